This design comes from an exercise in tuning for small area, a short achievable clock period and few clock cycles on the open sky130 flow, not from production work.
Only simulation tests tie the RTL to the original design; equivalence was not proved.
The runs stand in the order in which they began. Some may have run side by side, so a run need not build on the results above it, and the first need not be the original design.
Some runs may be left out. An edit can pass the tests and still lose a function that they never use.
No activity file was given, so power comes from the tool's default toggle rates.

===== design/flow/design.v =====
module nyate_core (
    input  wire        clk,
    input  wire        rst,           
    input  wire [15:0] ilen,          
    input  wire [10:0] dlen,          
    output wire [14:0] imem_addr,
    input  wire [35:0] imem_rdata,
    output reg  [15:0] dmem_addr,
    output reg         dmem_we,
    output reg  [17:0] dmem_wdata,
    input  wire [17:0] dmem_rdata,
    output reg         halted,
    output reg  [3:0]  fault_cause,
    output reg  [17:0] fault_detail
);
    localparam [3:0] F_ILLEGAL    = 4'd1;
    localparam [3:0] F_CODE_RANGE = 4'd2;
    localparam [3:0] F_DATA_RANGE = 4'd3;
    localparam [3:0] F_DIV_ZERO   = 4'd5;
    localparam [3:0] F_TRAP       = 4'd9;
    localparam SW_Z = 0, SW_N = 1, SW_C = 2, SW_V = 3, SW_SO = 4, SW_DZ = 5,
               SW_TRAP_DZ = 8;
    localparam [8:0] SW_MASK = 9'h13F;
    localparam [2:0] S_FETCH = 3'd0, S_EXEC = 3'd1, S_LOAD = 3'd2,
                     S_DIV = 3'd3, S_HALT = 3'd4;
    reg [2:0]  state;
    reg [15:0] pc;
    reg [8:0]  sw;
    reg [35:0] ir;
    reg [17:0] regs [0:15];
    reg [17:0] div_q;      
    reg [18:0] div_r;      
    reg [17:0] div_d;      
    reg [4:0]  div_cnt;
    reg        div_qneg;   
    reg        div_rneg;   
    reg        div_signed;
    integer i;
    assign imem_addr = pc[14:0];
    wire [35:0] instr = (state == S_EXEC) ? imem_rdata : ir;
    wire [17:0] imm = instr[35:18];
    wire [5:0]  op  = instr[17:12];
    wire [3:0]  rd  = instr[11:8];
    wire [3:0]  ra  = instr[7:4];
    wire [3:0]  rb  = instr[3:0];
    wire [17:0] a_val  = regs[ra];
    wire [17:0] b_reg  = regs[rb];
    wire [17:0] d_val  = regs[rd];
    wire [17:0] b_val  = op[0] ? imm : b_reg;    
    wire rd0 = (rd == 4'd0), ra0 = (ra == 4'd0), rb0 = (rb == 4'd0),
         imm0 = (imm == 18'd0);
    reg illegal;
    always @(*) begin
        illegal = 1'b0;
        if (op == 6'h00)                           
            illegal = !(rd0 && ra0 && rb0 && imm0);
        else if (op == 6'h01)                      
            illegal = !(ra0 && rb0);
        else if (op >= 6'h02 && op <= 6'h1B && op != 6'h10 && op != 6'h11)
            illegal = op[0] ? !rb0 : !imm0;        
        else if (op == 6'h10)                      
            illegal = !(rd0 && imm0);
        else if (op == 6'h11)                      
            illegal = !(rd0 && rb0);
        else if (op == 6'h1C || op == 6'h1D)       
            illegal = !(rb0 && imm0);
        else if (op >= 6'h1E && op <= 6'h21)       
            illegal = !imm0 || rd[0];
        else if (op == 6'h22)                      
            illegal = !(ra0 && rb0 && imm0);
        else if (op == 6'h23)                      
            illegal = !(rd0 && rb0 && imm0);
        else if (op == 6'h24 || op == 6'h25)       
            illegal = !rb0;
        else if (op == 6'h36)                      
            illegal = !(ra0 && rb0) || (imm[17:15] != 3'd0);
        else if (op == 6'h37)                      
            illegal = !(ra0 && rb0);
        else if (op == 6'h38)                      
            illegal = !(rd0 && rb0 && imm0);
        else if (op == 6'h3A)                      
            illegal = !(rd0 && ra0 && rb0);
        else
            illegal = 1'b1;
    end
    wire cin = sw[SW_C];
    wire        add_ci  = (op[5:1] == 5'h02) ? cin : 1'b0;           
    wire [18:0] add_t   = {1'b0, a_val} + {1'b0, b_val} + {18'd0, add_ci};
    wire [17:0] add_r   = add_t[17:0];
    wire        add_v   = (a_val[17] == b_val[17]) && (add_r[17] != a_val[17]);
    wire        sub_ci  = (op[5:1] == 5'h04) ? cin : 1'b0;           
    wire [18:0] sub_t   = {1'b0, a_val} - {1'b0, b_val} - {18'd0, sub_ci};
    wire [17:0] sub_r   = sub_t[17:0];
    wire        sub_v   = (a_val[17] != b_val[17]) && (sub_r[17] != a_val[17]);
    wire        k_small = (b_val < 18'd19);
    wire [4:0]  k5      = b_val[4:0];
    wire [36:0] shl_w   = {19'd0, a_val} << k5;
    wire [18:0] shr_w   = {a_val, 1'b0} >> k5;
    wire [4:0]  k_sar   = (b_val >= 18'd18) ? 5'd18 : b_val[4:0];
    wire [18:0] sar_w   = $signed({a_val, 1'b0}) >>> k_sar;
    wire [17:0] rot_m   = b_val % 18'd18;
    wire [35:0] rol_w   = {a_val, a_val} << rot_m[4:0];
    wire [35:0] ror_w   = {a_val, a_val} >> rot_m[4:0];
    wire [17:0] rol_r   = rol_w[35:18];
    wire [17:0] ror_r   = ror_w[17:0];
    wire [35:0] mulu_p  = a_val * b_reg;
    wire signed [35:0] muls_p = $signed(a_val) * $signed(b_reg);
    wire [35:0] mul_p   = (op == 6'h1E) ? mulu_p : muls_p;
    wire [17:0] neg_r   = 18'd0 - a_val;
    wire [17:0] abs_r   = a_val[17] ? neg_r : a_val;
    wire        a_min   = (a_val == 18'h20000);
    reg cond;
    always @(*) begin
        case (rd)
            4'd0:  cond = 1'b1;
            4'd1:  cond = sw[SW_Z];
            4'd2:  cond = !sw[SW_Z];
            4'd3:  cond = sw[SW_C];
            4'd4:  cond = !sw[SW_C];
            4'd5:  cond = sw[SW_N];
            4'd6:  cond = !sw[SW_N];
            4'd7:  cond = sw[SW_V];
            4'd8:  cond = !sw[SW_V];
            4'd9:  cond = !sw[SW_C] && !sw[SW_Z];
            4'd10: cond = sw[SW_C] || sw[SW_Z];
            4'd11: cond = (sw[SW_N] == sw[SW_V]);
            4'd12: cond = (sw[SW_N] != sw[SW_V]);
            4'd13: cond = !sw[SW_Z] && (sw[SW_N] == sw[SW_V]);
            4'd14: cond = sw[SW_Z] || (sw[SW_N] != sw[SW_V]);
            default: cond = sw[SW_SO];
        endcase
    end
    wire [17:0] maddr    = a_val + imm;
    wire [17:0] dlimit   = {1'b0, dlen, 6'd0};
    wire        mrange   = (maddr >= dlimit);
    wire [14:0] tgt      = (op == 6'h38) ? a_val[14:0] : imm[14:0];
    wire        trange   = ({1'b0, tgt} >= ilen);
    wire [15:0] pc_next  = pc + 16'd1;
    reg        x_fault;
    reg [3:0]  x_cause;
    reg [17:0] x_detail;
    reg        x_wr;           
    reg        x_wr2;          
    reg [17:0] x_res, x_res2;
    reg [8:0]  x_sw;
    reg [15:0] x_pc;
    reg        x_load, x_store, x_div;
    function [8:0] flags_zncv(input [8:0] s, input [17:0] r, input c, input v);
        begin
            flags_zncv = s;
            flags_zncv[SW_Z] = (r == 18'd0);
            flags_zncv[SW_N] = r[17];
            flags_zncv[SW_C] = c;
            flags_zncv[SW_V] = v;
            if (v) flags_zncv[SW_SO] = 1'b1;
        end
    endfunction
    function [8:0] flags_zn(input [8:0] s, input [17:0] r);
        begin
            flags_zn = s;
            flags_zn[SW_Z] = (r == 18'd0);
            flags_zn[SW_N] = r[17];
        end
    endfunction
    always @(*) begin
        x_fault  = 1'b0;
        x_cause  = 4'd0;
        x_detail = 18'd0;
        x_wr     = 1'b0;
        x_wr2    = 1'b0;
        x_res    = 18'd0;
        x_res2   = 18'd0;
        x_sw     = sw;
        x_pc     = pc_next;
        x_load   = 1'b0;
        x_store  = 1'b0;
        x_div    = 1'b0;
        if (illegal) begin
            x_fault  = 1'b1;
            x_cause  = F_ILLEGAL;
            x_detail = instr[17:0];
        end else begin
            case (op)
                6'h00: ;                                         
                6'h01: begin x_wr = 1'b1; x_res = imm; end       
                6'h02, 6'h03, 6'h04, 6'h05: begin                
                    x_wr = 1'b1; x_res = add_r;
                    x_sw = flags_zncv(sw, add_r, add_t[18], add_v);
                end
                6'h06, 6'h07, 6'h08, 6'h09, 6'h10, 6'h11: begin  
                    x_wr = (op[5:1] != 5'h08); x_res = sub_r;
                    x_sw = flags_zncv(sw, sub_r, sub_t[18], sub_v);
                end
                6'h0A, 6'h0B: begin
                    x_wr = 1'b1; x_res = a_val & b_val; x_sw = flags_zn(sw, a_val & b_val);
                end
                6'h0C, 6'h0D: begin
                    x_wr = 1'b1; x_res = a_val | b_val; x_sw = flags_zn(sw, a_val | b_val);
                end
                6'h0E, 6'h0F: begin
                    x_wr = 1'b1; x_res = a_val ^ b_val; x_sw = flags_zn(sw, a_val ^ b_val);
                end
                6'h12, 6'h13: begin                              
                    x_wr = 1'b1;
                    x_res = k_small ? shl_w[17:0] : 18'd0;
                    x_sw = flags_zn(sw, x_res);
                    x_sw[SW_C] = k_small ? shl_w[18] : 1'b0;
                end
                6'h14, 6'h15: begin                              
                    x_wr = 1'b1;
                    x_res = k_small ? shr_w[18:1] : 18'd0;
                    x_sw = flags_zn(sw, x_res);
                    x_sw[SW_C] = k_small ? shr_w[0] : 1'b0;
                end
                6'h16, 6'h17: begin                              
                    x_wr = 1'b1;
                    x_res = sar_w[18:1];
                    x_sw = flags_zn(sw, x_res);
                    x_sw[SW_C] = sar_w[0];
                end
                6'h18, 6'h19: begin                              
                    x_wr = 1'b1;
                    x_res = rol_r;
                    x_sw = flags_zn(sw, x_res);
                    x_sw[SW_C] = (rot_m != 18'd0) ? rol_r[0] : 1'b0;
                end
                6'h1A, 6'h1B: begin                              
                    x_wr = 1'b1;
                    x_res = ror_r;
                    x_sw = flags_zn(sw, x_res);
                    x_sw[SW_C] = (rot_m != 18'd0) ? ror_r[17] : 1'b0;
                end
                6'h1C: begin                                     
                    x_wr = 1'b1; x_res = neg_r;
                    x_sw = flags_zncv(sw, neg_r, !(a_val == 18'd0), a_min);
                end
                6'h1D: begin                                     
                    x_wr = 1'b1; x_res = abs_r;
                    x_sw = flags_zncv(sw, abs_r, sw[SW_C], a_min);
                end
                6'h1E, 6'h1F: begin                              
                    x_wr = 1'b1; x_wr2 = 1'b1;
                    x_res = mul_p[17:0]; x_res2 = mul_p[35:18];
                    x_sw[SW_Z] = (mul_p == 36'd0);
                    x_sw[SW_N] = mul_p[35];
                    x_sw[SW_C] = 1'b0;
                    x_sw[SW_V] = 1'b0;
                end
                6'h20, 6'h21: begin                              
                    if (b_reg == 18'd0) begin
                        if (sw[SW_TRAP_DZ]) begin
                            x_fault = 1'b1; x_cause = F_DIV_ZERO; x_detail = 18'd0;
                        end else begin
                            x_wr = 1'b1; x_wr2 = 1'b1;
                            x_res = 18'd0; x_res2 = a_val;
                            x_sw[SW_Z] = 1'b1; x_sw[SW_N] = 1'b0;
                            x_sw[SW_C] = 1'b0; x_sw[SW_V] = 1'b0;
                            x_sw[SW_DZ] = 1'b1;
                        end
                    end else begin
                        x_div = 1'b1;
                    end
                end
                6'h22: begin x_wr = 1'b1; x_res = {9'd0, sw}; end    
                6'h23: x_sw = a_val[8:0] & SW_MASK;                  
                6'h24, 6'h25: begin                                  
                    if (mrange) begin
                        x_fault = 1'b1; x_cause = F_DATA_RANGE; x_detail = maddr;
                    end else if (op == 6'h24) begin
                        x_load = 1'b1;
                    end else begin
                        x_store = 1'b1;
                    end
                end
                6'h36, 6'h37, 6'h38: begin                           
                    if (op != 6'h36 || cond) begin
                        if (trange) begin
                            x_fault = 1'b1; x_cause = F_CODE_RANGE; x_detail = {3'd0, tgt};
                        end else begin
                            x_pc = {1'b0, tgt};
                            if (op == 6'h37) begin
                                x_wr = 1'b1; x_res = {2'd0, pc_next};
                            end
                        end
                    end
                end
                6'h3A: begin                                         
                    x_fault = 1'b1; x_cause = F_TRAP; x_detail = imm;
                end
                default: ;
            endcase
        end
    end
    always @(*) begin
        dmem_addr  = maddr[15:0];
        dmem_we    = (state == S_EXEC) && x_store;
        dmem_wdata = d_val;
    end
    wire [18:0] div_t    = {div_r[17:0], div_q[17]};
    wire        div_ge   = (div_t >= {1'b0, div_d});
    wire [18:0] div_rn   = div_ge ? (div_t - {1'b0, div_d}) : div_t;
    wire [17:0] div_qn   = {div_q[16:0], div_ge};
    wire [17:0] div_a_mag = (op == 6'h21 && a_val[17]) ? neg_r : a_val;
    wire [17:0] div_b_mag = (op == 6'h21 && b_reg[17]) ? (18'd0 - b_reg) : b_reg;
    wire [17:0] div_qf   = div_qneg ? (18'd0 - div_q) : div_q;
    wire [17:0] div_rf   = div_rneg ? (18'd0 - div_r[17:0]) : div_r[17:0];
    wire        div_vf   = div_signed && !div_qneg && div_q[17];
    always @(posedge clk) begin
        if (rst) begin
            state        <= S_FETCH;
            pc           <= 16'd0;
            sw           <= 9'd0;
            ir           <= 36'd0;
            halted       <= 1'b0;
            fault_cause  <= 4'd0;
            fault_detail <= 18'd0;
            div_q        <= 18'd0;
            div_r        <= 19'd0;
            div_d        <= 18'd0;
            div_cnt      <= 5'd0;
            div_qneg     <= 1'b0;
            div_rneg     <= 1'b0;
            div_signed   <= 1'b0;
            for (i = 0; i < 16; i = i + 1)
                regs[i] <= 18'd0;
        end else begin
            case (state)
                S_FETCH: begin
                    if (pc >= ilen) begin
                        halted       <= 1'b1;
                        fault_cause  <= F_CODE_RANGE;
                        fault_detail <= {2'd0, pc};
                        state        <= S_HALT;
                    end else begin
                        state <= S_EXEC;
                    end
                end
                S_EXEC: begin
                    ir <= imem_rdata;
                    if (x_fault) begin
                        halted       <= 1'b1;
                        fault_cause  <= x_cause;
                        fault_detail <= x_detail;
                        state        <= S_HALT;
                    end else if (x_load) begin
                        state <= S_LOAD;
                    end else if (x_div) begin
                        div_q      <= div_a_mag;
                        div_r      <= 19'd0;
                        div_d      <= div_b_mag;
                        div_cnt    <= 5'd0;
                        div_signed <= (op == 6'h21);
                        div_qneg   <= (op == 6'h21) && (a_val[17] != b_reg[17]);
                        div_rneg   <= (op == 6'h21) && a_val[17];
                        state      <= S_DIV;
                    end else begin
                        if (x_wr)  regs[rd] <= x_res;
                        if (x_wr2) regs[{rd[3:1], 1'b1}] <= x_res2;
                        sw    <= x_sw;
                        pc    <= x_pc;
                        state <= S_FETCH;
                    end
                end
                S_LOAD: begin
                    regs[rd] <= dmem_rdata;
                    pc       <= pc_next;
                    state    <= S_FETCH;
                end
                S_DIV: begin
                    if (div_cnt == 5'd18) begin
                        regs[rd]                 <= div_qf;
                        regs[{rd[3:1], 1'b1}]    <= div_rf;
                        sw[SW_Z] <= (div_qf == 18'd0);
                        sw[SW_N] <= div_qf[17];
                        sw[SW_C] <= 1'b0;
                        sw[SW_V] <= div_vf;
                        if (div_vf) sw[SW_SO] <= 1'b1;
                        pc    <= pc_next;
                        state <= S_FETCH;
                    end else begin
                        div_q   <= div_qn;
                        div_r   <= div_rn;
                        div_cnt <= div_cnt + 5'd1;
                    end
                end
                default: ;    
            endcase
        end
    end
endmodule

===== design/flow/run.sh =====
#!/bin/bash
# synth_recipe.tcl (not shown) runs the flow's synth.tcl, then flattens the netlist and writes it again
# the make line also repeats each setting of config.mk as NAME=value (left out here)
make -C /OpenROAD-flow-scripts/flow DESIGN_CONFIG=/design/flow/config.mk WORK_HOME=/design/flow/orfs CLKGATE_MAP_FILE= SYNTH_SCRIPT=/design/flow/synth_recipe.tcl finish

===== design/flow/config.mk =====
export PLATFORM = sky130hd
export DESIGN_NAME = nyate_core
export DESIGN_NICKNAME = nyate_core
export VERILOG_FILES = /design/flow/design.v
export SDC_FILE = /design/flow/constraint.sdc
export NUM_CORES = 4
export LEC_CHECK = 0
export CAP_MARGIN = 20
export CORE_MARGIN = 2
export CORE_UTILIZATION = 40
export SLEW_MARGIN = 20

===== design/flow/constraint.sdc =====
create_clock -name core_clock -period 14.0 [get_ports {clk}]
set_input_delay 2.8000 -clock core_clock [delete_from_list [all_inputs] [get_ports {clk}]]
set_output_delay 2.8000 -clock core_clock [all_outputs]
set_load 0.01 [all_outputs]

==> results.cfg, run 1 <==
[run_status]
status = finished clean

[route]
vias_per_cell = 6.348
post-route-drc-count = 0
routed_wl_um = 325100
dr.pass1.iters = 6
vias = 65160
post_drt_wl_per_cell_um = 31.67
drt.antenna.violating_nets = 0
first_iter_violations = 9054

[setup_path]
timing.rr.start = state[1]
reg2reg_slack_ns = 1.32
reg2regPathDepth = 44
crit_top_cell = a21oi_1
r2r-end = regs[1][2]
crit_fanout = 12
critPathLaunch = imem_rdata[5]
slowest_delay_ns = 0.53
slowest_stage = clkdlybuf4s50_1
timing_worst_setup_path_type = in -> out
cp.required_ns = 11.20
cp-endpoint = dmem_we
critical_path.endpoint_type = output port
cp-start-kind = primary input
crit_arrival_ns = 10.81

[synthesis]
synthMuxAreaShare_pct = 6.867
synth_comb_area_leader = adder cells
synth_area_mm2 = 0.06068
synth_compound_area_share_pct = 20.99
yosysMostFrequentCell = nand2_1
yosys.area.top_type = fa_1
synth-adder-area-share_pct = 21.81
yosysWarnings = 1
ys_ff_latch = 435
synth_cells = 7602
syn_area_per_cell_um2 = 7.982
seq_area_frac_synth_pct = 19.10
yosysTopAreaCellShare_pct = 15.11
synthArstFlopShare_pct = 0
synth.distinct_cells = 115
synthSimpleGateAreaFrac_pct = 20.05
synth_xor_area_share_pct = 3.334
yosys-top-cells-count = nand2_1 (1197), nor2_1 (705), inv_1 (655)
synth_edf_count = 288
ys_top_cells_by_area = fa_1 (15%), edfxtp_1 (14%), nand2_1 (7.4%)
ys.flop_type = edfxtp_1

[clocking]
root_buffer = clkbuf_16
cts_sinks = 435
holdBufCountCts = 0
h-tree-depth = 2
clk_path_buf_depth = 3
cts_inserted_buffers = 47
clk_latency_ns = 0.67
tritoncts = done
clk_pin_slew_ns = 0.06

[timing]
skew_ns = 0.03246
hold_viol_final = 0
max_freq_mhz = 73.46
worstMarginPinSlew_ns = 1.254
finalCritPeriodShare_pct = 97.23
final-setup-viol-count = 0
setup_slack_ns = 0.3876
post-route-min-period_ns = 13.61
slew_headroom_pct = 16.17
finalMaxSlewViolations = 0
fin_hold_ws_ns = 0.4499

[die]
die_w_um = 393.5
fp.dieArea_mm2 = 0.1548
fp.dieH_um = 393.5
ioPinCount = 156
coreArea_mm2 = 0.1503
start_util_pct = 40.37
rows = 142

[flow_run]
drv_cap = 0

[layout]
num-fill-cells = 14830
fin_nets = 9069
multi_input_area_mm2 = 0.04523
layout-drive-gt1-share_pct = 16.32
seq_area_mm2 = 0.01159
layoutNonFillerInstCount = 10260
final_util_pct = 48.59
syn_to_final_growth_pct = 20.36

[place]
gp_congestion = 1.057
dpl_worst_slack_ns = -0.8673
portBuffers = 155
hpwl_um = 252900
post-place-cells = 10160

[global_route]
grt_max_degree = 155
antenna_found_initial = 13
gr-usage-all-layers_pct = 40.71
grt_pass1_wl_um = 459900
grt_overflow_total = 0
grt_pass1_vias = 62210

[worst_hold_path]
min_path_type = reg -> reg
what timing repair did:
action | 4_1_cts | 5_1_grt
pin swaps | 0 | 10
gates resized for setup | 4 | 69
cloned | 0 | 1
endpoints found under the setup margin | 42 | 292
setup buffers | 0 | 7
per-stage QoR:
stage,setup TNS [ns],cell area (µm²)
floorplan,0,60770
global placement,-61.46,70930
detailed placement,-94.24,70940
CTS,0,72620
global route,-0.09810,73020
finish,0,73030
worst max-delay path, delay by kind of cell:
kind / cells / cell delay [ns]
fa+ha+maj: 2 / 0.64
mux: 4 / 1.11
xor+xnor: 1 / 0.17
compound gates: 15 / 2.52
simple gates: 7 / 1.43
buf+inv: 7 / 2.10
layout make-up:
type                    count  area share, %
repair buffers           1102          12.99
clock inverters            32         0.5568
clock buffers              55          1.722
diodes                      6        0.02056
multi-input cells        5948          61.94
inverters                 670          3.444
flip-flops and latches    435          15.87
well taps                2016          3.454
registers in the layout (all words and copies together) (netlist names):
signal        cells
div_cnt           5
div_d            18
div_q            18
div_qneg          1
div_r            18
div_rneg          1
div_signed        1
fault_cause       4
fault_detail     18
halted            1
ir               36
pc               16
regs            288
state             3
sw                7
cell usage in the layout, fill, tap and decap left out, types with 69 or more instances in the layout:
cell type / n
mux4_2: 92
a31oi_1: 74
o211ai_1: 69
nand2_1: 1192
inv_1: 655
edfxtp_1: 288
and3_1: 72
mux2i_1: 155
o22ai_1: 131
dfxtp_1: 147
o21bai_1: 77
fa_1: 458
nand3_1: 294
nor2_1: 699
clkdlybuf4s50_1: 154
a311oi_1: 82
buf_4: 872
ha_1: 324
o21ai_0: 298
xnor2_1: 177
a21oi_1: 409
nor3_1: 118
a211oi_1: 119
layer usage:
layer	GRT usage, %	part of all wire, %
met4	23.97	7.4
met1	53.91	39
met3	10.54	12
met2	59.67	42
met5	0	0.039
logic make-up (layout without fill, tap and decap cells):
| family | count (synthesis) | count (layout) |
|---|---|---|
| other | 0 | 6 |
| flip-flops | 435 | 435 |
| adder cells (fa/ha/maj) | 783 | 783 |
| XOR/XNOR | 231 | 231 |
| buffers and inverters | 1220 | 1859 |
| AND/OR/NAND/NOR | 2755 | 2755 |
| multiplexers | 298 | 298 |
| AO/OA/AOI/OAI | 1880 | 1881 |
worst min path at each step:
stage / from / end / cells past startpoint / slack [ns]
6_report: halted / halted / 2 / 0.45
5_1_grt: div_d[0] / div_d[0] / 2 / 0.48
4_1_cts: halted / halted / 2 / 0.45
3_5_place_dp: halted / halted / 2 / 0.44
3_3_place_gp: halted / halted / 2 / 0.43
2_1_floorplan: div_d[12] / div_d[12] / 2 / 0.43
Testbench counts, summed over its fixed seeds: cycles 117,681.
Power of run 1 is not shown: default switching activity piles up to over one toggle a cycle in this logic, so the estimate is an artifact.
==> inputs of run 2 (changes only) <==
==> design/flow/design.v (replaced) <==
module nyate_core (
    input  wire        clk,
    input  wire        rst,           
    input  wire [15:0] ilen,          
    input  wire [10:0] dlen,          
    output wire [14:0] imem_addr,
    input  wire [35:0] imem_rdata,
    output wire [15:0] dmem_addr,
    output wire        dmem_we,
    output wire [17:0] dmem_wdata,
    input  wire [17:0] dmem_rdata,
    output reg         halted,
    output reg  [3:0]  fault_cause,
    output reg  [17:0] fault_detail
);
    localparam K  = 3;           
    localparam NM = 18 / K;      
    localparam [3:0] F_ILLEGAL    = 4'd1;
    localparam [3:0] F_CODE_RANGE = 4'd2;
    localparam [3:0] F_DATA_RANGE = 4'd3;
    localparam [3:0] F_DIV_ZERO   = 4'd5;
    localparam [3:0] F_TRAP       = 4'd9;
    localparam SW_Z = 0, SW_N = 1, SW_C = 2, SW_V = 3, SW_SO = 4, SW_DZ = 5,
               SW_TRAP_DZ = 8;
    localparam [8:0] SW_MASK = 9'h13F;
    reg [17:0] regs [0:15];
    reg [8:0]  sw;
    reg [15:0] d_pc;             
    reg        e_valid;
    reg [3:0]  e_step;
    reg [3:0]  e_rd;
    reg [17:0] e_a, e_b, e_imm;
    reg [18:0] e_acc;            
    reg        e_qneg, e_rneg;
    reg        e_pf;             
    reg [3:0]  e_pcause;
    reg        e_arith, e_sub, e_usec, e_wr, e_neg, e_abs, e_log, e_shf;
    reg [1:0]  e_lop;
    reg [2:0]  e_sop;
    reg        e_rdsw, e_wrsw, e_mul, e_div, e_sgn, e_ld, e_st;
    reg        e_br, e_jal, e_jr, e_trap;
    wire run = !halted;
    wire [35:0] ins = imem_rdata;
    wire [17:0] imm = ins[35:18];
    wire [5:0]  op  = ins[17:12];
    wire [3:0]  rd  = ins[11:8];
    wire [3:0]  ra  = ins[7:4];
    wire [3:0]  rb  = ins[3:0];
    wire rd0 = (rd == 4'd0), ra0 = (ra == 4'd0), rb0 = (rb == 4'd0),
         imm0 = (imm == 18'd0);
    reg illegal;
    always @(*) begin
        illegal = 1'b0;
        if (op == 6'h00)                           
            illegal = !(rd0 && ra0 && rb0 && imm0);
        else if (op == 6'h01)                      
            illegal = !(ra0 && rb0);
        else if (op >= 6'h02 && op <= 6'h1B && op != 6'h10 && op != 6'h11)
            illegal = op[0] ? !rb0 : !imm0;        
        else if (op == 6'h10)                      
            illegal = !(rd0 && imm0);
        else if (op == 6'h11)                      
            illegal = !(rd0 && rb0);
        else if (op == 6'h1C || op == 6'h1D)       
            illegal = !(rb0 && imm0);
        else if (op >= 6'h1E && op <= 6'h21)       
            illegal = !imm0 || rd[0];
        else if (op == 6'h22)                      
            illegal = !(ra0 && rb0 && imm0);
        else if (op == 6'h23)                      
            illegal = !(rd0 && rb0 && imm0);
        else if (op == 6'h24 || op == 6'h25)       
            illegal = !rb0;
        else if (op == 6'h36)                      
            illegal = !(ra0 && rb0) || (imm[17:15] != 3'd0);
        else if (op == 6'h37)                      
            illegal = !(ra0 && rb0);
        else if (op == 6'h38)                      
            illegal = !(rd0 && rb0 && imm0);
        else if (op == 6'h3A)                      
            illegal = !(rd0 && ra0 && rb0);
        else
            illegal = 1'b1;
    end
    wire d_pcflt = (d_pc >= ilen);
    wire d_pf    = d_pcflt || illegal;
    wire ok      = !d_pf;
    wire is_alu  = (op >= 6'h02 && op <= 6'h1B);
    wire is_st   = (op == 6'h25);
    wire is_jal  = (op == 6'h37);
    wire use_imm = (is_alu && op[0]) || op == 6'h01 || op == 6'h1C || op == 6'h1D;
    wire [15:0] wen;
    wire [17:0] bus_e, bus_o;
    wire [3:0]  bidx = is_st ? rd : rb;
    wire [17:0] fwd_a = wen[ra]   ? (ra[0]   ? bus_o : bus_e) : regs[ra];
    wire [17:0] fwd_b = wen[bidx] ? (bidx[0] ? bus_o : bus_e) : regs[bidx];
    wire [15:0] d_pc1 = d_pc + 16'd1;
    wire e_first = e_valid && (e_step == 4'd0);
    wire cin     = sw[SW_C];
    wire        swap   = e_neg || ((e_abs || (e_div && e_sgn)) && e_a[17]);
    wire [17:0] add_x  = swap ? 18'd0 : e_a;
    wire [17:0] add_y0 = swap ? e_a : e_b;
    wire [17:0] add_y  = e_sub ? ~add_y0 : add_y0;
    wire        add_ci = e_sub ? !(e_usec && cin) : (e_usec && cin);
    wire [18:0] add_t  = {1'b0, add_x} + {1'b0, add_y} + {18'd0, add_ci};
    wire [17:0] add_r  = add_t[17:0];
    wire        add_c  = e_sub ? !add_t[18] : add_t[18];
    wire        add_v  = (add_x[17] == add_y[17]) && (add_r[17] != add_x[17]);
    reg [17:0] log_r;
    always @(*) begin
        case (e_lop)
            2'd0: log_r = e_a & e_b;
            2'd1: log_r = e_a | e_b;
            2'd2: log_r = e_a ^ e_b;
            default: log_r = e_b;
        endcase
    end
    wire [17:0] k      = e_b;
    wire        k_hi0  = (k[17:5] == 13'd0);
    wire        k_lt19 = k_hi0 && (k[4:0] < 5'd19);
    wire        k_ge18 = !(k_hi0 && (k[4:0] < 5'd18));
    wire [16:0] kq     = k[17:1];
    wire [4:0]  kpos   = kq[2:0] + kq[8:6] + kq[14:12];
    wire [4:0]  kneg   = kq[5:3] + kq[11:9] + {1'b0, kq[16:15]};
    wire [5:0]  kalt   = {1'b0, kpos} + 6'd18 - {1'b0, kneg};    
    reg  [3:0]  kmod9;
    always @(*) begin
        case (kalt)
            6'd0, 6'd9,  6'd18, 6'd27, 6'd36: kmod9 = 4'd0;
            6'd1, 6'd10, 6'd19, 6'd28, 6'd37: kmod9 = 4'd1;
            6'd2, 6'd11, 6'd20, 6'd29, 6'd38: kmod9 = 4'd2;
            6'd3, 6'd12, 6'd21, 6'd30, 6'd39: kmod9 = 4'd3;
            6'd4, 6'd13, 6'd22, 6'd31:        kmod9 = 4'd4;
            6'd5, 6'd14, 6'd23, 6'd32:        kmod9 = 4'd5;
            6'd6, 6'd15, 6'd24, 6'd33:        kmod9 = 4'd6;
            6'd7, 6'd16, 6'd25, 6'd34:        kmod9 = 4'd7;
            default:                          kmod9 = 4'd8;
        endcase
    end
    wire [4:0]  rot_m  = {kmod9, k[0]};
    reg  [4:0]  sh_s;
    reg  [37:0] sh_v;
    always @(*) begin
        case (e_sop)
            3'd0:    begin sh_v = {1'b0, e_a, 18'd0, 1'b0};      sh_s = 5'd18 - k[4:0]; end
            3'd1:    begin sh_v = {19'd0, e_a, 1'b0};            sh_s = k[4:0]; end
            3'd2:    begin sh_v = {{19{e_a[17]}}, e_a, 1'b0};    sh_s = k_ge18 ? 5'd18 : k[4:0]; end
            3'd3:    begin sh_v = {1'b0, e_a, e_a, 1'b0};        sh_s = 5'd18 - rot_m; end
            default: begin sh_v = {1'b0, e_a, e_a, 1'b0};        sh_s = rot_m; end
        endcase
    end
    wire [37:0] sh_w   = sh_v >> sh_s;
    wire        sh_zero = (e_sop[2:1] == 2'd0) && !k_lt19;         
    wire [17:0] sh_r   = sh_zero ? 18'd0 : sh_w[18:1];
    reg         sh_c;
    always @(*) begin
        case (e_sop)
            3'd0:    sh_c = sh_zero ? 1'b0 : sh_w[19];
            3'd1:    sh_c = sh_zero ? 1'b0 : sh_w[0];
            3'd2:    sh_c = sh_w[0];
            3'd3:    sh_c = (rot_m != 5'd0) && sh_w[1];
            default: sh_c = (rot_m != 5'd0) && sh_w[18];
        endcase
    end
    reg [19:0] mul_acc;
    reg [17:0] mul_q;
    reg [19:0] mul_s;
    reg [19:0] mul_x;
    integer j;
    always @(*) begin
        mul_acc = {e_acc[18], e_acc};
        mul_q   = e_b;
        for (j = 0; j < K; j = j + 1) begin
            mul_x = mul_q[0] ? (e_sgn ? {{2{e_a[17]}}, e_a} : {2'b0, e_a}) : 20'd0;
            if (e_sgn && j == K - 1 && e_step == NM - 1)
                mul_s = mul_acc - mul_x;
            else
                mul_s = mul_acc + mul_x;
            mul_q   = {mul_s[0], mul_q[17:1]};
            mul_acc = {mul_s[19], mul_s[19:1]};
        end
    end
    wire        bneg  = e_sgn && e_b[17];
    wire [19:0] dv_y  = bneg ? {{2{e_b[17]}}, e_b} : ~{2'b0, e_b};
    reg  [18:0] dv_r;
    reg  [17:0] dv_q;
    reg  [18:0] dv_t;
    reg  [19:0] dv_d;
    always @(*) begin
        dv_r = e_acc;
        dv_q = e_imm;
        for (j = 0; j < K; j = j + 1) begin
            dv_t = {dv_r[17:0], dv_q[17]};
            dv_d = {1'b0, dv_t} + dv_y + {19'd0, !bneg};
            dv_q = {dv_q[16:0], !dv_d[19]};
            dv_r = dv_d[19] ? dv_t : dv_d[18:0];
        end
    end
    wire [17:0] dv_qf = e_qneg ? (18'd0 - e_imm) : e_imm;
    wire [17:0] dv_rf = e_rneg ? (18'd0 - e_acc[17:0]) : e_acc[17:0];
    wire        dv_vf = e_sgn && !e_qneg && e_imm[17];
    wire        bzero = (e_b == 18'd0);
    reg cond;
    always @(*) begin
        case (e_rd)
            4'd0:  cond = 1'b1;
            4'd1:  cond = sw[SW_Z];
            4'd2:  cond = !sw[SW_Z];
            4'd3:  cond = sw[SW_C];
            4'd4:  cond = !sw[SW_C];
            4'd5:  cond = sw[SW_N];
            4'd6:  cond = !sw[SW_N];
            4'd7:  cond = sw[SW_V];
            4'd8:  cond = !sw[SW_V];
            4'd9:  cond = !sw[SW_C] && !sw[SW_Z];
            4'd10: cond = sw[SW_C] || sw[SW_Z];
            4'd11: cond = (sw[SW_N] == sw[SW_V]);
            4'd12: cond = (sw[SW_N] != sw[SW_V]);
            4'd13: cond = !sw[SW_Z] && (sw[SW_N] == sw[SW_V]);
            4'd14: cond = sw[SW_Z] || (sw[SW_N] != sw[SW_V]);
            default: cond = sw[SW_SO];
        endcase
    end
    wire [14:0] tgt    = e_jr ? e_a[14:0] : e_imm[14:0];
    wire        trange = ({1'b0, tgt} >= ilen);
    wire        take   = e_valid && (e_jal || e_jr || (e_br && cond));
    wire [17:0] maddr  = e_a + e_imm;
    wire        mrange = (maddr >= {1'b0, dlen, 6'd0});
    reg        flt;
    reg [3:0]  flt_cause;
    reg [17:0] flt_detail;
    always @(*) begin
        flt = 1'b0; flt_cause = 4'd0; flt_detail = 18'd0;
        if (e_first) begin
            if (e_pf) begin
                flt = 1'b1; flt_cause = e_pcause; flt_detail = e_imm;
            end else if (e_trap) begin
                flt = 1'b1; flt_cause = F_TRAP; flt_detail = e_imm;
            end else if ((e_ld || e_st) && mrange) begin
                flt = 1'b1; flt_cause = F_DATA_RANGE; flt_detail = maddr;
            end else if (take && trange) begin
                flt = 1'b1; flt_cause = F_CODE_RANGE; flt_detail = {3'd0, tgt};
            end else if (e_div && bzero && sw[SW_TRAP_DZ]) begin
                flt = 1'b1; flt_cause = F_DIV_ZERO; flt_detail = 18'd0;
            end
        end
    end
    wire mul_end = e_mul && (e_step == NM);
    wire div_end = e_div && (e_step == NM + 1);
    wire div_dz  = e_div && (e_step == 4'd0) && bzero;
    wire ld_end  = e_ld && (e_step == 4'd1);
    reg  e_last;
    always @(*) begin
        if (e_ld)       e_last = ld_end;
        else if (e_mul) e_last = mul_end;
        else if (e_div) e_last = div_end || div_dz;
        else            e_last = 1'b1;
    end
    wire stall = e_valid && !e_last;
    wire blk   = (e_jal && trange) || (e_div && bzero && sw[SW_TRAP_DZ]);
    wire act   = e_valid && run && !blk;
    wire single = e_first && (e_arith || e_abs || e_log || e_shf || e_rdsw);
    reg [17:0] res;
    always @(*) begin
        res = 18'd0;
        if (e_arith || e_abs) res = add_r;
        if (e_log)            res = log_r;
        if (e_shf)            res = sh_r;
        if (e_rdsw)           res = {9'd0, sw};
    end
    reg        we1, we2;
    reg [17:0] wd1, wd2;
    always @(*) begin
        we1 = 1'b0; we2 = 1'b0;
        wd1 = res;  wd2 = res;
        if (ld_end) begin
            we1 = 1'b1; wd1 = dmem_rdata; wd2 = dmem_rdata;
        end else if (mul_end) begin
            we1 = 1'b1; we2 = 1'b1; wd1 = e_b; wd2 = e_acc[17:0];
        end else if (div_end) begin
            we1 = 1'b1; we2 = 1'b1; wd1 = dv_qf; wd2 = dv_rf;
        end else if (div_dz) begin
            we1 = 1'b1; we2 = 1'b1; wd1 = 18'd0; wd2 = e_a;
        end else if (single) begin
            we1 = e_wr;
        end
        if (!act) begin
            we1 = 1'b0; we2 = 1'b0;
        end
    end
    wire [3:0] rd_hi = {e_rd[3:1], 1'b1};
    genvar g;
    generate
        for (g = 0; g < 16; g = g + 1) begin : g_wen
            assign wen[g] = (we1 && e_rd == g) || (we2 && rd_hi == g);
        end
    endgenerate
    assign bus_e = wd1;
    assign bus_o = we2 ? wd2 : wd1;
    reg [8:0] sw_n;
    always @(*) begin
        sw_n = sw;
        if (e_wrsw) begin
            sw_n = e_a[8:0] & SW_MASK;
        end else if (mul_end) begin
            sw_n[SW_Z] = (e_b == 18'd0) && (e_acc[17:0] == 18'd0);
            sw_n[SW_N] = e_acc[17];
            sw_n[SW_C] = 1'b0;
            sw_n[SW_V] = 1'b0;
        end else if (div_end || div_dz) begin
            sw_n[SW_Z] = (wd1 == 18'd0);
            sw_n[SW_N] = wd1[17];
            sw_n[SW_C] = 1'b0;
            sw_n[SW_V] = div_end && dv_vf;
            if (div_end && dv_vf) sw_n[SW_SO] = 1'b1;
            if (div_dz) sw_n[SW_DZ] = 1'b1;
        end else if (e_arith || e_abs || (e_log && e_lop != 2'd3) || e_shf) begin
            sw_n[SW_Z] = (res == 18'd0);
            sw_n[SW_N] = res[17];
            if (e_arith)  sw_n[SW_C] = add_c;
            if (e_shf)    sw_n[SW_C] = sh_c;
            if (e_arith || e_abs) begin
                sw_n[SW_V] = add_v;
                if (add_v) sw_n[SW_SO] = 1'b1;
            end
        end
    end
    wire sw_we = act && (e_first ? (e_wrsw || e_arith || e_abs || e_log || e_shf || div_dz)
                                 : (mul_end || div_end));
    wire [15:0] next_pc = take ? {1'b0, tgt} : (stall ? d_pc : d_pc1);
    assign imem_addr = rst ? 15'd0 : next_pc[14:0];
    wire d_go = run && !stall && !take;
    assign dmem_addr  = maddr[15:0];
    assign dmem_we    = e_valid && run && e_st && !mrange;
    assign dmem_wdata = e_b;
    integer i;
    always @(posedge clk) begin
        for (i = 0; i < 16; i = i + 1)
            if (rst || wen[i])
                regs[i] <= rst ? 18'd0 : (i[0] ? bus_o : bus_e);
        if (rst) begin
            sw           <= 9'd0;
            d_pc         <= 16'd0;
            e_valid      <= 1'b0;
            e_step       <= 4'd0;
            halted       <= 1'b0;
            fault_cause  <= 4'd0;
            fault_detail <= 18'd0;
        end else if (run) begin
            if (sw_we) sw <= sw_n;
            if (e_valid && flt) begin
                halted       <= 1'b1;
                fault_cause  <= flt_cause;
                fault_detail <= flt_detail;
            end
            d_pc <= next_pc;
            if (stall) begin
                e_step <= e_step + 4'd1;
                if (e_mul) begin
                    e_acc <= mul_acc[18:0];
                    e_b   <= mul_q;
                end
                if (e_div) begin
                    if (e_step == 4'd0) begin
                        e_imm  <= (e_sgn && e_a[17]) ? add_r : e_a;
                        e_acc  <= 19'd0;
                        e_qneg <= e_sgn && (e_a[17] != e_b[17]);
                        e_rneg <= e_sgn && e_a[17];
                    end else begin
                        e_imm <= dv_q;
                        e_acc <= dv_r;
                    end
                end
            end else begin
                e_valid <= d_go;
                e_step  <= 4'd0;
                e_acc   <= 19'd0;
                e_rd    <= rd;
                e_a     <= fwd_a;
                e_b     <= use_imm ? imm : (is_jal ? {2'd0, d_pc1} : fwd_b);
                e_imm   <= d_pcflt ? {2'd0, d_pc} : (illegal ? ins[17:0] : imm);
                e_pf    <= d_pf;
                e_pcause <= d_pcflt ? F_CODE_RANGE : F_ILLEGAL;
                e_arith <= ok && ((op >= 6'h02 && op <= 6'h11) && !(op >= 6'h0A && op <= 6'h0F)
                                  || op == 6'h1C);
                e_sub   <= (op >= 6'h06 && op <= 6'h11) || op == 6'h1C || op == 6'h1D
                           || op == 6'h21;
                e_usec  <= (op >= 6'h04 && op <= 6'h05) || (op >= 6'h08 && op <= 6'h09);
                e_wr    <= !(op == 6'h10 || op == 6'h11);
                e_neg   <= (op == 6'h1C);
                e_abs   <= ok && (op == 6'h1D);
                e_log   <= ok && ((op >= 6'h0A && op <= 6'h0F) || op == 6'h01 || op == 6'h37);
                e_lop   <= (op == 6'h0A || op == 6'h0B) ? 2'd0 :
                           (op == 6'h0C || op == 6'h0D) ? 2'd1 :
                           (op == 6'h0E || op == 6'h0F) ? 2'd2 : 2'd3;
                e_shf   <= ok && (op >= 6'h12 && op <= 6'h1B);
                e_sop   <= (op - 6'h12) >> 1;
                e_rdsw  <= ok && (op == 6'h22);
                e_wrsw  <= ok && (op == 6'h23);
                e_mul   <= ok && (op == 6'h1E || op == 6'h1F);
                e_div   <= ok && (op == 6'h20 || op == 6'h21);
                e_sgn   <= (op == 6'h1F || op == 6'h21);
                e_ld    <= ok && (op == 6'h24);
                e_st    <= ok && (op == 6'h25);
                e_br    <= ok && (op == 6'h36);
                e_jal   <= ok && (op == 6'h37);
                e_jr    <= ok && (op == 6'h38);
                e_trap  <= ok && (op == 6'h3A);
            end
        end
    end
endmodule
==> run 2 against run 1 <==
Net effect: register-to-register slack improved by 0.39 ns; non-clock buffer count shrank 798; cell count decreased by 44%; clock-buffer cell count is 3 higher; fmax increased by 11%; clock skew is 0.033 ns higher; synthesized cell count down 43%; worst hold slack improved by 0.0047 ns; die area decreased by 37%; sequential cell count is 10 higher; worst setup slack gained 1.3 ns; area after synthesis down 37%.
==> results.cfg, run 2 <==
[run_status]
status = finished clean

[place]
gp_congestion = 1.002
hpwl_um = 129900
post-place-cells = 5609
portBuffers = 155

[setup_path]
crit_arrival_ns = 12.68
slowest_stage = xnor2_1
cp-start-kind = flop
slowest_delay_ns = 0.84
crit_fanout = 33
timing_worst_setup_path_type = reg -> reg
crit_top_cell = a21oi_1
critical_path.endpoint_type = flop
reg2regPathDepth = 44
cp.required_ns = 14.40

[layout]
largest_reg_flops = 288
final_common_cell = nor2_1
seq_area_mm2 = 0.01285
reg.largest.list = regs: 288 flops, e_acc: 19 flops
syn_to_final_growth_pct = 13.23
final_util_pct = 45.53
fin_nets = 4754
multi_input_area_mm2 = 0.02344
layoutNonFillerInstCount = 5706
final_cell_mix = nor2_1 (421), edfxtp_1 (394), a21oi_1 (340)
layout-drive-gt1-share_pct = 8.108
regMostFlops = regs
num-fill-cells = 9191

[clocking]
clk_path_buf_depth = 3
clk_latency_ns = 0.70
tritoncts = done
holdBufCountCts = 0
cts_inserted_buffers = 51
cts_sinks = 445
cts_resized = 0
root_buffer = clkbuf_16
clk_pin_slew_ns = 0.06
h-tree-depth = 2
cts_setup_buffers = 0

[timing]
final-setup-viol-count = 0
finalCritPeriodShare_pct = 87.76
worstMarginPinSlew_ns = 1.123
hold_viol_final = 0
post-route-min-period_ns = 12.29
finalMaxSlewViolations = 0
setup_tns_ns = 0
fin_hold_ws_ns = 0.4546
max_freq_mhz = 81.39
slew_headroom_pct = 24.70
rsz0062_at_grt = no
skew_ns = 0.06533

[synthesis]
synth.distinct_cells = 102
synth-adder-area-share_pct = 9.289
synthMuxAreaShare_pct = 5.533
yosysWarnings = 2
yosys-top-cells-count = nor2_1 (421), edfxtp_1 (394), a21oi_1 (342)
ys_top_cells_by_area = edfxtp_1 (31%), ha_1 (8.3%), a21oi_1 (4.5%)
yosysMostFrequentCell = nor2_1
syn_area_per_cell_um2 = 8.795
synth_edf_count = 394
yosys.area.top_type = edfxtp_1
yosysTopAreaCellShare_pct = 31.10
synth_cells = 4325
synth_comb_area_leader = compound AO/OA/AOI/OAI gates
ys_ff_latch = 445
ys.flop_type = edfxtp_1
synth_xor_area_share_pct = 5.332
synthArstFlopShare_pct = 0
seq_area_frac_synth_pct = 33.79
synthSimpleGateAreaFrac_pct = 15.64
synth_area_mm2 = 0.03804
synth_compound_area_share_pct = 25.44

[die]
fp.dieH_um = 312.4
ioPinCount = 156
die_w_um = 312.4
coreArea_mm2 = 0.09459
start_util_pct = 40.21
fp.dieArea_mm2 = 0.09758
rows = 113

[worst_hold_path]
min_path_type = reg -> reg
hold_depth = 2

[route]
vias = 38400
drt.antenna.violating_nets = 0
routed_wl_um = 179500
post-route-drc-count = 0
vias_per_cell = 6.729
first_iter_violations = 5947
dr.pass1.iters = 8
post_drt_wl_per_cell_um = 31.47

[global_route]
gr-usage-all-layers_pct = 35.53
grt_overflow_total = 0
grt_max_degree = 66
antenna_found_initial = 3
grt_pass1_vias = 35770
grt_pass1_wl_um = 254200

[flow_run]
drv_cap = 0
run 2: cell count changes after synthesis, sizes merged, moves of 96 or more:
cell / change
a22oi: +161
o21ai: -105
clkbuf: -158
dfxtp: -96
nand2: -901
inv: -457
edfxtp: +106
a21oi: -116
fa: -439
nand3: -201
nor2: -285
buf: -108
run 2: stage by stage:
stage          setup WS (ns)  instance area, µm²
2_1_floorplan          4.011               38050
3_3_place_gp           2.033               41300
3_5_place_dp           2.002               41310
4_1_cts                1.864               43030
5_1_grt               0.6957               43070
6_report               1.714               43070
run 2: kinds of logic (layout without fill, tap and decap cells):
kind of cell             Yosys count  after routing
buffers and inverters            493            606
other                              1              4
AND/OR/NAND/NOR                 1269           1269
adder cells (fa/ha/maj)          271            271
XOR/XNOR                         230            230
flip-flops                       445            445
AO/OA/AOI/OAI                   1430           1430
multiplexers                     186            186
run 2: cell type report:
type | count | area share [%]
antenna | 1 | 0.005810
clock buffer | 58 | 3.047
clock inverter | 35 | 0.9616
inverter | 209 | 1.822
multi-input combinational | 3389 | 54.43
sequential | 445 | 29.84
tap | 1265 | 3.675
timing repair buffer | 304 | 6.214
run 2: critical path, delay by kind of cell, from the launching register on:
| kind | cells | cell delay [ns] |
|---|---|---|
| xor+xnor | 3 | 1.27 |
| buf+inv | 1 | 0.36 |
| compound gates | 31 | 7.28 |
| mux | 1 | 0.23 |
| simple gates | 5 | 1.30 |
| fa+ha+maj | 3 | 0.86 |
| flops | 1 | 0.71 |
run 2: per-layer routing:
layer / track usage, % / wire length, µm / up-vias
met1: 46.22 / 67830 / 18410
met2: 52.70 / 75520 / 2802
met5: 0 / 29 / -
met4: 20.61 / 12760 / 4
li1: - / - / 16500
met3: 10.01 / 23410 / 689
run 2: worst paths after layout:
kind / from / endpoint / slack [ns]
hold reg to reg: fault_detail[2] / fault_detail[2] / 0.45
hold / removal: fault_detail[2] / fault_detail[2] / 0.45
setup / recovery: e_b[17] / e_acc[18] / 1.71
setup reg to reg: e_b[17] / e_acc[18] / 1.71
Testbench counts for the RTL of run 2, summed over its fixed seeds: cycles 75,763.
Power of run 2 is not shown: the default activity estimate is doubtful for this run.
==> inputs of run 3 (changes only) <==
--- a/design/flow/design.v
+++ b/design/flow/design.v
@@ -14,5 +14,5 @@
     output reg  [17:0] fault_detail
 );
-    localparam K  = 3;           
+    localparam K  = 2;           
     localparam NM = 18 / K;      
     localparam [3:0] F_ILLEGAL    = 4'd1;
@@ -119,5 +119,6 @@
     wire        k_hi0  = (k[17:5] == 13'd0);
     wire        k_lt19 = k_hi0 && (k[4:0] < 5'd19);
-    wire        k_ge18 = !(k_hi0 && (k[4:0] < 5'd18));
+    wire        k_lt18 = k_hi0 && (k[4:0] < 5'd18);
+    wire        k_ge18 = !k_lt18;
     wire [16:0] kq     = k[17:1];
     wire [4:0]  kpos   = kq[2:0] + kq[8:6] + kq[14:12];
@@ -138,5 +139,7 @@
         endcase
     end
-    wire [4:0]  rot_m  = {kmod9, k[0]};
+    wire        rot_pre = e_shf && e_sop[2:1] != 2'd0 && e_sop != 3'd2 && !k_lt18
+                          && e_step == 4'd0;
+    wire [4:0]  rot_m  = (e_step != 4'd0) ? e_imm[4:0] : k[4:0];
     reg  [4:0]  sh_s;
     reg  [37:0] sh_v;
@@ -255,4 +258,5 @@
         else if (e_mul) e_last = mul_end;
         else if (e_div) e_last = div_end || div_dz;
+        else if (e_shf) e_last = !rot_pre;
         else            e_last = 1'b1;
     end
@@ -260,5 +264,5 @@
     wire blk   = (e_jal && trange) || (e_div && bzero && sw[SW_TRAP_DZ]);
     wire act   = e_valid && run && !blk;
-    wire single = e_first && (e_arith || e_abs || e_log || e_shf || e_rdsw);
+    wire single = e_valid && e_last && (e_arith || e_abs || e_log || e_shf || e_rdsw);
     reg [17:0] res;
     always @(*) begin
@@ -326,6 +330,6 @@
         end
     end
-    wire sw_we = act && (e_first ? (e_wrsw || e_arith || e_abs || e_log || e_shf || div_dz)
-                                 : (mul_end || div_end));
+    wire sw_we = act && ((e_first && (e_wrsw || e_arith || e_abs || e_log || div_dz))
+                         || (e_shf && !rot_pre) || mul_end || div_end);
     wire [15:0] next_pc = take ? {1'b0, tgt} : (stall ? d_pc : d_pc1);
     assign imem_addr = rst ? 15'd0 : next_pc[14:0];
@@ -361,4 +365,6 @@
                     e_b   <= mul_q;
                 end
+                if (e_shf)
+                    e_imm[4:0] <= {kmod9, k[0]};
                 if (e_div) begin
                     if (e_step == 4'd0) begin
==> run 3 against run 2 <==
Net effect: clock skew fell by 0.019 ns; critical path depth fell by 23; via count rose by 0.80%; routed wire length rose by 3.6%; final area fell by 2.5%; core utilization rose by 0.16 points; fmax rose by 40%; clock-buffer cell count rose by 5; non-clock buffer count rose by 1.
==> results.cfg, run 3 <==
[synthesis]
synth_cells = 4246
ys_top_cells_by_area = edfxtp_1 (32%), ha_1 (7.2%), nor2_1 (4.3%)
synth.distinct_cells = 111
yosysMostFrequentCell = nor2_1
yosysTopAreaCellShare_pct = 31.78
synth_edf_count = 394
yosys-top-cells-count = nor2_1 (431), edfxtp_1 (394), nand2_1 (332)
synth_area_mm2 = 0.03723
seq_area_frac_synth_pct = 34.53
ys_ff_latch = 445
syn_area_per_cell_um2 = 8.767
yosys.area.top_type = edfxtp_1
yosysWarnings = 2
ys.flop_type = edfxtp_1
synthArstFlopShare_pct = 0

[global_route]
antenna_found_initial = 5
grt_max_degree = 83
grt_pass1_wl_um = 261200
gr-usage-all-layers_pct = 37.66
grt_pass1_vias = 35950
grt_overflow_total = 0

[layout]
final_common_cell = nor2_1
regMostFlops = regs
num-fill-cells = 9047
largest_reg_flops = 288
layout-drive-gt1-share_pct = 8.423
fin_nets = 4620
final_cell_mix = nor2_1 (425), edfxtp_1 (394), nand2_1 (332)
reg.largest.list = regs: 288 flops, e_acc: 19 flops
syn_to_final_growth_pct = 12.84

[place]
dpl_worst_slack_ns = 5.324
hpwl_um = 134000
gp_congestion = 1.060
portBuffers = 155

[die]
die_w_um = 309.1
ioPinCount = 156
rows = 111
coreArea_mm2 = 0.09194
start_util_pct = 40.49
fp.dieH_um = 309.1
fp.dieArea_mm2 = 0.09552

[route]
post_drt_wl_per_cell_um = 33.26
routed_wl_um = 186000
vias = 38700
post-route-drc-count = 0
vias_per_cell = 6.919
first_iter_violations = 6121
dr.pass1.iters = 7
drt.antenna.violating_nets = 0

[timing]
finalMaxSlewViolations = 0
max_freq_mhz = 113.6
worstMarginPinSlew_ns = 1.168
skew_ns = 0.04625
rsz0062_at_grt = no
finalCritPeriodShare_pct = 62.88
setup_tns_ns = 0
slew_headroom_pct = 21.77
final-setup-viol-count = 0
setup_slack_ns = 5.197
hold_viol_final = 0
post-route-min-period_ns = 8.803

[setup_path]
crit_fanout = 13
critical_path.endpoint_type = output port
path_cells = buf_4, ha_1, fa_1, a21o_1, a21oi_1, o21bai_1, a21oi_1, nor2b_1, o21a_1, o21a_1, o21ai_0, a21o_1, xnor2_1, ha_1, a21o_1, a211oi_1, o21ai_0, o211a_1, o41ai_1, and4_1, clkdlybuf4s50_1
cp-start-kind = flop
timing_worst_setup_path_type = reg -> out
cp.required_ns = 11.20
slowest_stage = o41ai_1
slowest_delay_ns = 0.58
critPathLaunch = e_a[0]
crit_top_cell = a21o_1
timing.rr.start = e_sgn
crit_arrival_ns = 6.00

[clocking]
cts_resized = 0
cts_inserted_buffers = 47
tritoncts = done
holdBufCountCts = 0
root_buffer = clkbuf_16
clk_pin_slew_ns = 0.06
cts_sinks = 445
clk_path_buf_depth = 3
clk_latency_ns = 0.64
cts_setup_buffers = 0
h-tree-depth = 2

[run_status]
status = finished clean

[worst_hold_path]
hold_start = fault_detail[2]
min_path_type = reg -> reg

[flow_run]
drv_cap = 0
[run 3: per-stage QoR]
stage	hold WS, ns	utilization [%]	cell area [µm²]	instances
2_1_floorplan	0.4585	-	37230	4247
3_3_place_gp	0.4460	43.99	40440	5499
3_5_place_dp	0.4477	44.00	40460	5500
4_1_cts	0.4560	45.65	41970	5588
5_1_grt	0.4773	45.67	41990	5588
6_report	0.4535	45.69	42010	5594
[run 3: final cells by class]
class,instances,area (µm²),area share [%]
Multi-Input combinational cell,3339,22760,54.18
Sequential cell,445,12850,30.60
Timing Repair Buffer,305,2683,6.386
Tap cell,1243,1555,3.702
Clock buffer,63,1287,3.065
Inverter,168,630.6,1.501
Clock inverter,25,222.7,0.5302
Antenna cell,6,15.01,0.03574
[run 3: logic make-up after synthesis]
| kind of cell | Yosys count | synth area share, % |
|---|---|---|
| other | 1 | 0.01007 |
| multiplexers | 117 | 3.314 |
| adder cells (fa/ha/maj) | 232 | 8.134 |
| buffers and inverters | 463 | 4.934 |
| flip-flops | 445 | 34.53 |
| AO/OA/AOI/OAI | 1474 | 27.78 |
| AND/OR/NAND/NOR | 1312 | 16.51 |
| XOR/XNOR | 202 | 4.790 |
[run 3: worst paths after layout]
| path | slack (ns) | cells after the start | end |
|---|---|---|---|
| setup / recovery | 5.20 | 21 | dmem_we |
| hold / removal | 0.45 | 2 | fault_detail[2] |
| setup reg to reg | 5.74 | 28 | e_imm[0] |
| hold reg to reg | 0.45 | 2 | fault_detail[2] |
[run 3: critical path: cells and delay by family, from the launching register on]
kind | cells | cell delay (ns)
XOR/XNOR | 1 | 0.20
adder cells (fa/ha/maj) | 3 | 0.97
flip-flops | 1 | 0.36
buffers and inverters | 2 | 0.77
AO/OA/AOI/OAI | 13 | 2.71
AND/OR/NAND/NOR | 2 | 0.35
[run 3: layer usage]
| metal | vias up | global-route usage [%] | share of wire, % |
|---|---|---|---|
| met5 | - | 0 | 0.014 |
| met4 | 4 | 23.27 | 7.7 |
| met3 | 798 | 9.749 | 13 |
| met2 | 2985 | 56.38 | 42 |
| met1 | 18420 | 48.49 | 38 |
| li1 | 16500 | - | - |
Testbench counts for the RTL of run 3, summed over its fixed seeds: cycles 83,756.
Power of run 3 is not shown: the default activity estimate is doubtful for this run.
==> inputs of run 4 (changes only) <==
--- a/design/flow/design.v
+++ b/design/flow/design.v
@@ -16,4 +16,6 @@
     localparam K  = 2;           
     localparam NM = 18 / K;      
+    localparam KM = 6;           
+    localparam NMM = 18 / KM;    
     localparam [3:0] F_ILLEGAL    = 4'd1;
     localparam [3:0] F_CODE_RANGE = 4'd2;
@@ -32,4 +34,5 @@
     reg [17:0] e_a, e_b, e_imm;
     reg [18:0] e_acc;            
+    reg [12:0] e_w;              
     reg        e_qneg, e_rneg;
     reg        e_pf;             
@@ -39,5 +42,5 @@
     reg [2:0]  e_sop;
     reg        e_rdsw, e_wrsw, e_mul, e_div, e_sgn, e_ld, e_st;
-    reg        e_br, e_jal, e_jr, e_trap;
+    reg        e_br, e_jal, e_jr, e_trap, e_pred;
     wire run = !halted;
     wire [35:0] ins = imem_rdata;
@@ -89,8 +92,10 @@
     wire is_st   = (op == 6'h25);
     wire is_jal  = (op == 6'h37);
+    wire is_br   = (op == 6'h36);
+    wire d_pred  = is_jal || (is_br && (rd0 || ({1'b0, imm[14:0]} <= d_pc)));
     wire use_imm = (is_alu && op[0]) || op == 6'h01 || op == 6'h1C || op == 6'h1D;
     wire [15:0] wen;
     wire [17:0] bus_e, bus_o;
-    wire [3:0]  bidx = is_st ? rd : rb;
+    wire [3:0]  bidx = (op[5] && op[2]) ? rd : rb;
     wire [17:0] fwd_a = wen[ra]   ? (ra[0]   ? bus_o : bus_e) : regs[ra];
     wire [17:0] fwd_b = wen[bidx] ? (bidx[0] ? bus_o : bus_e) : regs[bidx];
@@ -102,5 +107,5 @@
     wire [17:0] add_y0 = swap ? e_a : e_b;
     wire [17:0] add_y  = e_sub ? ~add_y0 : add_y0;
-    wire        add_ci = e_sub ? !(e_usec && cin) : (e_usec && cin);
+    wire        add_ci = e_sub ? !(e_usec && cin) : ((e_usec && cin) || (e_mul && e_sgn));
     wire [18:0] add_t  = {1'b0, add_x} + {1'b0, add_y} + {18'd0, add_ci};
     wire [17:0] add_r  = add_t[17:0];
@@ -166,38 +171,40 @@
         endcase
     end
-    reg [19:0] mul_acc;
-    reg [17:0] mul_q;
-    reg [19:0] mul_s;
-    reg [19:0] mul_x;
+    reg [17:0] ms, mc, mq, pp, fs;
     integer j;
     always @(*) begin
-        mul_acc = {e_acc[18], e_acc};
-        mul_q   = e_b;
-        for (j = 0; j < K; j = j + 1) begin
-            mul_x = mul_q[0] ? (e_sgn ? {{2{e_a[17]}}, e_a} : {2'b0, e_a}) : 20'd0;
-            if (e_sgn && j == K - 1 && e_step == NM - 1)
-                mul_s = mul_acc - mul_x;
-            else
-                mul_s = mul_acc + mul_x;
-            mul_q   = {mul_s[0], mul_q[17:1]};
-            mul_acc = {mul_s[19], mul_s[19:1]};
+        ms = e_acc[17:0];
+        mc = e_imm;
+        mq = e_b;
+        for (j = 0; j < KM; j = j + 1) begin
+            pp = mq[0] ? e_a : 18'd0;
+            if (e_sgn) begin
+                if (j == KM - 1 && e_step == NMM - 1)
+                    pp[16:0] = ~pp[16:0];
+                else
+                    pp[17] = ~pp[17];
+            end
+            fs = ms ^ mc ^ pp;
+            mc = (ms & mc) | (ms & pp) | (mc & pp);
+            mq = {fs[0], mq[17:1]};
+            ms = {1'b0, fs[17:1]};
         end
     end
+    wire [17:0] mul_hi = {add_r[17] ^ e_sgn, add_r[16:0]};
     wire        bneg  = e_sgn && e_b[17];
-    wire [19:0] dv_y  = bneg ? {{2{e_b[17]}}, e_b} : ~{2'b0, e_b};
-    reg  [18:0] dv_r;
-    reg  [17:0] dv_q;
-    reg  [18:0] dv_t;
-    reg  [19:0] dv_d;
-    always @(*) begin
-        dv_r = e_acc;
-        dv_q = e_imm;
-        for (j = 0; j < K; j = j + 1) begin
-            dv_t = {dv_r[17:0], dv_q[17]};
-            dv_d = {1'b0, dv_t} + dv_y + {19'd0, !bneg};
-            dv_q = {dv_q[16:0], !dv_d[19]};
-            dv_r = dv_d[19] ? dv_t : dv_d[18:0];
-        end
-    end
+    wire        bpos1 = !bneg;
+    wire [20:0] dv_y  = bneg ? {{3{e_b[17]}}, e_b} : ~{3'b0, e_b};
+    wire [20:0] dv_y2 = {dv_y[19:0], bpos1};
+    wire [20:0] dv_T  = {1'b0, e_acc[17:0], e_imm[17:16]};
+    wire [20:0] dv_d1 = dv_T + dv_y + {20'd0, bpos1};
+    wire [20:0] dv_d2 = dv_T + dv_y2 + {20'd0, bpos1};
+    wire [20:0] dv_cs = dv_T ^ dv_y ^ dv_y2;
+    wire [20:0] dv_cc = {(dv_T[19:0] & dv_y[19:0]) | (dv_T[19:0] & dv_y2[19:0]) |
+                         (dv_y[19:0] & dv_y2[19:0]), bpos1};
+    wire [20:0] dv_d3 = dv_cs + dv_cc + {20'd0, bpos1};
+    wire        dv_ge1 = !dv_d1[20], dv_ge2 = !dv_d2[20], dv_ge3 = !dv_d3[20];
+    wire [17:0] dv_r  = dv_ge3 ? dv_d3[17:0] : dv_ge2 ? dv_d2[17:0] :
+                        dv_ge1 ? dv_d1[17:0] : dv_T[17:0];
+    wire [17:0] dv_q  = {e_imm[15:0], dv_ge2, dv_ge3 || (dv_ge1 && !dv_ge2)};
     wire [17:0] dv_qf = e_qneg ? (18'd0 - e_imm) : e_imm;
     wire [17:0] dv_rf = e_rneg ? (18'd0 - e_acc[17:0]) : e_acc[17:0];
@@ -228,6 +235,11 @@
     wire        trange = ({1'b0, tgt} >= ilen);
     wire        take   = e_valid && (e_jal || e_jr || (e_br && cond));
+    wire        redir  = e_valid && (e_jr || (e_br && (cond != e_pred)));
+    wire [15:0] redir_pc = (e_br && e_pred) ? e_b[15:0] : {1'b0, tgt};
     wire [17:0] maddr  = e_a + e_imm;
-    wire        mrange = (maddr >= {1'b0, dlen, 6'd0});
+    wire [6:0]  m_lo   = {1'b0, e_a[5:0]} + {1'b0, e_imm[5:0]};
+    wire [12:0] m_u    = {1'b0, e_a[17:6]} + {1'b0, e_imm[17:6]} + {12'd0, m_lo[6]};
+    wire [13:0] m_v    = {2'b0, e_a[17:6]} + {e_w[12], e_w} + {13'd0, m_lo[6]};
+    wire        mrange = !m_v[13] && (!m_u[12] || m_v[12]);
     reg        flt;
     reg [3:0]  flt_cause;
@@ -249,5 +261,5 @@
         end
     end
-    wire mul_end = e_mul && (e_step == NM);
+    wire mul_end = e_mul && (e_step == NMM);
     wire div_end = e_div && (e_step == NM + 1);
     wire div_dz  = e_div && (e_step == 4'd0) && bzero;
@@ -281,5 +293,5 @@
             we1 = 1'b1; wd1 = dmem_rdata; wd2 = dmem_rdata;
         end else if (mul_end) begin
-            we1 = 1'b1; we2 = 1'b1; wd1 = e_b; wd2 = e_acc[17:0];
+            we1 = 1'b1; we2 = 1'b1; wd1 = e_imm; wd2 = mul_hi;
         end else if (div_end) begin
             we1 = 1'b1; we2 = 1'b1; wd1 = dv_qf; wd2 = dv_rf;
@@ -308,6 +320,6 @@
             sw_n = e_a[8:0] & SW_MASK;
         end else if (mul_end) begin
-            sw_n[SW_Z] = (e_b == 18'd0) && (e_acc[17:0] == 18'd0);
-            sw_n[SW_N] = e_acc[17];
+            sw_n[SW_Z] = (e_imm == 18'd0) && (mul_hi == 18'd0);
+            sw_n[SW_N] = mul_hi[17];
             sw_n[SW_C] = 1'b0;
             sw_n[SW_V] = 1'b0;
@@ -332,7 +344,8 @@
     wire sw_we = act && ((e_first && (e_wrsw || e_arith || e_abs || e_log || div_dz))
                          || (e_shf && !rot_pre) || mul_end || div_end);
-    wire [15:0] next_pc = take ? {1'b0, tgt} : (stall ? d_pc : d_pc1);
+    wire [15:0] next_pc = redir ? redir_pc :
+                          stall ? d_pc : (d_pred ? {1'b0, imm[14:0]} : d_pc1);
     assign imem_addr = rst ? 15'd0 : next_pc[14:0];
-    wire d_go = run && !stall && !take;
+    wire d_go = run && !stall && !redir;
     assign dmem_addr  = maddr[15:0];
     assign dmem_we    = e_valid && run && e_st && !mrange;
@@ -362,6 +375,13 @@
                 e_step <= e_step + 4'd1;
                 if (e_mul) begin
-                    e_acc <= mul_acc[18:0];
-                    e_b   <= mul_q;
+                    if (e_step == NMM - 1) begin
+                        e_a   <= ms;
+                        e_b   <= mc;
+                        e_imm <= mq;
+                    end else begin
+                        e_acc <= {1'b0, ms};
+                        e_imm <= mc;
+                        e_b   <= mq;
+                    end
                 end
                 if (e_shf)
@@ -375,5 +395,5 @@
                     end else begin
                         e_imm <= dv_q;
-                        e_acc <= dv_r;
+                        e_acc <= {1'b0, dv_r};
                     end
                 end
@@ -384,5 +404,7 @@
                 e_rd    <= rd;
                 e_a     <= fwd_a;
-                e_b     <= use_imm ? imm : (is_jal ? {2'd0, d_pc1} : fwd_b);
+                e_b     <= use_imm ? imm : ((is_jal || is_br) ? {2'd0, d_pc1} : fwd_b);
+                e_pred  <= d_pred;
+                e_w     <= {1'b0, imm[17:6]} - {2'b0, dlen};
                 e_imm   <= d_pcflt ? {2'd0, d_pc} : (illegal ? ins[17:0] : imm);
                 e_pf    <= d_pf;
==> run 4 against run 3 <==
Net effect: largest cell class unchanged; clock-buffer cell count shrank 3; via count grew 9.9%; synthesized cell count grew 11%; area after synthesis grew 11%; critical path type is now in -> out; sequential share of layout area shrank 2.0 points; non-clock buffer count grew 30; fmax shrank 15%; routed wire length grew 12%.
==> results.cfg, run 4 <==
[timing]
slew_headroom_pct = 14.99
final-setup-viol-count = 0
worstMarginPinSlew_ns = 1.268
hold_viol_final = 0
setup_slack_ns = 3.641
rsz0062_at_grt = no
finalMaxSlewViolations = 0
finalCritPeriodShare_pct = 73.99
max_freq_mhz = 96.54
setup_tns_ns = 0
skew_ns = 0.05877
post-route-min-period_ns = 10.36

[global_route]
grt_max_degree = 73
grt_util_met2_pct = 54.12
antenna_found_initial = 13
grt_pass1_vias = 39200
grtUsageMet3_pct = 12.49
top_usage_layer = met2
gr-usage-all-layers_pct = 37.87
grt_overflow_total = 0
grtUsageMet1_pct = 49.00
grt_pass1_wl_um = 291500

[synthesis]
synthSimpleGateAreaFrac_pct = 15.61
yosysWarnings = 2
synthMuxAreaShare_pct = 2.388
yosys-top-cells-count = nor2_1 (432), edfxtp_1 (407), nand2_1 (398)
synth_compound_area_share_pct = 26.32
ys_ff_latch = 458
synth.distinct_cells = 104
synth_area_mm2 = 0.04118
yosysMostFrequentCell = nor2_1
synthArstFlopShare_pct = 0
synth_comb_area_leader = compound AO/OA/AOI/OAI gates
seq_area_frac_synth_pct = 32.16
synth-adder-area-share_pct = 13.74
synth_edf_count = 407
yosysTopAreaCellShare_pct = 29.68
ys.flop_type = edfxtp_1
syn_area_per_cell_um2 = 8.749
yosys.area.top_type = edfxtp_1
ys_top_cells_by_area = edfxtp_1 (30%), ha_1 (7.0%), fa_1 (6.7%)
synth_cells = 4707
synth_xor_area_share_pct = 4.168

[route]
post-route-drc-count = 0
vias_per_cell = 6.861
first_iter_violations = 6750
routed_wl_um = 207800
vias = 42530
drt.antenna.violating_nets = 0
dr.pass1.iters = 8
post_drt_wl_per_cell_um = 33.52

[place]
dpl_worst_slack_ns = 3.852
portBuffers = 155
hpwl_um = 151200
post-place-cells = 6097
gp_congestion = 1.067

[clocking]
cts_sinks = 458
clk_pin_slew_ns = 0.06
clk_path_buf_depth = 3
cts_setup_buffers = 0
tritoncts = done
cts_resized = 0
h-tree-depth = 2
holdBufCountCts = 0
cts_inserted_buffers = 51
clk_latency_ns = 0.68
root_buffer = clkbuf_16

[layout]
final_common_cell = nor2_1
syn_to_final_growth_pct = 12.58
layoutNonFillerInstCount = 6198
final_cell_mix = nor2_1 (428), edfxtp_1 (407), nand2_1 (398)
fin_nets = 5234
final_util_pct = 45.50
regMostFlops = regs
layout-drive-gt1-share_pct = 7.460
largest_reg_flops = 288

[flow_run]
drv_cap = 0

[setup_path]
timing.rr.start = e_abs
critical_path.endpoint_type = output port
reg2reg_slack_ns = 6.37
timing_worst_setup_path_type = in -> out
crit_arrival_ns = 7.56
cp-start-kind = primary input
reg2regPathDepth = 19
crit_fanout = 29
r2r-end = regs[15][10]
cp.required_ns = 11.20

[die]
fp.dieArea_mm2 = 0.1055
rows = 117
die_w_um = 324.9
ioPinCount = 156
fp.dieH_um = 324.9
coreArea_mm2 = 0.1019
start_util_pct = 40.42

[run_status]
status = finished clean

[worst_hold_path]
holdPathEnd = fault_cause[3]
min_path_type = reg -> reg
hold_start = fault_cause[3]
hold_depth = 2
run 4: worst max-delay path by stage:
| stage | startpoint | endpoint | slack [ns] | cells after the start |
|---|---|---|---|---|
| after detailed placement | imem_rdata[14] | imem_addr[4] | 3.85 | 12 |
| after floorplan | imem_rdata[19] | imem_addr[4] | 5.83 | 17 |
| after global routing | imem_rdata[14] | imem_addr[4] | 3.42 | 12 |
| after global placement | imem_rdata[14] | imem_addr[4] | 3.86 | 12 |
| final | imem_rdata[14] | imem_addr[4] | 3.64 | 12 |
| after CTS | imem_rdata[14] | imem_addr[4] | 3.83 | 12 |
run 4: final cells by class:
type / count / area, µm²
Tap cell: 1368 / 1712
Sequential cell: 458 / 13240
Fill cell: 10050 / 55520
Multi-Input combinational cell: 3654 / 25760
Inverter: 283 / 1062
Clock buffer: 60 / 1310
Timing Repair Buffer: 335 / 2895
Antenna cell: 4 / 10.01
Clock inverter: 36 / 366.6
run 4: kinds of logic after synthesis:
kind of cell	count (synthesis)
compound gates	1605
simple gates	1387
buf+inv	596
flops	458
fa+ha+maj	370
xor+xnor	196
mux	94
other cells	1
run 4: metal layers:
layer / up-vias / share of wire, %
met5: - / 0.064
met3: 882 / 14
li1: 17820 / -
met1: 20410 / 37
met2: 3395 / 41
met4: 20 / 7.9
run 4: through the flow:
step / area, µm² / hold WS, ns
4_1_cts: 46340 / 0.4525
3_5_place_dp: 44660 / 0.4444
3_3_place_gp: 44650 / 0.4430
2_1_floorplan: 41190 / 0.4607
5_1_grt: 46360 / 0.4707
6_report: 46360 / 0.4517
run 4: critical path, stage by stage:
cell and delay, ns:
clkdlybuf4s50_1 0.95, nand2_1 0.48, nor3b_1 0.52, and2_1 0.74
o21ai_2 0.13, buf_4 0.27, inv_1 0.38, o21ai_0 0.13
a22oi_1 0.27, a21oi_1 0.18, nor2_1 0.13, clkdlybuf4s50_1 0.55
Testbench counts for the RTL of run 4, summed over its fixed seeds: cycles 70,415.
Power of run 4 is not shown: the default activity estimate is doubtful for this run.
==> inputs of run 5 (changes only) <==
--- a/design/flow/design.v
+++ b/design/flow/design.v
@@ -42,5 +42,5 @@
     reg [2:0]  e_sop;
     reg        e_rdsw, e_wrsw, e_mul, e_div, e_sgn, e_ld, e_st;
-    reg        e_br, e_jal, e_jr, e_trap, e_pred;
+    reg        e_br, e_jal, e_jr, e_trap;
     wire run = !halted;
     wire [35:0] ins = imem_rdata;
@@ -92,6 +92,4 @@
     wire is_st   = (op == 6'h25);
     wire is_jal  = (op == 6'h37);
-    wire is_br   = (op == 6'h36);
-    wire d_pred  = is_jal || (is_br && (rd0 || ({1'b0, imm[14:0]} <= d_pc)));
     wire use_imm = (is_alu && op[0]) || op == 6'h01 || op == 6'h1C || op == 6'h1D;
     wire [15:0] wen;
@@ -235,6 +233,4 @@
     wire        trange = ({1'b0, tgt} >= ilen);
     wire        take   = e_valid && (e_jal || e_jr || (e_br && cond));
-    wire        redir  = e_valid && (e_jr || (e_br && (cond != e_pred)));
-    wire [15:0] redir_pc = (e_br && e_pred) ? e_b[15:0] : {1'b0, tgt};
     wire [17:0] maddr  = e_a + e_imm;
     wire [6:0]  m_lo   = {1'b0, e_a[5:0]} + {1'b0, e_imm[5:0]};
@@ -344,8 +340,7 @@
     wire sw_we = act && ((e_first && (e_wrsw || e_arith || e_abs || e_log || div_dz))
                          || (e_shf && !rot_pre) || mul_end || div_end);
-    wire [15:0] next_pc = redir ? redir_pc :
-                          stall ? d_pc : (d_pred ? {1'b0, imm[14:0]} : d_pc1);
+    wire [15:0] next_pc = take ? {1'b0, tgt} : (stall ? d_pc : d_pc1);
     assign imem_addr = rst ? 15'd0 : next_pc[14:0];
-    wire d_go = run && !stall && !redir;
+    wire d_go = run && !stall && !take;
     assign dmem_addr  = maddr[15:0];
     assign dmem_we    = e_valid && run && e_st && !mrange;
@@ -404,6 +399,5 @@
                 e_rd    <= rd;
                 e_a     <= fwd_a;
-                e_b     <= use_imm ? imm : ((is_jal || is_br) ? {2'd0, d_pc1} : fwd_b);
-                e_pred  <= d_pred;
+                e_b     <= use_imm ? imm : (is_jal ? {2'd0, d_pc1} : fwd_b);
                 e_w     <= {1'b0, imm[17:6]} - {2'b0, dlen};
                 e_imm   <= d_pcflt ? {2'd0, d_pc} : (illegal ? ins[17:0] : imm);
==> run 5 against run 4 <==
Net effect: critical path type is now reg -> out; global-route usage fell by 0.70 points; core utilization up 0.13 points; non-clock buffer count is 14 lower; worst hold slack improved by 0.018 ns; still clean on timing, DRC and antenna; synthesized cell count down 0.19%.
==> results.cfg, run 5 <==
[run_status]
status = finished clean

[global_route]
grtUsageMet3_pct = 8.958
grtUsageMet1_pct = 47.52
grt_util_met2_pct = 56.41
antenna_found_initial = 10
grt_overflow_total = 0
top_usage_layer = met2
grt_pass1_vias = 38950
gr-usage-all-layers_pct = 37.17
grt_max_degree = 67
grt_pass1_wl_um = 287400

[die]
ioPinCount = 156
fp.dieH_um = 324.8
die_w_um = 324.8
rows = 117
start_util_pct = 40.40
coreArea_mm2 = 0.1019
fp.dieArea_mm2 = 0.1055

[setup_path]
crit_fanout = 66
slowest_stage = o31a_1
r2r-end = e_b[8]
path_cells = inv_1, ha_1, or3b_1, o31a_1, nand2_1, o21ai_0, nand3_2, buf_4, nand2_1, xor2_1, nor2_1, a21oi_1, nor2_1, clkdlybuf4s50_1
slowest_delay_ns = 0.79
cp.required_ns = 11.20
crit_family = simple AND/OR/NAND/NOR gates
reg2reg_slack_ns = 6.64
critical_path.endpoint_type = output port
crit_arrival_ns = 5.33
timing.rr.start = e_a[17]
cp_num_buf_inv = 3
reg2regPathDepth = 22
cp-start-kind = flop
timing_worst_setup_path_type = reg -> out

[synthesis]
ys.flop_type = edfxtp_1
synth_xor_area_share_pct = 4.384
synthMuxAreaShare_pct = 2.949
yosysTopAreaCellShare_pct = 29.62
ys_ff_latch = 457
yosysWarnings = 2
synthArstFlopShare_pct = 0
synth.distinct_cells = 106
syn_area_per_cell_um2 = 8.761
synth_compound_area_share_pct = 25.81
synth_cells = 4698
yosys.area.top_type = edfxtp_1
synth_comb_area_leader = compound AO/OA/AOI/OAI gates
synth_edf_count = 406
yosysMostFrequentCell = nor2_1
synth-adder-area-share_pct = 13.30
synthSimpleGateAreaFrac_pct = 15.91
synth_area_mm2 = 0.04116
seq_area_frac_synth_pct = 32.10
ys_top_cells_by_area = edfxtp_1 (30%), fa_1 (6.7%), ha_1 (6.5%)
yosys-top-cells-count = nor2_1 (447), nand2_1 (416), edfxtp_1 (406)

[timing]
setup_tns_ns = 0
post-route-min-period_ns = 8.127
hold_viol_final = 0
rsz0062_at_grt = no
final-setup-viol-count = 0
worstMarginPinSlew_ns = 1.157
finalCritPeriodShare_pct = 58.05
skew_ns = 0.02851
slew_headroom_pct = 22.15
finalMaxSlewViolations = 0
max_freq_mhz = 123.0

[clocking]
cts_inserted_buffers = 53
clk_latency_ns = 0.64
cts_setup_buffers = 0
holdBufCountCts = 0
cts_sinks = 457
h-tree-depth = 2
clk_path_buf_depth = 3
clk_pin_slew_ns = 0.06
cts_resized = 0
root_buffer = clkbuf_16
tritoncts = done

[worst_hold_path]
min_path_type = reg -> reg
hold_start = fault_cause[2]
holdPathEnd = fault_cause[2]
hold_depth = 2

[place]
portBuffers = 155
gp_congestion = 1.062
hpwl_um = 151400

[layout]
fin_nets = 5184
final_common_cell = nor2_1
regMostFlops = regs
layout-drive-gt1-share_pct = 7.824
syn_to_final_growth_pct = 12.96
seq_area_mm2 = 0.01321
largest_reg_flops = 288
num-fill-cells = 9974
final_cell_mix = nor2_1 (443), nand2_1 (416), edfxtp_1 (406)
multi_input_area_mm2 = 0.02591

[route]
post-route-drc-count = 0
vias_per_cell = 6.766
post_drt_wl_per_cell_um = 33.07
drt.antenna.violating_nets = 0
dr.pass1.iters = 9
first_iter_violations = 6588
routed_wl_um = 204000
vias = 41730

[flow_run]
drv_cap = 0
[run 5: worst min-delay path, stage by stage (launching register included)]
cell      delay, ns
dfxtp_1        0.31
nand2b_1       0.06
a21oi_1        0.05
[run 5: metrics by stage]
| step | hold WS, ns | cells | instance area, µm² | worst slack, ns | util, % |
|---|---|---|---|---|---|
| after CTS | 0.4719 | 6161 | 46450 | 5.993 | 45.59 |
| after global routing | 0.4839 | 6163 | 46480 | 5.658 | 45.62 |
| after floorplan | 0.4498 | 4699 | 41160 | 7.561 | - |
| final | 0.4699 | 6167 | 46490 | 5.873 | 45.63 |
| after global placement | 0.4552 | 6061 | 44600 | 6.232 | 43.77 |
| after detailed placement | 0.4631 | 6061 | 44610 | 6.174 | 43.78 |
[run 5: final cells by class]
| cell class | instances | share of cell area (%) |
|---|---|---|
| inverters | 266 | 2.148 |
| multi-input cells | 3649 | 55.74 |
| well taps | 1368 | 3.682 |
| diodes | 6 | 0.03229 |
| repair buffers | 321 | 6.012 |
| clock inverters | 38 | 0.9769 |
| clock buffers | 62 | 2.993 |
| flip-flops and latches | 457 | 28.42 |
[run 5: how the worst max path moves through the flow]
stage          cells after the start             to      startpoint
2_1_floorplan                     16   imem_addr[0]          e_b[1]
4_1_cts                           14  imem_addr[11]       e_step[0]
6_report                          14  imem_addr[11]       e_step[0]
3_5_place_dp                      15         e_b[1]  imem_rdata[14]
5_1_grt                           14  imem_addr[13]       e_step[0]
3_3_place_gp                      15         e_b[1]  imem_rdata[14]
[run 5: logic make-up (layout without fill, tap and decap cells)]
logic type	count (synthesis)	after routing
compound gates	1560	1560
simple gates	1412	1412
buf+inv	593	687
flops	457	457
fa+ha+maj	355	355
xor+xnor	206	206
mux	114	114
other cells	1	8
[run 5: layer usage]
metal | vias up | wire, µm
li1 | 17670 | -
met1 | 20240 | 76610
met2 | 3040 | 87580
met3 | 771 | 24050
met4 | 4 | 15700
met5 | - | 27
Testbench counts for the RTL of run 5, summed over its fixed seeds: cycles 73,190.
Power of run 5 is not shown: the default activity estimate is doubtful for this run.
==> inputs of run 6 (changes only) <==
--- a/design/flow/design.v
+++ b/design/flow/design.v
@@ -29,4 +29,5 @@
     reg [8:0]  sw;
     reg [15:0] d_pc;             
+    reg        d_nv;             
     reg        e_valid;
     reg [3:0]  e_step;
@@ -43,4 +44,5 @@
     reg        e_rdsw, e_wrsw, e_mul, e_div, e_sgn, e_ld, e_st;
     reg        e_br, e_jal, e_jr, e_trap;
+    reg        e_jtr;            
     wire run = !halted;
     wire [35:0] ins = imem_rdata;
@@ -88,5 +90,4 @@
     wire d_pcflt = (d_pc >= ilen);
     wire d_pf    = d_pcflt || illegal;
-    wire ok      = !d_pf;
     wire is_alu  = (op >= 6'h02 && op <= 6'h1B);
     wire is_st   = (op == 6'h25);
@@ -142,31 +143,34 @@
         endcase
     end
-    wire        rot_pre = e_shf && e_sop[2:1] != 2'd0 && e_sop != 3'd2 && !k_lt18
-                          && e_step == 4'd0;
-    wire [4:0]  rot_m  = (e_step != 4'd0) ? e_imm[4:0] : k[4:0];
-    reg  [4:0]  sh_s;
-    reg  [37:0] sh_v;
-    always @(*) begin
-        case (e_sop)
-            3'd0:    begin sh_v = {1'b0, e_a, 18'd0, 1'b0};      sh_s = 5'd18 - k[4:0]; end
-            3'd1:    begin sh_v = {19'd0, e_a, 1'b0};            sh_s = k[4:0]; end
-            3'd2:    begin sh_v = {{19{e_a[17]}}, e_a, 1'b0};    sh_s = k_ge18 ? 5'd18 : k[4:0]; end
-            3'd3:    begin sh_v = {1'b0, e_a, e_a, 1'b0};        sh_s = 5'd18 - rot_m; end
-            default: begin sh_v = {1'b0, e_a, e_a, 1'b0};        sh_s = rot_m; end
-        endcase
-    end
-    wire [37:0] sh_w   = sh_v >> sh_s;
+    wire        is_rot  = (e_sop == 3'd3) || (e_sop == 3'd4);
+    wire        is_left = (e_sop == 3'd0) || (e_sop == 3'd3);
+    wire        rot_pre = e_shf && is_rot && !k_lt18 && e_step == 4'd0;
+    wire [4:0]  rot_m   = (e_step != 4'd0) ? e_imm[4:0] : k[4:0];
+    wire [4:0]  sh_amt  = is_rot ? rot_m : (k_lt18 ? k[4:0] : 5'd0);
+    wire [4:0]  sh_rr   = (is_left && sh_amt != 5'd0) ? 5'd18 - sh_amt : sh_amt;
+    wire [17:0] sh_y0   = e_a;
+    wire [17:0] sh_y1   = sh_rr[4] ? {sh_y0[15:0], sh_y0[17:16]} : sh_y0;
+    wire [17:0] sh_y2   = sh_rr[3] ? {sh_y1[7:0],  sh_y1[17:8]}  : sh_y1;
+    wire [17:0] sh_y3   = sh_rr[2] ? {sh_y2[3:0],  sh_y2[17:4]}  : sh_y2;
+    wire [17:0] sh_y4   = sh_rr[1] ? {sh_y3[1:0],  sh_y3[17:2]}  : sh_y3;
+    wire [17:0] sh_y    = sh_rr[0] ? {sh_y4[0],    sh_y4[17:1]}  : sh_y4;
+    reg  [17:0] sh_t;
+    integer jt;
+    always @(*)
+        for (jt = 0; jt < 18; jt = jt + 1)
+            sh_t[jt] = !k_lt18 || (jt < k[4:0]);
     wire        sh_zero = (e_sop[2:1] == 2'd0) && !k_lt19;         
-    wire [17:0] sh_r   = sh_zero ? 18'd0 : sh_w[18:1];
-    reg         sh_c;
-    always @(*) begin
-        case (e_sop)
-            3'd0:    sh_c = sh_zero ? 1'b0 : sh_w[19];
-            3'd1:    sh_c = sh_zero ? 1'b0 : sh_w[0];
-            3'd2:    sh_c = sh_w[0];
-            3'd3:    sh_c = (rot_m != 5'd0) && sh_w[1];
-            default: sh_c = (rot_m != 5'd0) && sh_w[18];
-        endcase
-    end
+    reg  [17:0] sh_r;
+    integer ji;
+    always @(*)
+        for (ji = 0; ji < 18; ji = ji + 1)
+            case (e_sop)
+                3'd0:    sh_r[ji] = !sh_zero && !sh_t[ji] && sh_y[ji];
+                3'd1:    sh_r[ji] = !sh_zero && !sh_t[17 - ji] && sh_y[ji];
+                3'd2:    sh_r[ji] = sh_t[17 - ji] ? e_a[17] : sh_y[ji];
+                default: sh_r[ji] = sh_y[ji];
+            endcase
+    wire        sh_nz   = is_rot ? (rot_m != 5'd0) : (k != 18'd0);
+    wire        sh_c    = sh_nz && !sh_zero && (is_left ? sh_y[0] : sh_y[17]);
     reg [17:0] ms, mc, mq, pp, fs;
     integer j;
@@ -245,5 +249,5 @@
         if (e_first) begin
             if (e_pf) begin
-                flt = 1'b1; flt_cause = e_pcause; flt_detail = e_imm;
+                flt = 1'b1; flt_cause = e_pcause; flt_detail = e_b;
             end else if (e_trap) begin
                 flt = 1'b1; flt_cause = F_TRAP; flt_detail = e_imm;
@@ -270,5 +274,5 @@
     end
     wire stall = e_valid && !e_last;
-    wire blk   = (e_jal && trange) || (e_div && bzero && sw[SW_TRAP_DZ]);
+    wire blk   = e_pf || (e_jal && e_jtr) || (e_div && bzero && sw[SW_TRAP_DZ]);
     wire act   = e_valid && run && !blk;
     wire single = e_valid && e_last && (e_arith || e_abs || e_log || e_shf || e_rdsw);
@@ -340,9 +344,9 @@
     wire sw_we = act && ((e_first && (e_wrsw || e_arith || e_abs || e_log || div_dz))
                          || (e_shf && !rot_pre) || mul_end || div_end);
-    wire [15:0] next_pc = take ? {1'b0, tgt} : (stall ? d_pc : d_pc1);
-    assign imem_addr = rst ? 15'd0 : next_pc[14:0];
-    wire d_go = run && !stall && !take;
+    wire [15:0] next_pc = take ? {1'b0, tgt} : ((stall || d_nv) ? d_pc : d_pc1);
+    assign imem_addr = next_pc[14:0];
+    wire d_go = run && !stall && !take && !d_nv;
     assign dmem_addr  = maddr[15:0];
-    assign dmem_we    = e_valid && run && e_st && !mrange;
+    assign dmem_we    = e_valid && run && e_st && !e_pf && !mrange;
     assign dmem_wdata = e_b;
     integer i;
@@ -354,4 +358,5 @@
             sw           <= 9'd0;
             d_pc         <= 16'd0;
+            d_nv         <= 1'b1;
             e_valid      <= 1'b0;
             e_step       <= 4'd0;
@@ -367,4 +372,5 @@
             end
             d_pc <= next_pc;
+            d_nv <= 1'b0;
             if (stall) begin
                 e_step <= e_step + 4'd1;
@@ -399,10 +405,12 @@
                 e_rd    <= rd;
                 e_a     <= fwd_a;
-                e_b     <= use_imm ? imm : (is_jal ? {2'd0, d_pc1} : fwd_b);
+                e_b     <= d_pcflt ? {2'd0, d_pc} : illegal ? ins[17:0] :
+                           use_imm ? imm : (is_jal ? {2'd0, d_pc1} : fwd_b);
+                e_jtr   <= ({1'b0, imm[14:0]} >= ilen);
                 e_w     <= {1'b0, imm[17:6]} - {2'b0, dlen};
-                e_imm   <= d_pcflt ? {2'd0, d_pc} : (illegal ? ins[17:0] : imm);
+                e_imm   <= imm;
                 e_pf    <= d_pf;
                 e_pcause <= d_pcflt ? F_CODE_RANGE : F_ILLEGAL;
-                e_arith <= ok && ((op >= 6'h02 && op <= 6'h11) && !(op >= 6'h0A && op <= 6'h0F)
+                e_arith <= ((op >= 6'h02 && op <= 6'h11) && !(op >= 6'h0A && op <= 6'h0F)
                                   || op == 6'h1C);
                 e_sub   <= (op >= 6'h06 && op <= 6'h11) || op == 6'h1C || op == 6'h1D
@@ -411,22 +419,22 @@
                 e_wr    <= !(op == 6'h10 || op == 6'h11);
                 e_neg   <= (op == 6'h1C);
-                e_abs   <= ok && (op == 6'h1D);
-                e_log   <= ok && ((op >= 6'h0A && op <= 6'h0F) || op == 6'h01 || op == 6'h37);
+                e_abs   <= (op == 6'h1D);
+                e_log   <= ((op >= 6'h0A && op <= 6'h0F) || op == 6'h01 || op == 6'h37);
                 e_lop   <= (op == 6'h0A || op == 6'h0B) ? 2'd0 :
                            (op == 6'h0C || op == 6'h0D) ? 2'd1 :
                            (op == 6'h0E || op == 6'h0F) ? 2'd2 : 2'd3;
-                e_shf   <= ok && (op >= 6'h12 && op <= 6'h1B);
+                e_shf   <= (op >= 6'h12 && op <= 6'h1B);
                 e_sop   <= (op - 6'h12) >> 1;
-                e_rdsw  <= ok && (op == 6'h22);
-                e_wrsw  <= ok && (op == 6'h23);
-                e_mul   <= ok && (op == 6'h1E || op == 6'h1F);
-                e_div   <= ok && (op == 6'h20 || op == 6'h21);
+                e_rdsw  <= (op == 6'h22);
+                e_wrsw  <= (op == 6'h23);
+                e_mul   <= (op == 6'h1E || op == 6'h1F);
+                e_div   <= (op == 6'h20 || op == 6'h21);
                 e_sgn   <= (op == 6'h1F || op == 6'h21);
-                e_ld    <= ok && (op == 6'h24);
-                e_st    <= ok && (op == 6'h25);
-                e_br    <= ok && (op == 6'h36);
-                e_jal   <= ok && (op == 6'h37);
-                e_jr    <= ok && (op == 6'h38);
-                e_trap  <= ok && (op == 6'h3A);
+                e_ld    <= (op == 6'h24);
+                e_st    <= (op == 6'h25);
+                e_br    <= (op == 6'h36);
+                e_jal   <= (op == 6'h37);
+                e_jr    <= (op == 6'h38);
+                e_trap  <= (op == 6'h3A);
             end
         end
==> design/flow/flow/run.sh (new file) <==
#!/bin/bash
# Layout flow: the standard layout (standard.sh), except that the port
# buffers are plain sky130_fd_sc_hd__buf_2 cells instead of the delay cells
# buffer_ports picks on its own. Every port still gets its buffer.
# The make output goes to standard_flow.log; each ORFS step keeps its own
# log under orfs/logs/.
set -euo pipefail
cd "$(dirname "$0")/.."
export BUFFER_PORTS_ARGS="-buffer_cell sky130_fd_sc_hd__buf_2"
bash standard.sh finish > standard_flow.log 2>&1
==> design/flow/standard.sh (new file) <==
#!/bin/bash
# synth_recipe.tcl (not shown) runs the flow's synth.tcl, then flattens the netlist and writes it again
# the make line also repeats each setting of config.mk as NAME=value (left out here)
make -C /OpenROAD-flow-scripts/flow DESIGN_CONFIG=/design/flow/config.mk WORK_HOME=/design/flow/orfs CLKGATE_MAP_FILE= SYNTH_SCRIPT=/design/flow/synth_recipe.tcl "${@:-finish}"
--- a/design/flow/config.mk
+++ b/design/flow/config.mk
@@ -8,4 +8,5 @@
 export CAP_MARGIN = 20
 export CORE_MARGIN = 2
-export CORE_UTILIZATION = 40
+export CORE_UTILIZATION = 60
+export CTS_BUF_LIST = sky130_fd_sc_hd__clkbuf_8
 export SLEW_MARGIN = 20
removed: design/flow/run.sh
==> run 6 against run 5 <==
Net effect: first-iteration DRC count rose by 36%; critical path depth shrank 2; fmax up 3.5%; synthesized cell count decreased by 1.9%; cell count shrank 8.7%; area after synthesis fell by 0.63%; final area shrank 4.4%; critical endpoint is now imem_addr[10]; sequential share of layout area is 1.4 points higher; global-route usage is 18 points higher; non-clock buffer count increased by 4.
==> results.cfg, run 6 <==
[global_route]
grt_pass1_vias = 39420
antenna_found_initial = 13
grt_max_degree = 67
gr-usage-all-layers_pct = 55.01
grt_overflow_total = 0
grt_pass1_wl_um = 278100

[setup_path]
critical_path.endpoint_type = output port
reg2reg_slack_ns = 6.19
timing.rr.start = e_a[17]
cp-start-kind = flop
cp.required_ns = 11.20
timing_worst_setup_path_type = reg -> out
r2r-end = e_b[7]
reg2regPathDepth = 24
crit_fanout = 12
crit_arrival_ns = 5.05

[die]
fp.dieH_um = 265.1
die_w_um = 265.1
ioPinCount = 156
fp.dieArea_mm2 = 0.07027
rows = 95
coreArea_mm2 = 0.06728
start_util_pct = 60.79

[pwr]
leakage_nw = 17.88
power.density_mw_per_mm2 = 233.3
irDropWorstVdd_uv = 388.6

[timing]
skew_ns = 0.07080
slew_headroom_pct = 7.673
worstMarginPinSlew_ns = 1.385
post-route-min-period_ns = 7.850
max_freq_mhz = 127.4
rsz0062_at_grt = no
setup_slack_ns = 6.150
finalCritPeriodShare_pct = 56.07
hold_viol_final = 0
finalMaxSlewViolations = 0
final-setup-viol-count = 0
setup_tns_ns = 0

[synthesis]
ys_ff_latch = 459
yosys.area.top_type = edfxtp_1
synth.distinct_cells = 110
synth_area_mm2 = 0.04090
ys.flop_type = edfxtp_1
yosysTopAreaCellShare_pct = 29.88
syn_area_per_cell_um2 = 8.872
synthArstFlopShare_pct = 0
seq_area_frac_synth_pct = 32.43
yosysMostFrequentCell = edfxtp_1
yosys-top-cells-count = edfxtp_1 (407), nor2_1 (398), nand2_1 (389)
synth_cells = 4610
synth_edf_count = 407
yosysWarnings = 2
ys_top_cells_by_area = edfxtp_1 (30%), ha_1 (6.9%), fa_1 (6.8%)

[route]
dr.pass1.iters = 12
wl_met3_um = 35180
top_layer = met5
post-route-drc-count = 0
post_drt_wl_per_cell_um = 35.18
dr_wl_met2_um = 78300
wirelength_met1_um = 63940
routed_wl_um = 198200
drt.antenna.violating_nets = 0
vias = 43090
vias_per_cell = 7.649
first_iter_violations = 8929

[worst_hold_path]
holdPathEnd = fault_cause[0]
hold_depth = 2
min_path_type = reg -> reg
hold_start = fault_cause[0]

[clocking]
clk_pin_slew_ns = 0.06
cts_setup_buffers = 0
h-tree-depth = 3
cts_resized = 0
cts_sinks = 459
tritoncts = done
root_buffer = clkbuf_8
holdBufCountCts = 0
clk_latency_ns = 0.74
clk_path_buf_depth = 3
cts_inserted_buffers = 79

[layout]
layout-drive-gt1-share_pct = 11.53
final_cell_mix = edfxtp_1 (407), nor2_1 (397), nand2_1 (389)
fin_nets = 5140
multi_input_area_mm2 = 0.02547
regMostFlops = regs
seq_area_mm2 = 0.01326
largest_reg_flops = 288
final_common_cell = edfxtp_1
syn_to_final_growth_pct = 8.657
num-fill-cells = 5495

[place]
portBuffers = 155
hpwl_um = 138300
dpl_worst_slack_ns = 6.882
gp_congestion = 1.168

[run_status]
status = finished clean

[flow_run]
drv_cap = 0
## run 6: final cells by class
class	count	share of cell area (%)
Clock buffer	81	2.509
Tap cell	873	2.458
Inverter	261	2.204
Antenna cell	7	0.03942
Timing Repair Buffer	325	4.623
Multi-Input combinational cell	3568	57.30
Clock inverter	59	1.016
Sequential cell	459	29.85
## run 6: worst max path at each step
stage                     cells past startpoint            end  slack, ns    start
after floorplan                               4          e_abs       7.00      rst
after global placement                       24         e_b[7]       7.06  e_a[17]
after detailed placement                     24         e_b[7]       6.88  e_a[17]
after CTS                                    21        dmem_we       6.31   e_a[0]
after global routing                         12  imem_addr[10]       5.97   e_b[6]
final                                        12  imem_addr[10]       6.15   e_b[6]
## run 6: cells by family after synthesis
group / after synthesis / synth area share, %
AO/OA/AOI/OAI: 1567 / 25.90
XOR/XNOR: 216 / 4.625
adder cells (fa/ha/maj): 364 / 13.66
buffers and inverters: 584 / 5.717
flip-flops: 459 / 32.43
multiplexers: 83 / 2.276
other: 1 / 0.009169
AND/OR/NAND/NOR: 1336 / 15.38
## run 6: per-stage QoR
step	instance area (µm²)	power (mW)	cells	util [%]	hold WS [ns]
after floorplan	40900	5.918	4611	-	0.4602
after global placement	42860	8.435	5486	63.70	0.4398
after detailed placement	42860	8.533	5486	63.70	0.4482
after CTS	44420	9.810	5626	66.03	0.4571
after global routing	44430	10.70	5629	66.04	0.4748
final	44440	10.37	5633	66.06	0.4564
## run 6: layer usage
layer  up-vias  GRT usage [%]
li1      17380              -
met1     19940          66.01
met2      4370          77.43
met3      1388          25.17
met4        16          40.19
met5         -          1.386
## run 6: where the power goes
part / internal [mW] / leakage (nW) / switching (mW)
sequential: 1.78 / 4.53 / 0.230
combinational: 2.32 / 12.5 / 4.76
clock: 0.645 / 0.869 / 0.633
## run 6: critical path, stage by stage (launching register included)
cell	delay, ns
edfxtp_1	0.71
nor3_1	0.49
and4_1	0.35
a41oi_1	0.15
buf_4	0.25
nand2_1	0.40
o21ai_1	0.22
and3_2	0.31
nor2_1	0.74
nand2_1	0.17
xor2_1	0.19
a21oi_1	0.20
buf_2	0.17
Testbench counts for the RTL of run 6, summed over its fixed seeds: cycles 73,382.
==> inputs of run 7 (changes only) <==
==> design/flow/flow/run.sh (replaced) <==
#!/bin/bash
# Layout flow: the standard layout (the make command of standard.sh),
# except that
#  - the port buffers are plain sky130_fd_sc_hd__buf_2 cells instead of the
#    delay cells buffer_ports picks on its own (every port still gets one);
#  - timing repair aims for 6.8 ns, so that the critical paths get
#    repaired although the 14 ns clock is met, and it may resize cells to
#    other footprints (MATCH_CELL_FOOTPRINT=0). The constraints are unchanged.
# The make output goes to standard_flow.log; each ORFS step keeps its own
# log under orfs/logs/.
set -euo pipefail
cd "$(dirname "$0")/.."
export BUFFER_PORTS_ARGS="-buffer_cell sky130_fd_sc_hd__buf_2"
export SETUP_SLACK_MARGIN=7.2
sed 's/"\${@:-finish}"/MATCH_CELL_FOOTPRINT=0 finish/' standard.sh > standard_nofp.sh
grep -q 'MATCH_CELL_FOOTPRINT=0 finish' standard_nofp.sh
bash standard_nofp.sh > standard_flow.log 2>&1
--- a/design/flow/config.mk
+++ b/design/flow/config.mk
@@ -8,5 +8,5 @@
 export CAP_MARGIN = 20
 export CORE_MARGIN = 2
-export CORE_UTILIZATION = 60
+export CORE_UTILIZATION = 50
 export CTS_BUF_LIST = sky130_fd_sc_hd__clkbuf_8
 export SLEW_MARGIN = 20
==> run 7 against run 6 <==
Net effect: still clean; total power increased by 3.4%; non-clock buffer count increased by 49; sequential cell count unchanged; largest cell class unchanged; largest power group unchanged.
==> results.cfg, run 7 <==
[run_status]
status = finished clean

[setup_path]
critical_path.endpoint_type = output port
cp-start-kind = flop
timing.rr.start = e_b[11]
crit_fanout = 6
crit_arrival_ns = 4.58
critPathLaunch = e_imm[4]
cp.required_ns = 11.20
reg2reg_slack_ns = 7.30
timing_worst_setup_path_type = reg -> out

[layout]
fin_nets = 5195
final_cell_mix = edfxtp_1 (407), nor2_1 (390), nand2_1 (386)
num-fill-cells = 7421
largest_reg_flops = 288
syn_to_final_growth_pct = 11.80
layout-drive-gt1-share_pct = 13.84
regMostFlops = regs
final_common_cell = edfxtp_1

[clocking]
tritoncts = done
clk_latency_ns = 0.76
clk_pin_slew_ns = 0.07
h-tree-depth = 3
cts_inserted_buffers = 81
holdBufCountCts = 0
cts_sinks = 459
root_buffer = clkbuf_8
clk_path_buf_depth = 3

[route]
vias_per_cell = 7.200
post-route-drc-count = 0
dr.pass1.iters = 8
drt.antenna.violating_nets = 0
vias = 42370
post_drt_wl_per_cell_um = 35.88
routed_wl_um = 211100
first_iter_violations = 7142

[synthesis]
synth_cells = 4610
ys_ff_latch = 459
synthArstFlopShare_pct = 0
synth_area_mm2 = 0.04090
ys_top_cells_by_area = edfxtp_1 (30%), ha_1 (6.9%), fa_1 (6.8%)
synth_edf_count = 407
synth-adder-area-share_pct = 13.66
seq_area_frac_synth_pct = 32.43
synthSimpleGateAreaFrac_pct = 15.38
ys.flop_type = edfxtp_1
synthMuxAreaShare_pct = 2.276
yosysMostFrequentCell = edfxtp_1
synth.distinct_cells = 110
synth_compound_area_share_pct = 25.90
yosysWarnings = 2
synth_xor_area_share_pct = 4.625
yosys.area.top_type = edfxtp_1
yosys-top-cells-count = edfxtp_1 (407), nor2_1 (398), nand2_1 (389)
synth_comb_area_leader = compound AO/OA/AOI/OAI gates
syn_area_per_cell_um2 = 8.872
yosysTopAreaCellShare_pct = 29.88

[global_route]
grt_max_degree = 62
antenna_found_initial = 15
grt_pass1_wl_um = 293600
grt_overflow_total = 0
gr-usage-all-layers_pct = 48.69
grt_pass1_vias = 38830

[timing]
finalMaxSlewViolations = 0
worstMarginPinSlew_ns = 1.329
finalCritPeriodShare_pct = 52.74
max_freq_mhz = 135.4
setup_slack_ns = 6.616
slew_headroom_pct = 11.37
final-setup-viol-count = 0
setup_tns_ns = 0
hold_viol_final = 0
post-route-min-period_ns = 7.384
skew_ns = 0.08651
rsz0062_at_grt = yes

[die]
die_w_um = 290.0
rows = 104
ioPinCount = 156
coreArea_mm2 = 0.08081
fp.dieArea_mm2 = 0.08411
start_util_pct = 50.61
fp.dieH_um = 290.0

[place]
portBuffers = 155
hpwl_um = 150100
dpl_worst_slack_ns = 6.733
gp_congestion = 1.129

[flow_run]
drv_cap = 0

[pwr]
leakage_nw = 18.32
power.density_mw_per_mm2 = 234.5
irDropWorstVdd_uv = 343.7

[worst_hold_path]
min_path_type = reg -> reg
hold_start = fault_detail[17]
==> run 7: cell count changes in the layout (fill, tap and decap cells not counted), sizes merged, moves of 2 or more <==
cell      before  now
clkinvlp       1    3
diode          7   11
clkbuf        81   86
nor2         401  403
buf          325  372
bufinv         5    9
==> run 7: area by class of cell <==
cell class	count	area, µm²	area share [%]
Clock inverter	63	585.6	1.281
Multi-Input combinational cell	3572	25860	56.56
Antenna cell	11	27.53	0.06020
Tap cell	1060	1326	2.901
Clock buffer	84	1156	2.528
Sequential cell	459	13270	29.01
Timing Repair Buffer	374	2516	5.503
Inverter	261	987.2	2.159
==> run 7: path summary, 6_finish.rpt <==
kind,cells past startpoint,endpoint
max,18,dmem_we
min,2,fault_detail[17]
max reg2reg,13,regs[13][11]
min reg2reg,2,fault_detail[17]
==> run 7: power by group <==
group,switching [mW],internal [mW],total (mW)
clock,0.652,0.742,1.39
sequential,0.197,1.78,1.97
combinational,4.92,2.44,7.36
==> run 7: repair_timing <==
| item | in CTS | in global routing |
|---|---|---|
| setup buffers | 12 | 23 |
| setup endpoints to repair | 59 | 192 |
| pin swaps | 9 | 18 |
| gates cloned | 2 | 4 |
| gates resized for setup | 39 | 50 |
==> run 7: layer usage <==
metal | global-route usage, % | vias up | part of all wire, %
met5 | 0 | - | 0.036
met4 | 35.16 | 12 | 9.4
met3 | 18.57 | 1009 | 15
met2 | 68.52 | 3727 | 40
met1 | 60.94 | 20120 | 35
li1 | - | 17500 | -
==> run 7: per-stage QoR <==
step / cell area, µm² / cells / util [%] / power, mW / hold WS, ns
4_1_cts: 45230 / 5846 / 55.97 / 10.21 / 0.4543
5_1_grt: 45700 / 5874 / 56.55 / 11.16 / 0.4880
3_5_place_dp: 43200 / 5685 / 53.46 / 8.759 / 0.4472
6_report: 45730 / 5884 / 56.59 / 10.72 / 0.4542
3_3_place_gp: 43190 / 5684 / 53.45 / 8.727 / 0.4399
2_1_floorplan: 40910 / 4611 / - / 5.917 / 0.4602
==> run 7: kinds of logic (layout without fill, tap and decap cells) <==
logic type,Yosys count,after routing
DFF,459,459
adders and majority gates,364,364
buffers and inverters,584,782
other,1,13
xor gates and xnor gates,216,216
AOI/OAI and AO/OA,1567,1568
and+or+nand+nor,1336,1339
muxes,83,83
==> run 7: worst max-delay path, cell delays in order (launching register included) <==
cell and delay, ns:
edfxtp_1 1.02, ha_1 0.43, inv_1 0.07, o21bai_1 0.07, a21o_1 0.17, inv_1 0.07
fa_1 0.16, nor2b_1 0.05, o21a_1 0.16, o21a_1 0.17, o21a_1 0.17, o21a_1 0.17
o21a_1 0.16, o21a_1 0.17, o21ai_2 0.12, a21oi_2 0.08, maj3_2 0.33, and3_4 0.18
buf_2 0.14
==> inputs of run 8 (changes only) <==
--- a/design/flow/design.v
+++ b/design/flow/design.v
@@ -40,4 +40,5 @@
     reg [3:0]  e_pcause;
     reg        e_arith, e_sub, e_usec, e_wr, e_neg, e_abs, e_log, e_shf;
+    reg        e_swap;           
     reg [1:0]  e_lop;
     reg [2:0]  e_sop;
@@ -45,5 +46,29 @@
     reg        e_br, e_jal, e_jr, e_trap;
     reg        e_jtr;            
+    reg        e_rreg;           
+    reg        e_dz;             
     wire run = !halted;
+    function [4:0] mod18(input [17:0] x);
+        reg [4:0] pos, neg;
+        reg [5:0] alt;
+        reg [3:0] m9;
+        begin
+            pos = x[3:1] + x[9:7] + x[15:13];
+            neg = x[6:4] + x[12:10] + {1'b0, x[17:16]};
+            alt = {1'b0, pos} + 6'd18 - {1'b0, neg};             
+            case (alt)
+                6'd0, 6'd9,  6'd18, 6'd27, 6'd36: m9 = 4'd0;
+                6'd1, 6'd10, 6'd19, 6'd28, 6'd37: m9 = 4'd1;
+                6'd2, 6'd11, 6'd20, 6'd29, 6'd38: m9 = 4'd2;
+                6'd3, 6'd12, 6'd21, 6'd30, 6'd39: m9 = 4'd3;
+                6'd4, 6'd13, 6'd22, 6'd31:        m9 = 4'd4;
+                6'd5, 6'd14, 6'd23, 6'd32:        m9 = 4'd5;
+                6'd6, 6'd15, 6'd24, 6'd33:        m9 = 4'd6;
+                6'd7, 6'd16, 6'd25, 6'd34:        m9 = 4'd7;
+                default:                          m9 = 4'd8;
+            endcase
+            mod18 = {m9, x[0]};
+        end
+    endfunction
     wire [35:0] ins = imem_rdata;
     wire [17:0] imm = ins[35:18];
@@ -102,7 +127,6 @@
     wire e_first = e_valid && (e_step == 4'd0);
     wire cin     = sw[SW_C];
-    wire        swap   = e_neg || ((e_abs || (e_div && e_sgn)) && e_a[17]);
-    wire [17:0] add_x  = swap ? 18'd0 : e_a;
-    wire [17:0] add_y0 = swap ? e_a : e_b;
+    wire [17:0] add_x  = e_swap ? 18'd0 : e_a;
+    wire [17:0] add_y0 = e_swap ? e_a : e_b;
     wire [17:0] add_y  = e_sub ? ~add_y0 : add_y0;
     wire        add_ci = e_sub ? !(e_usec && cin) : ((e_usec && cin) || (e_mul && e_sgn));
@@ -125,26 +149,8 @@
     wire        k_lt18 = k_hi0 && (k[4:0] < 5'd18);
     wire        k_ge18 = !k_lt18;
-    wire [16:0] kq     = k[17:1];
-    wire [4:0]  kpos   = kq[2:0] + kq[8:6] + kq[14:12];
-    wire [4:0]  kneg   = kq[5:3] + kq[11:9] + {1'b0, kq[16:15]};
-    wire [5:0]  kalt   = {1'b0, kpos} + 6'd18 - {1'b0, kneg};    
-    reg  [3:0]  kmod9;
-    always @(*) begin
-        case (kalt)
-            6'd0, 6'd9,  6'd18, 6'd27, 6'd36: kmod9 = 4'd0;
-            6'd1, 6'd10, 6'd19, 6'd28, 6'd37: kmod9 = 4'd1;
-            6'd2, 6'd11, 6'd20, 6'd29, 6'd38: kmod9 = 4'd2;
-            6'd3, 6'd12, 6'd21, 6'd30, 6'd39: kmod9 = 4'd3;
-            6'd4, 6'd13, 6'd22, 6'd31:        kmod9 = 4'd4;
-            6'd5, 6'd14, 6'd23, 6'd32:        kmod9 = 4'd5;
-            6'd6, 6'd15, 6'd24, 6'd33:        kmod9 = 4'd6;
-            6'd7, 6'd16, 6'd25, 6'd34:        kmod9 = 4'd7;
-            default:                          kmod9 = 4'd8;
-        endcase
-    end
     wire        is_rot  = (e_sop == 3'd3) || (e_sop == 3'd4);
     wire        is_left = (e_sop == 3'd0) || (e_sop == 3'd3);
-    wire        rot_pre = e_shf && is_rot && !k_lt18 && e_step == 4'd0;
-    wire [4:0]  rot_m   = (e_step != 4'd0) ? e_imm[4:0] : k[4:0];
+    wire        rot_pre = e_shf && e_rreg && e_step == 4'd0;
+    wire [4:0]  rot_m   = e_imm[4:0];
     wire [4:0]  sh_amt  = is_rot ? rot_m : (k_lt18 ? k[4:0] : 5'd0);
     wire [4:0]  sh_rr   = (is_left && sh_amt != 5'd0) ? 5'd18 - sh_amt : sh_amt;
@@ -263,5 +269,5 @@
     wire mul_end = e_mul && (e_step == NMM);
     wire div_end = e_div && (e_step == NM + 1);
-    wire div_dz  = e_div && (e_step == 4'd0) && bzero;
+    wire div_dz  = e_div && (e_step == 4'd1) && e_dz;
     wire ld_end  = e_ld && (e_step == 4'd1);
     reg  e_last;
@@ -280,5 +286,6 @@
     always @(*) begin
         res = 18'd0;
-        if (e_arith || e_abs) res = add_r;
+        if (e_arith)          res = add_r;
+        if (e_abs)            res = e_a[17] ? add_r : e_a;
         if (e_log)            res = log_r;
         if (e_shf)            res = sh_r;
@@ -342,5 +349,5 @@
         end
     end
-    wire sw_we = act && ((e_first && (e_wrsw || e_arith || e_abs || e_log || div_dz))
+    wire sw_we = act && ((e_first && (e_wrsw || e_arith || e_abs || e_log)) || div_dz
                          || (e_shf && !rot_pre) || mul_end || div_end);
     wire [15:0] next_pc = take ? {1'b0, tgt} : ((stall || d_nv) ? d_pc : d_pc1);
@@ -387,7 +394,8 @@
                 end
                 if (e_shf)
-                    e_imm[4:0] <= {kmod9, k[0]};
+                    e_imm[4:0] <= mod18(k);
                 if (e_div) begin
                     if (e_step == 4'd0) begin
+                        e_dz   <= bzero;
                         e_imm  <= (e_sgn && e_a[17]) ? add_r : e_a;
                         e_acc  <= 19'd0;
@@ -409,5 +417,6 @@
                 e_jtr   <= ({1'b0, imm[14:0]} >= ilen);
                 e_w     <= {1'b0, imm[17:6]} - {2'b0, dlen};
-                e_imm   <= imm;
+                e_imm   <= (op == 6'h19 || op == 6'h1B) ? {imm[17:5], mod18(imm)} : imm;
+                e_rreg  <= (op == 6'h18 || op == 6'h1A);
                 e_pf    <= d_pf;
                 e_pcause <= d_pcflt ? F_CODE_RANGE : F_ILLEGAL;
@@ -420,4 +429,5 @@
                 e_neg   <= (op == 6'h1C);
                 e_abs   <= (op == 6'h1D);
+                e_swap  <= (op == 6'h1C || op == 6'h1D || op == 6'h21);
                 e_log   <= ((op >= 6'h0A && op <= 6'h0F) || op == 6'h01 || op == 6'h37);
                 e_lop   <= (op == 6'h0A || op == 6'h0B) ? 2'd0 :
==> run 8 against run 7 <==
Net effect: area after synthesis grew 2.3%; first-iteration DRC count grew 2.3%; largest power group unchanged; non-clock buffer count shrank 21; sequential share of layout area shrank 0.37 points; sequential power is essentially flat; sequential cell count grew 2; combinational power shrank 1%; clock skew shrank 0.049 ns; die area grew 2.3%; register-to-register slack lost 0.16 ns; synthesized cell count grew 3.1%.
==> results.cfg, run 8 <==
[timing]
setup_slack_ns = 6.672
max_freq_mhz = 136.5
finalMaxSlewViolations = 0
setup_tns_ns = 0
slew_headroom_pct = 13.53
hold_viol_final = 0
skew_ns = 0.03781
worstMarginPinSlew_ns = 1.288
rsz0062_at_grt = yes
post-route-min-period_ns = 7.328
final-setup-viol-count = 0
finalCritPeriodShare_pct = 52.35

[synthesis]
synth_compound_area_share_pct = 24.52
yosysWarnings = 2
synthSimpleGateAreaFrac_pct = 15.98
syn_area_per_cell_um2 = 8.799
synth_edf_count = 409
yosys-top-cells-count = nand2_1 (495), nor2_1 (417), edfxtp_1 (409)
yosys.area.top_type = edfxtp_1
synth_cells = 4755
yosysMostFrequentCell = nand2_1
synth.distinct_cells = 106
ys_top_cells_by_area = edfxtp_1 (29%), ha_1 (7.1%), fa_1 (7.1%)
ys_ff_latch = 461
seq_area_frac_synth_pct = 31.84
synth_comb_area_leader = compound AO/OA/AOI/OAI gates
synthArstFlopShare_pct = 0
synthMuxAreaShare_pct = 3.251
synth-adder-area-share_pct = 14.22
ys.flop_type = edfxtp_1
synth_area_mm2 = 0.04184
synth_xor_area_share_pct = 4.563
yosysTopAreaCellShare_pct = 29.35

[global_route]
antenna_found_initial = 13
grt_max_degree = 63
grt_overflow_total = 0
grt_pass1_wl_um = 292300
gr-usage-all-layers_pct = 47.33
grt_pass1_vias = 40460

[pwr]
irDropWorstVdd_uv = 268.4
power.density_mw_per_mm2 = 227.9
leakage_nw = 18.69

[worst_hold_path]
holdPathEnd = fault_cause[0]
hold_depth = 2
min_path_type = reg -> reg
hold_start = fault_cause[0]

[setup_path]
r2r-end = regs[9][7]
critical_path.endpoint_type = output port
cp-start-kind = flop
reg2regPathDepth = 15
crit_arrival_ns = 4.53
slowest_stage = edfxtp_1
timing_worst_setup_path_type = reg -> out
cp_num_buf_inv = 2
crit_fanout = 2
crit_top_cell = o21a_1
crit_family = compound AO/OA/AOI/OAI gates
timing.rr.start = e_b[9]
critPathLaunch = e_imm[0]
path_cells = ha_4, fa_2, a21o_1, a21oi_2, o21bai_1, a21o_1, inv_1, fa_1, nor2b_1, o21a_1, o21a_1, o21a_1, o21a_1, o21ai_1, a21oi_1, o21ai_1, a21oi_2, maj3_2, nor3b_4, buf_2
reg2reg_slack_ns = 7.14
slowest_delay_ns = 0.52
cp.required_ns = 11.20

[die]
coreArea_mm2 = 0.08329
fp.dieH_um = 293.3
ioPinCount = 156
fp.dieArea_mm2 = 0.08601
start_util_pct = 50.24
die_w_um = 293.3
rows = 106

[route]
drt.antenna.violating_nets = 0
post-route-drc-count = 0
routed_wl_um = 208400
first_iter_violations = 7304
vias = 43240
vias_per_cell = 7.174
post_drt_wl_per_cell_um = 34.57
dr.pass1.iters = 10

[clocking]
cts_inserted_buffers = 82
h-tree-depth = 3
cts_sinks = 461
clk_path_buf_depth = 3
root_buffer = clkbuf_8
clk_pin_slew_ns = 0.06
clk_latency_ns = 0.75
tritoncts = done

[layout]
layoutNonFillerInstCount = 6028
largest_reg_flops = 288
layout-drive-gt1-share_pct = 13.40
final_cell_mix = nand2_1 (495), edfxtp_1 (409), nor2_1 (403)
syn_to_final_growth_pct = 11.17
final_common_cell = nand2_1
fin_nets = 5340
regMostFlops = regs

[place]
hpwl_um = 147700
post-place-cells = 5837
gp_congestion = 1.101
dpl_worst_slack_ns = 6.395
portBuffers = 155

[flow_run]
drv_cap = 0

[run_status]
status = finished clean
run 8: what timing repair did:
action | 4_1_cts | 5_1_grt
setup buffers | 17 | 14
pin swaps | 9 | 14
resized for setup | 31 | 42
endpoints found under the setup margin | 33 | 100
hold buffers | 0 | 0
run 8: kinds of logic (layout without fill, tap and decap cells):
family | after synthesis | after routing
AND/OR/NAND/NOR | 1464 | 1464
adder cells (fa/ha/maj) | 387 | 387
other | 1 | 8
flip-flops | 461 | 461
buffers and inverters | 596 | 782
AO/OA/AOI/OAI | 1515 | 1515
multiplexers | 113 | 113
XOR/XNOR | 218 | 218
run 8: stage by stage:
step                      hold slack, ns  cell area, µm²  power, mW  util [%]
after floorplan                   0.4492           41850      6.125         -
after CTS                         0.4511           46140      10.18     55.40
after detailed placement          0.4428           44190      8.741     53.06
after global routing              0.4752           46510      11.11     55.84
final                             0.4477           46520      10.60     55.85
after global placement            0.4404           44180      8.719     53.05
run 8: area by class of cell:
class	instances	area, µm²
clock buffers	83	1142
flip-flops and latches	461	13320
repair buffers	353	2292
inverters	275	1040
clock inverters	71	546.8
diodes	6	15.01
fillers	7759	36770
well taps	1080	1351
multi-input cells	3699	26810
run 8: worst max-delay path by stage:
stage | endpoint | slack, ns | cells after the start
detailed placement | e_imm[4] | 6.39 | 17
global placement | e_imm[4] | 6.44 | 17
finish | dmem_we | 6.67 | 20
global route | dmem_we | 6.52 | 21
floorplan | e_imm[4] | 7.27 | 16
CTS | dmem_we | 6.80 | 21
run 8: power by group:
part | switching, mW | internal, mW
Combinational | 4.78 | 2.49
Sequential | 0.206 | 1.77
Clock | 0.669 | 0.685
Total | 5.66 | 4.95
run 8: layer usage:
metal | part of all wire [%] | vias to the layer above | global-route usage (%)
li1 | - | 17960 | -
met1 | 35 | 20660 | 57.89
met2 | 41 | 3588 | 68.67
met3 | 15 | 1012 | 17.80
met4 | 9.0 | 20 | 33.42
met5 | 0.076 | - | 0.2269
run 8: worst register-to-register path: stages, from the launching register on:
cell and delay, ns:
edfxtp_1 0.68, or4_1 0.70, nor4_4 0.41, a41o_2 0.53
a31oi_2 0.27, nor2_4 0.49, o211ai_1 0.26, and2_1 0.26
mux4_2 0.53, a211oi_1 0.65, a21oi_1 0.38, a221o_1 0.36
a21oi_1 0.51, nand2_1 0.10, o21ai_0 0.09, a21oi_1 0.26
Testbench counts for the RTL of run 8, summed over its fixed seeds: cycles 74,060.
==> inputs of run 9 (changes only) <==
--- a/design/flow/design.v
+++ b/design/flow/design.v
@@ -121,7 +121,22 @@
     wire [15:0] wen;
     wire [17:0] bus_e, bus_o;
-    wire [3:0]  bidx = (op[5] && op[2]) ? rd : rb;
-    wire [17:0] fwd_a = wen[ra]   ? (ra[0]   ? bus_o : bus_e) : regs[ra];
-    wire [17:0] fwd_b = wen[bidx] ? (bidx[0] ? bus_o : bus_e) : regs[bidx];
+    wire        b_rd  = op[5] && op[2];
+    wire [15:0] sel_a = 16'd1 << ra;
+    wire [15:0] sel_b = b_rd ? (16'd1 << rd) : (16'd1 << rb);
+    reg  [17:0] rp_a, rp_b;
+    integer ir;
+    always @(*) begin
+        rp_a = 18'd0;
+        rp_b = 18'd0;
+        for (ir = 0; ir < 16; ir = ir + 1) begin
+            rp_a = rp_a | ({18{sel_a[ir]}} & regs[ir]);
+            rp_b = rp_b | ({18{sel_b[ir]}} & regs[ir]);
+        end
+    end
+    wire        hit_a = |(sel_a & wen);
+    wire        hit_b = |(sel_b & wen);
+    wire        par_b = b_rd ? rd[0] : rb[0];
+    wire [17:0] fwd_a = hit_a ? (ra[0] ? bus_o : bus_e) : rp_a;
+    wire [17:0] fwd_b = hit_b ? (par_b ? bus_o : bus_e) : rp_b;
     wire [15:0] d_pc1 = d_pc + 16'd1;
     wire e_first = e_valid && (e_step == 4'd0);
==> run 9 against run 8 <==
Net effect: still clean on timing, DRC and antenna; routed wire length rose by 1.5%; clock skew rose by 0.0084 ns; worst setup slack improved by 0.40 ns; largest power group unchanged; fmax rose by 5.8%; clock-buffer cell count rose by 2; combinational power rose by 21%; cell count fell by 0.90%; register-to-register slack improved by 0.22 ns; core utilization fell by 0.19 points; highest routed layer unchanged.
==> results.cfg, run 9 <==
[global_route]
grt_pass1_vias = 39980
grt_pass1_wl_um = 295300
antenna_found_initial = 14
grt_overflow_total = 0
grt_max_degree = 57
gr-usage-all-layers_pct = 47.84

[synthesis]
syn_area_per_cell_um2 = 8.980
yosysTopAreaCellShare_pct = 29.14
synth.distinct_cells = 114
yosysWarnings = 2
synth_cells = 4693
synthArstFlopShare_pct = 0
yosys.area.top_type = edfxtp_1
seq_area_frac_synth_pct = 31.61
yosysMostFrequentCell = nor2_1
ys_ff_latch = 461
ys_top_cells_by_area = edfxtp_1 (29%), ha_1 (7.0%), fa_1 (7.0%)
yosys-top-cells-count = nor2_1 (427), nand2_1 (411), edfxtp_1 (409)
ys.flop_type = edfxtp_1
synth_area_mm2 = 0.04214
synth_edf_count = 409

[layout]
syn_to_final_growth_pct = 10.36
largest_reg_flops = 288
num-fill-cells = 7754
fin_nets = 5294
final_common_cell = nor2_1
regMostFlops = regs
final_util_pct = 55.66
final_cell_mix = nor2_1 (417), edfxtp_1 (409), nand2_1 (408)
multi_input_area_mm2 = 0.02680
seq_area_mm2 = 0.01333
layout-drive-gt1-share_pct = 13.30
layoutNonFillerInstCount = 5974

[timing]
hold_viol_final = 0
rsz0062_at_grt = yes
fin_hold_ws_ns = 0.4515
worstMarginPinSlew_ns = 1.338
slew_headroom_pct = 9.843
finalCritPeriodShare_pct = 49.46
max_freq_mhz = 144.4
post-route-min-period_ns = 6.925
skew_ns = 0.04621
final-setup-viol-count = 0
setup_tns_ns = 0
finalMaxSlewViolations = 0

[place]
post-place-cells = 5790
hpwl_um = 152200
portBuffers = 155
gp_congestion = 1.077

[setup_path]
crit_family = compound AO/OA/AOI/OAI gates
timing_worst_setup_path_type = reg -> out
crit_fanout = 3
cp.required_ns = 11.20
cp-start-kind = flop
slowest_delay_ns = 0.41
path_cells = buf_12, ha_4, fa_2, a21o_1, a21oi_2, o21bai_1, a21o_1, inv_2, fa_2, nor2b_1, o21a_1, o21ai_1, a21boi_1, o21a_1, o21a_1, o21ai_2, a21oi_4, o32ai_4, a21oi_2, buf_2
crit_arrival_ns = 4.12
crit_top_cell = o21a_1
cp_num_buf_inv = 3
slowest_stage = edfxtp_1
critical_path.endpoint_type = output port

[clocking]
holdBufCountCts = 0
root_buffer = clkbuf_8
h-tree-depth = 3
tritoncts = done
clk_pin_slew_ns = 0.06
clk_latency_ns = 0.75
cts_inserted_buffers = 80
clk_path_buf_depth = 3
cts_sinks = 461

[pwr]
irDropWorstVdd_uv = 351.6
p_total_mw = 12.09
power.density_mw_per_mm2 = 260.0
leakage_nw = 18.68

[route]
post-route-drc-count = 0
top_layer = met5
first_iter_violations = 7481
vias = 43140
dr.pass1.iters = 9
drt.antenna.violating_nets = 0
routed_wl_um = 211500
post_drt_wl_per_cell_um = 35.41
wirelength_met1_um = 75510
vias_per_cell = 7.221
wl_met3_um = 30870
dr_wl_met2_um = 86280

[flow_run]
drv_cap = 0

[die]
coreArea_mm2 = 0.08356
ioPinCount = 156
rows = 106
die_w_um = 294.3
start_util_pct = 50.44
fp.dieH_um = 294.3
fp.dieArea_mm2 = 0.08662

[worst_hold_path]
min_path_type = reg -> reg

[run_status]
status = finished clean
## run 9: cell types whose count changed after synthesis, moves of 15 or more
| cell | change |
|---|---|
| nand2_1 | -84 |
| a21oi_1 | -66 |
| a22o_1 | +64 |
| a22oi_1 | -45 |
| a221oi_1 | +30 |
| o21ai_0 | -28 |
| o22ai_1 | -28 |
| nor3_1 | +17 |
| inv_1 | +15 |
| nand4_1 | +15 |
## run 9: final cells by class
class / instances / share of cell area, %
Sequential cell: 461 / 28.65
Antenna cell: 6 / 0.03228
Clock buffer: 85 / 2.516
Multi-Input combinational cell: 3625 / 57.63
Tap cell: 1080 / 2.906
Inverter: 292 / 2.365
Timing Repair Buffer: 366 / 5.141
Clock inverter: 59 / 0.7587
## run 9: per-stage QoR
step	instance area, µm²	worst slack (ns)
after detailed placement	44450	6.195
after global placement	44450	6.394
after global routing	46500	6.906
final	46510	7.075
after CTS	46290	7.019
after floorplan	42150	7.258
## run 9: path summary, 6_finish.rpt
kind / from / endpoint / slack (ns) / cells past startpoint
worst max register to register: e_b[17] / e_b[14] / 7.36 / 15
worst min register to register: fault_detail[15] / fault_detail[15] / 0.45 / 2
worst max-delay path: e_a[0] / dmem_we / 7.08 / 20
worst min-delay path: fault_detail[15] / fault_detail[15] / 0.45 / 2
## run 9: layer usage
layer | GRT usage [%] | vias to the layer above
met4 | 33.95 | 14
li1 | - | 17890
met3 | 16.50 | 972
met2 | 67.88 | 3574
met5 | 0.2269 | -
met1 | 60.66 | 20690
## run 9: logic make-up after synthesis
| family | synth area share [%] |
|---|---|
| multiplexers | 3.423 |
| XOR/XNOR | 4.569 |
| buffers and inverters | 5.772 |
| AND/OR/NAND/NOR | 15.59 |
| AO/OA/AOI/OAI | 24.91 |
| other | 0.008899 |
| adder cells (fa/ha/maj) | 14.11 |
| flip-flops | 31.61 |
## run 9: power by group
part           switching [mW]  internal [mW]
Combinational            5.91           2.90
Sequential              0.230           1.80
Clock                   0.639          0.608
## run 9: tightest hold or removal path, stage by stage, from the launching register on
cell	delay, ns
dfxtp_1	0.30
nand2_1	0.05
a21oi_1	0.05
## run 9: what timing repair did
item | 4_1_cts | 5_1_grt
setup buffers | 20 | 13
pin swaps | 12 | 12
resized for setup | 36 | 22
gates cloned | 1 | 0
endpoints found under the setup margin | 37 | 75
Testbench counts for the RTL of run 9, summed over its fixed seeds: cycles 74,060.
==> inputs of run 10 (changes only) <==
--- a/design/flow/design.v
+++ b/design/flow/design.v
@@ -29,5 +29,4 @@
     reg [8:0]  sw;
     reg [15:0] d_pc;             
-    reg        d_nv;             
     reg        e_valid;
     reg [3:0]  e_step;
@@ -366,7 +365,7 @@
     wire sw_we = act && ((e_first && (e_wrsw || e_arith || e_abs || e_log)) || div_dz
                          || (e_shf && !rot_pre) || mul_end || div_end);
-    wire [15:0] next_pc = take ? {1'b0, tgt} : ((stall || d_nv) ? d_pc : d_pc1);
-    assign imem_addr = next_pc[14:0];
-    wire d_go = run && !stall && !take && !d_nv;
+    wire [15:0] next_pc = take ? {1'b0, tgt} : (stall ? d_pc : d_pc1);
+    assign imem_addr = rst ? 15'd0 : next_pc[14:0];
+    wire d_go = run && !stall && !take;
     assign dmem_addr  = maddr[15:0];
     assign dmem_we    = e_valid && run && e_st && !e_pf && !mrange;
@@ -380,5 +379,4 @@
             sw           <= 9'd0;
             d_pc         <= 16'd0;
-            d_nv         <= 1'b1;
             e_valid      <= 1'b0;
             e_step       <= 4'd0;
@@ -394,5 +392,4 @@
             end
             d_pc <= next_pc;
-            d_nv <= 1'b0;
             if (stall) begin
                 e_step <= e_step + 4'd1;
--- a/design/flow/flow/run.sh
+++ b/design/flow/flow/run.sh
@@ -6,5 +6,6 @@
 #  - timing repair aims for 6.8 ns, so that the critical paths get
 #    repaired although the 14 ns clock is met, and it may resize cells to
-#    other footprints (MATCH_CELL_FOOTPRINT=0). The constraints are unchanged.
+#    other footprints (MATCH_CELL_FOOTPRINT=0). The constraints are unchanged;
+#  - clock tree synthesis adds no dummy loads.
 # The make output goes to standard_flow.log; each ORFS step keeps its own
 # log under orfs/logs/.
@@ -13,4 +14,5 @@
 export BUFFER_PORTS_ARGS="-buffer_cell sky130_fd_sc_hd__buf_2"
 export SETUP_SLACK_MARGIN=7.2
+export CTS_ARGS="-sink_clustering_enable -repair_clock_nets -buf_list sky130_fd_sc_hd__clkbuf_8 -dont_use_dummy_load"
 sed 's/"\${@:-finish}"/MATCH_CELL_FOOTPRINT=0 finish/' standard.sh > standard_nofp.sh
 grep -q 'MATCH_CELL_FOOTPRINT=0 finish' standard_nofp.sh
==> run 10 against run 9 <==
Net effect: worst setup slack lost 0.52 ns; sequential share of layout area shrank 0.26 points; register-to-register slack lost 0.33 ns; core utilization shrank 0.54 points; global-route usage grew 1.1 points; routed wire length grew 5.1%; final area grew 0.76%; area after synthesis grew 1.7%; largest cell class unchanged.
==> results.cfg, run 10 <==
[timing]
skew_ns = 0.1267
hold_viol_final = 0
max_freq_mhz = 134.4
rsz0062_at_grt = yes
post-route-min-period_ns = 7.441
worstMarginPinSlew_ns = 1.206
slew_headroom_pct = 19.09
final-setup-viol-count = 0
finalMaxSlewViolations = 0
finalCritPeriodShare_pct = 53.15
setup_tns_ns = 0

[synthesis]
ys.flop_type = edfxtp_1
yosysTopAreaCellShare_pct = 28.65
synth_cells = 4876
synthArstFlopShare_pct = 0
yosysMostFrequentCell = nor2_1
syn_area_per_cell_um2 = 8.793
synth_area_mm2 = 0.04287
synth.distinct_cells = 112
seq_area_frac_synth_pct = 31.03
synth_edf_count = 409
yosysWarnings = 2
yosys-top-cells-count = nor2_1 (464), nand2_1 (426), edfxtp_1 (409)
ys_ff_latch = 460
ys_top_cells_by_area = edfxtp_1 (29%), ha_1 (6.9%), fa_1 (6.9%)
yosys.area.top_type = edfxtp_1

[clocking]
root_buffer = clkbuf_8
clk_pin_slew_ns = 0.06
clk_latency_ns = 0.76
cts_inserted_buffers = 84
cts_sinks = 460
holdBufCountCts = 0
clk_path_buf_depth = 3
tritoncts = done
h-tree-depth = 3

[flow_run]
drv_cap = 0

[route]
dr.pass1.iters = 10
post_drt_wl_per_cell_um = 36.17
drt.antenna.violating_nets = 0
vias = 44590
first_iter_violations = 7098
vias_per_cell = 7.257
routed_wl_um = 222300
post-route-drc-count = 0

[setup_path]
critical_path.endpoint_type = output port
crit_top_cell = a21o_1
r2r-end = e_b[5]
cp.required_ns = 11.20
cp_num_buf_inv = 4
timing.rr.start = e_mul
crit_family = compound AO/OA/AOI/OAI gates
crit_fanout = 2
reg2reg_slack_ns = 7.03
path_cells = buf_8, ha_4, fa_2, a21o_1, a21oi_2, o21bai_1, a21o_1, buf_4, buf_6, a21o_1, a21oi_1, nor2b_1, o21ai_0, a21o_1, maj3_2, nor3b_4, buf_2
cp-start-kind = flop
critPathLaunch = e_imm[0]
crit_arrival_ns = 4.64
reg2regPathDepth = 17
slowest_stage = nor3b_4
slowest_delay_ns = 0.43
timing_worst_setup_path_type = reg -> out

[place]
hpwl_um = 158400
portBuffers = 155
gp_congestion = 1.089

[worst_hold_path]
holdPathEnd = fault_cause[2]
min_path_type = reg -> reg
hold_depth = 2
hold_start = fault_cause[2]

[layout]
final_cell_mix = nor2_1 (457), nand2_1 (424), edfxtp_1 (409)
layout-drive-gt1-share_pct = 12.38
fin_nets = 5461
num-fill-cells = 7972
final_common_cell = nor2_1
syn_to_final_growth_pct = 9.292
regMostFlops = regs
largest_reg_flops = 288

[run_status]
status = finished clean

[die]
rows = 107
coreArea_mm2 = 0.08501
fp.dieArea_mm2 = 0.08811
ioPinCount = 156
start_util_pct = 50.43
die_w_um = 296.8
fp.dieH_um = 296.8

[global_route]
grt_overflow_total = 0
gr-usage-all-layers_pct = 48.94
grt_max_degree = 56
grt_pass1_wl_um = 310300
antenna_found_initial = 22
grt_pass1_vias = 41490
run 10: cell count changes in the layout (fill, tap and decap cells not counted), sizes merged, moves of 26 or more:
cell and delta:
nand3 +37, a221oi +26, nor2 +33, a22oi -32
a21oi +38, o21ai +26, inv -41
run 10: what timing repair did:
action                                  4_1_cts  5_1_grt
setup buffers                                13        9
pin swaps                                     4       10
endpoints found under the hold margin         0        0
resized for setup                            16       29
cloned                                        0        1
endpoints found under the setup margin       19      149
run 10: worst max path at each step:
stage,slack [ns],cells after the start,end
4_1_cts,6.54,21,dmem_we
6_report,6.56,17,dmem_we
3_5_place_dp,6.51,18,e_b[1]
2_1_floorplan,7.32,13,e_imm[1]
5_1_grt,6.46,21,dmem_we
3_3_place_gp,6.56,14,e_imm[2]
run 10: layout make-up:
class                   instances  area (µm²)  share of cell area, %
repair buffers                351        2295                  4.897
well taps                    1144        1431                  3.055
clock buffers                  84        1156                  2.467
multi-input cells            3810       27570                  58.84
diodes                         10       25.02                0.05340
inverters                     286        1077                  2.299
flip-flops and latches        460       13300                  28.39
run 10: metrics by stage:
step / instances / area, µm² / util, % / setup slack [ns] / hold WS (ns)
2_1_floorplan: 4877 / 42880 / - / 7.324 / 0.4623
3_3_place_gp: 6027 / 45290 / 53.28 / 6.564 / 0.4483
3_5_place_dp: 6028 / 45300 / 53.29 / 6.513 / 0.4483
4_1_cts: 6125 / 46610 / 54.83 / 6.544 / 0.4553
5_1_grt: 6137 / 46840 / 55.10 / 6.464 / 0.4732
6_report: 6145 / 46860 / 55.12 / 6.559 / 0.4545
run 10: layer usage:
metal / GRT usage (%) / vias up / wire length, µm
li1: - / 18430 / -
met1: 57.74 / 21130 / 75200
met2: 70.92 / 3820 / 91020
met3: 18.63 / 1184 / 32500
met4: 39.63 / 24 / 23370
met5: 0.2706 / - / 175
run 10: tightest hold or removal path, cell delays in order (launching register included):
cell     delay (ns)
dfxtp_1        0.31
nand2_1        0.05
a21oi_1        0.05
run 10: logic make-up (layout without fill, tap and decap cells):
group,after synthesis,count (layout),share of synthesized area (%)
AO/OA/AOI/OAI,1577,1577,25.60
AND/OR/NAND/NOR,1526,1526,16.68
multiplexers,110,110,3.064
buffers and inverters,607,721,5.498
XOR/XNOR,208,208,4.249
other,1,12,0.008746
flip-flops,460,460,31.03
adder cells (fa/ha/maj),387,387,13.87
Testbench counts for the RTL of run 10, summed over its fixed seeds: cycles 73,868.
Power of run 10 is not shown: the default activity estimate is doubtful for this run.
==> inputs of run 11 (changes only) <==
--- a/design/flow/design.v
+++ b/design/flow/design.v
@@ -47,4 +47,8 @@
     reg        e_rreg;           
     reg        e_dz;             
+    reg        e_ldw;            
+    reg        st_pend;          
+    reg [15:0] st_addr;
+    reg [17:0] st_data;
     wire run = !halted;
     function [4:0] mod18(input [17:0] x);
@@ -284,5 +288,5 @@
     wire div_end = e_div && (e_step == NM + 1);
     wire div_dz  = e_div && (e_step == 4'd1) && e_dz;
-    wire ld_end  = e_ld && (e_step == 4'd1);
+    wire ld_end  = e_ld && (e_step == (e_ldw ? 4'd2 : 4'd1));
     reg  e_last;
     always @(*) begin
@@ -368,7 +372,11 @@
     assign imem_addr = rst ? 15'd0 : next_pc[14:0];
     wire d_go = run && !stall && !take;
-    assign dmem_addr  = maddr[15:0];
-    assign dmem_we    = e_valid && run && e_st && !e_pf && !mrange;
-    assign dmem_wdata = e_b;
+    assign dmem_addr  = st_pend ? st_addr : maddr[15:0];
+    assign dmem_we    = st_pend;
+    assign dmem_wdata = st_data;
+    always @(posedge clk) begin
+        st_addr <= maddr[15:0];
+        st_data <= e_b;
+    end
     integer i;
     always @(posedge clk) begin
@@ -379,4 +387,5 @@
             sw           <= 9'd0;
             d_pc         <= 16'd0;
+            st_pend      <= 1'b0;
             e_valid      <= 1'b0;
             e_step       <= 4'd0;
@@ -392,4 +401,7 @@
             end
             d_pc <= next_pc;
+            st_pend <= e_valid && e_st && !e_pf && !mrange;
+            if (e_step == 4'd0)
+                e_ldw <= st_pend;
             if (stall) begin
                 e_step <= e_step + 4'd1;
==> run 11 against run 10 <==
Net effect: routed wire length grew 1.8%; register-to-register slack gained 0.13 ns; synthesized cell count shrank 1.5%; cell count shrank 0.57%; sequential cell count grew 36; fmax grew 4.9%; worst hold slack lost 0.0016 ns; clock skew shrank 0.031 ns; worst setup slack gained 0.35 ns; largest cell class unchanged; highest routed layer unchanged.
==> results.cfg, run 11 <==
[synthesis]
synth_comb_area_leader = compound AO/OA/AOI/OAI gates
synth.distinct_cells = 99
yosysWarnings = 2
syn_area_per_cell_um2 = 8.927
synth_xor_area_share_pct = 4.251
yosysMostFrequentCell = nand2_1
synthArstFlopShare_pct = 0
seq_area_frac_synth_pct = 32.74
synthSimpleGateAreaFrac_pct = 15.17
ys_top_cells_by_area = edfxtp_1 (29%), ha_1 (6.9%), fa_1 (6.9%)
synthMuxAreaShare_pct = 3.585
synth_area_mm2 = 0.04286
ys_ff_latch = 496
synth_compound_area_share_pct = 24.92
synth_edf_count = 410
yosys-top-cells-count = nand2_1 (445), nor2_1 (421), edfxtp_1 (410)
yosysTopAreaCellShare_pct = 28.73
synth_cells = 4801
synth-adder-area-share_pct = 13.83
ys.flop_type = edfxtp_1
yosys.area.top_type = edfxtp_1

[timing]
post-route-min-period_ns = 7.093
hold_viol_final = 0
finalMaxSlewViolations = 0
final-setup-viol-count = 0
max_freq_mhz = 141.0
worstMarginPinSlew_ns = 1.297
setup_tns_ns = 0
setup_slack_ns = 6.907
fin_hold_ws_ns = 0.4529
finalCritPeriodShare_pct = 50.67
rsz0062_at_grt = yes
slew_headroom_pct = 13.52
skew_ns = 0.09531

[setup_path]
r2r-end = e_b[5]
timing_worst_setup_path_type = reg -> out
path_cells = buf_12, ha_4, fa_2, a21o_1, a21oi_2, o21bai_1, a21o_1, a21o_1, a21oi_2, nor2b_1, o21a_1, o41ai_4, o21bai_1, a21oi_2, xnor2_2, mux2_4, buf_6
critical_path.endpoint_type = output port
reg2reg_slack_ns = 7.16
cp_num_buf_inv = 2
reg2regPathDepth = 17
crit_fanout = 2
cp-start-kind = flop
crit_family = compound AO/OA/AOI/OAI gates
cp.required_ns = 11.20
slowest_stage = edfxtp_1
crit_arrival_ns = 4.29
timing.rr.start = e_sub
slowest_delay_ns = 0.46

[route]
dr.pass1.iters = 10
first_iter_violations = 7981
routed_wl_um = 226200
post-route-drc-count = 0
post_drt_wl_per_cell_um = 37.02
vias_per_cell = 7.247
drt.antenna.violating_nets = 0
vias = 44280

[layout]
fin_nets = 5426
final_cell_mix = nand2_1 (441), nor2_1 (411), edfxtp_1 (410)
layout-drive-gt1-share_pct = 13.13
seq_area_mm2 = 0.01404
final_common_cell = nand2_1
regMostFlops = regs
num-fill-cells = 7849
multi_input_area_mm2 = 0.02699
syn_to_final_growth_pct = 10.57
largest_reg_flops = 288

[clocking]
h-tree-depth = 3
cts_sinks = 496
holdBufCountCts = 0
clk_path_buf_depth = 3
tritoncts = done
cts_inserted_buffers = 88
clk_latency_ns = 0.77
root_buffer = clkbuf_8
clk_pin_slew_ns = 0.06

[die]
fp.dieArea_mm2 = 0.08808
fp.dieH_um = 296.8
ioPinCount = 156
start_util_pct = 50.41
die_w_um = 296.8
coreArea_mm2 = 0.08501
rows = 107

[global_route]
grt_pass1_vias = 40890
antenna_found_initial = 21
grt_overflow_total = 0
grt_pass1_wl_um = 313600
grt_max_degree = 63
gr-usage-all-layers_pct = 50.05

[run_status]
status = finished clean

[place]
gp_congestion = 1.089
portBuffers = 155
hpwl_um = 159700
dpl_worst_slack_ns = 6.509

[worst_hold_path]
holdPathEnd = fault_cause[0]
hold_depth = 2
min_path_type = reg -> reg
hold_start = fault_cause[0]

[flow_run]
drv_cap = 0
run 11: cell count changes in the layout (fill, tap and decap cells not counted), sizes merged, moves of 12 or more:
cell,before,now
a211o,22,10
a211oi,59,73
buf,350,383
dfxtp,51,86
inv,280,292
nand2,427,446
nand3,183,137
nor2,464,421
nor3,130,101
o221ai,20,37
xnor2,133,148
xor2,75,60
run 11: cell type report:
cell class,instances,area share [%]
tap,1144,3.021
timing repair inverter,1,0.01056
antenna,9,0.04753
inverter,298,2.384
clock buffer,88,2.556
sequential,496,29.62
multi-input combinational,3690,56.96
timing repair buffer,384,5.397
run 11: tightest hold or removal path, stage by stage (launching register included):
cell	delay, ns
dfxtp_1	0.31
nand2_1	0.05
a21oi_1	0.05
run 11: worst max path at each step:
stage,start,end,cells after the start
detailed placement,imem_rdata[14],e_b[5],16
global placement,imem_rdata[35],e_imm[1],16
floorplan,imem_rdata[35],e_imm[2],15
global route,e_a[0],dmem_addr[14],17
CTS,e_a[0],dmem_addr[14],17
finish,e_a[0],dmem_addr[14],17
run 11: timing repair:
action,CTS,global route
cloned,1,1
gates resized for setup,50,36
endpoints found under the setup margin,164,155
setup buffers,28,18
pin swaps,17,13
run 11: kinds of logic (layout without fill, tap and decap cells):
group	Yosys count	count (layout)
buf+inv	617	771
mux	125	125
xor+xnor	208	208
flops	496	496
simple gates	1416	1417
fa+ha+maj	386	386
compound gates	1552	1552
other cells	1	11
run 11: per-stage QoR:
stage / cells / util, % / area, µm²
floorplan: 4802 / - / 42860
global placement: 5957 / 53.28 / 45290
detailed placement: 5957 / 53.29 / 45300
CTS: 6074 / 55.26 / 46980
global route: 6103 / 55.72 / 47370
finish: 6110 / 55.74 / 47390
run 11: routing by layer:
metal	global-route usage, %	wire length [µm]	vias to the layer above
li1	-	-	18180
met1	61.25	78360	21050
met2	70.64	91390	3889
met3	20.42	34440	1146
met4	36.84	21920	16
met5	0	103	-
Testbench counts for the RTL of run 11, summed over its fixed seeds: cycles 74,210.
Power of run 11 is not shown: the default activity estimate is doubtful for this run.
==> inputs of run 12 (changes only) <==
--- a/design/flow/design.v
+++ b/design/flow/design.v
@@ -47,8 +47,4 @@
     reg        e_rreg;           
     reg        e_dz;             
-    reg        e_ldw;            
-    reg        st_pend;          
-    reg [15:0] st_addr;
-    reg [17:0] st_data;
     wire run = !halted;
     function [4:0] mod18(input [17:0] x);
@@ -288,5 +284,5 @@
     wire div_end = e_div && (e_step == NM + 1);
     wire div_dz  = e_div && (e_step == 4'd1) && e_dz;
-    wire ld_end  = e_ld && (e_step == (e_ldw ? 4'd2 : 4'd1));
+    wire ld_end  = e_ld && (e_step == 4'd1);
     reg  e_last;
     always @(*) begin
@@ -372,11 +368,7 @@
     assign imem_addr = rst ? 15'd0 : next_pc[14:0];
     wire d_go = run && !stall && !take;
-    assign dmem_addr  = st_pend ? st_addr : maddr[15:0];
-    assign dmem_we    = st_pend;
-    assign dmem_wdata = st_data;
-    always @(posedge clk) begin
-        st_addr <= maddr[15:0];
-        st_data <= e_b;
-    end
+    assign dmem_addr  = maddr[15:0];
+    assign dmem_we    = e_valid && run && e_st && !e_pf && !mrange;
+    assign dmem_wdata = e_b;
     integer i;
     always @(posedge clk) begin
@@ -387,5 +379,4 @@
             sw           <= 9'd0;
             d_pc         <= 16'd0;
-            st_pend      <= 1'b0;
             e_valid      <= 1'b0;
             e_step       <= 4'd0;
@@ -401,7 +392,4 @@
             end
             d_pc <= next_pc;
-            st_pend <= e_valid && e_st && !e_pf && !mrange;
-            if (e_step == 4'd0)
-                e_ldw <= st_pend;
             if (stall) begin
                 e_step <= e_step + 4'd1;
--- a/design/flow/config.mk
+++ b/design/flow/config.mk
@@ -6,4 +6,5 @@
 export NUM_CORES = 4
 export LEC_CHECK = 0
+export ABC_AREA = 1
 export CAP_MARGIN = 20
 export CORE_MARGIN = 2
==> run 12 against run 11 <==
Net effect: clock-buffer cell count is 4 lower; sequential share of layout area is 0.73 points lower; fmax is 5.3% higher; register-to-register slack better by 0.20 ns; die area is 1.5% lower; final area is 2.8% lower; still clean.
==> results.cfg, run 12 <==
[run_status]
status = finished clean

[layout]
syn_to_final_growth_pct = 9.090
layout-drive-gt1-share_pct = 9.551
seq_area_mm2 = 0.01330
final_common_cell = nand2_1
final_cell_mix = nand2_1 (1353), inv_1 (711), nor2_1 (446)
regMostFlops = regs
largest_reg_flops = 288
multi_input_area_mm2 = 0.02523
fin_nets = 6281
num-fill-cells = 8096

[synthesis]
yosys-top-cells-count = nand2_1 (1356), inv_1 (714), nor2_1 (454)
syn_area_per_cell_um2 = 7.476
ys_top_cells_by_area = edfxtp_1 (29%), nand2_1 (12%), ha_1 (7.0%)
synth.distinct_cells = 72
ys.flop_type = edfxtp_1
synthArstFlopShare_pct = 0
synth_cells = 5645
seq_area_frac_synth_pct = 31.52
ys_ff_latch = 460
yosysMostFrequentCell = nand2_1
yosysWarnings = 2
synth_area_mm2 = 0.04220
synth_edf_count = 409
yosysTopAreaCellShare_pct = 29.10
yosys.area.top_type = edfxtp_1

[die]
fp.dieArea_mm2 = 0.08675
ioPinCount = 156
start_util_pct = 50.51
coreArea_mm2 = 0.08356
die_w_um = 294.5
fp.dieH_um = 294.5
rows = 106

[global_route]
grt_pass1_vias = 41370
grt_pass1_wl_um = 300800
antenna_found_initial = 29
grt_overflow_total = 0
gr-usage-all-layers_pct = 48.99
grt_max_degree = 55

[timing]
skew_ns = 0.1232
setup_slack_ns = 7.262
slew_headroom_pct = 23.64
final-setup-viol-count = 0
rsz0062_at_grt = no
post-route-min-period_ns = 6.738
finalMaxSlewViolations = 0
setup_tns_ns = 0
max_freq_mhz = 148.4
worstMarginPinSlew_ns = 1.143
finalCritPeriodShare_pct = 48.13
hold_viol_final = 0

[place]
dpl_worst_slack_ns = 6.938
hpwl_um = 162300
gp_congestion = 1.087
portBuffers = 155

[flow_run]
drv_cap = 0

[route]
drt.antenna.violating_nets = 0
wl_met3_um = 33220
post_drt_wl_per_cell_um = 31.32
dr.pass1.iters = 9
top_layer = met5
dr_wl_met2_um = 86550
vias_per_cell = 6.587
routed_wl_um = 216500
post-route-drc-count = 0
vias = 45520
wirelength_met1_um = 76280
first_iter_violations = 7427

[clocking]
clk_latency_ns = 0.76
cts_sinks = 460
clk_pin_slew_ns = 0.05
clk_path_buf_depth = 3
h-tree-depth = 3
tritoncts = done
holdBufCountCts = 0
cts_inserted_buffers = 84
root_buffer = clkbuf_8

[worst_hold_path]
min_path_type = reg -> reg

[setup_path]
crit_fanout = 34
crit_arrival_ns = 3.94
timing_worst_setup_path_type = reg -> out
critical_path.endpoint_type = output port
cp-start-kind = flop
cp.required_ns = 11.20
run 12: worst paths after layout:
| kind | startpoint | slack [ns] | to | cells after the start |
|---|---|---|---|---|
| setup / recovery | e_div | 7.26 | imem_addr[10] | 13 |
| hold / removal | sw[5] | 0.49 | sw[5] | 2 |
| setup reg to reg | e_b[17] | 7.36 | e_b[10] | 29 |
| hold reg to reg | sw[5] | 0.49 | sw[5] | 2 |
run 12: routing by layer:
| layer | global-route usage [%] | vias up |
|---|---|---|
| met3 | 19.79 | 1027 |
| met2 | 69.25 | 3746 |
| met5 | 0 | - |
| met1 | 59.88 | 21230 |
| li1 | - | 19500 |
| met4 | 36.22 | 18 |
run 12: area by class of cell:
class / count / share of cell area (%)
diodes: 20 / 0.1087
multi-input cells: 4192 / 54.80
well taps: 1080 / 2.935
repair buffers: 325 / 4.601
inverters: 749 / 6.134
clock buffers: 84 / 2.511
repair inverters: 1 / 0.01087
flip-flops and latches: 460 / 28.89
run 12: logic make-up (layout without fill, tap and decap cells):
group / after synthesis / in the layout / share of synthesized area, %
compound gates: 1245 / 1245 / 18.06
other cells: 1 / 22 / 0.008886
simple gates: 2408 / 2409 / 24.12
xor+xnor: 151 / 151 / 3.134
buf+inv: 995 / 1159 / 9.105
fa+ha+maj: 385 / 385 / 14.05
flops: 460 / 460 / 31.52
run 12: worst max-delay path, stage by stage (launching register included):
cell and delay, ns:
edfxtp_1 0.59, nand4_1 0.33, nand2_2 0.20, clkinvlp_4 0.15
a21oi_1 0.08, o21bai_2 0.39, nand3_4 0.35, clkinv_1 0.14
buf_6 0.32, nand2_1 0.09, o211ai_1 0.10, o21ai_0 0.17
nor2_1 0.12, buf_2 0.15
run 12: per-stage QoR:
stage	instances	hold WS [ns]	instance area, µm²	util, %
after floorplan	5646	0.4436	42210	-
after global placement	6788	0.4743	44510	53.26
after detailed placement	6792	0.4702	44580	53.36
after CTS	6887	0.4837	45870	54.89
after global routing	6897	0.5094	46000	55.06
final	6911	0.4926	46040	55.10
run 12: what timing repair did:
item,CTS,global route
gates cloned,2,0
setup endpoints to repair,16,32
setup buffers,9,4
resized for setup,9,20
pin swaps,3,2
Testbench counts for the RTL of run 12, summed over its fixed seeds: cycles 73,868.
Power of run 12 is not shown: default switching activity piles up to over one toggle a cycle in this logic, so the estimate is an artifact.
==> inputs of run 13 (changes only) <==
==> design/flow/flow/run.sh (replaced) <==
#!/bin/bash
# Layout flow: the standard layout (the make command of standard.sh),
# except that
#  - the port buffers are plain sky130_fd_sc_hd__buf_2 cells instead of the
#    delay cells buffer_ports picks on its own (every port still gets one);
#  - timing repair aims for 6.8 ns, so that the critical paths get
#    repaired although the 14 ns clock is met, and it may resize cells to
#    other footprints (MATCH_CELL_FOOTPRINT=0). The constraints are unchanged.
# The make output goes to standard_flow.log; each ORFS step keeps its own
# log under orfs/logs/.
set -euo pipefail
cd "$(dirname "$0")/.."
export BUFFER_PORTS_ARGS="-buffer_cell sky130_fd_sc_hd__buf_2"
export SETUP_SLACK_MARGIN=7.2
sed 's/"\${@:-finish}"/MATCH_CELL_FOOTPRINT=0 finish/' standard.sh > standard_nofp.sh
grep -q 'MATCH_CELL_FOOTPRINT=0 finish' standard_nofp.sh
bash standard_nofp.sh > standard_flow.log 2>&1
==> run 13 against run 12 <==
Net effect: worst hold slack better by 0.0087 ns; global-route usage up 0.20 points; critical path type is now reg -> reg; core utilization up 0.74 points; critical path depth up 16; routed wire length rose by 0.44%; non-clock buffer count grew 5; register-to-register slack worse by 0.09 ns.
==> results.cfg, run 13 <==
[clocking]
cts_sinks = 460
clk_path_buf_depth = 3
h-tree-depth = 3
clk_latency_ns = 0.78
cts_inserted_buffers = 84
tritoncts = done
root_buffer = clkbuf_8
clk_pin_slew_ns = 0.06

[setup_path]
cp.required_ns = 14.45
slowest_stage = edfxtp_1
timing_worst_setup_path_type = reg -> reg
crit_arrival_ns = 7.18
slowest_delay_ns = 0.86
crit_top_cell = nand2_1
cp-start-kind = flop
critical_path.endpoint_type = flop
crit_fanout = 27

[synthesis]
synth_area_mm2 = 0.04220
ys_top_cells_by_area = edfxtp_1 (29%), nand2_1 (12%), ha_1 (7.0%)
yosysWarnings = 2
synth.distinct_cells = 72
synth_edf_count = 409
synthMuxAreaShare_pct = 0
synth-adder-area-share_pct = 14.05
synthArstFlopShare_pct = 0
synth_comb_area_leader = simple AND/OR/NAND/NOR gates
seq_area_frac_synth_pct = 31.52
synthSimpleGateAreaFrac_pct = 24.12
ys_ff_latch = 460
yosysMostFrequentCell = nand2_1
yosys.area.top_type = edfxtp_1
synth_cells = 5645
synth_xor_area_share_pct = 3.134
synth_compound_area_share_pct = 18.06
yosys-top-cells-count = nand2_1 (1356), inv_1 (714), nor2_1 (454)
yosysTopAreaCellShare_pct = 29.10
ys.flop_type = edfxtp_1
syn_area_per_cell_um2 = 7.476

[layout]
syn_to_final_growth_pct = 10.56
regMostFlops = regs
layout-drive-gt1-share_pct = 10.13
final_cell_mix = nand2_1 (1353), inv_1 (722), nor2_1 (446)
fin_nets = 6286
final_common_cell = nand2_1
num-fill-cells = 8019
largest_reg_flops = 288

[global_route]
grt_overflow_total = 0
grt_max_degree = 55
gr-usage-all-layers_pct = 49.19
grt_pass1_wl_um = 301800
grt_pass1_vias = 41500
antenna_found_initial = 31

[timing]
setup_tns_ns = 0
skew_ns = 0.09726
final-setup-viol-count = 0
finalMaxSlewViolations = 0
post-route-min-period_ns = 6.731
slew_headroom_pct = 7.447
rsz0062_at_grt = no
hold_viol_final = 0
finalCritPeriodShare_pct = 48.08
max_freq_mhz = 148.6
worstMarginPinSlew_ns = 1.374

[die]
fp.dieArea_mm2 = 0.08675
ioPinCount = 156
die_w_um = 294.5
start_util_pct = 50.51
coreArea_mm2 = 0.08356
fp.dieH_um = 294.5
rows = 106

[worst_hold_path]
min_path_type = reg -> reg

[route]
first_iter_violations = 7427
vias = 45750
post_drt_wl_per_cell_um = 31.15
drt.antenna.violating_nets = 0
routed_wl_um = 217400
dr.pass1.iters = 7
vias_per_cell = 6.554
post-route-drc-count = 0

[run_status]
status = finished clean

[place]
hpwl_um = 162300
portBuffers = 155
gp_congestion = 1.087

[flow_run]
drv_cap = 0
==> run 13: worst max-delay path, delay by kind of cell (launching register included) <==
kind	cells	cell delay (ns)
AOI/OAI and AO/OA	3	0.47
and+or+nand+nor	18	3.59
buffers and inverters	8	1.49
DFF	1	0.86
==> run 13: repair_timing <==
action	CTS	global route
setup buffers	14	3
setup endpoints to repair	20	42
gates cloned	2	0
pin swaps	3	2
resized for setup	10	29
hold buffers	0	0
==> run 13: area by class of cell <==
type,instances,area (µm²),area share [%]
repair buffers,330,2187,4.687
diodes,16,40.04,0.08581
multi-input cells,4192,25250,54.11
repair inverters,1,5.005,0.01073
well taps,1080,1351,2.896
clock inverters,66,520.5,1.116
flip-flops and latches,460,13300,28.51
inverters,749,2824,6.052
clock buffers,86,1184,2.537
==> run 13: final timing paths <==
check                  from              to  slack [ns]  cells after the start
max                 e_b[17]          e_b[3]        7.27                     29
min          fault_cause[0]  fault_cause[0]        0.50                      2
max reg2reg         e_b[17]          e_b[3]        7.27                     29
min reg2reg  fault_cause[0]  fault_cause[0]        0.50                      2
==> run 13: cell families after synthesis <==
family | after synthesis
xor gates and xnor gates | 151
DFF | 460
other | 1
adders and majority gates | 385
and+or+nand+nor | 2408
AOI/OAI and AO/OA | 1245
buffers and inverters | 995
==> run 13: layer usage <==
| metal | track usage (%) | share of wire [%] | vias to the layer above |
|---|---|---|---|
| li1 | - | - | 19580 |
| met5 | 1.531 | 0.19 | - |
| met3 | 20.18 | 15 | 1048 |
| met4 | 37.44 | 9.5 | 36 |
| met1 | 59.57 | 35 | 21280 |
| met2 | 69.29 | 40 | 3801 |
==> run 13: through the flow <==
stage	instance area [µm²]	std cells	setup WS (ns)	utilization [%]	hold slack (ns)
final	46660	6980	7.269	55.84	0.5013
after CTS	46470	6960	7.209	55.61	0.5064
after detailed placement	44580	6792	6.938	53.36	0.4702
after global routing	46630	6969	7.224	55.81	0.5129
after global placement	44510	6788	6.969	53.26	0.4743
after floorplan	42210	5646	7.626	-	0.4436
Power of run 13 is left out for the same reason.
==> inputs of run 14 (changes only) <==
==> design/flow/flow/run.sh (replaced) <==
#!/bin/bash
# Layout flow: the standard layout (the make command of standard.sh),
# except that
#  - the port buffers are plain sky130_fd_sc_hd__buf_2 cells instead of the
#    delay cells buffer_ports picks on its own (every port still gets one);
#  - timing repair aims for 6.4 ns, so that the critical paths get
#    repaired although the 14 ns clock is met, and it may resize cells to
#    other footprints (MATCH_CELL_FOOTPRINT=0). The constraints are unchanged;
#  - clock tree synthesis adds no dummy loads.
# The make output goes to standard_flow.log; each ORFS step keeps its own
# log under orfs/logs/.
set -euo pipefail
cd "$(dirname "$0")/.."
export BUFFER_PORTS_ARGS="-buffer_cell sky130_fd_sc_hd__buf_2"
export SETUP_SLACK_MARGIN=7.6
export CTS_ARGS="-sink_clustering_enable -repair_clock_nets -buf_list sky130_fd_sc_hd__clkbuf_8 -dont_use_dummy_load"
sed 's/"\${@:-finish}"/MATCH_CELL_FOOTPRINT=0 finish/' standard.sh > standard_nofp.sh
grep -q 'MATCH_CELL_FOOTPRINT=0 finish' standard_nofp.sh
bash standard_nofp.sh > standard_flow.log 2>&1
==> run 14 against run 13 <==
Net effect: still clean on timing, DRC and antenna; final area grew 0.20%; sequential cell count did not move; clock-buffer cell count shrank 2; register-to-register slack better by 0.38 ns; critical path depth is 13 lower; via count rose by 0.27%; non-clock buffer count grew 33; synthesized cell count unchanged; critical path type is now reg -> out.
==> results.cfg, run 14 <==
[route]
drt.antenna.violating_nets = 0
dr_wl_met2_um = 87220
wl_met3_um = 33030
wirelength_met1_um = 76630
vias = 45870
post_drt_wl_per_cell_um = 31.43
post-route-drc-count = 0
dr.pass1.iters = 7
routed_wl_um = 218300
first_iter_violations = 7662
vias_per_cell = 6.604
top_layer = met5

[worst_hold_path]
min_path_type = reg -> reg

[flow_run]
drv_cap = 0

[clocking]
clk_pin_slew_ns = 0.05
cts_sinks = 460
holdBufCountCts = 0
clk_path_buf_depth = 3
cts_inserted_buffers = 84
tritoncts = done
clk_latency_ns = 0.76
root_buffer = clkbuf_8
h-tree-depth = 3

[timing]
final-setup-viol-count = 0
slew_headroom_pct = 5.798
hold_viol_final = 0
worstMarginPinSlew_ns = 1.398
skew_ns = 0.1214
max_freq_mhz = 153.5
finalCritPeriodShare_pct = 46.53
rsz0062_at_grt = yes
finalMaxSlewViolations = 0
post-route-min-period_ns = 6.515
setup_tns_ns = 0

[layout]
final_util_pct = 55.95
syn_to_final_growth_pct = 10.78
final_cell_mix = nand2_1 (1347), inv_1 (708), nor2_1 (438)
final_common_cell = nand2_1
layout-drive-gt1-share_pct = 10.89
fin_nets = 6320
largest_reg_flops = 288
regMostFlops = regs

[synthesis]
yosys.area.top_type = edfxtp_1
seq_area_frac_synth_pct = 31.52
synth_cells = 5645
yosysMostFrequentCell = nand2_1
yosysWarnings = 2
yosysTopAreaCellShare_pct = 29.10
synth.distinct_cells = 72
ys_top_cells_by_area = edfxtp_1 (29%), nand2_1 (12%), ha_1 (7.0%)
synthArstFlopShare_pct = 0
syn_area_per_cell_um2 = 7.476
synth_edf_count = 409
ys.flop_type = edfxtp_1
yosys-top-cells-count = nand2_1 (1356), inv_1 (714), nor2_1 (454)
synth_area_mm2 = 0.04220
ys_ff_latch = 460

[setup_path]
critical_path.endpoint_type = output port
crit_fanout = 3
cp-start-kind = flop
crit_arrival_ns = 3.71
timing_worst_setup_path_type = reg -> out
cp.required_ns = 11.20

[global_route]
grt_max_degree = 55
grt_pass1_vias = 41640
gr-usage-all-layers_pct = 49.28
grt_pass1_wl_um = 302600
antenna_found_initial = 27
grt_overflow_total = 0

[die]
rows = 106
start_util_pct = 50.51
die_w_um = 294.5
fp.dieH_um = 294.5
fp.dieArea_mm2 = 0.08675
ioPinCount = 156
coreArea_mm2 = 0.08356

[place]
gp_congestion = 1.087
hpwl_um = 162300
portBuffers = 155

[run_status]
status = finished clean
## run 14: cell counts after synthesis
No cell type changed its count.
## run 14: stage by stage
step	hold slack [ns]	setup WS (ns)	instance area, µm²	cells
6_report	0.4936	7.485	46750	6946
2_1_floorplan	0.4436	7.626	42210	5646
3_3_place_gp	0.4743	6.969	44510	6788
5_1_grt	0.5094	7.429	46720	6934
4_1_cts	0.4837	7.575	46160	6898
3_5_place_dp	0.4702	6.938	44580	6792
## run 14: cells by family after synthesis
family,count (synthesis),share of synthesized area (%)
adders and majority gates,385,14.05
buffers and inverters,995,9.105
AOI/OAI and AO/OA,1245,18.06
other,1,0.008886
DFF,460,31.52
xor gates and xnor gates,151,3.134
and+or+nand+nor,2408,24.12
## run 14: worst max-delay path, stage by stage (launching register included)
cell      delay (ns)
edfxtp_1        0.58
buf_6           0.21
ha_4            0.26
nand3_2         0.09
nand2_2         0.10
a21oi_2         0.07
o21bai_1        0.24
nand3_1         0.14
nand2_2         0.10
a21oi_2         0.05
o21bai_1        0.21
nand3_1         0.12
nand2_2         0.10
a31oi_4         0.10
o21ai_2         0.19
xor2_1          0.20
buf_2           0.19
## run 14: final timing paths
check / from / to / slack [ns] / cells past startpoint
setup / recovery: e_imm[1] / dmem_addr[15] / 7.49 / 16
hold / removal: sw[5] / sw[5] / 0.49 / 2
setup reg to reg: e_a[1] / regs[9][7] / 7.65 / 21
hold reg to reg: sw[5] / sw[5] / 0.49 / 2
## run 14: area by class of cell
class                           count  area [µm²]
Clock buffer                       84        1156
Fill cell                        8033       36800
Multi-Input combinational cell   4193       25480
Timing Repair inverter              1       5.005
Timing Repair Buffer              363        2584
Inverter                          749        2835
Tap cell                         1080        1351
Sequential cell                   460       13300
Antenna cell                       16       40.04
## run 14: what timing repair did
| action | 4_1_cts | 5_1_grt |
|---|---|---|
| gates cloned | 3 | 2 |
| setup endpoints to repair | 45 | 102 |
| pin swaps | 7 | 27 |
| gates resized for setup | 54 | 69 |
| setup buffers | 19 | 30 |
## run 14: per-layer routing
metal | GRT usage, % | vias up
met5 | 1.531 | -
met1 | 59.95 | 21440
met2 | 69.59 | 3779
li1 | - | 19580
met4 | 37.37 | 22
met3 | 19.64 | 1054
Power of run 14 is left out for the same reason.
==> inputs of run 15 (changes only) <==
--- a/design/flow/flow/run.sh
+++ b/design/flow/flow/run.sh
@@ -4,5 +4,5 @@
 #  - the port buffers are plain sky130_fd_sc_hd__buf_2 cells instead of the
 #    delay cells buffer_ports picks on its own (every port still gets one);
-#  - timing repair aims for 6.4 ns, so that the critical paths get
+#  - timing repair aims for 6.0 ns, so that the critical paths get
 #    repaired although the 14 ns clock is met, and it may resize cells to
 #    other footprints (MATCH_CELL_FOOTPRINT=0). The constraints are unchanged;
@@ -13,5 +13,5 @@
 cd "$(dirname "$0")/.."
 export BUFFER_PORTS_ARGS="-buffer_cell sky130_fd_sc_hd__buf_2"
-export SETUP_SLACK_MARGIN=7.6
+export SETUP_SLACK_MARGIN=8.0
 export CTS_ARGS="-sink_clustering_enable -repair_clock_nets -buf_list sky130_fd_sc_hd__clkbuf_8 -dont_use_dummy_load"
 sed 's/"\${@:-finish}"/MATCH_CELL_FOOTPRINT=0 finish/' standard.sh > standard_nofp.sh
==> run 15 against run 14 <==
Net effect: cell count is 1.7% higher; synthesized cell count stayed put; via count is 1.1% higher; sequential share of layout area is 1.3 points lower; core utilization is 2.7 points higher; register-to-register slack better by 0.33 ns; routed wire length is 0.45% lower; critical path depth is 4 higher; worst setup slack better by 0.27 ns; area after synthesis stayed put.
==> results.cfg, run 15 <==
[die]
coreArea_mm2 = 0.08356
rows = 106
die_w_um = 294.5
ioPinCount = 156
fp.dieH_um = 294.5
fp.dieArea_mm2 = 0.08675
start_util_pct = 50.51

[timing]
finalCritPeriodShare_pct = 44.57
post-route-min-period_ns = 6.240
worstMarginPinSlew_ns = 1.230
rsz0062_at_grt = yes
final-setup-viol-count = 0
max_freq_mhz = 160.3
hold_viol_final = 0
setup_tns_ns = 0
slew_headroom_pct = 17.11
finalMaxSlewViolations = 0
skew_ns = 0.1067

[synthesis]
syn_area_per_cell_um2 = 7.476
synth.distinct_cells = 72
synthArstFlopShare_pct = 0
yosys-top-cells-count = nand2_1 (1356), inv_1 (714), nor2_1 (454)
synth_cells = 5645
synth_edf_count = 409
yosys.area.top_type = edfxtp_1
ys_ff_latch = 460
yosysWarnings = 2
ys_top_cells_by_area = edfxtp_1 (29%), nand2_1 (12%), ha_1 (7.0%)
ys.flop_type = edfxtp_1
yosysMostFrequentCell = nand2_1
yosysTopAreaCellShare_pct = 29.10
synth_area_mm2 = 0.04220
seq_area_frac_synth_pct = 31.52

[global_route]
grt_pass1_vias = 41760
grt_overflow_total = 0
grt_pass1_wl_um = 300800
antenna_found_initial = 20
grt_max_degree = 55
gr-usage-all-layers_pct = 48.80

[route]
vias_per_cell = 6.566
post_drt_wl_per_cell_um = 30.76
dr.pass1.iters = 9
first_iter_violations = 7386
routed_wl_um = 217300
post-route-drc-count = 0
vias = 46380
drt.antenna.violating_nets = 0

[setup_path]
slowest_delay_ns = 0.68
crit_fanout = 7
timing_worst_setup_path_type = in -> reg
slowest_stage = fa_2
path_cells = buf_2, inv_1, fa_2, xnor2_2, inv_2, nor2_4, a21oi_4, fa_2, nand2_2, inv_2, o21ai_2, nand2_2, xor2_4, inv_4, nand3_4, o2111ai_2, nand3_1, nand3_2, o211ai_1, o2111ai_1
cp.required_ns = 14.39
crit_arrival_ns = 6.63
cp-start-kind = primary input
critical_path.endpoint_type = flop
reg2reg_slack_ns = 7.98
cp_num_buf_inv = 5
crit_family = adder cells

[clocking]
cts_inserted_buffers = 81
h-tree-depth = 3
clk_pin_slew_ns = 0.05
tritoncts = done
clk_latency_ns = 0.76
root_buffer = clkbuf_8
clk_path_buf_depth = 3
cts_sinks = 460
holdBufCountCts = 0

[worst_hold_path]
min_path_type = reg -> reg

[layout]
syn_to_final_growth_pct = 16.20
final_common_cell = nand2_1
regMostFlops = regs
layout-drive-gt1-share_pct = 15.39
fin_nets = 6440
largest_reg_flops = 288
final_cell_mix = nand2_1 (1337), inv_1 (676), nor2_1 (409), edfxtp_1 (409), a21oi_1 (365)

[run_status]
status = finished clean

[place]
portBuffers = 155
hpwl_um = 156700
gp_congestion = 1.094

[flow_run]
drv_cap = 0
run 15: cell families after synthesis:
logic type / Yosys count / synth area share, %
AO/OA/AOI/OAI: 1245 / 18.06
XOR/XNOR: 151 / 3.134
adder cells (fa/ha/maj): 385 / 14.05
buffers and inverters: 995 / 9.105
flip-flops: 460 / 31.52
other: 1 / 0.008886
AND/OR/NAND/NOR: 2408 / 24.12
run 15: metrics by stage:
step                instances  setup slack, ns  utilization [%]  instance area (µm²)  hold slack, ns
CTS                      6967            7.771            56.80                47460          0.4768
finish                   7064            7.760            58.69                49040          0.4750
global placement         6773            6.834            53.36                44590          0.4653
floorplan                5646            7.872                -                42440          0.4436
detailed placement       6775            6.714            53.42                44630          0.4694
global route             7055            7.741            58.66                49020          0.5213
run 15: path summary, 6_finish.rpt:
| kind | cells after the start | from | to |
|---|---|---|---|
| worst max register to register | 32 | e_b[17] | e_b[11] |
| worst max-delay path | 20 | imem_rdata[33] | e_imm[1] |
| worst min register to register | 2 | fault_cause[0] | fault_cause[0] |
| worst min-delay path | 2 | fault_cause[0] | fault_cause[0] |
run 15: final cells by class:
cell class / count / area (µm²)
repair buffers: 480 / 3944
multi-input cells: 4198 / 26350
diodes: 14 / 35.03
fillers: 7879 / 34520
flip-flops and latches: 460 / 13310
repair inverters: 2 / 10.01
well taps: 1080 / 1351
inverters: 749 / 2920
clock buffers: 81 / 1115
run 15: what timing repair did:
item,CTS,global route
endpoints found under the setup margin,169,308
setup buffers,100,77
resized for setup,200,208
cloned,11,5
pin swaps,67,79
run 15: worst min-delay path, stage by stage (launching register included):
cell	delay, ns
dfxtp_1	0.31
nand2_1	0.06
a21oi_1	0.06
run 15: routing by layer:
layer | vias to the layer above | share of wire [%] | GRT usage [%]
met5 | - | 0.13 | 1.021
met4 | 16 | 8.8 | 33.37
met3 | 941 | 15 | 16.99
met2 | 3667 | 41 | 69.75
met1 | 21930 | 36 | 61.69
li1 | 19830 | - | -
Power of run 15 is left out for the same reason.
==> inputs of run 16 (changes only) <==
--- a/design/flow/flow/run.sh
+++ b/design/flow/flow/run.sh
@@ -4,5 +4,5 @@
 #  - the port buffers are plain sky130_fd_sc_hd__buf_2 cells instead of the
 #    delay cells buffer_ports picks on its own (every port still gets one);
-#  - timing repair aims for 6.0 ns, so that the critical paths get
+#  - timing repair aims for 5.4 ns, so that the critical paths get
 #    repaired although the 14 ns clock is met, and it may resize cells to
 #    other footprints (MATCH_CELL_FOOTPRINT=0). The constraints are unchanged;
@@ -13,5 +13,5 @@
 cd "$(dirname "$0")/.."
 export BUFFER_PORTS_ARGS="-buffer_cell sky130_fd_sc_hd__buf_2"
-export SETUP_SLACK_MARGIN=8.0
+export SETUP_SLACK_MARGIN=8.6
 export CTS_ARGS="-sink_clustering_enable -repair_clock_nets -buf_list sky130_fd_sc_hd__clkbuf_8 -dont_use_dummy_load"
 sed 's/"\${@:-finish}"/MATCH_CELL_FOOTPRINT=0 finish/' standard.sh > standard_nofp.sh
==> run 16 against run 15 <==
Net effect: still clean; first-iteration DRC count is 5.3% lower; non-clock buffer count increased by 102; register-to-register slack improved by 0.58 ns; worst setup slack lost 0.20 ns; worst hold slack better by 0.0010 ns; routed wire length rose by 1.9%; synthesized cell count did not move; cell count increased by 1.6%; global-route usage barely moved; sequential share of layout area down 1.2 points; clock-buffer cell count is 3 higher; critical path type is now reg -> out; highest routed layer unchanged.
==> results.cfg, run 16 <==
[run_status]
status = finished clean

[timing]
setup_tns_ns = 0
final-setup-viol-count = 0
finalCritPeriodShare_pct = 45.99
post-route-min-period_ns = 6.439
worstMarginPinSlew_ns = 1.237
finalMaxSlewViolations = 0
skew_ns = 0.09008
rsz0062_at_grt = yes
slew_headroom_pct = 17.52
max_freq_mhz = 155.3
hold_viol_final = 0

[synthesis]
ys_top_cells_by_area = edfxtp_1 (29%), nand2_1 (12%), ha_1 (7.0%)
synth_area_mm2 = 0.04220
seq_area_frac_synth_pct = 31.52
ys.flop_type = edfxtp_1
yosys.area.top_type = edfxtp_1
yosysTopAreaCellShare_pct = 29.10
synth_cells = 5645
yosysMostFrequentCell = nand2_1
synthArstFlopShare_pct = 0
synth.distinct_cells = 72
yosysWarnings = 2
synth_edf_count = 409
syn_area_per_cell_um2 = 7.476
ys_ff_latch = 460
yosys-top-cells-count = nand2_1 (1356), inv_1 (714), nor2_1 (454)

[setup_path]
timing_worst_setup_path_type = reg -> out
reg2regPathDepth = 29
crit_arrival_ns = 3.64
critical_path.endpoint_type = output port
cp.required_ns = 11.20
crit_fanout = 4
cp-start-kind = flop

[global_route]
grt_max_degree = 55
grt_overflow_total = 0
grt_pass1_wl_um = 301900
antenna_found_initial = 16
gr-usage-all-layers_pct = 48.78
grt_pass1_vias = 42710

[place]
gp_congestion = 1.076
portBuffers = 155
hpwl_um = 158700

[clocking]
clk_latency_ns = 0.74
clk_pin_slew_ns = 0.06
cts_sinks = 460
cts_inserted_buffers = 84
root_buffer = clkbuf_8
clk_path_buf_depth = 3
tritoncts = done
h-tree-depth = 3
holdBufCountCts = 0

[die]
ioPinCount = 156
start_util_pct = 50.51
fp.dieH_um = 294.5
die_w_um = 294.5
coreArea_mm2 = 0.08356
rows = 106
fp.dieArea_mm2 = 0.08675

[route]
vias = 47130
routed_wl_um = 221300
vias_per_cell = 6.565
post-route-drc-count = 0
first_iter_violations = 6997
post_drt_wl_per_cell_um = 30.83
drt.antenna.violating_nets = 0
dr.pass1.iters = 9

[layout]
largest_reg_flops = 288
final_cell_mix = nand2_1 (1299), inv_1 (643), edfxtp_1 (409)
layout-drive-gt1-share_pct = 19.98
fin_nets = 6551
regMostFlops = regs
syn_to_final_growth_pct = 21.92
final_common_cell = nand2_1

[flow_run]
drv_cap = 0

[worst_hold_path]
min_path_type = reg -> reg
hold_depth = 2
==> run 16: final timing paths <==
path                                startpoint             end  slack, ns
worst min-delay path            fault_cause[0]  fault_cause[0]       0.48
worst min register to register  fault_cause[0]  fault_cause[0]       0.48
worst max-delay path                  e_imm[5]         dmem_we       7.56
worst max register to register          e_a[0]     regs[2][14]       8.56
==> run 16: logic make-up (layout without fill, tap and decap cells) <==
kind of cell    after synthesis  in the layout  synth area share [%]
fa+ha+maj                   385            385                 14.05
other cells                   1             20              0.008886
flops                       460            460                 31.52
xor+xnor                    151            151                 3.134
compound gates             1245           1247                 18.06
simple gates               2408           2417                 24.12
buf+inv                     995           1419                 9.105
==> run 16: critical path, stage by stage (launching register included) <==
cell and delay [ns]:
edfxtp_1 0.55, ha_4 0.38, nand2_4 0.07, o21ai_4 0.15, a21oi_4 0.06, fa_2 0.36
inv_2 0.07, a21oi_2 0.05, o21ai_1 0.16, a21oi_1 0.10, o21ai_1 0.15, nand3_1 0.10
nand2_2 0.17, o21ai_4 0.10, a21oi_4 0.27, buf_6 0.15
==> run 16: metrics by stage <==
step / setup slack [ns] / hold WS, ns / area, µm² / util, % / std cells
6_report: 7.561 / 0.4760 / 51460 / 61.58 / 7179
5_1_grt: 7.457 / 0.5186 / 51420 / 61.53 / 7163
4_1_cts: 7.688 / 0.4742 / 48530 / 58.08 / 7010
3_5_place_dp: 6.529 / 0.4686 / 44740 / 53.55 / 6785
3_3_place_gp: 6.608 / 0.4561 / 44690 / 53.48 / 6783
2_1_floorplan: 7.872 / 0.4436 / 42480 / - / 5646
==> run 16: routing by layer <==
metal	share of wire, %	vias up	global-route usage, %
met5	0.027	-	0
met2	41	3918	70.74
met4	10	8	38.43
met3	14	1140	15.11
li1	-	20060	-
met1	35	22010	60.16
==> run 16: final cells by class <==
cell class,instances,area (µm²)
Antenna cell,18,45.04
Clock buffer,84,1156
Fill cell,7605,32100
Inverter,749,3005
Multi-Input combinational cell,4202,27530
Sequential cell,460,13320
Tap cell,1080,1351
Timing Repair Buffer,582,5017
Timing Repair inverter,4,22.52
==> run 16: what timing repair did <==
item / 4_1_cts / 5_1_grt
endpoints found under the setup margin: 417 / 309
cloned: 14 / 11
setup buffers: 127 / 138
pin swaps: 89 / 119
resized for setup: 371 / 389
Power of run 16 is left out for the same reason.
==> inputs of run 17 (changes only) <==
--- a/design/flow/flow/run.sh
+++ b/design/flow/flow/run.sh
@@ -4,5 +4,5 @@
 #  - the port buffers are plain sky130_fd_sc_hd__buf_2 cells instead of the
 #    delay cells buffer_ports picks on its own (every port still gets one);
-#  - timing repair aims for 5.4 ns, so that the critical paths get
+#  - timing repair aims for 6.4 ns, so that the critical paths get
 #    repaired although the 14 ns clock is met, and it may resize cells to
 #    other footprints (MATCH_CELL_FOOTPRINT=0). The constraints are unchanged;
@@ -13,5 +13,5 @@
 cd "$(dirname "$0")/.."
 export BUFFER_PORTS_ARGS="-buffer_cell sky130_fd_sc_hd__buf_2"
-export SETUP_SLACK_MARGIN=8.6
+export SETUP_SLACK_MARGIN=7.6
 export CTS_ARGS="-sink_clustering_enable -repair_clock_nets -buf_list sky130_fd_sc_hd__clkbuf_8 -dont_use_dummy_load"
 sed 's/"\${@:-finish}"/MATCH_CELL_FOOTPRINT=0 finish/' standard.sh > standard_nofp.sh
--- a/design/flow/config.mk
+++ b/design/flow/config.mk
@@ -9,5 +9,5 @@
 export CAP_MARGIN = 20
 export CORE_MARGIN = 2
-export CORE_UTILIZATION = 50
+export CORE_UTILIZATION = 55
 export CTS_BUF_LIST = sky130_fd_sc_hd__clkbuf_8
 export SLEW_MARGIN = 20
==> run 17 against run 16 <==
Net effect: fmax is 0.31% higher; largest cell class unchanged; clock skew is 0.0083 ns higher; still clean; worst setup slack better by 0.020 ns; critical path depth is 1 higher.
==> results.cfg, run 17 <==
[global_route]
grt_util_met2_pct = 70.93
antenna_found_initial = 17
grt_pass1_wl_um = 286200
grtUsageMet3_pct = 19.77
grtUsageMet1_pct = 63.32
top_usage_layer = met2
grt_overflow_total = 0
grt_pass1_vias = 42050
gr-usage-all-layers_pct = 50.43
grt_max_degree = 57

[synthesis]
seq_area_frac_synth_pct = 31.52
synthArstFlopShare_pct = 0
synth_edf_count = 409
yosys.area.top_type = edfxtp_1
ys_ff_latch = 460
synthSimpleGateAreaFrac_pct = 24.12
yosys-top-cells-count = nand2_1 (1356), inv_1 (714), nor2_1 (454)
yosysWarnings = 2
synth_area_mm2 = 0.04220
synth-adder-area-share_pct = 14.05
ys.flop_type = edfxtp_1
synth_cells = 5645
synth_comb_area_leader = simple AND/OR/NAND/NOR gates
yosysTopAreaCellShare_pct = 29.10
yosysMostFrequentCell = nand2_1
ys_top_cells_by_area = edfxtp_1 (29%), nand2_1 (12%), ha_1 (7.0%)
synthMuxAreaShare_pct = 0
synth.distinct_cells = 72
synth_xor_area_share_pct = 3.134
syn_area_per_cell_um2 = 7.476
synth_compound_area_share_pct = 18.06

[route]
vias_per_cell = 6.658
drt.antenna.violating_nets = 0
post-route-drc-count = 0
dr.pass1.iters = 8
first_iter_violations = 7707
post_drt_wl_per_cell_um = 29.42
vias = 45700
routed_wl_um = 201900

[setup_path]
cp.required_ns = 11.20
critical_path.endpoint_type = output port
crit_fanout = 3
timing_worst_setup_path_type = reg -> out
crit_arrival_ns = 3.62
cp-start-kind = flop

[layout]
stdcell_area_mm2 = 0.04640
syn_to_final_growth_pct = 9.938
final_util_pct = 61.09
regMostFlops = regs
final_common_cell = nand2_1
layout-drive-gt1-share_pct = 10.66
largest_reg_flops = 288
fin_nets = 6297
seq_area_mm2 = 0.01330
num-fill-cells = 6851
final_cell_mix = nand2_1 (1347), inv_1 (703), nor2_1 (442)
multi_input_area_mm2 = 0.02552

[clocking]
clk_latency_ns = 0.74
h-tree-depth = 3
clk_path_buf_depth = 3
clk_pin_slew_ns = 0.06
root_buffer = clkbuf_8
cts_inserted_buffers = 78
tritoncts = done
cts_sinks = 460

[die]
rows = 101
ioPinCount = 156
fp.dieH_um = 281.0
coreArea_mm2 = 0.07595
die_w_um = 281.0
fp.dieArea_mm2 = 0.07896
start_util_pct = 55.57

[flow_run]
drv_cap = 0

[place]
dpl_worst_slack_ns = 6.831
placed_cell_area_mm2 = 0.04443
portBuffers = 155
hpwl_um = 148000
gp_congestion = 1.109

[timing]
setup_tns_ns = 0
post-route-min-period_ns = 6.419
skew_ns = 0.09834
max_freq_mhz = 155.8
hold_viol_final = 0
rsz0062_at_grt = yes
worstMarginPinSlew_ns = 1.219
setup_slack_ns = 7.581
finalCritPeriodShare_pct = 45.85
final-setup-viol-count = 0
slew_headroom_pct = 18.39
finalMaxSlewViolations = 0

[worst_hold_path]
min_path_type = reg -> reg

[run_status]
status = finished clean
run 17: cell count changes in the layout (fill, tap and decap cells not counted), sizes merged, moves of 2 or more:
| cell | before | now |
|---|---|---|
| diode | 18 | 7 |
| buf | 569 | 342 |
| inv | 712 | 728 |
| nand3 | 390 | 388 |
| nand2 | 1374 | 1371 |
| clkinv | 11 | 14 |
| clkbuf | 97 | 81 |
| nand4 | 85 | 83 |
| clkinvlp | 30 | 8 |
run 17: cells by family after synthesis:
logic type	count (synthesis)
other	1
AO/OA/AOI/OAI	1245
AND/OR/NAND/NOR	2408
XOR/XNOR	151
adder cells (fa/ha/maj)	385
buffers and inverters	995
flip-flops	460
run 17: repair_timing:
item / 4_1_cts / 5_1_grt
setup buffers: 11 / 31
gates cloned: 2 / 2
gates resized for setup: 28 / 98
pin swaps: 3 / 36
endpoints found under the setup margin: 34 / 180
hold buffers: 0 / 0
run 17: worst max-delay path, stage by stage (launching register included):
cell      delay (ns)
edfxtp_1        0.64
ha_4            0.40
buf_4           0.12
a21oi_2         0.07
o21ai_2         0.19
a21oi_4         0.07
fa_2            0.32
inv_1           0.06
a21oi_1         0.06
o21ai_1         0.14
a21oi_1         0.09
o21ai_1         0.16
nand3_1         0.11
nand2_2         0.11
o21ai_2         0.07
a21oi_2         0.15
buf_2           0.15
run 17: path summary, 6_finish.rpt:
kind	depth (start not counted)	slack, ns	startpoint	end
hold reg to reg	2	0.49	fault_cause[0]	fault_cause[0]
setup / recovery	16	7.58	e_a[3]	dmem_we
hold / removal	2	0.49	fault_cause[0]	fault_cause[0]
setup reg to reg	32	7.61	e_b[7]	e_b[3]
run 17: stage by stage:
step	instances	hold slack [ns]
2_1_floorplan	5646	0.4436
4_1_cts	6823	0.4867
5_1_grt	6858	0.5160
6_report	6864	0.4884
3_3_place_gp	6729	0.4793
3_5_place_dp	6732	0.4770
run 17: cell type report:
cell class                      instances  share of cell area, %
Antenna cell                            7                0.03775
Timing Repair Buffer                  345                  5.056
Tap cell                             1030                  2.778
Timing Repair inverter                  1                0.01079
Inverter                              749                  6.132
Clock buffer                           78                  2.314
Sequential cell                       460                  28.67
Multi-Input combinational cell       4194                  55.00
run 17: per-layer routing:
| layer | vias to the layer above | part of all wire, % |
|---|---|---|
| li1 | 19510 | - |
| met2 | 4061 | 40 |
| met1 | 20980 | 35 |
| met3 | 1140 | 17 |
| met4 | 12 | 9.0 |
| met5 | - | 0.041 |
Power of run 17 is left out for the same reason.

==> what the ideal ports hide <==
Ports are ideal in the flow. The routed layouts listed here were re-timed in OpenROAD.
Step 1 (the two cells are an assumption about what drives the block):
set clk [get_ports {clk}]
set_driving_cell -lib_cell sky130_fd_sc_hd__clkbuf_16 $clk
set_driving_cell -lib_cell sky130_fd_sc_hd__buf_2 [delete_from_list [all_inputs] $clk]
Step 2 moves the port delays by t, midway between the first and last clock arrival at a register: inputs arrive t later, outputs are due t later. That takes back most of the time a late clock gives input paths.
Slacks: ideal / step 1 / step 2; pairs: ideal / step 1.
| run | t (ns) | slack for setup (ns) | hold WS [ns] | worst setup path after step 2 | clock arrival spread, ns |
|---|---|---|---|---|---|
| run 1 | 0.716 | 0.388 / 0.364 / -0.267 | 0.450 / 0.450 / 0.450 | input to register | 0.033 / 0.033 |
| run 2 | 0.739 | 1.714 / 1.714 / 1.714 | 0.455 / 0.455 / 0.455 | register to register | 0.065 / 0.066 |
| run 3 | 0.683 | 5.197 / 5.129 / 5.266 | 0.453 / 0.453 / 0.453 | input to output | 0.046 / 0.046 |
| run 4 | 0.730 | 3.641 / 3.617 / 3.617 | 0.452 / 0.452 / 0.452 | input to output | 0.059 / 0.059 |
| run 5 | 0.696 | 5.873 / 5.800 / 5.735 | 0.470 / 0.470 / 0.470 | input to register | 0.028 / 0.028 |
| run 6 | 0.768 | 6.150 / 6.087 / 6.185 | 0.456 / 0.456 / 0.456 | register to register | 0.070 / 0.071 |
| run 7 | 0.783 | 6.616 / 6.548 / 6.607 | 0.454 / 0.454 / 0.454 | input to register | 0.087 / 0.087 |
| run 8 | 0.802 | 6.672 / 6.601 / 6.615 | 0.448 / 0.448 / 0.448 | input to register | 0.038 / 0.037 |
| run 9 | 0.786 | 7.075 / 7.013 / 6.607 | 0.451 / 0.451 / 0.451 | input to register | 0.046 / 0.046 |
| run 10 | 0.761 | 6.559 / 6.492 / 6.658 | 0.455 / 0.455 / 0.455 | input to register | 0.127 / 0.127 |
| run 11 | 0.792 | 6.907 / 6.838 / 6.491 | 0.453 / 0.453 / 0.453 | input to register | 0.095 / 0.095 |
| run 12 | 0.763 | 7.262 / 7.194 / 6.563 | 0.493 / 0.493 / 0.493 | input to register | 0.123 / 0.123 |
| run 13 | 0.803 | 7.269 / 7.269 / 6.470 | 0.501 / 0.501 / 0.501 | input to register | 0.097 / 0.097 |
| run 14 | 0.770 | 7.485 / 7.415 / 6.810 | 0.494 / 0.494 / 0.494 | input to register | 0.121 / 0.122 |
| run 15 | 0.780 | 7.760 / 7.707 / 7.008 | 0.475 / 0.475 / 0.475 | input to register | 0.114 / 0.115 |
| run 16 | 0.770 | 7.561 / 7.488 / 7.333 | 0.476 / 0.476 / 0.476 | input to register | 0.094 / 0.094 |
| run 17 | 0.755 | 7.581 / 7.512 / 7.052 | 0.488 / 0.488 / 0.488 | input to register | 0.109 / 0.108 |
With both steps, setup timing fails in run 1, where it was met with ideal ports. The setup slack of run 13, which loses most, moves by 0.000 ns with the drivers and by -0.799 ns with both steps.
